This is an optimization exercise on Yosys and OpenROAD, whose aim is small area and a short achievable clock period, not a production implementation. RTL that was checked went through simulation tests only; none was proved equivalent to the original. Order is by start time. A run may have started before the one above it ended, and the first run may already hold edits. Some runs may be left out. An edit can pass the tests and still lose a function that they never use. The RTL of run 11 was laid out without a check of its function. No activity file was given, so power comes from the tool's default toggle rates.

--- design/flow/config.mk ---
export PLATFORM = sky130hd
export DESIGN_NAME = fx_step_eval
export DESIGN_NICKNAME = fx_step_eval
export VERILOG_FILES = /design/flow/design.v
export SDC_FILE = /design/flow/constraint.sdc
export NUM_CORES = 4
export LEC_CHECK = 0
export CAP_MARGIN = 20
export CORE_MARGIN = 2
export CORE_UTILIZATION = 40
export SLEW_MARGIN = 20
--- design/flow/constraint.sdc ---
create_clock -name core_clock -period 8.0 [get_ports {clk}]
set_input_delay 1.6000 -clock core_clock [delete_from_list [all_inputs] [get_ports {clk}]]
set_output_delay 1.6000 -clock core_clock [all_outputs]
set_load 0.01 [all_outputs]
--- design/flow/design.v ---
module fx_lane_eval (
    input  wire [30:0] ins,     
    input  wire [7:0]  opv,     
    input  wire [1:0]  pv,      
    output reg  [1:0]  res,     
    output wire [1:0]  rch,     
    output wire        ill,     
    output wire        stg,     
    output wire [3:0]  trg_one,  
    output wire [3:0]  trg_unk   
);
    localparam [1:0] V0 = 2'b00;
    localparam [1:0] V1 = 2'b01;
    localparam [1:0] VZ = 2'b10;
    localparam [1:0] VX = 2'b11;
    localparam [1:0] K_EVAL = 2'b00;
    localparam [1:0] K_MEM  = 2'b01;
    localparam [1:0] K_PORT = 2'b10;
    localparam [1:0] K_CTRL = 2'b11;
    wire [15:0] tt    = ins[30:15];
    wire [10:0] opd   = ins[14:4];
    wire [1:0]  kind  = ins[3:2];
    wire        exp_b = ins[1];
    wire        state = ins[0];
    wire [3:0]  sub   = tt[15:12];
    wire [11:0] prm   = tt[11:0];
    wire [1:0]  nm1   = tt[11:10];
    wire [1:0] va = opv[1:0];
    wire [1:0] vb = opv[3:2];
    wire [1:0] vc = opv[5:4];
    wire [1:0] vd = state ? V0 : opv[7:6];
    reg        listed;    
    reg [11:0] allowed;   
    reg        range_ok;  
    always @* begin
        listed   = 1'b0;
        allowed  = 12'h000;
        range_ok = 1'b1;
        case (kind)
            K_EVAL: begin
                listed  = 1'b1;
                allowed = 12'hFFF;
            end
            K_MEM: begin
                case (sub)
                    4'h1: begin listed = 1'b1; allowed = 12'hD00; end               
                    4'h2: begin                                                    
                        listed   = 1'b1;
                        allowed  = 12'hDFF;
                        range_ok = ({1'b0, prm[8:0]} + {8'd0, nm1}) <= 10'd511;
                    end
                    4'h3, 4'h4: begin                                              
                        listed   = 1'b1;
                        allowed  = 12'h1FF;
                        range_ok = prm[8:0] < 9'd384;
                    end
                    4'h5: begin listed = 1'b1; allowed = 12'h1FF; end               
                    default: ;
                endcase
            end
            K_PORT: begin
                case (sub)
                    4'h1: begin listed = 1'b1; allowed = 12'hD00; end               
                    4'h2: begin                                                    
                        listed   = 1'b1;
                        allowed  = 12'hC3F;
                        range_ok = ({1'b0, prm[5:0]} + {5'd0, nm1}) <= 7'd63;
                    end
                    4'h3, 4'h4: begin listed = 1'b1; allowed = 12'h0FF; end         
                    4'h5: begin listed = 1'b1; allowed = 12'h3FF; end               
                    4'h8: begin                                                    
                        listed   = 1'b1;
                        allowed  = 12'hC1F;
                        range_ok = ({1'b0, prm[4:0]} + {4'd0, nm1}) <= 6'd31;
                    end
                    4'h9: begin listed = 1'b1; allowed = 12'h00F; end               
                    4'hC: begin listed = 1'b1; allowed = 12'h03F; end               
                    4'hD: begin listed = 1'b1; allowed = 12'h03F; end               
                    default: ;
                endcase
            end
            K_CTRL: begin
                case (sub)
                    4'h0: begin listed = 1'b1; allowed = 12'h000; end               
                    4'h1: begin listed = 1'b1; allowed = 12'h00F; end               
                    4'h2: begin listed = 1'b1; allowed = 12'h01F; end               
                    4'h3: begin listed = 1'b1; allowed = 12'h003; end               
                    4'h4: begin listed = 1'b1; allowed = 12'h001; end               
                    4'h5: begin                                                    
                        listed   = 1'b1;
                        allowed  = 12'hF00;
                        range_ok = prm[9:8] != 2'b11;
                    end
                    default: ;
                endcase
            end
        endcase
    end
    wire reserved_set = |(prm & ~allowed);
    wire state_ok     = !state || (kind == K_EVAL && opd[10:8] == 3'b111);
    wire legal        = listed && !reserved_set && range_ok && state_ok;
    reg [1:0] eval_res;
    reg       found;
    reg       match;
    integer   i;
    always @* begin
        eval_res = V0;
        found    = 1'b0;
        for (i = 0; i < 16; i = i + 1) begin
            match = 1'b1;
            if (!va[1] && va[0] != i[0]) match = 1'b0;
            if (!vb[1] && vb[0] != i[1]) match = 1'b0;
            if (!vc[1] && vc[0] != i[2]) match = 1'b0;
            if (!vd[1] && vd[0] != i[3]) match = 1'b0;
            if (match) begin
                if (!found) begin
                    eval_res = {1'b0, tt[i]};
                    found    = 1'b1;
                end else if (eval_res != VX && eval_res != {1'b0, tt[i]}) begin
                    eval_res = VX;
                end
            end
        end
    end
    reg [1:0] zbuf_res;
    always @* begin
        if (vb[1])
            zbuf_res = VX;                          
        else if ((vb[0] ^ tt[0]) == 1'b0)
            zbuf_res = VZ;                          
        else if (va[1])
            zbuf_res = VX;                          
        else
            zbuf_res = va;
    end
    reg [1:0] wire_res;
    reg       any0, any1, anyx;
    reg [1:0] drv [0:3];
    integer   j;
    always @* begin
        drv[0] = va;
        drv[1] = vb;
        drv[2] = vc;
        drv[3] = opv[7:6];
        any0 = 1'b0;
        any1 = 1'b0;
        anyx = 1'b0;
        for (j = 0; j < 4; j = j + 1) begin
            if (j <= nm1) begin
                if (drv[j] == V0) any0 = 1'b1;
                if (drv[j] == V1) any1 = 1'b1;
                if (drv[j] == VX) anyx = 1'b1;
            end
        end
        if (!any0 && !any1 && !anyx) begin
            case (prm[9:8])
                2'b00:   wire_res = VZ;
                2'b01:   wire_res = V0;
                2'b10:   wire_res = V1;
                default: wire_res = VX;
            endcase
        end else if (any0 && !any1 && !anyx)
            wire_res = V0;
        else if (any1 && !any0 && !anyx)
            wire_res = V1;
        else
            wire_res = VX;
    end
    always @* begin
        if (!legal)
            res = VX;
        else begin
            case (kind)
                K_EVAL: res = eval_res;
                K_MEM:  res = (sub == 4'h5) ? pv : VZ;                     
                K_PORT: res = (sub == 4'h5 || sub == 4'hD) ? pv : VZ;      
                default: begin
                    case (sub)
                        4'h1:       res = pv;                              
                        4'h2, 4'h3: res = va;                              
                        4'h4:       res = zbuf_res;
                        4'h5:       res = wire_res;
                        default:    res = VZ;                              
                    endcase
                end
            endcase
        end
    end
    assign rch = exp_b ? res : VZ;
    assign ill = !legal;
    assign stg = legal && state;
    wire is_trig = legal && kind == K_CTRL && sub == 4'h3;
    genvar n;
    generate
        for (n = 0; n < 4; n = n + 1) begin : g_trg
            assign trg_one[n] = is_trig && prm[1:0] == n && va == V1;
            assign trg_unk[n] = is_trig && prm[1:0] == n && va[1];
        end
    endgenerate
endmodule
module fx_step_eval #(
    parameter LANES = 16
) (
    input  wire                 clk,
    input  wire [31*LANES-1:0]  ins,    
    input  wire [8*LANES-1:0]   opv,    
    input  wire [2*LANES-1:0]   pv,     
    output reg  [2*LANES-1:0]   res,
    output reg  [2*LANES-1:0]   rch,
    output reg  [LANES-1:0]     ill,
    output reg  [LANES-1:0]     stg,
    output reg  [7:0]           trg     
);
    wire [2*LANES-1:0] res_c;
    wire [2*LANES-1:0] rch_c;
    wire [LANES-1:0]   ill_c;
    wire [LANES-1:0]   stg_c;
    wire [4*LANES-1:0] one_c;
    wire [4*LANES-1:0] unk_c;
    genvar l;
    generate
        for (l = 0; l < LANES; l = l + 1) begin : g_lane
            fx_lane_eval u_lane (
                .ins     (ins[31*l +: 31]),
                .opv     (opv[8*l +: 8]),
                .pv      (pv[2*l +: 2]),
                .res     (res_c[2*l +: 2]),
                .rch     (rch_c[2*l +: 2]),
                .ill     (ill_c[l]),
                .stg     (stg_c[l]),
                .trg_one (one_c[4*l +: 4]),
                .trg_unk (unk_c[4*l +: 4])
            );
        end
    endgenerate
    reg [7:0] trg_c;
    reg       any_one, any_unk;
    integer   n, k;
    always @* begin
        for (n = 0; n < 4; n = n + 1) begin
            any_one = 1'b0;
            any_unk = 1'b0;
            for (k = 0; k < LANES; k = k + 1) begin
                any_one = any_one | one_c[4*k + n];
                any_unk = any_unk | unk_c[4*k + n];
            end
            if (any_one)
                trg_c[2*n +: 2] = 2'b01;
            else if (any_unk)
                trg_c[2*n +: 2] = 2'b11;
            else
                trg_c[2*n +: 2] = 2'b00;
        end
    end
    always @(posedge clk) begin
        res <= res_c;
        rch <= rch_c;
        ill <= ill_c;
        stg <= stg_c;
        trg <= trg_c;
    end
endmodule
--- design/flow/run.sh ---
#!/bin/bash
# synth_recipe.tcl (not shown) runs the flow's synth.tcl, then flattens the netlist and writes it again
# the make line also repeats each setting of config.mk as NAME=value (left out here)
make -C /OpenROAD-flow-scripts/flow DESIGN_CONFIG=/design/flow/config.mk WORK_HOME=/design/flow/orfs CLKGATE_MAP_FILE= SYNTH_SCRIPT=/design/flow/synth_recipe.tcl finish
==> results of run 1 <==
## area by class of cell
cell class                      instances  area [um^2]  share of cell area
Antenna cell                           41        102.6            0.002603
Clock buffer                            9        225.2            0.005714
Tap cell                             1050         1314             0.03333
Timing Repair Buffer                  769         7355              0.1866
Sequential cell                       104         2082             0.05282
Multi-Input combinational cell       4493        27460              0.6965
Inverter                              216        810.8             0.02057
Clock inverter                          7        72.57            0.001841
## metrics by stage
| stage | worst slack, ns | util | std cells | power [W] |
|---|---|---|---|---|
| after detailed placement | 0.4266 | 0.4961 | 6632 | 0.002864 |
| after global routing | 0.1921 | 0.5012 | 6681 | 0.003684 |
| after CTS | 0.9390 | 0.4999 | 6648 | 0.003402 |
| final | 0.7917 | 0.5014 | 6689 | 0.003433 |
| after floorplan | 1.446 | - | 5133 | 0.002024 |
| after global placement | 0.4984 | 0.4961 | 6632 | 0.002857 |
## where the power goes
| group | internal, W | switching (W) | total (W) |
|---|---|---|---|
| Clock | 0.000222 | 0.000294 | 0.000516 |
| Combinational | 0.000965 | 0.00141 | 0.00237 |
| Sequential | 0.000539 | 0.00000653 | 0.000546 |
## worst min-delay path by stage
stage / start / cells after the start / endpoint
2_1_floorplan: ins[218] / 1 / rch[15]
3_3_place_gp: ins[63] / 2 / rch[5]
3_5_place_dp: ins[63] / 2 / rch[5]
4_1_cts: ins[63] / 2 / rch[5]
5_1_grt: ins[63] / 2 / rch[5]
6_report: ins[63] / 2 / rch[5]
## state kept, by name, indices dropped and copies added (netlist names)
register and cells:
stg 16, res 32, rch 32, trg 8, ill 16
## Yosys cell counts (all sizes together), types with 30 or more instances
library cell	instances
o2111ai	46
nor2	648
or2	46
or3	46
a311oi	34
a21oi	336
and2	62
nand4	62
o31ai	48
nor3b	39
xor2	56
nand2	543
o21a	31
nor4	76
a22o	34
a31oi	153
nor3	223
inv	211
o22ai	43
nand3	275
nand2b	104
buf	32
a22oi	50
xnor2	80
o211ai	91
nand3b	38
o221ai	34
clkbuf	286
mux2i	42
dfxtp	104
a32oi	30
nor2b	115
ha	96
o21ai	368
a211oi	69
and3	51
## layout by cell type, fill, tap and decap left out, types with 43 or more instances in the layout
master	synthesis	layout
or3_1	46	46
nand3_1	275	275
a31oi_1	152	152
nand4_1	62	62
ha_1	96	96
nor3_1	220	220
o211ai_1	91	91
buf_4	2	137
clkdlybuf4s50_1	0	632
a21oi_1	336	336
nor2b_1	115	115
a211oi_1	66	66
a22oi_1	50	50
nand2_1	542	542
xnor2_1	80	80
and3_1	51	51
inv_1	211	211
and2_1	61	61
or2_2	43	43
o2111ai_1	45	45
nand2b_1	103	103
nor2_1	645	645
nor4_1	76	73
xor2_1	56	56
dfxtp_1	104	104
o21ai_0	348	348
o31ai_1	44	44
## worst max-delay path, cell delays in order
cell	delay, ns
clkdlybuf4s50_1	0.57
nor2b_1	0.22
nor2_1	0.29
nand3_1	0.13
ha_1	0.32
a21o_1	0.16
o221ai_1	0.09
nand2_1	0.13
mux2i_1	0.21
o311ai_0	0.59
o311ai_1	0.30
nor3_1	0.41
mux2_2	0.39
a31oi_1	0.21
o21ai_1	0.13
and2_1	0.21
a31o_2	0.25
a221oi_1	0.36
nand3b_1	0.13
a21boi_1	0.24
xnor2_1	0.11
a211oi_1	0.36
nand3b_1	0.11
## cell families after synthesis
logic type,after synthesis,synth area share
compound gates,1759,0.3833
xor+xnor,136,0.03764
fa+ha+maj,112,0.04808
buf+inv,536,0.06714
flops,104,0.06579
mux,62,0.02052
simple gates,2424,0.3775
## layer usage
metal | wire length (um) | up-vias
met5 | 269 | -
met4 | 5474 | 44
met3 | 13930 | 342
met2 | 65530 | 2329
met1 | 60370 | 20287
li1 | - | 20374
==> qor.csv, run 1 <==
stage;metric;value;unit
grt;GR Util met1;0.4415;
floorplanning;initial cell density of the core;0.4025;
route;average wire per standard cell;21.76;um
synthesis;top cell type by total area after synthesis;nor2_1;
synthesis;Yosys cell types;118;
sta;Final Hold Viols;0;
critical_path;peak fanout along the critical path;9;
synthesis;most frequently used flop master after synthesis;dfxtp_1;
placed_design;global placer's final weighted congestion;0.9808;
route;overall via count from detail_route;43376;
job;number of max-capacitance violations reported;0;
clocking;H-tree levels;3;
synthesis;most area-consuming cells after synthesis;nor2_1 (7.7%), dfxtp_1 (6.6%), nand2_1 (6.4%);
route;detail-routed via count per cell;6.485;
grt;most used routing layer in global routing;met2;
synthesis;cell area after technology mapping;0.03164;mm^2
critical_path;launch point of the worst path;opv[42];
sta;Final period util;0.9010;
route;total DRC errors in the routed layout;0;
grt;aggregate global routing overflow;0;
synthesis;FF+latch count, synth;104;
synthesis;post-synthesis async set-or-reset flop share;0;
floorplanning;Row Count;103;
finish;layout overhead on the synthesized area;24.57;%
critical_path;worst setup path class;in -> reg;
floorplanning;standard cell core area;0.07861;mm^2
clocking;TritonCTS clock tree;built;
floorplanning;overall die height;285.3;um
placed_design;detailed-placement wirelength estimate;116800;um
placed_design;instance area at placement;0.03900;mm^2
clocking;Gates resized, CTS repair;0;
placed_design;number of buffers added on ports;632;
critical_path;critical path capture point;rch[11];
synthesis;Gate Count Post-Synth;5133;
worst_hold_path;hold crit path type;in -> reg;
synthesis;synthesized area divided by synthesized cell count;6.165;um^2
grt;number of antenna violations at the first check in global routing;58;
grt;via count of the first global-routing pass;39008;
finish;number of nets in the layout;6362;
sta;transition time of the tightest slew-check pin;1.126;ns
floorplanning;number of top-level pins;761;
floorplanning;area of the die;0.08138;mm^2
synthesis;proportion of netlist area held by the largest area contributor;0.07651;
sta;final critical-path required period;7.208;ns
clocking;number of buffers created by CTS;9;
synthesis;count of flip-flops with a built-in enable after synthesis;0;
synthesis;Synth Net Count;5902;
clocking;sink count of the clock tree;104;
route;drt total wl;145600;um
critical_path;Crit. End Element;flip-flop;
clocking;clock root buffer master;clkbuf_16;
grt;maximum number of pins on one net before global-route repair;24;
power_and_ir_drop;pwr/cell area;87.09;mW/mm^2
floorplanning;chip width;285.3;um
synthesis;number of warnings reported in the yosys synthesis log;3;
sta;total negative slack;0;ns
critical_path;startpoint class of the critical path;input pin;
clocking;clock-pin slew of the registers on the worst-case setup and hold paths;0.10;ns
critical_path;Worst EP required;8.30;ns
sta;worst relative slew slack;0.2424;
finish;number of fill cells;8225;
route;number of routed nets with antenna violations;0;
grt;wire length of the first global-routing pass;224500;um
critical_path;arrival time of the worst setup path;7.51;ns
sta;Final Max Tran Viols;0;
grt;met3 track demand over resource;0.07040;
synthesis;portion of the post-synthesis area used by sequential elements;0.06579;
power_and_ir_drop;peak supply drop;0.1044;mV
finish;proportion of layout cells with a drive suffix above 1;0.05127;
route;initial DRC count;4843;
sta;Worst Hold Margin;1.669;ns
grt;GR Layer Usage met2;0.5382;
clocking;number of buffers inserted by post-CTS setup repair;0;
grt;All-Layer GR Usage;0.3382;
sta;timing-limited maximum frequency;0.1387;GHz
clocking;number of buffers on the longest clock path;2;
status;outcome;no timing/DRC/antenna violations;
clocking;CTS Hold Buffers Added;0;
power_and_ir_drop;leakage;14.25;nW
route;iteration count of the initial detailed-routing pass;8;
sta;Final Setup Violations;0;
sta;unrepaired setup endpoints after global routing;no;
finish;post-layout instance area;0.03942;mm^2
==> inputs of run 2 (changes only) <==
==> design/flow/design.v (replaced) <==
module fx_lane_eval (
    input  wire [30:0] ins,     
    input  wire [7:0]  opv,     
    input  wire [1:0]  pv,      
    output wire [1:0]  res,     
    output wire [1:0]  rch,     
    output wire        ill,     
    output wire        stg,     
    output wire [3:0]  trg_nz,  
    output wire [3:0]  trg_one  
);
    wire [15:0] tt    = ins[30:15];
    wire [2:0]  opdh  = ins[14:12];
    wire [1:0]  kind  = ins[3:2];
    wire        exp_b = ins[1];
    wire        state = ins[0];
    wire [3:0]  s     = tt[15:12];
    wire [11:0] p     = tt[11:0];
    wire [1:0] va = opv[1:0];
    wire [1:0] vb = opv[3:2];
    wire [1:0] vc = opv[5:4];
    wire [1:0] vd = opv[7:6];
    wire k_eval = (kind == 2'b00);
    wire k_mem  = (kind == 2'b01);
    wire k_port = (kind == 2'b10);
    wire k_ctrl = (kind == 2'b11);
    wire cy   = (p[1] & p[11]) | ((p[1] | p[11]) & p[0] & p[10]);
    wire z98  = ~p[9] & ~p[8];
    wire z76  = ~p[7] & ~p[6];
    wire z54  = ~p[5] & ~p[4];
    wire z32  = ~p[3] & ~p[2];
    wire z10  = ~p[1] & ~p[0];
    wire zb   = ~p[11] & ~p[10];
    wire z7_0 = z76 & z54 & z32 & z10;
    wire z7_4 = z76 & z54;
    reg lg_mem, lg_port, lg_ctrl;
    always @* begin
        case (s)
            4'h1:    lg_mem = ~p[9] & z7_0;
            4'h2:    lg_mem = ~p[9] & ~(p[8] & p[7] & p[6] & p[5] & p[4] & p[3] & p[2] & cy);
            4'h3,
            4'h4:    lg_mem = zb & ~p[9] & ~(p[8] & p[7]);
            4'h5:    lg_mem = zb & ~p[9];
            default: lg_mem = 1'b0;
        endcase
        case (s)
            4'h1:    lg_port = ~p[9] & z7_0;
            4'h2:    lg_port = z98 & z76 & ~(p[5] & p[4] & p[3] & p[2] & cy);
            4'h3,
            4'h4:    lg_port = zb & z98;
            4'h5:    lg_port = zb;
            4'h8:    lg_port = z98 & z76 & ~p[5] & ~(p[4] & p[3] & p[2] & cy);
            4'h9:    lg_port = zb & z98 & z7_4;
            4'hC,
            4'hD:    lg_port = zb & z98 & z76;
            default: lg_port = 1'b0;
        endcase
        case (s)
            4'h0:    lg_ctrl = zb & z98 & z7_0;
            4'h1:    lg_ctrl = zb & z98 & z7_4;
            4'h2:    lg_ctrl = zb & z98 & z76 & ~p[5];
            4'h3:    lg_ctrl = zb & z98 & z7_4 & z32;
            4'h4:    lg_ctrl = zb & z98 & z7_4 & z32 & ~p[1];
            4'h5:    lg_ctrl = z7_0 & ~(p[9] & p[8]);
            default: lg_ctrl = 1'b0;
        endcase
    end
    wire legal = k_eval ? (~state | (&opdh))
                        : (~state & (k_mem ? lg_mem : k_port ? lg_port : lg_ctrl));
    wire a0 = va[1] | ~va[0];    
    wire a1 = va[1] |  va[0];    
    wire b0 = vb[1] | ~vb[0];
    wire b1 = vb[1] |  vb[0];
    wire c0 = vc[1] | ~vc[0];
    wire c1 = vc[1] |  vc[0];
    wire d0 = state | vd[1] | ~vd[0];
    wire d1 = ~state & (vd[1] | vd[0]);
    wire [7:0] o1a, o0a;
    wire [3:0] o1b, o0b;
    wire [1:0] o1c, o0c;
    genvar g;
    generate
        for (g = 0; g < 8; g = g + 1) begin : g_a
            assign o1a[g] = (a0 &  tt[2*g]) | (a1 &  tt[2*g+1]);
            assign o0a[g] = (a0 & ~tt[2*g]) | (a1 & ~tt[2*g+1]);
        end
        for (g = 0; g < 4; g = g + 1) begin : g_b
            assign o1b[g] = (b0 & o1a[2*g]) | (b1 & o1a[2*g+1]);
            assign o0b[g] = (b0 & o0a[2*g]) | (b1 & o0a[2*g+1]);
        end
        for (g = 0; g < 2; g = g + 1) begin : g_c
            assign o1c[g] = (c0 & o1b[2*g]) | (c1 & o1b[2*g+1]);
            assign o0c[g] = (c0 & o0b[2*g]) | (c1 & o0b[2*g+1]);
        end
    endgenerate
    wire any1 = (d0 & o1c[0]) | (d1 & o1c[1]);
    wire any0 = (d0 & o0c[0]) | (d1 & o0c[1]);
    wire       zb_en  = vb[0] ^ p[0];
    wire [1:0] zb_res = vb[1] ? 2'b11 : (zb_en ? {va[1], va[0] | va[1]} : 2'b10);
    wire ub = p[11] | p[10];
    wire uc = p[11];
    wire ud = p[11] & p[10];
    wire w0 = (~va[0]) & ~va[1] | (va[1] & va[0])
            | ub & ((~vb[0] & ~vb[1]) | (vb[1] & vb[0]))
            | uc & ((~vc[0] & ~vc[1]) | (vc[1] & vc[0]))
            | ud & ((~vd[0] & ~vd[1]) | (vd[1] & vd[0]));
    wire w1 = va[0]
            | ub & vb[0]
            | uc & vc[0]
            | ud & vd[0];
    wire [1:0] wire_res = (w0 | w1) ? {w0 & w1, w1} : {~p[9] & ~p[8], p[9]};
    reg [1:0] lres;
    always @* begin
        case (kind)
            2'b00: lres = {any1 & any0, any1};
            2'b01,
            2'b10: lres = (s[2] & s[0]) ? pv : 2'b10;          
            default: begin
                if (s[2])
                    lres = s[0] ? wire_res : zb_res;            
                else if (s[1])
                    lres = va;                                  
                else if (s[0])
                    lres = pv;                                  
                else
                    lres = 2'b10;                               
            end
        endcase
    end
    assign res = legal ? lres : 2'b11;
    assign rch = exp_b ? res : 2'b10;
    assign ill = ~legal;
    assign stg = state & k_eval & (&opdh);
    wire is_trig = k_ctrl & ~state & (s == 4'h3) & zb & z98 & z7_4 & z32;
    wire t_nz  = is_trig & (va[1] | va[0]);
    wire t_one = is_trig & ~va[1] & va[0];
    assign trg_nz  = {4{t_nz}}  & {p[1] & p[0], p[1] & ~p[0], ~p[1] & p[0], ~p[1] & ~p[0]};
    assign trg_one = {4{t_one}} & {p[1] & p[0], p[1] & ~p[0], ~p[1] & p[0], ~p[1] & ~p[0]};
endmodule
module fx_step_eval #(
    parameter LANES = 16
) (
    input  wire                 clk,
    input  wire [31*LANES-1:0]  ins,    
    input  wire [8*LANES-1:0]   opv,    
    input  wire [2*LANES-1:0]   pv,     
    output reg  [2*LANES-1:0]   res,
    output reg  [2*LANES-1:0]   rch,
    output reg  [LANES-1:0]     ill,
    output reg  [LANES-1:0]     stg,
    output reg  [7:0]           trg     
);
    wire [2*LANES-1:0] res_c;
    wire [2*LANES-1:0] rch_c;
    wire [LANES-1:0]   ill_c;
    wire [LANES-1:0]   stg_c;
    wire [4*LANES-1:0] nz_c;
    wire [4*LANES-1:0] one_c;
    genvar l;
    generate
        for (l = 0; l < LANES; l = l + 1) begin : g_lane
            fx_lane_eval u_lane (
                .ins     (ins[31*l +: 31]),
                .opv     (opv[8*l +: 8]),
                .pv      (pv[2*l +: 2]),
                .res     (res_c[2*l +: 2]),
                .rch     (rch_c[2*l +: 2]),
                .ill     (ill_c[l]),
                .stg     (stg_c[l]),
                .trg_nz  (nz_c[4*l +: 4]),
                .trg_one (one_c[4*l +: 4])
            );
        end
    endgenerate
    reg [7:0] trg_c;
    reg       any_nz, any_one;
    integer   n, k;
    always @* begin
        for (n = 0; n < 4; n = n + 1) begin
            any_nz  = 1'b0;
            any_one = 1'b0;
            for (k = 0; k < LANES; k = k + 1) begin
                any_nz  = any_nz  | nz_c[4*k + n];
                any_one = any_one | one_c[4*k + n];
            end
            trg_c[2*n +: 2] = {any_nz & ~any_one, any_nz};
        end
    end
    always @(posedge clk) begin
        res <= res_c;
        rch <= rch_c;
        ill <= ill_c;
        stg <= stg_c;
        trg <= trg_c;
    end
endmodule
==> qor.csv, run 2 <==
stage;metric;value;unit
status;outcome;no timing/DRC/antenna violations;
route;iteration count of the initial detailed-routing pass;6;
clocking;number of buffers created by CTS;9;
critical_path;startpoint class of the critical path;input pin;
sta;Final Setup Violations;0;
synthesis;Gate Count Post-Synth;3226;
sta;Final period util;0.5665;
finish;leading cell types in the layout, fill and taps excluded;clkdlybuf4s50_1 (632), inv_1 (284), nand2b_1 (211);
sta;unrepaired setup endpoints after global routing;no;
synthesis;top cell type by total area after synthesis;ha_1;
sta;Final Hold Viols;0;
critical_path;worst setup path class;in -> reg;
synthesis;most area-consuming cells after synthesis;ha_1 (11%), dfxtp_1 (9.6%), o22a_1 (6.5%);
route;average wire per standard cell;23.86;um
placed_design;global placer's final weighted congestion;0.9956;
finish;flip-flop and latch area;0.002082;mm^2
power_and_ir_drop;leakage;11.08;nW
synthesis;proportion of netlist area held by the largest area contributor;0.1108;
sta;timing-limited maximum frequency;0.2207;GHz
floorplanning;area of the die;0.05606;mm^2
route;detail-routed via count per cell;6.476;
grt;wire length of the first global-routing pass;158300;um
finish;area of the multi-input gates;0.01759;mm^2
finish;proportion of layout cells with a drive suffix above 1;0.02198;
clocking;sink count of the clock tree;104;
clocking;CTS Hold Buffers Added;0;
synthesis;portion of the post-synthesis area used by sequential elements;0.09606;
synthesis;FF+latch count, synth;104;
clocking;number of buffers inserted by post-CTS setup repair;0;
critical_path;critical-path cell list;clkdlybuf4s50_1, or4b_1, o32ai_1, o21ai_0, a32oi_1, o2111ai_1, and2_1;
placed_design;dpl ws;3.108;ns
grt;via count of the first global-routing pass;26551;
clocking;number of buffers on the longest clock path;2;
finish;leading cell type in the layout, fill and taps excluded;clkdlybuf4s50_1;
grt;All-Layer GR Usage;0.3541;
sta;total negative slack;0;ns
finish;post-layout instance area;0.02837;mm^2
clocking;Gates resized, CTS repair;0;
finish;leading registers by flop count;rch (32), res (32);
sta;transition time of the tightest slew-check pin;1.099;ns
sta;worst path setup slack after routing;3.468;ns
clocking;H-tree levels;3;
grt;number of antenna violations at the first check in global routing;30;
synthesis;synthesized area divided by synthesized cell count;6.718;um^2
synthesis;Yosys cell types;93;
placed_design;number of buffers added on ports;632;
synthesis;most repeated cell in the gate-level netlist after synthesis;inv_1;
power_and_ir_drop;net switching power;0.001005;W
power_and_ir_drop;share of total power in the clock network;0.234;
finish;number of fill cells;5190;
critical_path;worst path buffer plus inverter count;1;
worst_hold_path;hold crit path type;in -> reg;
power_and_ir_drop;part of the total power dissipated in combinational logic;0.543;
critical_path;Worst EP required;8.30;ns
finish;layout overhead on the synthesized area;30.90;%
floorplanning;chip width;236.8;um
route;routed wl met2;47660;um
route;M1 WL;42570;um
placed_design;detailed-placement wirelength estimate;83740;um
route;overall via count from detail_route;28192;
critical_path;cell with the largest stage delay on the worst path;clkdlybuf4s50_1;
critical_path;launch point of the worst path;ins[246];
power_and_ir_drop;proportion of power drawn by flip-flops and latches;0.223;
critical_path;peak fanout along the critical path;20;
synthesis;count of flip-flops with a built-in enable after synthesis;0;
critical_path;arrival time of the worst setup path;4.83;ns
clocking;clock-pin slew of the registers on the worst-case setup and hold paths;0.09;ns
floorplanning;overall die height;236.8;um
grt;aggregate global routing overflow;0;
job;number of max-capacitance violations reported;0;
route;number of routed nets with antenna violations;0;
placed_design;instance area at placement;0.02798;mm^2
sta;Worst Hold Margin;1.710;ns
critical_path;cell family with most CP delay;compound AO/OA/AOI/OAI gates;
worst_hold_path;worst min-delay path startpoint;ins[187];
route;total DRC errors in the routed layout;0;
floorplanning;initial cell density of the core;0.4035;
synthesis;most frequently used flop master after synthesis;dfxtp_1;
power_and_ir_drop;pwr/cell area;87.26;mW/mm^2
synthesis;number of warnings reported in the yosys synthesis log;2;
grt;maximum number of pins on one net before global-route repair;23;
sta;final critical-path required period;4.532;ns
finish;number of nets in the layout;4484;
floorplanning;number of top-level pins;761;
route;initial DRC count;3366;
synthesis;Synth Net Count;4075;
clocking;TritonCTS clock tree;built;
route;wire length on met3;9837;um
clocking;clock root buffer master;clkbuf_16;
power_and_ir_drop;peak supply drop;0.1091;mV
sta;worst relative slew slack;0.2605;
critical_path;slowest cell delay on critical path;0.78;ns
worst_hold_path;number of instances on the worst hold path;2;
route;drt total wl;103900;um
synthesis;leading cell types by count after synthesis;inv_1 (284), clkbuf_1 (227), nand2b_1 (211);
synthesis;post-synthesis async set-or-reset flop share;0;
worst_hold_path;Hold Path End;rch[13];
power_and_ir_drop;switching power as a share of total power;0.4059;
synthesis;cell area after technology mapping;0.02167;mm^2
critical_path;Crit. End Element;flip-flop;
sta;Final Max Tran Viols;0;
power_and_ir_drop;internal power contribution;0.001471;W
route;top sig layer;met5;
floorplanning;Row Count;85;
floorplanning;standard cell core area;0.05371;mm^2
## run 2: power groups by stage
stage	registers, W	clock network (W)	logic (W)
CTS	0.000552	0.000588	0.00132
finish	0.000552	0.000580	0.00134
floorplan	0.000576	0	0.000698
detailed placement	0.000564	0	0.00131
global route	0.000554	0.000601	0.00145
global placement	0.000564	0	0.00129
## run 2: cells by family (layout without fill, tap and decap cells)
group,after synthesis,count (layout),share of synthesized area
multiplexers,4,4,0.001847
buffers and inverters,524,938,0.09225
flip-flops,104,104,0.09606
other,0,17,0
AND/OR/NAND/NOR,1248,1248,0.3200
adder cells (fa/ha/maj),192,192,0.1108
XOR/XNOR,17,17,0.006870
AO/OA/AOI/OAI,1137,1137,0.3721
## run 2: worst max-delay path by stage
stage / to / slack (ns) / depth (start not counted)
floorplan: trg[7] / 4.24 / 7
global placement: rch[14] / 3.10 / 7
detailed placement: rch[14] / 3.11 / 7
CTS: rch[14] / 3.54 / 7
global route: rch[14] / 3.33 / 7
finish: rch[14] / 3.47 / 7
## run 2: layer usage
metal | track usage | up-vias
met3 | 0.07659 | 217
met1 | 0.4538 | 13364
li1 | - | 13007
met2 | 0.5803 | 1580
met5 | 0 | -
met4 | 0.1343 | 24
## run 2: area by class of cell
type                    instances  share of cell area
multi-input cells            2598              0.6201
diodes                         17            0.001499
clock buffers                   9            0.007938
well taps                     696             0.03069
repair buffers                637              0.2243
clock inverters                 7            0.004410
inverters                     285             0.03771
flip-flops and latches        104             0.07338
## run 2: metrics by stage
step,util,total power (W),std cells
after floorplan,-,0.001274,3226
after CTS,0.5275,0.002456,4336
after global placement,0.5209,0.001856,4320
final,0.5282,0.002476,4353
after detailed placement,0.5209,0.001873,4320
after global routing,0.5282,0.002608,4352
==> inputs of run 3 (changes only) <==
==> design/flow/design.v (replaced) <==
module fx_lane_eval (
    input  wire [30:0] ins,     
    input  wire [7:0]  opv,     
    input  wire [1:0]  pv,      
    output wire [1:0]  res,     
    output wire [1:0]  rch,     
    output wire        ill,     
    output wire        stg,     
    output wire [3:0]  trg_nz,  
    output wire [3:0]  trg_one  
);
    wire [15:0] tt    = ins[30:15];
    wire [1:0]  kind  = ins[3:2];
    wire        exp_b = ins[1];
    wire        state = ins[0];
    wire [1:0] va = opv[1:0];
    wire [1:0] vb = opv[3:2];
    wire [1:0] vc = opv[5:4];
    wire [1:0] vd = opv[7:6];
    wire F0, F1;   
    fx_lane_ctl u_ctl (.tt(tt), .opdh(ins[14:12]), .kind(kind), .state(state),
        .opv(opv[5:0]), .vd(vd), .pv(pv), .ill(ill), .stg(stg), .F0(F0), .F1(F1),
        .tz(trg_nz), .to(trg_one));
    wire a0, a1, ka0, ka1, b0, b1, kb0, kb1, c0, c1, kc0, kc1, keval, ke_ns, d0, d1, kd0r, kd1g, kd0g, n1a0, p0a0, n1a1, p0a1, n1a2, p0a2, n1a3, p0a3, n1a4, p0a4, n1a5, p0a5, n1a6, p0a6, n1a7, p0a7, p1b0, n0b0, p1b1, n0b1, p1b2, n0b2, p1b3, n0b3, n1c0, p0c0, n1c1, p0c1, any1g, any0;
    g_nand2b_1 u1 (.A_N(va[1]), .B(va[0]), .Y(a0));
    g_or2_1 u2 (.A(va[1]), .B(va[0]), .X(a1));
    g_nor2_1 u3 (.A(va[1]), .B(va[0]), .Y(ka0));
    g_nor2b_1 u4 (.A(va[1]), .B_N(va[0]), .Y(ka1));
    g_nor2b_1 u5 (.A(vb[1]), .B_N(vb[0]), .Y(kb1));
    g_nor2_1 u6 (.A(vb[1]), .B(vb[0]), .Y(kb0));
    g_inv_1 u7 (.A(kb1), .Y(b0));
    g_inv_1 u8 (.A(kb0), .Y(b1));
    g_nor2b_1 u9 (.A(vc[1]), .B_N(vc[0]), .Y(kc1));
    g_nor2_1 u10 (.A(vc[1]), .B(vc[0]), .Y(kc0));
    g_inv_1 u11 (.A(kc1), .Y(c0));
    g_inv_1 u12 (.A(kc0), .Y(c1));
    g_nor2_1 u13 (.A(kind[1]), .B(kind[0]), .Y(keval));
    g_nor3_1 u14 (.A(kind[1]), .B(kind[0]), .C(state), .Y(ke_ns));
    g_or3b_1 u15 (.A(state), .B(vd[1]), .C_N(vd[0]), .X(d0));
    g_nor2_1 u16 (.A(vd[1]), .B(vd[0]), .Y(kd0r));
    g_nor2_1 u17 (.A(state), .B(kd0r), .Y(d1));
    g_nand2_1 u18 (.A(keval), .B(d0), .Y(kd1g));
    g_o21ai_0 u19 (.A1(vd[1]), .A2(vd[0]), .B1(ke_ns), .Y(kd0g));
    g_a22oi_1 u20 (.A1(a0), .A2(tt[0]), .B1(a1), .B2(tt[1]), .Y(n1a0));
    g_o22ai_1 u21 (.A1(ka1), .A2(tt[0]), .B1(ka0), .B2(tt[1]), .Y(p0a0));
    g_a22oi_1 u22 (.A1(a0), .A2(tt[2]), .B1(a1), .B2(tt[3]), .Y(n1a1));
    g_o22ai_1 u23 (.A1(ka1), .A2(tt[2]), .B1(ka0), .B2(tt[3]), .Y(p0a1));
    g_a22oi_1 u24 (.A1(a0), .A2(tt[4]), .B1(a1), .B2(tt[5]), .Y(n1a2));
    g_o22ai_1 u25 (.A1(ka1), .A2(tt[4]), .B1(ka0), .B2(tt[5]), .Y(p0a2));
    g_a22oi_1 u26 (.A1(a0), .A2(tt[6]), .B1(a1), .B2(tt[7]), .Y(n1a3));
    g_o22ai_1 u27 (.A1(ka1), .A2(tt[6]), .B1(ka0), .B2(tt[7]), .Y(p0a3));
    g_a22oi_1 u28 (.A1(a0), .A2(tt[8]), .B1(a1), .B2(tt[9]), .Y(n1a4));
    g_o22ai_1 u29 (.A1(ka1), .A2(tt[8]), .B1(ka0), .B2(tt[9]), .Y(p0a4));
    g_a22oi_1 u30 (.A1(a0), .A2(tt[10]), .B1(a1), .B2(tt[11]), .Y(n1a5));
    g_o22ai_1 u31 (.A1(ka1), .A2(tt[10]), .B1(ka0), .B2(tt[11]), .Y(p0a5));
    g_a22oi_1 u32 (.A1(a0), .A2(tt[12]), .B1(a1), .B2(tt[13]), .Y(n1a6));
    g_o22ai_1 u33 (.A1(ka1), .A2(tt[12]), .B1(ka0), .B2(tt[13]), .Y(p0a6));
    g_a22oi_1 u34 (.A1(a0), .A2(tt[14]), .B1(a1), .B2(tt[15]), .Y(n1a7));
    g_o22ai_1 u35 (.A1(ka1), .A2(tt[14]), .B1(ka0), .B2(tt[15]), .Y(p0a7));
    g_o22ai_1 u36 (.A1(kb1), .A2(n1a0), .B1(kb0), .B2(n1a1), .Y(p1b0));
    g_a22oi_1 u37 (.A1(b0), .A2(p0a0), .B1(b1), .B2(p0a1), .Y(n0b0));
    g_o22ai_1 u38 (.A1(kb1), .A2(n1a2), .B1(kb0), .B2(n1a3), .Y(p1b1));
    g_a22oi_1 u39 (.A1(b0), .A2(p0a2), .B1(b1), .B2(p0a3), .Y(n0b1));
    g_o22ai_1 u40 (.A1(kb1), .A2(n1a4), .B1(kb0), .B2(n1a5), .Y(p1b2));
    g_a22oi_1 u41 (.A1(b0), .A2(p0a4), .B1(b1), .B2(p0a5), .Y(n0b2));
    g_o22ai_1 u42 (.A1(kb1), .A2(n1a6), .B1(kb0), .B2(n1a7), .Y(p1b3));
    g_a22oi_1 u43 (.A1(b0), .A2(p0a6), .B1(b1), .B2(p0a7), .Y(n0b3));
    g_a22oi_1 u44 (.A1(c0), .A2(p1b0), .B1(c1), .B2(p1b1), .Y(n1c0));
    g_o22ai_1 u45 (.A1(kc1), .A2(n0b0), .B1(kc0), .B2(n0b1), .Y(p0c0));
    g_a22oi_1 u46 (.A1(c0), .A2(p1b2), .B1(c1), .B2(p1b3), .Y(n1c1));
    g_o22ai_1 u47 (.A1(kc1), .A2(n0b2), .B1(kc0), .B2(n0b3), .Y(p0c1));
    g_o22ai_1 u48 (.A1(kd1g), .A2(n1c0), .B1(kd0g), .B2(n1c1), .Y(any1g));
    g_a22o_1 u49 (.A1(d0), .A2(p0c0), .B1(d1), .B2(p0c1), .X(any0));
    g_or2_1 u50 (.A(F0), .B(any1g), .X(res[0]));
    g_a21o_1 u51 (.A1(any1g), .A2(any0), .B1(F1), .X(res[1]));
    g_and2_1 u52 (.A(exp_b), .B(res[0]), .X(rch[0]));
    g_nand2b_1 u53 (.A_N(res[1]), .B(exp_b), .Y(rch[1]));
endmodule
module fx_lane_ctl(tt, opdh, kind, state, opv, vd, pv, ill, stg, F0, F1, tz, to);
  input [15:0] tt;
  wire [15:0] tt;
  input [2:0] opdh;
  wire [2:0] opdh;
  input [1:0] kind;
  wire [1:0] kind;
  input state;
  wire state;
  input [5:0] opv;
  wire [5:0] opv;
  input [1:0] vd;
  wire [1:0] vd;
  input [1:0] pv;
  wire [1:0] pv;
  output ill;
  wire ill;
  output stg;
  wire stg;
  output F0;
  wire F0;
  output F1;
  wire F1;
  output [3:0] tz;
  wire [3:0] tz;
  output [3:0] to;
  wire [3:0] to;
  wire _000_;
  wire _001_;
  wire _002_;
  wire _003_;
  wire _004_;
  wire _005_;
  wire _006_;
  wire _007_;
  wire _008_;
  wire _009_;
  wire _010_;
  wire _011_;
  wire _012_;
  wire _013_;
  wire _014_;
  wire _015_;
  wire _016_;
  wire _017_;
  wire _018_;
  wire _019_;
  wire _020_;
  wire _021_;
  wire _022_;
  wire _023_;
  wire _024_;
  wire _025_;
  wire _026_;
  wire _027_;
  wire _028_;
  wire _029_;
  wire _030_;
  wire _031_;
  wire _032_;
  wire _033_;
  wire _034_;
  wire _035_;
  wire _036_;
  wire _037_;
  wire _038_;
  wire _039_;
  wire _040_;
  wire _041_;
  wire _042_;
  wire _043_;
  wire _044_;
  wire _045_;
  wire _046_;
  wire _047_;
  wire _048_;
  wire _049_;
  wire _050_;
  wire _051_;
  wire _052_;
  wire _053_;
  wire _054_;
  wire _055_;
  wire _056_;
  wire _057_;
  wire _058_;
  wire _059_;
  wire _060_;
  wire _061_;
  wire _062_;
  wire _063_;
  wire _064_;
  wire _065_;
  wire _066_;
  wire _067_;
  wire _068_;
  wire _069_;
  wire _070_;
  wire _071_;
  wire _072_;
  wire _073_;
  wire _074_;
  wire _075_;
  wire _076_;
  wire _077_;
  wire _078_;
  g_nor2b_1 _079_ (
    .A(tt[1]),
    .B_N(_039_),
    .Y(_041_)
  );
  g_nand2_1 _080_ (
    .A(_037_),
    .B(_041_),
    .Y(_042_)
  );
  g_nor2_1 _081_ (
    .A(_031_),
    .B(_042_),
    .Y(tz[1])
  );
  g_nor3_1 _082_ (
    .A(opv[1]),
    .B(_031_),
    .C(_042_),
    .Y(to[1])
  );
  g_nor2_1 _083_ (
    .A(tt[0]),
    .B(_042_),
    .Y(tz[0])
  );
  g_nor3_1 _084_ (
    .A(opv[1]),
    .B(tt[0]),
    .C(_042_),
    .Y(to[0])
  );
  g_nor2_1 _085_ (
    .A(kind[1]),
    .B(kind[0]),
    .Y(_043_)
  );
  g_nand3_1 _086_ (
    .A(opdh[1]),
    .B(opdh[0]),
    .C(opdh[2]),
    .Y(_044_)
  );
  g_a21boi_0 _087_ (
    .A1(state),
    .A2(_044_),
    .B1_N(_043_),
    .Y(_045_)
  );
  g_and2_0 _088_ (
    .A(state),
    .B(_045_),
    .X(stg)
  );
  g_a22oi_1 _089_ (
    .A1(tt[11]),
    .A2(tt[1]),
    .B1(tt[0]),
    .B2(tt[10]),
    .Y(_046_)
  );
  g_nand3_1 _090_ (
    .A(tt[4]),
    .B(tt[3]),
    .C(tt[2]),
    .Y(_047_)
  );
  g_o22ai_1 _091_ (
    .A1(tt[15]),
    .A2(tt[5]),
    .B1(tt[1]),
    .B2(tt[11]),
    .Y(_048_)
  );
  g_nor3_1 _092_ (
    .A(_046_),
    .B(_047_),
    .C(_048_),
    .Y(_049_)
  );
  g_a211oi_1 _093_ (
    .A1(tt[6]),
    .A2(_049_),
    .B1(tt[12]),
    .C1(tt[14]),
    .Y(_050_)
  );
  g_nand2_1 _094_ (
    .A(tt[8]),
    .B(tt[7]),
    .Y(_051_)
  );
  g_nor2_1 _095_ (
    .A(_050_),
    .B(_051_),
    .Y(_052_)
  );
  g_nand2b_1 _096_ (
    .A_N(tt[8]),
    .B(tt[12]),
    .Y(_053_)
  );
  g_nor2_1 _097_ (
    .A(tt[13]),
    .B(_032_),
    .Y(_054_)
  );
  g_a21oi_1 _098_ (
    .A1(tt[14]),
    .A2(_054_),
    .B1(_036_),
    .Y(_055_)
  );
  g_nor2_1 _099_ (
    .A(tt[15]),
    .B(_055_),
    .Y(_056_)
  );
  g_a221oi_1 _100_ (
    .A1(tt[12]),
    .A2(_032_),
    .B1(_053_),
    .B2(kind[1]),
    .C1(_052_),
    .Y(_057_)
  );
  g_nor2b_1 _101_ (
    .A(tt[5]),
    .B_N(tt[15]),
    .Y(_058_)
  );
  g_nor2b_1 _102_ (
    .A(tt[4]),
    .B_N(_058_),
    .Y(_059_)
  );
  g_o21ai_0 _103_ (
    .A1(tt[6]),
    .A2(tt[7]),
    .B1(tt[15]),
    .Y(_060_)
  );
  g_o211ai_1 _104_ (
    .A1(tt[14]),
    .A2(_059_),
    .B1(_060_),
    .C1(_054_),
    .Y(_061_)
  );
  g_or4_1 _105_ (
    .A(tt[12]),
    .B(tt[14]),
    .C(tt[6]),
    .D(tt[7]),
    .X(_062_)
  );
  g_a21oi_1 _106_ (
    .A1(tt[13]),
    .A2(tt[15]),
    .B1(_062_),
    .Y(_063_)
  );
  g_o21ai_0 _107_ (
    .A1(tt[13]),
    .A2(_058_),
    .B1(_063_),
    .Y(_064_)
  );
  g_o21ai_0 _108_ (
    .A1(_049_),
    .A2(_064_),
    .B1(_061_),
    .Y(_065_)
  );
  g_nand2_1 _109_ (
    .A(kind[1]),
    .B(_065_),
    .Y(_066_)
  );
  g_nor3_1 _110_ (
    .A(tt[8]),
    .B(tt[9]),
    .C(_066_),
    .Y(_067_)
  );
  g_nand2b_1 _111_ (
    .A_N(tt[13]),
    .B(tt[12]),
    .Y(_068_)
  );
  g_clkinv_1 _112_ (
    .A(_068_),
    .Y(_069_)
  );
  g_a21oi_1 _113_ (
    .A1(tt[14]),
    .A2(_034_),
    .B1(tt[0]),
    .Y(_070_)
  );
  g_a21oi_1 _114_ (
    .A1(_041_),
    .A2(_070_),
    .B1(_056_),
    .Y(_071_)
  );
  g_o22ai_1 _115_ (
    .A1(tt[14]),
    .A2(_034_),
    .B1(_068_),
    .B2(_071_),
    .Y(_072_)
  );
  g_a211o_1 _116_ (
    .A1(_056_),
    .A2(_057_),
    .B1(_067_),
    .C1(_072_),
    .X(_073_)
  );
  g_nand2_1 _117_ (
    .A(tt[8]),
    .B(tt[9]),
    .Y(_074_)
  );
  g_a21oi_1 _118_ (
    .A1(tt[14]),
    .A2(_074_),
    .B1(_033_),
    .Y(_075_)
  );
  g_nand2b_1 _119_ (
    .A_N(tt[12]),
    .B(tt[14]),
    .Y(_076_)
  );
  g_o21ai_0 _120_ (
    .A1(tt[0]),
    .A2(_075_),
    .B1(_076_),
    .Y(_077_)
  );
  g_a21oi_1 _121_ (
    .A1(_041_),
    .A2(_077_),
    .B1(_034_),
    .Y(_078_)
  );
  g_o31ai_1 _122_ (
    .A1(tt[4]),
    .A2(tt[3]),
    .A3(tt[2]),
    .B1(tt[12]),
    .Y(_000_)
  );
  g_nand2_1 _123_ (
    .A(tt[13]),
    .B(_000_),
    .Y(_001_)
  );
  g_o21ai_0 _124_ (
    .A1(tt[4]),
    .A2(_068_),
    .B1(_001_),
    .Y(_002_)
  );
  g_nor2_1 _125_ (
    .A(tt[14]),
    .B(_038_),
    .Y(_003_)
  );
  g_nand3_1 _126_ (
    .A(_033_),
    .B(_002_),
    .C(_003_),
    .Y(_004_)
  );
  g_nand3_1 _127_ (
    .A(tt[9]),
    .B(_034_),
    .C(_066_),
    .Y(_005_)
  );
  g_a21oi_1 _128_ (
    .A1(_078_),
    .A2(_004_),
    .B1(state),
    .Y(_006_)
  );
  g_a31oi_1 _129_ (
    .A1(_073_),
    .A2(_005_),
    .A3(_006_),
    .B1(_045_),
    .Y(ill)
  );
  g_nor2_1 _130_ (
    .A(opv[3]),
    .B(_076_),
    .Y(_007_)
  );
  g_xor2_1 _131_ (
    .A(tt[0]),
    .B(opv[2]),
    .X(_008_)
  );
  g_nand2_1 _132_ (
    .A(tt[12]),
    .B(tt[14]),
    .Y(_009_)
  );
  g_a221oi_1 _133_ (
    .A1(tt[12]),
    .A2(tt[14]),
    .B1(_007_),
    .B2(_008_),
    .C1(tt[13]),
    .Y(_010_)
  );
  g_nor2_1 _134_ (
    .A(_034_),
    .B(_010_),
    .Y(_011_)
  );
  g_a21o_1 _135_ (
    .A1(tt[10]),
    .A2(vd[0]),
    .B1(opv[4]),
    .X(_012_)
  );
  g_a221o_1 _136_ (
    .A1(opv[2]),
    .A2(_032_),
    .B1(_012_),
    .B2(tt[11]),
    .C1(opv[0]),
    .X(_013_)
  );
  g_xnor2_1 _137_ (
    .A(vd[1]),
    .B(vd[0]),
    .Y(_014_)
  );
  g_xnor2_1 _138_ (
    .A(opv[5]),
    .B(opv[4]),
    .Y(_015_)
  );
  g_a21oi_1 _139_ (
    .A1(tt[10]),
    .A2(_014_),
    .B1(_015_),
    .Y(_016_)
  );
  g_clkinv_1 _140_ (
    .A(_016_),
    .Y(_017_)
  );
  g_xnor2_1 _141_ (
    .A(opv[3]),
    .B(opv[2]),
    .Y(_018_)
  );
  g_xnor2_1 _142_ (
    .A(opv[1]),
    .B(opv[0]),
    .Y(_019_)
  );
  g_a221oi_1 _143_ (
    .A1(tt[11]),
    .A2(_017_),
    .B1(_018_),
    .B2(_032_),
    .C1(_019_),
    .Y(_020_)
  );
  g_nor2_1 _144_ (
    .A(_013_),
    .B(_020_),
    .Y(_021_)
  );
  g_o31a_1 _145_ (
    .A1(tt[8]),
    .A2(tt[9]),
    .A3(_013_),
    .B1(_020_),
    .X(_022_)
  );
  g_o21ai_0 _146_ (
    .A1(_021_),
    .A2(_022_),
    .B1(_011_),
    .Y(_023_)
  );
  g_xor2_1 _147_ (
    .A(tt[14]),
    .B(_034_),
    .X(_024_)
  );
  g_o31ai_1 _148_ (
    .A1(pv[1]),
    .A2(_068_),
    .A3(_024_),
    .B1(_023_),
    .Y(_025_)
  );
  g_o21bai_1 _149_ (
    .A1(_043_),
    .A2(_025_),
    .B1_N(ill),
    .Y(F1)
  );
  g_nor2_1 _150_ (
    .A(_043_),
    .B(_009_),
    .Y(_026_)
  );
  g_a211oi_1 _151_ (
    .A1(tt[9]),
    .A2(_020_),
    .B1(_013_),
    .C1(_009_),
    .Y(_027_)
  );
  g_o21ai_0 _152_ (
    .A1(opv[1]),
    .A2(opv[0]),
    .B1(_008_),
    .Y(_028_)
  );
  g_a221oi_1 _153_ (
    .A1(tt[13]),
    .A2(opv[0]),
    .B1(pv[0]),
    .B2(_069_),
    .C1(tt[14]),
    .Y(_029_)
  );
  g_a2111oi_0 _154_ (
    .A1(_007_),
    .A2(_028_),
    .B1(_029_),
    .C1(_027_),
    .D1(_034_),
    .Y(_030_)
  );
  g_a311o_1 _155_ (
    .A1(pv[0]),
    .A2(_034_),
    .A3(_026_),
    .B1(_030_),
    .C1(ill),
    .X(F0)
  );
  g_and2_0 _156_ (
    .A(tt[0]),
    .B(_040_),
    .X(tz[3])
  );
  g_nor2b_1 _157_ (
    .A(opv[1]),
    .B_N(tz[3]),
    .Y(to[3])
  );
  g_clkinv_1 _158_ (
    .A(tt[0]),
    .Y(_031_)
  );
  g_or2_0 _159_ (
    .A(tt[10]),
    .B(tt[11]),
    .X(_032_)
  );
  g_nor3_1 _160_ (
    .A(tt[8]),
    .B(tt[9]),
    .C(_032_),
    .Y(_033_)
  );
  g_nand2_1 _161_ (
    .A(kind[1]),
    .B(kind[0]),
    .Y(_034_)
  );
  g_nor3b_1 _162_ (
    .A(state),
    .B(_034_),
    .C_N(tt[12]),
    .Y(_035_)
  );
  g_nor2b_1 _163_ (
    .A(tt[14]),
    .B_N(tt[13]),
    .Y(_036_)
  );
  g_o2111a_1 _164_ (
    .A1(opv[1]),
    .A2(opv[0]),
    .B1(_033_),
    .C1(_035_),
    .D1(_036_),
    .X(_037_)
  );
  g_or4_1 _165_ (
    .A(tt[15]),
    .B(tt[6]),
    .C(tt[7]),
    .D(tt[5]),
    .X(_038_)
  );
  g_nor4_1 _166_ (
    .A(tt[4]),
    .B(tt[3]),
    .C(tt[2]),
    .D(_038_),
    .Y(_039_)
  );
  g_and3_1 _167_ (
    .A(tt[1]),
    .B(_037_),
    .C(_039_),
    .X(_040_)
  );
  g_and2_0 _168_ (
    .A(_031_),
    .B(_040_),
    .X(tz[2])
  );
  g_nor2b_1 _169_ (
    .A(opv[1]),
    .B_N(tz[2]),
    .Y(to[2])
  );
endmodule
module g_a2111oi_0 (input wire A1, input wire A2, input wire B1, input wire C1, input wire D1, output wire Y);
    assign Y = (~A1&~B1&~C1&~D1) | (~A2&~B1&~C1&~D1);
 endmodule
module g_a211o_1 (input wire A1, input wire A2, input wire B1, input wire C1, output wire X);
    assign X = (A1&A2) | (B1) | (C1);
 endmodule
module g_a211oi_1 (input wire A1, input wire A2, input wire B1, input wire C1, output wire Y);
    assign Y = (~A1&~B1&~C1) | (~A2&~B1&~C1);
 endmodule
module g_a21boi_0 (input wire A1, input wire A2, input wire B1_N, output wire Y);
    assign Y = (~A1&B1_N) | (~A2&B1_N);
 endmodule
module g_a21o_1 (input wire A1, input wire A2, input wire B1, output wire X);
    assign X = (A1&A2) | (B1);
 endmodule
module g_a21oi_1 (input wire A1, input wire A2, input wire B1, output wire Y);
    assign Y = (~A1&~B1) | (~A2&~B1);
 endmodule
module g_a221o_1 (input wire A1, input wire A2, input wire B1, input wire B2, input wire C1, output wire X);
    assign X = (B1&B2) | (A1&A2) | (C1);
 endmodule
module g_a221oi_1 (input wire A1, input wire A2, input wire B1, input wire B2, input wire C1, output wire Y);
    assign Y = (~A1&~B1&~C1) | (~A1&~B2&~C1) | (~A2&~B1&~C1) | (~A2&~B2&~C1);
 endmodule
module g_a22o_1 (input wire A1, input wire A2, input wire B1, input wire B2, output wire X);
    assign X = (B1&B2) | (A1&A2);
 endmodule
module g_a22oi_1 (input wire A1, input wire A2, input wire B1, input wire B2, output wire Y);
    assign Y = (~A1&~B1) | (~A1&~B2) | (~A2&~B1) | (~A2&~B2);
 endmodule
module g_a311o_1 (input wire A1, input wire A2, input wire A3, input wire B1, input wire C1, output wire X);
    assign X = (A1&A2&A3) | (B1) | (C1);
 endmodule
module g_a31oi_1 (input wire A1, input wire A2, input wire A3, input wire B1, output wire Y);
    assign Y = (~A1&~B1) | (~A2&~B1) | (~A3&~B1);
 endmodule
module g_and2_0 (input wire A, input wire B, output wire X);
    assign X = (A&B);
 endmodule
module g_and2_1 (input wire A, input wire B, output wire X);
    assign X = (A&B);
 endmodule
module g_and3_1 (input wire A, input wire B, input wire C, output wire X);
    assign X = (A&B&C);
 endmodule
module g_buf_1 (input wire A, output wire X);
    assign X = (A);
 endmodule
module g_clkinv_1 (input wire A, output wire Y);
    assign Y = (~A);
 endmodule
module g_inv_1 (input wire A, output wire Y);
    assign Y = (~A);
 endmodule
module g_nand2_1 (input wire A, input wire B, output wire Y);
    assign Y = (~A) | (~B);
 endmodule
module g_nand2b_1 (input wire A_N, input wire B, output wire Y);
    assign Y = (A_N) | (~B);
 endmodule
module g_nand3_1 (input wire A, input wire B, input wire C, output wire Y);
    assign Y = (~A) | (~B) | (~C);
 endmodule
module g_nand4_1 (input wire A, input wire B, input wire C, input wire D, output wire Y);
    assign Y = (~A) | (~B) | (~C) | (~D);
 endmodule
module g_nor2_1 (input wire A, input wire B, output wire Y);
    assign Y = (~A&~B);
 endmodule
module g_nor2b_1 (input wire A, input wire B_N, output wire Y);
    assign Y = (~A&B_N);
 endmodule
module g_nor3_1 (input wire A, input wire B, input wire C, output wire Y);
    assign Y = (~A&~B&~C);
 endmodule
module g_nor3b_1 (input wire A, input wire B, input wire C_N, output wire Y);
    assign Y = (~A&~B&C_N);
 endmodule
module g_nor4_1 (input wire A, input wire B, input wire C, input wire D, output wire Y);
    assign Y = (~A&~B&~C&~D);
 endmodule
module g_o2111a_1 (input wire A1, input wire A2, input wire B1, input wire C1, input wire D1, output wire X);
    assign X = (A1&B1&C1&D1) | (A2&B1&C1&D1);
 endmodule
module g_o211ai_1 (input wire A1, input wire A2, input wire B1, input wire C1, output wire Y);
    assign Y = (~A1&~A2) | (~B1) | (~C1);
 endmodule
module g_o21ai_0 (input wire A1, input wire A2, input wire B1, output wire Y);
    assign Y = (~A1&~A2) | (~B1);
 endmodule
module g_o21bai_1 (input wire A1, input wire A2, input wire B1_N, output wire Y);
    assign Y = (~A1&~A2) | (B1_N);
 endmodule
module g_o22ai_1 (input wire A1, input wire A2, input wire B1, input wire B2, output wire Y);
    assign Y = (~B1&~B2) | (~A1&~A2);
 endmodule
module g_o31a_1 (input wire A1, input wire A2, input wire A3, input wire B1, output wire X);
    assign X = (A1&B1) | (A2&B1) | (A3&B1);
 endmodule
module g_o31ai_1 (input wire A1, input wire A2, input wire A3, input wire B1, output wire Y);
    assign Y = (~A1&~A2&~A3) | (~B1);
 endmodule
module g_or2_0 (input wire A, input wire B, output wire X);
    assign X = (A) | (B);
 endmodule
module g_or2_1 (input wire A, input wire B, output wire X);
    assign X = (A) | (B);
 endmodule
module g_or3b_1 (input wire A, input wire B, input wire C_N, output wire X);
    assign X = (A) | (B) | (~C_N);
 endmodule
module g_or4_1 (input wire A, input wire B, input wire C, input wire D, output wire X);
    assign X = (A) | (B) | (C) | (D);
 endmodule
module g_xnor2_1 (input wire A, input wire B, output wire Y);
    assign Y = (~A&~B) | (A&B);
 endmodule
module g_xor2_1 (input wire A, input wire B, output wire X);
    assign X = (A&~B) | (~A&B);
 endmodule
module fx_step_eval #(
    parameter LANES = 16
) (
    input  wire                 clk,
    input  wire [31*LANES-1:0]  ins,    
    input  wire [8*LANES-1:0]   opv,    
    input  wire [2*LANES-1:0]   pv,     
    output reg  [2*LANES-1:0]   res,
    output reg  [2*LANES-1:0]   rch,
    output reg  [LANES-1:0]     ill,
    output reg  [LANES-1:0]     stg,
    output reg  [7:0]           trg     
);
    wire [2*LANES-1:0] res_c;
    wire [2*LANES-1:0] rch_c;
    wire [LANES-1:0]   ill_c;
    wire [LANES-1:0]   stg_c;
    wire [4*LANES-1:0] nz_c;
    wire [4*LANES-1:0] one_c;
    genvar l;
    generate
        for (l = 0; l < LANES; l = l + 1) begin : g_lane
            fx_lane_eval u_lane (
                .ins     (ins[31*l +: 31]),
                .opv     (opv[8*l +: 8]),
                .pv      (pv[2*l +: 2]),
                .res     (res_c[2*l +: 2]),
                .rch     (rch_c[2*l +: 2]),
                .ill     (ill_c[l]),
                .stg     (stg_c[l]),
                .trg_nz  (nz_c[4*l +: 4]),
                .trg_one (one_c[4*l +: 4])
            );
        end
    endgenerate
    wire [7:0] trg_c;
    wire z0_0, z0_1, z0_2, z0_3, any_z0, o0_0, o0_1, o0_2, o0_3, any_o0, z1_0, z1_1, z1_2, z1_3, any_z1, o1_0, o1_1, o1_2, o1_3, any_o1, z2_0, z2_1, z2_2, z2_3, any_z2, o2_0, o2_1, o2_2, o2_3, any_o2, z3_0, z3_1, z3_2, z3_3, any_z3, o3_0, o3_1, o3_2, o3_3, any_o3;
    g_nor4_1 u1 (.A(nz_c[0]), .B(nz_c[4]), .C(nz_c[8]), .D(nz_c[12]), .Y(z0_0));
    g_nor4_1 u2 (.A(nz_c[16]), .B(nz_c[20]), .C(nz_c[24]), .D(nz_c[28]), .Y(z0_1));
    g_nor4_1 u3 (.A(nz_c[32]), .B(nz_c[36]), .C(nz_c[40]), .D(nz_c[44]), .Y(z0_2));
    g_nor4_1 u4 (.A(nz_c[48]), .B(nz_c[52]), .C(nz_c[56]), .D(nz_c[60]), .Y(z0_3));
    g_nand4_1 u5 (.A(z0_0), .B(z0_1), .C(z0_2), .D(z0_3), .Y(any_z0));
    g_nor4_1 u6 (.A(one_c[0]), .B(one_c[4]), .C(one_c[8]), .D(one_c[12]), .Y(o0_0));
    g_nor4_1 u7 (.A(one_c[16]), .B(one_c[20]), .C(one_c[24]), .D(one_c[28]), .Y(o0_1));
    g_nor4_1 u8 (.A(one_c[32]), .B(one_c[36]), .C(one_c[40]), .D(one_c[44]), .Y(o0_2));
    g_nor4_1 u9 (.A(one_c[48]), .B(one_c[52]), .C(one_c[56]), .D(one_c[60]), .Y(o0_3));
    g_nand4_1 u10 (.A(o0_0), .B(o0_1), .C(o0_2), .D(o0_3), .Y(any_o0));
    g_buf_1 u11 (.A(any_z0), .X(trg_c[0]));
    g_nor2b_1 u12 (.A(any_o0), .B_N(any_z0), .Y(trg_c[1]));
    g_nor4_1 u13 (.A(nz_c[1]), .B(nz_c[5]), .C(nz_c[9]), .D(nz_c[13]), .Y(z1_0));
    g_nor4_1 u14 (.A(nz_c[17]), .B(nz_c[21]), .C(nz_c[25]), .D(nz_c[29]), .Y(z1_1));
    g_nor4_1 u15 (.A(nz_c[33]), .B(nz_c[37]), .C(nz_c[41]), .D(nz_c[45]), .Y(z1_2));
    g_nor4_1 u16 (.A(nz_c[49]), .B(nz_c[53]), .C(nz_c[57]), .D(nz_c[61]), .Y(z1_3));
    g_nand4_1 u17 (.A(z1_0), .B(z1_1), .C(z1_2), .D(z1_3), .Y(any_z1));
    g_nor4_1 u18 (.A(one_c[1]), .B(one_c[5]), .C(one_c[9]), .D(one_c[13]), .Y(o1_0));
    g_nor4_1 u19 (.A(one_c[17]), .B(one_c[21]), .C(one_c[25]), .D(one_c[29]), .Y(o1_1));
    g_nor4_1 u20 (.A(one_c[33]), .B(one_c[37]), .C(one_c[41]), .D(one_c[45]), .Y(o1_2));
    g_nor4_1 u21 (.A(one_c[49]), .B(one_c[53]), .C(one_c[57]), .D(one_c[61]), .Y(o1_3));
    g_nand4_1 u22 (.A(o1_0), .B(o1_1), .C(o1_2), .D(o1_3), .Y(any_o1));
    g_buf_1 u23 (.A(any_z1), .X(trg_c[2]));
    g_nor2b_1 u24 (.A(any_o1), .B_N(any_z1), .Y(trg_c[3]));
    g_nor4_1 u25 (.A(nz_c[2]), .B(nz_c[6]), .C(nz_c[10]), .D(nz_c[14]), .Y(z2_0));
    g_nor4_1 u26 (.A(nz_c[18]), .B(nz_c[22]), .C(nz_c[26]), .D(nz_c[30]), .Y(z2_1));
    g_nor4_1 u27 (.A(nz_c[34]), .B(nz_c[38]), .C(nz_c[42]), .D(nz_c[46]), .Y(z2_2));
    g_nor4_1 u28 (.A(nz_c[50]), .B(nz_c[54]), .C(nz_c[58]), .D(nz_c[62]), .Y(z2_3));
    g_nand4_1 u29 (.A(z2_0), .B(z2_1), .C(z2_2), .D(z2_3), .Y(any_z2));
    g_nor4_1 u30 (.A(one_c[2]), .B(one_c[6]), .C(one_c[10]), .D(one_c[14]), .Y(o2_0));
    g_nor4_1 u31 (.A(one_c[18]), .B(one_c[22]), .C(one_c[26]), .D(one_c[30]), .Y(o2_1));
    g_nor4_1 u32 (.A(one_c[34]), .B(one_c[38]), .C(one_c[42]), .D(one_c[46]), .Y(o2_2));
    g_nor4_1 u33 (.A(one_c[50]), .B(one_c[54]), .C(one_c[58]), .D(one_c[62]), .Y(o2_3));
    g_nand4_1 u34 (.A(o2_0), .B(o2_1), .C(o2_2), .D(o2_3), .Y(any_o2));
    g_buf_1 u35 (.A(any_z2), .X(trg_c[4]));
    g_nor2b_1 u36 (.A(any_o2), .B_N(any_z2), .Y(trg_c[5]));
    g_nor4_1 u37 (.A(nz_c[3]), .B(nz_c[7]), .C(nz_c[11]), .D(nz_c[15]), .Y(z3_0));
    g_nor4_1 u38 (.A(nz_c[19]), .B(nz_c[23]), .C(nz_c[27]), .D(nz_c[31]), .Y(z3_1));
    g_nor4_1 u39 (.A(nz_c[35]), .B(nz_c[39]), .C(nz_c[43]), .D(nz_c[47]), .Y(z3_2));
    g_nor4_1 u40 (.A(nz_c[51]), .B(nz_c[55]), .C(nz_c[59]), .D(nz_c[63]), .Y(z3_3));
    g_nand4_1 u41 (.A(z3_0), .B(z3_1), .C(z3_2), .D(z3_3), .Y(any_z3));
    g_nor4_1 u42 (.A(one_c[3]), .B(one_c[7]), .C(one_c[11]), .D(one_c[15]), .Y(o3_0));
    g_nor4_1 u43 (.A(one_c[19]), .B(one_c[23]), .C(one_c[27]), .D(one_c[31]), .Y(o3_1));
    g_nor4_1 u44 (.A(one_c[35]), .B(one_c[39]), .C(one_c[43]), .D(one_c[47]), .Y(o3_2));
    g_nor4_1 u45 (.A(one_c[51]), .B(one_c[55]), .C(one_c[59]), .D(one_c[63]), .Y(o3_3));
    g_nand4_1 u46 (.A(o3_0), .B(o3_1), .C(o3_2), .D(o3_3), .Y(any_o3));
    g_buf_1 u47 (.A(any_z3), .X(trg_c[6]));
    g_nor2b_1 u48 (.A(any_o3), .B_N(any_z3), .Y(trg_c[7]));
    always @(posedge clk) begin
        res <= res_c;
        rch <= rch_c;
        ill <= ill_c;
        stg <= stg_c;
        trg <= trg_c;
    end
endmodule
--- a/design/flow/config.mk
+++ b/design/flow/config.mk
@@ -9,3 +9,4 @@
 export CORE_MARGIN = 2
 export CORE_UTILIZATION = 40
 export SLEW_MARGIN = 20
+export SYNTH_HIERARCHICAL = 1
==> qor.csv, run 3 <==
stage;metric;value;unit
power_and_ir_drop;pwr/cell area;85.77;mW/mm^2
clocking;number of buffers created by CTS;9;
sta;timing-limited maximum frequency;0.2209;GHz
synthesis;FF+latch count, synth;104;
finish;layout overhead on the synthesized area;35.72;%
synthesis;number of warnings reported in the yosys synthesis log;7;
floorplanning;initial cell density of the core;0.4068;
floorplanning;overall die height;232.9;um
clocking;clock-pin slew of the registers on the worst-case setup and hold paths;0.08;ns
route;detail-routed via count per cell;6.249;
power_and_ir_drop;total power consumption of the routed design;0.002439;W
worst_hold_path;hold crit path type;in -> reg;
synthesis;Gate Count Post-Synth;2456;
clocking;number of buffers inserted by post-CTS setup repair;0;
sta;total negative slack;0;ns
critical_path;peak fanout along the critical path;16;
grt;via count of the first global-routing pass;22928;
clocking;CTS Hold Buffers Added;0;
synthesis;most frequently used flop master after synthesis;dfxtp_1;
synthesis;synthesized area divided by synthesized cell count;8.532;um^2
critical_path;arrival time of the worst setup path;4.83;ns
route;iteration count of the initial detailed-routing pass;5;
status;outcome;no timing/DRC/antenna violations;
finish;number of fill cells;4746;
clocking;number of buffers on the longest clock path;2;
finish;flip-flop and latch area;0.002082;mm^2
finish;leading registers by flop count;rch (32), res (32);
clocking;TritonCTS clock tree;built;
grt;wire length of the first global-routing pass;137000;um
critical_path;launch point of the worst path;ins[91];
sta;unrepaired setup endpoints after global routing;no;
route;average wire per standard cell;23.66;um
critical_path;Worst EP required;8.30;ns
placed_design;detailed-placement wirelength estimate;73650;um
critical_path;worst setup path class;in -> reg;
grt;maximum number of pins on one net before global-route repair;20;
grt;All-Layer GR Usage;0.3196;
sta;Final Hold Viols;0;
sta;worst relative slew slack;0.3314;
clocking;Gates resized, CTS repair;0;
floorplanning;chip width;232.9;um
synthesis;top cell type by total area after synthesis;a22oi_2;
power_and_ir_drop;leakage;9.404;nW
grt;number of antenna violations at the first check in global routing;30;
synthesis;post-synthesis async set-or-reset flop share;0;
route;total DRC errors in the routed layout;0;
sta;Final period util;0.5659;
sta;transition time of the tightest slew-check pin;0.9997;ns
route;number of routed nets with antenna violations;0;
finish;area of the multi-input gates;0.01842;mm^2
route;initial DRC count;1563;
clocking;sink count of the clock tree;104;
synthesis;most area-consuming cells after synthesis;a22oi_2 (14%), dfxtp_1 (9.9%), nor2b_4 (9.7%);
critical_path;startpoint class of the critical path;input pin;
floorplanning;Row Count;83;
critical_path;critical path capture point;rch[4];
finish;number of nets in the layout;3752;
floorplanning;number of top-level pins;761;
floorplanning;area of the die;0.05424;mm^2
finish;leading cell type in the layout, fill and taps excluded;clkdlybuf4s50_1;
synthesis;Synth Net Count;3113;
sta;Final Max Tran Viols;0;
finish;proportion of layout cells with a drive suffix above 1;0.2800;
synthesis;proportion of netlist area held by the largest area contributor;0.1433;
grt;aggregate global routing overflow;0;
placed_design;number of buffers added on ports;632;
sta;Worst Hold Margin;1.709;ns
sta;final critical-path required period;4.527;ns
synthesis;Yosys cell types;38;
job;number of max-capacitance violations reported;0;
sta;Final Setup Violations;0;
clocking;clock root buffer master;clkbuf_16;
floorplanning;standard cell core area;0.05151;mm^2
finish;leading cell types in the layout, fill and taps excluded;clkdlybuf4s50_1 (632), nor2_1 (272), o22ai_1 (272);
route;drt total wl;89970;um
power_and_ir_drop;peak supply drop;0.09183;mV
clocking;H-tree levels;3;
synthesis;portion of the post-synthesis area used by sequential elements;0.09936;
synthesis;cell area after technology mapping;0.02096;mm^2
synthesis;leading cell types by count after synthesis;nor2_1 (272), o22ai_1 (272), a22oi_2 (240);
route;overall via count from detail_route;23759;
synthesis;count of flip-flops with a built-in enable after synthesis;0;
placed_design;global placer's final weighted congestion;0.9381;
critical_path;Crit. End Element;flip-flop;
run 3: cell count changes after synthesis, sizes merged, moves of 54 or more:
cell / delta
nor2: +71
inv: -172
nand2: -71
nand2b: -131
clkbuf: -227
a21oi: -54
a22oi: +152
o22a: -163
o22ai: +176
ha: -192
nor2b: +109
run 3: report_power, final:
| part | switching (W) | total (W) | internal, W |
|---|---|---|---|
| Sequential | 0.00000742 | 0.000551 | 0.000543 |
| Combinational | 0.000757 | 0.00141 | 0.000649 |
| Clock | 0.000265 | 0.000483 | 0.000218 |
| Total | 0.00103 | 0.00244 | 0.00141 |
run 3: area by class of cell:
class,instances,share of cell area
timing repair buffer,632,0.2224
multi-input combinational,2236,0.6478
inverter,112,0.01478
sequential,104,0.07320
clock inverter,7,0.002068
antenna,22,0.001936
clock buffer,9,0.007919
tap,680,0.02992
run 3: worst max-delay path, stage by stage:
cell	delay [ns]
clkdlybuf4s50_1	0.88
or4_1	0.74
a21oi_2	0.12
o21ai_1	0.07
o21ai_1	0.18
nand2_1	0.10
nor3_2	0.11
a211o_1	0.12
a31oi_1	0.17
a311o_1	0.37
or2_1	0.22
and2_1	0.13
run 3: per-layer routing:
metal  up-vias  routed length (um)  GRT usage
met1     11508               36710     0.3953
met5         -                 192          0
met3       143                7801    0.07488
met4        30                2152    0.09733
li1      11064                   -          -
met2      1014               43110     0.5466
run 3: cell families after synthesis:
logic type / after synthesis / share of synthesized area
AO/OA/AOI/OAI: 1104 / 0.4882
AND/OR/NAND/NOR: 1036 / 0.3508
buffers and inverters: 116 / 0.02150
flip-flops: 104 / 0.09936
XOR/XNOR: 96 / 0.04012
run 3: how the worst min path moves through the flow:
stage / startpoint / endpoint / slack [ns] / cells after the start
CTS: ins[187] / rch[13] / 1.69 / 2
global route: ins[187] / rch[13] / 1.72 / 2
global placement: ins[280] / rch[19] / 2.11 / 2
finish: ins[187] / rch[13] / 1.71 / 2
floorplan: ins[156] / rch[11] / 1.67 / 1
detailed placement: ins[187] / rch[13] / 2.12 / 2
run 3: modules after synthesis, one instance, submodules excluded, a selection:
module,cell area (um^2),cells inside,times used
g_nand2_1,3.754,1,128
g_xnor2_1,8.758,1,64
g_nand2b_1,6.256,1,80
g_a211o_1,8.758,1,16
g_nor2_1,3.754,1,272
g_a22o_1,8.758,1,16
g_xor2_1,8.758,1,32
g_a31oi_1,6.256,1,16
g_and2_1,6.256,1,16
g_and3_1,6.256,1,16
g_o22ai_1,6.256,1,272
g_nor3_1,10.01,1,96
run 3: stage by stage:
stage / setup WS (ns) / std cells / util / area, um^2
6_report: 3.473 / 3802 / 0.5522 / 28440
5_1_grt: 3.296 / 3792 / 0.5517 / 28420
4_1_cts: 3.519 / 3780 / 0.5511 / 28390
3_5_place_dp: 3.080 / 3764 / 0.5456 / 28100
3_3_place_gp: 3.073 / 3764 / 0.5456 / 28100
2_1_floorplan: 4.254 / 2456 / - / 20960
==> inputs of run 4 (changes only) <==
==> design/flow/flow/run.sh (new file) <==
#!/bin/bash
# Standard synthesis, then every combinational cell set to its smallest size,
# then the standard layout with 1x buffers on the ports.
set -euo pipefail
RES=orfs/results/sky130hd/fx_step_eval/base
bash standard.sh synth > synth.log 2>&1
SYNTH_ODB=$RES/1_synth.odb openroad -no_init -exit flow/downsize.tcl > downsize.log 2>&1
bash standard.sh BUFFER_PORTS_ARGS="-buffer_cell sky130_fd_sc_hd__buf_1" finish > layout.log 2>&1
==> design/flow/flow/downsize.tcl (new file) <==
# Swap every combinational cell of the synthesized netlist for the smallest
# cell of its family (same function and pins, lowest drive strength), so that
# timing repair later upsizes only where the paths need it.
read_db $::env(SYNTH_ODB)
set db [ord::get_db]
set fam [dict create]
foreach lib [$db getLibs] {
  foreach m [$lib getMasters] {
    set n [$m getName]
    if {![regexp {^(sky130_fd_sc_hd__[a-z0-9]+)_([0-9]+)$} $n -> base drv]} continue
    if {[string match "*lpflow*" $n] || [string match "*probe*" $n]} continue
    set a [expr {[$m getWidth] * [$m getHeight]}]
    if {![dict exists $fam $base] || $a < [lindex [dict get $fam $base] 1]} {
      dict set fam $base [list $m $a]
    }
  }
}
set swapped 0
foreach inst [[[$db getChip] getBlock] getInsts] {
  set m [$inst getMaster]
  set n [$m getName]
  if {![regexp {^(sky130_fd_sc_hd__[a-z0-9]+)_([0-9]+)$} $n -> base drv]} continue
  if {[string match "*df*" $base] || [string match "*conb*" $base]} continue
  if {![dict exists $fam $base]} continue
  set nm [lindex [dict get $fam $base] 0]
  if {[$nm getName] ne $n} {
    $inst swapMaster $nm
    incr swapped
  }
}
puts "downsize: swapped $swapped cells"
write_db $::env(SYNTH_ODB)
==> design/flow/standard.sh (new file) <==
#!/bin/bash
# synth_recipe.tcl (not shown) runs the flow's synth.tcl, then flattens the netlist and writes it again
# the make line also repeats each setting of config.mk as NAME=value (left out here)
make -C /OpenROAD-flow-scripts/flow DESIGN_CONFIG=/design/flow/config.mk WORK_HOME=/design/flow/orfs CLKGATE_MAP_FILE= SYNTH_SCRIPT=/design/flow/synth_recipe.tcl "${@:-finish}"
removed: design/flow/run.sh
==> qor.csv, run 4 <==
stage;metric;value;unit
synthesis;cell area after technology mapping;0.01633;mm^2
floorplanning;chip width;206.0;um
synthesis;Synth Net Count;3113;
synthesis;number of warnings reported in the yosys synthesis log;7;
floorplanning;overall die height;206.0;um
synthesis;Gate Count Post-Synth;2456;
status;outcome;aborted with a tool error;
floorplanning;Row Count;74;
status;Stop Error;[ERROR PPL-0024] Number of IO pins (761) exceeds maximum number of available positions (740). Increase the die perimeter from 824.10um to 1034.96um.;
synthesis;synthesized area divided by synthesized cell count;6.647;um^2
status;Fail Step;I/O pin placement;
floorplanning;initial cell density of the core;0.4026;
==> inputs of run 5 (changes only) <==
--- a/design/flow/config.mk
+++ b/design/flow/config.mk
@@ -6,7 +6,8 @@
 export NUM_CORES = 4
 export LEC_CHECK = 0
 export CAP_MARGIN = 20
-export CORE_MARGIN = 2
-export CORE_UTILIZATION = 40
+export CORE_AREA = 5 5 375 85
+export DIE_AREA = 0 0 380 90
+export PLACE_DENSITY = 0.75
 export SLEW_MARGIN = 20
 export SYNTH_HIERARCHICAL = 1
==> qor.csv, run 5 <==
stage;metric;value;unit
status;outcome;no timing/DRC/antenna violations;
power_and_ir_drop;pwr/cell area;100.8;mW/mm^2
power_and_ir_drop;peak supply drop;0.08312;mV
floorplanning;overall die height;90;um
critical_path;launch point of the worst path;ins[305];
sta;Final Max Tran Viols;0;
finish;leading cell types in the layout, fill and taps excluded;buf_1 (632), nor2_1 (272), o22ai_1 (272);
sta;worst relative slew slack;0.1127;
sta;Final period util;0.5130;
critical_path;peak fanout along the critical path;7;
grt;maximum number of pins on one net before global-route repair;19;
floorplanning;number of top-level pins;761;
synthesis;synthesized area divided by synthesized cell count;6.647;um^2
critical_path;worst setup path class;in -> reg;
route;detail-routed via count per cell;6.790;
floorplanning;Row Count;29;
critical_path;total stage count of the critical path;9;
route;number of routed nets with antenna violations;0;
worst_hold_path;number of instances on the worst hold path;2;
finish;proportion of layout cells with a drive suffix above 1;0.006452;
clocking;number of buffers created by CTS;9;
finish;layout overhead on the synthesized area;19.57;%
clocking;number of buffers on the longest clock path;2;
finish;number of fill cells;2777;
clocking;clock-pin slew of the registers on the worst-case setup and hold paths;0.09;ns
synthesis;number of warnings reported in the yosys synthesis log;7;
finish;number of nets in the layout;3752;
clocking;Gates resized, CTS repair;0;
clocking;TritonCTS clock tree;built;
floorplanning;standard cell core area;0.02917;mm^2
critical_path;cell with the largest stage delay on the worst path;nor4_1;
finish;post-layout instance area;0.01952;mm^2
placed_design;detailed-placement wirelength estimate;52310;um
job;number of max-capacitance violations reported;0;
grt;number of antenna violations at the first check in global routing;0;
sta;Final Hold Viols;0;
critical_path;slowest cell delay on critical path;1.10;ns
sta;timing-limited maximum frequency;0.2437;GHz
critical_path;Crit. End Element;flip-flop;
route;initial DRC count;2998;
power_and_ir_drop;leakage;6.663;nW
grt;wire length of the first global-routing pass;107300;um
finish;leading cell type in the layout, fill and taps excluded;buf_1;
route;average wire per standard cell;19.21;um
placed_design;instance area at placement;0.01919;mm^2
synthesis;Gate Count Post-Synth;2456;
finish;total inserted antenna cells;0;
finish;leading registers by flop count;rch (32), res (32);
placed_design;global placer's final weighted congestion;0.9893;
sta;Worst Hold Margin;1.376;ns
worst_hold_path;hold crit path type;in -> reg;
critical_path;Worst EP required;8.28;ns
critical_path;arrival time of the worst setup path;4.38;ns
critical_path;startpoint class of the critical path;input pin;
synthesis;Synth Net Count;3113;
sta;total negative slack;0;ns
grt;via count of the first global-routing pass;21646;
route;total DRC errors in the routed layout;0;
critical_path;cell family with most CP delay;simple AND/OR/NAND/NOR gates;
floorplanning;initial cell density of the core;0.5596;
clocking;clock root buffer master;clkbuf_16;
placed_design;number of buffers added on ports;632;
floorplanning;chip width;380;um
finish;area of the multi-input gates;0.01384;mm^2
sta;Final Setup Violations;0;
sta;transition time of the tightest slew-check pin;1.319;ns
finish;flip-flop and latch area;0.002082;mm^2
route;drt total wl;67300;um
floorplanning;area of the die;0.03420;mm^2
grt;All-Layer GR Usage;0.3618;
route;overall via count from detail_route;23786;
critical_path;worst path buffer plus inverter count;1;
sta;unrepaired setup endpoints after global routing;no;
synthesis;cell area after technology mapping;0.01633;mm^2
finish;end-of-flow core utilization;0.6692;
sta;final critical-path required period;4.104;ns
route;iteration count of the initial detailed-routing pass;9;
clocking;number of buffers inserted by post-CTS setup repair;0;
worst_hold_path;worst min-delay path startpoint;ins[125];
critical_path;critical-path cell list;buf_1, or2_0, nor3_1, o2111a_1, and3_1, and2_0, nor4_1, nand4_1, nor2b_1;
clocking;sink count of the clock tree;104;
clocking;CTS Hold Buffers Added;0;
clocking;H-tree levels;3;
grt;aggregate global routing overflow;0;
[run 5: worst paths after layout]
check | endpoint
worst max-delay path | trg[5]
worst min-delay path | rch[9]
[run 5: where the power goes]
group / leakage, nW / switching [W] / total (W) / internal, W
logic: 5.67 / 0.000581 / 0.000921 / 0.000341
clock network: 0.142 / 0.000247 / 0.000496 / 0.000248
registers: 0.855 / 0.00000688 / 0.000550 / 0.000543
[run 5: layout make-up]
type                       count  area share
inverter                     112     0.02154
sequential                   104      0.1067
timing repair buffer         632      0.1215
clock buffer                  10     0.01173
multi-input combinational   2236      0.7089
clock inverter                 6    0.003782
tap                          403     0.02583
[run 5: per-stage QoR]
| stage | worst slack [ns] | std cells | power, W |
|---|---|---|---|
| 2_1_floorplan | 4.232 | 2456 | 0.001057 |
| 3_3_place_gp | 3.705 | 3487 | 0.001425 |
| 3_5_place_dp | 3.666 | 3487 | 0.001449 |
| 4_1_cts | 4.057 | 3503 | 0.001940 |
| 5_1_grt | 3.827 | 3503 | 0.002081 |
| 6_report | 3.896 | 3503 | 0.001967 |
[run 5: layer usage]
metal,track usage,vias up,routed length [um]
li1,-,11055,-
met2,0.6008,1588,31010
met1,0.4706,10927,26580
met4,0.1073,0,1863
met3,0.08324,216,7843
met5,0,-,0
==> inputs of run 6 (changes only) <==
--- a/design/flow/config.mk
+++ b/design/flow/config.mk
@@ -6,8 +6,7 @@
 export NUM_CORES = 4
 export LEC_CHECK = 0
 export CAP_MARGIN = 20
-export CORE_AREA = 5 5 375 85
-export DIE_AREA = 0 0 380 90
-export PLACE_DENSITY = 0.75
+export CORE_AREA = 5 5 265 265
+export DIE_AREA = 0 0 270 270
 export SLEW_MARGIN = 20
 export SYNTH_HIERARCHICAL = 1
==> qor.csv, run 6 <==
stage;metric;value;unit
placed_design;number of buffers added on ports;632;
grt;number of antenna violations at the first check in global routing;12;
floorplanning;standard cell core area;0.06716;mm^2
route;overall via count from detail_route;23437;
placed_design;global placer's final weighted congestion;0.9852;
sta;transition time of the tightest slew-check pin;1.389;ns
sta;total negative slack;0;ns
synthesis;Gate Count Post-Synth;2456;
clocking;sink count of the clock tree;104;
sta;Final Max Tran Viols;0;
grt;wire length of the first global-routing pass;122900;um
job;number of max-capacitance violations reported;0;
clocking;CTS Hold Buffers Added;0;
power_and_ir_drop;leakage;6.687;nW
critical_path;Crit. End Element;flip-flop;
clocking;H-tree levels;3;
sta;unrepaired setup endpoints after global routing;no;
sta;timing-limited maximum frequency;0.2340;GHz
grt;All-Layer GR Usage;0.2055;
worst_hold_path;hold crit path type;in -> reg;
floorplanning;number of top-level pins;761;
finish;leading registers by flop count;rch (32), res (32);
critical_path;startpoint class of the critical path;input pin;
grt;aggregate global routing overflow;0;
floorplanning;area of the die;0.07290;mm^2
power_and_ir_drop;pwr/cell area;97.49;mW/mm^2
power_and_ir_drop;proportion of power drawn by flip-flops and latches;0.281;
route;initial DRC count;2735;
synthesis;cell area after technology mapping;0.01633;mm^2
floorplanning;initial cell density of the core;0.2431;
critical_path;arrival time of the worst setup path;4.58;ns
finish;leading cell types in the layout, fill and taps excluded;buf_1 (632), nor2_1 (272), o22ai_1 (272);
route;total DRC errors in the routed layout;0;
critical_path;Worst EP required;8.31;ns
worst_hold_path;worst min-delay path startpoint;ins[1];
synthesis;synthesized area divided by synthesized cell count;6.647;um^2
clocking;number of buffers on the longest clock path;2;
grt;via count of the first global-routing pass;21075;
finish;proportion of layout cells with a drive suffix above 1;0.008041;
route;number of routed nets with antenna violations;0;
floorplanning;chip width;270;um
clocking;TritonCTS clock tree;built;
sta;Final Setup Violations;0;
clocking;clock root buffer master;clkbuf_16;
finish;number of nets in the layout;3761;
power_and_ir_drop;switching power as a share of total power;0.4395;
route;average wire per standard cell;20.47;um
placed_design;instance area at placement;0.01984;mm^2
clocking;Gates resized, CTS repair;0;
power_and_ir_drop;internal power contribution;0.001101;W
status;outcome;no timing/DRC/antenna violations;
sta;Final Hold Viols;0;
synthesis;number of warnings reported in the yosys synthesis log;7;
synthesis;Synth Net Count;3113;
route;detail-routed via count per cell;5.874;
route;iteration count of the initial detailed-routing pass;6;
placed_design;detailed-placement wirelength estimate;66330;um
clocking;number of buffers inserted by post-CTS setup repair;0;
clocking;clock-pin slew of the registers on the worst-case setup and hold paths;0.09;ns
critical_path;worst setup path class;in -> reg;
route;drt total wl;81690;um
floorplanning;Row Count;95;
grt;maximum number of pins on one net before global-route repair;19;
finish;number of fill cells;7553;
sta;final critical-path required period;4.274;ns
floorplanning;overall die height;270;um
worst_hold_path;Hold Path End;rch[1];
power_and_ir_drop;peak supply drop;0.08596;mV
sta;Final period util;0.5343;
power_and_ir_drop;part of the total power dissipated in combinational logic;0.475;
critical_path;peak fanout along the critical path;7;
finish;post-layout instance area;0.02015;mm^2
power_and_ir_drop;net switching power;0.0008635;W
finish;leading cell type in the layout, fill and taps excluded;buf_1;
power_and_ir_drop;share of total power in the clock network;0.244;
finish;layout overhead on the synthesized area;23.44;%
clocking;number of buffers created by CTS;9;
worst_hold_path;number of instances on the worst hold path;2;
sta;worst relative slew slack;0.06547;
## run 6: layer usage
| metal | global-route usage | vias to the layer above | share of wire |
|---|---|---|---|
| li1 | - | 11073 | - |
| met1 | 0.2832 | 10910 | 0.44 |
| met2 | 0.3255 | 1293 | 0.45 |
| met3 | 0.04362 | 143 | 0.088 |
| met4 | 0.05609 | 18 | 0.024 |
| met5 | 0 | - | 0.0013 |
## run 6: critical path, cell delays in order
cell and delay, ns:
buf_1 0.28, or2_0 0.39, nor3_1 0.13, o2111a_1 0.18, and3_1 0.20, and2_0 0.16, nor2b_1 0.13, nor4_1 1.17
nand4_1 0.17, nor2b_1 0.17
## run 6: per-stage QoR
stage               total power, W  hold WS (ns)  setup slack, ns  cells    util
global route              0.002103         1.361            3.706   3984  0.2998
finish                    0.001965         1.378            3.726   3990  0.3001
CTS                       0.001972         1.336            3.946   3982  0.2997
detailed placement        0.001472         1.773            3.507   3966  0.2955
floorplan                 0.001057         1.673            4.232   2456       -
global placement          0.001467         1.773            3.554   3966  0.2955
## run 6: power by group through the flow
stage	clock network [W]	logic, W	registers [W]
CTS	0.000508	0.000912	0.000552
global route	0.000527	0.00102	0.000555
global placement	0	0.000904	0.000563
detailed placement	0	0.000908	0.000564
floorplan	0	0.000482	0.000576
finish	0.000480	0.000933	0.000552
## run 6: worst max path at each step
stage / startpoint / endpoint / cells past startpoint / slack (ns)
6_report: ins[429] / trg[5] / 10 / 3.73
5_1_grt: ins[246] / rch[14] / 12 / 3.71
4_1_cts: ins[123] / rch[6] / 11 / 3.95
3_5_place_dp: ins[123] / rch[6] / 11 / 3.51
3_3_place_gp: ins[429] / trg[5] / 9 / 3.55
2_1_floorplan: ins[21] / rch[0] / 10 / 4.23
## run 6: layout make-up
type                            count  area (um^2)  share of cell area
Clock inverter                      6        53.80            0.002670
Tap cell                          873         1092             0.05420
Inverter                          112        420.4             0.02086
Antenna cell                        8        20.02           0.0009934
Multi-Input combinational cell   2236        13810              0.6855
Clock buffer                       10        229.0             0.01136
Timing Repair Buffer              641         2440              0.1211
Sequential cell                   104         2082              0.1033
==> inputs of run 7 (changes only) <==
--- a/design/flow/config.mk
+++ b/design/flow/config.mk
@@ -6,7 +6,9 @@
 export NUM_CORES = 4
 export LEC_CHECK = 0
 export CAP_MARGIN = 20
-export CORE_AREA = 5 5 265 265
-export DIE_AREA = 0 0 270 270
+export CORE_AREA = 5 5 375 85
+export DIE_AREA = 0 0 380 90
+export PLACE_DENSITY = 0.75
+export SETUP_SLACK_MARGIN = 4.6
 export SLEW_MARGIN = 20
 export SYNTH_HIERARCHICAL = 1
==> qor.csv, run 7 <==
stage;metric;value;unit
route;detail-routed via count per cell;6.953;
floorplanning;number of top-level pins;761;
sta;unrepaired setup endpoints after global routing;yes;
sta;transition time of the tightest slew-check pin;0.8024;ns
power_and_ir_drop;internal power contribution;0.001187;W
route;average wire per standard cell;20.40;um
placed_design;detailed-placement wirelength estimate;52980;um
finish;layout overhead on the synthesized area;34.95;%
grt;number of antenna violations at the first check in global routing;0;
synthesis;cell area after technology mapping;0.01633;mm^2
sta;Final Hold Viols;0;
clocking;clock root buffer master;clkbuf_16;
placed_design;number of buffers added on ports;632;
route;iteration count of the initial detailed-routing pass;8;
power_and_ir_drop;pwr/cell area;95.25;mW/mm^2
critical_path;critical path capture point;rch[18];
critical_path;peak fanout along the critical path;3;
synthesis;Gate Count Post-Synth;2456;
power_and_ir_drop;leakage;7.806;nW
critical_path;slowest cell delay on critical path;0.55;ns
power_and_ir_drop;share of total power in the clock network;0.236;
sta;Final period util;0.4536;
sta;worst relative slew slack;0.4606;
finish;leading registers by flop count;rch (32), res (32);
critical_path;cell with the largest stage delay on the worst path;or4_4;
placed_design;global placer's final weighted congestion;0.9934;
floorplanning;overall die height;90;um
clocking;H-tree levels;3;
job;number of max-capacitance violations reported;0;
route;drt total wl;72730;um
synthesis;synthesized area divided by synthesized cell count;6.647;um^2
route;number of routed nets with antenna violations;0;
power_and_ir_drop;switching power as a share of total power;0.4343;
route;initial DRC count;3776;
critical_path;Crit. End Element;flip-flop;
finish;number of nets in the layout;3814;
finish;leading cell type in the layout, fill and taps excluded;buf_1;
grt;All-Layer GR Usage;0.3756;
sta;timing-limited maximum frequency;0.2756;GHz
power_and_ir_drop;peak supply drop;0.09398;mV
floorplanning;chip width;380;um
power_and_ir_drop;proportion of power drawn by flip-flops and latches;0.262;
power_and_ir_drop;net switching power;0.0009114;W
sta;total negative slack;0;ns
floorplanning;initial cell density of the core;0.5596;
clocking;sink count of the clock tree;104;
clocking;clock-pin slew of the registers on the worst-case setup and hold paths;0.09;ns
sta;final critical-path required period;3.629;ns
critical_path;launch point of the worst path;ins[300];
worst_hold_path;hold crit path type;in -> reg;
critical_path;worst setup path class;in -> reg;
critical_path;startpoint class of the critical path;input pin;
critical_path;arrival time of the worst setup path;3.92;ns
clocking;CTS Hold Buffers Added;0;
sta;Final Setup Violations;0;
critical_path;critical-path cell list;buf_8, or4_4, nor4_4, nor2b_4, a21oi_2, o22ai_1, a211o_1, a31oi_4, a311o_1, or2_1, and2_1;
status;outcome;no timing/DRC/antenna violations;
clocking;number of buffers created by CTS;9;
floorplanning;area of the die;0.03420;mm^2
clocking;TritonCTS clock tree;built;
route;total DRC errors in the routed layout;0;
grt;maximum number of pins on one net before global-route repair;20;
route;overall via count from detail_route;24786;
critical_path;Worst EP required;8.29;ns
synthesis;Synth Net Count;3113;
floorplanning;Row Count;29;
finish;leading cell types in the layout, fill and taps excluded;buf_1 (532), nor2_1 (271), o22ai_1 (270);
power_and_ir_drop;part of the total power dissipated in combinational logic;0.502;
synthesis;number of warnings reported in the yosys synthesis log;7;
sta;Final Max Tran Viols;0;
grt;aggregate global routing overflow;0;
power_and_ir_drop;total power consumption of the routed design;0.002098;W
clocking;number of buffers on the longest clock path;2;
floorplanning;standard cell core area;0.02917;mm^2
grt;via count of the first global-routing pass;22333;
finish;total inserted antenna cells;0;
grt;wire length of the first global-routing pass;111300;um
finish;proportion of layout cells with a drive suffix above 1;0.1110;
## run 7: cell types whose count changed in the layout (fill, tap and decap cells not counted), sizes merged
cell      before  now
diode          8    0
inv          113  115
clkbuf        10   34
clkinv         4    1
clkinvlp       1    2
buf          641  670
## run 7: cell type report
| class | instances | area (um^2) |
|---|---|---|
| clock inverters | 6 | 60.06 |
| multi-input cells | 2236 | 15170 |
| repair buffers | 694 | 3555 |
| inverters | 112 | 420.4 |
| clock buffers | 10 | 239.0 |
| fillers | 2351 | 7142 |
| flip-flops and latches | 104 | 2082 |
| well taps | 403 | 504.2 |
## run 7: metrics by stage
| stage | setup WS (ns) | instances | util | hold slack [ns] | instance area (um^2) |
|---|---|---|---|---|---|
| finish | 4.371 | 3565 | 0.7552 | 1.370 | 22030 |
| global route | 4.258 | 3565 | 0.7552 | 1.379 | 22030 |
| CTS | 4.377 | 3519 | 0.7089 | 1.366 | 20680 |
| detailed placement | 3.648 | 3487 | 0.6646 | 1.773 | 19390 |
| global placement | 3.726 | 3487 | 0.6646 | 1.764 | 19390 |
| floorplan | 4.398 | 2456 | - | 1.673 | 16530 |
## run 7: worst min-delay path by stage
| stage | startpoint | end | cells after the start |
|---|---|---|---|
| after global placement | ins[311] | rch[21] | 2 |
| after detailed placement | ins[1] | rch[1] | 2 |
| final | ins[156] | rch[11] | 2 |
| after floorplan | ins[156] | rch[11] | 1 |
| after global routing | ins[32] | rch[3] | 2 |
| after CTS | ins[32] | rch[3] | 2 |
## run 7: repair_timing
| action | in CTS | in global routing |
|---|---|---|
| pin swaps | 39 | 68 |
| endpoints found under the setup margin | 69 | 60 |
| gates cloned | 0 | 0 |
| resized for setup | 236 | 337 |
| setup buffers | 16 | 46 |
## run 7: worst max-delay path, delay by kind of cell
kind | cells | cell delay [ns]
buf+inv | 1 | 0.10
simple gates | 5 | 1.39
compound gates | 5 | 0.82
## run 7: layer usage
| metal | up-vias | GRT usage | part of all wire |
|---|---|---|---|
| li1 | 11171 | - | - |
| met4 | 0 | 0.1422 | 0.038 |
| met3 | 312 | 0.07089 | 0.12 |
| met2 | 1877 | 0.6257 | 0.46 |
| met5 | - | 0 | 0 |
| met1 | 11426 | 0.4853 | 0.39 |
## run 7: power by group through the flow
stage	logic, W	registers [W]	clock network (W)
finish	0.00105	0.000551	0.000495
global route	0.00113	0.000553	0.000517
CTS	0.000941	0.000550	0.000493
detailed placement	0.000896	0.000562	0
global placement	0.000870	0.000562	0
floorplan	0.000484	0.000576	0
==> inputs of run 8 (changes only) <==
==> design/flow/design.v (replaced) <==
module fx_lane_eval (
    input  wire [30:0] ins,     
    input  wire [7:0]  opv,     
    input  wire [1:0]  pv,      
    output wire [1:0]  res,     
    output wire [1:0]  rch,     
    output wire        ill,     
    output wire        stg,     
    output wire [3:0]  trg_nnz,  
    output wire [3:0]  trg_none  
);
    wire [15:0] tt    = ins[30:15];
    wire [1:0]  kind  = ins[3:2];
    wire        exp_b = ins[1];
    wire        state = ins[0];
    wire [1:0] va = opv[1:0];
    wire [1:0] vb = opv[3:2];
    wire [1:0] vc = opv[5:4];
    wire [1:0] vd = opv[7:6];
    wire F0, F1;   
    wire F1e;      
    fx_lane_ctl u_ctl (.tt(tt), .opdh(ins[14:12]), .kind(kind), .state(state),
        .opv(opv[5:0]), .vd(vd), .pv(pv), .exp_b(exp_b), .ill(ill), .stg(stg),
        .F0(F0), .F1(F1), .F1e(F1e), .ntz(trg_nnz), .nto(trg_none));
    wire a0, a1, ka0, ka1, b0, b1, kb0, kb1, c0, c1, kc0, kc1, keval, ke_ns, d0, d1, kd0r, kd1g, kd0g, n1a0, p0a0, n1a1, p0a1, n1a2, p0a2, n1a3, p0a3, n1a4, p0a4, n1a5, p0a5, n1a6, p0a6, n1a7, p0a7, p1b0, n0b0, p1b1, n0b1, p1b2, n0b2, p1b3, n0b3, n1c0, p0c0, n1c1, p0c1, any1g, any0;
    g_nand2b_1 u1 (.A_N(va[1]), .B(va[0]), .Y(a0));
    g_or2_1 u2 (.A(va[1]), .B(va[0]), .X(a1));
    g_nor2_1 u3 (.A(va[1]), .B(va[0]), .Y(ka0));
    g_nor2b_1 u4 (.A(va[1]), .B_N(va[0]), .Y(ka1));
    g_nor2b_1 u5 (.A(vb[1]), .B_N(vb[0]), .Y(kb1));
    g_nor2_1 u6 (.A(vb[1]), .B(vb[0]), .Y(kb0));
    g_inv_1 u7 (.A(kb1), .Y(b0));
    g_inv_1 u8 (.A(kb0), .Y(b1));
    g_nor2b_1 u9 (.A(vc[1]), .B_N(vc[0]), .Y(kc1));
    g_nor2_1 u10 (.A(vc[1]), .B(vc[0]), .Y(kc0));
    g_inv_1 u11 (.A(kc1), .Y(c0));
    g_inv_1 u12 (.A(kc0), .Y(c1));
    g_nor2_1 u13 (.A(kind[1]), .B(kind[0]), .Y(keval));
    g_nor3_1 u14 (.A(kind[1]), .B(kind[0]), .C(state), .Y(ke_ns));
    g_or3b_1 u15 (.A(state), .B(vd[1]), .C_N(vd[0]), .X(d0));
    g_nor2_1 u16 (.A(vd[1]), .B(vd[0]), .Y(kd0r));
    g_nor2_1 u17 (.A(state), .B(kd0r), .Y(d1));
    g_nand2_1 u18 (.A(keval), .B(d0), .Y(kd1g));
    g_o21ai_0 u19 (.A1(vd[1]), .A2(vd[0]), .B1(ke_ns), .Y(kd0g));
    g_a22oi_1 u20 (.A1(a0), .A2(tt[0]), .B1(a1), .B2(tt[1]), .Y(n1a0));
    g_o22ai_1 u21 (.A1(ka1), .A2(tt[0]), .B1(ka0), .B2(tt[1]), .Y(p0a0));
    g_a22oi_1 u22 (.A1(a0), .A2(tt[2]), .B1(a1), .B2(tt[3]), .Y(n1a1));
    g_o22ai_1 u23 (.A1(ka1), .A2(tt[2]), .B1(ka0), .B2(tt[3]), .Y(p0a1));
    g_a22oi_1 u24 (.A1(a0), .A2(tt[4]), .B1(a1), .B2(tt[5]), .Y(n1a2));
    g_o22ai_1 u25 (.A1(ka1), .A2(tt[4]), .B1(ka0), .B2(tt[5]), .Y(p0a2));
    g_a22oi_1 u26 (.A1(a0), .A2(tt[6]), .B1(a1), .B2(tt[7]), .Y(n1a3));
    g_o22ai_1 u27 (.A1(ka1), .A2(tt[6]), .B1(ka0), .B2(tt[7]), .Y(p0a3));
    g_a22oi_1 u28 (.A1(a0), .A2(tt[8]), .B1(a1), .B2(tt[9]), .Y(n1a4));
    g_o22ai_1 u29 (.A1(ka1), .A2(tt[8]), .B1(ka0), .B2(tt[9]), .Y(p0a4));
    g_a22oi_1 u30 (.A1(a0), .A2(tt[10]), .B1(a1), .B2(tt[11]), .Y(n1a5));
    g_o22ai_1 u31 (.A1(ka1), .A2(tt[10]), .B1(ka0), .B2(tt[11]), .Y(p0a5));
    g_a22oi_1 u32 (.A1(a0), .A2(tt[12]), .B1(a1), .B2(tt[13]), .Y(n1a6));
    g_o22ai_1 u33 (.A1(ka1), .A2(tt[12]), .B1(ka0), .B2(tt[13]), .Y(p0a6));
    g_a22oi_1 u34 (.A1(a0), .A2(tt[14]), .B1(a1), .B2(tt[15]), .Y(n1a7));
    g_o22ai_1 u35 (.A1(ka1), .A2(tt[14]), .B1(ka0), .B2(tt[15]), .Y(p0a7));
    g_o22ai_1 u36 (.A1(kb1), .A2(n1a0), .B1(kb0), .B2(n1a1), .Y(p1b0));
    g_a22oi_1 u37 (.A1(b0), .A2(p0a0), .B1(b1), .B2(p0a1), .Y(n0b0));
    g_o22ai_1 u38 (.A1(kb1), .A2(n1a2), .B1(kb0), .B2(n1a3), .Y(p1b1));
    g_a22oi_1 u39 (.A1(b0), .A2(p0a2), .B1(b1), .B2(p0a3), .Y(n0b1));
    g_o22ai_1 u40 (.A1(kb1), .A2(n1a4), .B1(kb0), .B2(n1a5), .Y(p1b2));
    g_a22oi_1 u41 (.A1(b0), .A2(p0a4), .B1(b1), .B2(p0a5), .Y(n0b2));
    g_o22ai_1 u42 (.A1(kb1), .A2(n1a6), .B1(kb0), .B2(n1a7), .Y(p1b3));
    g_a22oi_1 u43 (.A1(b0), .A2(p0a6), .B1(b1), .B2(p0a7), .Y(n0b3));
    g_a22oi_1 u44 (.A1(c0), .A2(p1b0), .B1(c1), .B2(p1b1), .Y(n1c0));
    g_o22ai_1 u45 (.A1(kc1), .A2(n0b0), .B1(kc0), .B2(n0b1), .Y(p0c0));
    g_a22oi_1 u46 (.A1(c0), .A2(p1b2), .B1(c1), .B2(p1b3), .Y(n1c1));
    g_o22ai_1 u47 (.A1(kc1), .A2(n0b2), .B1(kc0), .B2(n0b3), .Y(p0c1));
    g_o22ai_1 u48 (.A1(kd1g), .A2(n1c0), .B1(kd0g), .B2(n1c1), .Y(any1g));
    g_a22o_1 u49 (.A1(d0), .A2(p0c0), .B1(d1), .B2(p0c1), .X(any0));
    g_or2_1 u50 (.A(F0), .B(any1g), .X(res[0]));
    g_a21o_1 u51 (.A1(any1g), .A2(any0), .B1(F1), .X(res[1]));
    g_o21a_1 u52 (.A1(F0), .A2(any1g), .B1(exp_b), .X(rch[0]));
    g_a21o_1 u53 (.A1(any1g), .A2(any0), .B1(F1e), .X(rch[1]));
endmodule
module fx_lane_ctl(tt, opdh, kind, state, opv, vd, pv, exp_b, ill, stg, F0, F1, F1e, ntz, nto);
  input [15:0] tt;
  wire [15:0] tt;
  input [2:0] opdh;
  wire [2:0] opdh;
  input [1:0] kind;
  wire [1:0] kind;
  input state;
  wire state;
  input [5:0] opv;
  wire [5:0] opv;
  input [1:0] vd;
  wire [1:0] vd;
  input [1:0] pv;
  wire [1:0] pv;
  input exp_b;
  wire exp_b;
  output ill;
  wire ill;
  output stg;
  wire stg;
  output F0;
  wire F0;
  output F1;
  wire F1;
  output F1e;
  wire F1e;
  output [3:0] ntz;
  wire [3:0] ntz;
  output [3:0] nto;
  wire [3:0] nto;
  wire _000_;
  wire _001_;
  wire _002_;
  wire _003_;
  wire _004_;
  wire _005_;
  wire _006_;
  wire _007_;
  wire _008_;
  wire _009_;
  wire _010_;
  wire _011_;
  wire _012_;
  wire _013_;
  wire _014_;
  wire _015_;
  wire _016_;
  wire _017_;
  wire _018_;
  wire _019_;
  wire _020_;
  wire _021_;
  wire _022_;
  wire _023_;
  wire _024_;
  wire _025_;
  wire _026_;
  wire _027_;
  wire _028_;
  wire _029_;
  wire _030_;
  wire _031_;
  wire _032_;
  wire _033_;
  wire _034_;
  wire _035_;
  wire _036_;
  wire _037_;
  wire _038_;
  wire _039_;
  wire _040_;
  wire _041_;
  wire _042_;
  wire _043_;
  wire _044_;
  wire _045_;
  wire _046_;
  wire _047_;
  wire _048_;
  wire _049_;
  wire _050_;
  wire _051_;
  wire _052_;
  wire _053_;
  wire _054_;
  wire _055_;
  wire _056_;
  wire _057_;
  wire _058_;
  wire _059_;
  wire _060_;
  wire _061_;
  wire _062_;
  wire _063_;
  wire _064_;
  wire _065_;
  wire _066_;
  wire _067_;
  wire _068_;
  wire _069_;
  wire _070_;
  wire _071_;
  wire _072_;
  wire _073_;
  wire _074_;
  wire _075_;
  wire _076_;
  wire _077_;
  wire _078_;
  wire _079_;
  wire _080_;
  wire _081_;
  wire _082_;
  wire _083_;
  wire _084_;
  wire _085_;
  wire _086_;
  wire _087_;
  wire _088_;
  wire _089_;
  wire _090_;
  wire _091_;
  wire _092_;
  wire _093_;
  wire _094_;
  wire _095_;
  wire _096_;
  wire _097_;
  wire _098_;
  wire _099_;
  wire _100_;
  wire _101_;
  wire _102_;
  wire _103_;
  wire _104_;
  wire _105_;
  wire _106_;
  wire _107_;
  wire _108_;
  wire _109_;
  wire _110_;
  wire _111_;
  wire _112_;
  wire _113_;
  wire _114_;
  wire _115_;
  wire _116_;
  wire _117_;
  g_clkinv_1 _118_ (
    .A(tt[1]),
    .Y(_072_)
  );
  g_nor2_1 _119_ (
    .A(tt[3]),
    .B(tt[2]),
    .Y(_073_)
  );
  g_clkinv_1 _120_ (
    .A(_073_),
    .Y(_074_)
  );
  g_nor2_1 _121_ (
    .A(opv[1]),
    .B(opv[0]),
    .Y(_075_)
  );
  g_clkinv_1 _122_ (
    .A(kind[1]),
    .Y(_076_)
  );
  g_clkinv_1 _123_ (
    .A(kind[0]),
    .Y(_077_)
  );
  g_nor2_1 _124_ (
    .A(_076_),
    .B(_077_),
    .Y(_078_)
  );
  g_clkinv_1 _125_ (
    .A(_078_),
    .Y(_079_)
  );
  g_clkinv_1 _126_ (
    .A(tt[15]),
    .Y(_080_)
  );
  g_nand2_1 _127_ (
    .A(_080_),
    .B(tt[13]),
    .Y(_081_)
  );
  g_nor2_1 _128_ (
    .A(tt[14]),
    .B(_081_),
    .Y(_082_)
  );
  g_nand2_1 _129_ (
    .A(_082_),
    .B(tt[12]),
    .Y(_083_)
  );
  g_nor4_1 _130_ (
    .A(state),
    .B(_075_),
    .C(_079_),
    .D(_083_),
    .Y(_084_)
  );
  g_nor2_1 _131_ (
    .A(tt[6]),
    .B(tt[7]),
    .Y(_085_)
  );
  g_clkinv_1 _132_ (
    .A(_085_),
    .Y(_086_)
  );
  g_nor2_1 _133_ (
    .A(tt[5]),
    .B(_086_),
    .Y(_087_)
  );
  g_clkinv_1 _134_ (
    .A(tt[4]),
    .Y(_088_)
  );
  g_nand2_1 _135_ (
    .A(_087_),
    .B(_088_),
    .Y(_089_)
  );
  g_nor2_1 _136_ (
    .A(tt[10]),
    .B(tt[11]),
    .Y(_090_)
  );
  g_clkinv_1 _137_ (
    .A(_090_),
    .Y(_091_)
  );
  g_nor2_1 _138_ (
    .A(tt[8]),
    .B(tt[9]),
    .Y(_092_)
  );
  g_clkinv_1 _139_ (
    .A(_092_),
    .Y(_093_)
  );
  g_nor2_1 _140_ (
    .A(_091_),
    .B(_093_),
    .Y(_094_)
  );
  g_clkinv_1 _141_ (
    .A(_094_),
    .Y(_095_)
  );
  g_nor2_1 _142_ (
    .A(_089_),
    .B(_095_),
    .Y(_096_)
  );
  g_nand2_1 _143_ (
    .A(_084_),
    .B(_096_),
    .Y(_097_)
  );
  g_nor3_1 _144_ (
    .A(_072_),
    .B(_074_),
    .C(_097_),
    .Y(_098_)
  );
  g_clkinv_1 _145_ (
    .A(opv[1]),
    .Y(_099_)
  );
  g_clkinv_1 _146_ (
    .A(tt[0]),
    .Y(_100_)
  );
  g_nand3_1 _147_ (
    .A(_098_),
    .B(_099_),
    .C(_100_),
    .Y(nto[2])
  );
  g_clkinv_1 _148_ (
    .A(_097_),
    .Y(_101_)
  );
  g_nor2_1 _149_ (
    .A(tt[1]),
    .B(_074_),
    .Y(_102_)
  );
  g_nand4_1 _150_ (
    .A(_101_),
    .B(_099_),
    .C(tt[0]),
    .D(_102_),
    .Y(nto[1])
  );
  g_nand2_1 _151_ (
    .A(_102_),
    .B(_100_),
    .Y(_103_)
  );
  g_clkinv_1 _152_ (
    .A(_103_),
    .Y(_104_)
  );
  g_nand3_1 _153_ (
    .A(_101_),
    .B(_099_),
    .C(_104_),
    .Y(nto[0])
  );
  g_nand2_1 _154_ (
    .A(_098_),
    .B(_100_),
    .Y(ntz[2])
  );
  g_nand3_1 _155_ (
    .A(_101_),
    .B(tt[0]),
    .C(_102_),
    .Y(ntz[1])
  );
  g_nand2_1 _156_ (
    .A(_101_),
    .B(_104_),
    .Y(ntz[0])
  );
  g_clkinv_1 _157_ (
    .A(state),
    .Y(_105_)
  );
  g_nand3_1 _158_ (
    .A(opdh[1]),
    .B(opdh[0]),
    .C(opdh[2]),
    .Y(_106_)
  );
  g_nor2_1 _159_ (
    .A(kind[1]),
    .B(kind[0]),
    .Y(_107_)
  );
  g_clkinv_1 _160_ (
    .A(_107_),
    .Y(_108_)
  );
  g_nor3_1 _161_ (
    .A(_105_),
    .B(_106_),
    .C(_108_),
    .Y(stg)
  );
  g_a21oi_1 _162_ (
    .A1(state),
    .A2(_106_),
    .B1(_108_),
    .Y(_109_)
  );
  g_clkinv_1 _163_ (
    .A(tt[13]),
    .Y(_110_)
  );
  g_nand2_1 _164_ (
    .A(_110_),
    .B(tt[15]),
    .Y(_111_)
  );
  g_clkinv_1 _165_ (
    .A(tt[14]),
    .Y(_112_)
  );
  g_nor2_1 _166_ (
    .A(tt[13]),
    .B(_112_),
    .Y(_113_)
  );
  g_o21ai_0 _167_ (
    .A1(_080_),
    .A2(_085_),
    .B1(_113_),
    .Y(_114_)
  );
  g_o211ai_1 _168_ (
    .A1(_111_),
    .A2(_089_),
    .B1(_083_),
    .C1(_114_),
    .Y(_115_)
  );
  g_nand2_1 _169_ (
    .A(_115_),
    .B(_094_),
    .Y(_116_)
  );
  g_clkinv_1 _170_ (
    .A(tt[12]),
    .Y(_117_)
  );
  g_nand2_1 _171_ (
    .A(_113_),
    .B(_080_),
    .Y(_000_)
  );
  g_nor2_1 _172_ (
    .A(_117_),
    .B(_000_),
    .Y(_001_)
  );
  g_nand2_1 _173_ (
    .A(_001_),
    .B(_090_),
    .Y(_002_)
  );
  g_clkinv_1 _174_ (
    .A(tt[11]),
    .Y(_003_)
  );
  g_nand3_1 _175_ (
    .A(tt[4]),
    .B(tt[3]),
    .C(tt[2]),
    .Y(_004_)
  );
  g_a22oi_1 _176_ (
    .A1(tt[10]),
    .A2(tt[0]),
    .B1(tt[11]),
    .B2(tt[1]),
    .Y(_005_)
  );
  g_nor2_1 _177_ (
    .A(tt[5]),
    .B(_110_),
    .Y(_006_)
  );
  g_a2111o_1 _178_ (
    .A1(_003_),
    .A2(_072_),
    .B1(_004_),
    .C1(_005_),
    .D1(_006_),
    .X(_007_)
  );
  g_o21ai_0 _179_ (
    .A1(tt[5]),
    .A2(_111_),
    .B1(_081_),
    .Y(_008_)
  );
  g_nor3_1 _180_ (
    .A(tt[12]),
    .B(tt[14]),
    .C(_086_),
    .Y(_009_)
  );
  g_nand4_1 _181_ (
    .A(_007_),
    .B(_092_),
    .C(_008_),
    .D(_009_),
    .Y(_010_)
  );
  g_nand4_1 _182_ (
    .A(_116_),
    .B(_077_),
    .C(_002_),
    .D(_010_),
    .Y(_011_)
  );
  g_nand3_1 _183_ (
    .A(tt[8]),
    .B(tt[6]),
    .C(tt[7]),
    .Y(_012_)
  );
  g_clkinv_1 _184_ (
    .A(_082_),
    .Y(_013_)
  );
  g_nand2_1 _185_ (
    .A(_013_),
    .B(_000_),
    .Y(_014_)
  );
  g_a21oi_1 _186_ (
    .A1(tt[8]),
    .A2(tt[7]),
    .B1(_091_),
    .Y(_015_)
  );
  g_nor2_1 _187_ (
    .A(tt[12]),
    .B(_013_),
    .Y(_016_)
  );
  g_a21oi_1 _188_ (
    .A1(_014_),
    .A2(_015_),
    .B1(_016_),
    .Y(_017_)
  );
  g_o21ai_0 _189_ (
    .A1(kind[1]),
    .A2(_017_),
    .B1(_002_),
    .Y(_018_)
  );
  g_o21ai_0 _190_ (
    .A1(_007_),
    .A2(_012_),
    .B1(_018_),
    .Y(_019_)
  );
  g_nor2_1 _191_ (
    .A(_103_),
    .B(_089_),
    .Y(_020_)
  );
  g_nand2_1 _192_ (
    .A(_110_),
    .B(tt[12]),
    .Y(_021_)
  );
  g_nor3_1 _193_ (
    .A(tt[14]),
    .B(tt[15]),
    .C(_021_),
    .Y(_022_)
  );
  g_nand2_1 _194_ (
    .A(_020_),
    .B(_022_),
    .Y(_023_)
  );
  g_a21oi_1 _195_ (
    .A1(_019_),
    .A2(_023_),
    .B1(tt[9]),
    .Y(_024_)
  );
  g_a21oi_1 _196_ (
    .A1(kind[1]),
    .A2(_011_),
    .B1(_024_),
    .Y(_025_)
  );
  g_o21ai_0 _197_ (
    .A1(tt[12]),
    .A2(tt[1]),
    .B1(_013_),
    .Y(_026_)
  );
  g_a31oi_1 _198_ (
    .A1(_026_),
    .A2(_014_),
    .A3(_073_),
    .B1(_022_),
    .Y(_027_)
  );
  g_nand2_1 _199_ (
    .A(_016_),
    .B(_087_),
    .Y(_028_)
  );
  g_o21ai_0 _200_ (
    .A1(_089_),
    .A2(_027_),
    .B1(_028_),
    .Y(_029_)
  );
  g_a31oi_1 _201_ (
    .A1(_112_),
    .A2(_080_),
    .A3(_020_),
    .B1(_029_),
    .Y(_030_)
  );
  g_nand2_1 _202_ (
    .A(tt[8]),
    .B(tt[9]),
    .Y(_031_)
  );
  g_a31oi_1 _203_ (
    .A1(_020_),
    .A2(_001_),
    .A3(_031_),
    .B1(_079_),
    .Y(_032_)
  );
  g_o21ai_0 _204_ (
    .A1(_095_),
    .A2(_030_),
    .B1(_032_),
    .Y(_033_)
  );
  g_nand2_1 _205_ (
    .A(_033_),
    .B(_105_),
    .Y(_034_)
  );
  g_nor2_1 _206_ (
    .A(_025_),
    .B(_034_),
    .Y(_035_)
  );
  g_nor2_1 _207_ (
    .A(_109_),
    .B(_035_),
    .Y(ill)
  );
  g_clkinv_1 _208_ (
    .A(ill),
    .Y(_036_)
  );
  g_nor2_1 _209_ (
    .A(vd[1]),
    .B(vd[0]),
    .Y(_037_)
  );
  g_and2_2 _210_ (
    .A(vd[1]),
    .B(vd[0]),
    .X(_038_)
  );
  g_o21ai_0 _211_ (
    .A1(_037_),
    .A2(_038_),
    .B1(tt[10]),
    .Y(_039_)
  );
  g_xor2_1 _212_ (
    .A(opv[5]),
    .B(opv[4]),
    .X(_040_)
  );
  g_nand2_1 _213_ (
    .A(_039_),
    .B(_040_),
    .Y(_041_)
  );
  g_clkinv_1 _214_ (
    .A(opv[2]),
    .Y(_042_)
  );
  g_a21oi_1 _215_ (
    .A1(_042_),
    .A2(opv[3]),
    .B1(_090_),
    .Y(_043_)
  );
  g_o21ai_0 _216_ (
    .A1(opv[3]),
    .A2(_042_),
    .B1(_043_),
    .Y(_044_)
  );
  g_clkinv_1 _217_ (
    .A(_075_),
    .Y(_045_)
  );
  g_nand2_1 _218_ (
    .A(opv[1]),
    .B(opv[0]),
    .Y(_046_)
  );
  g_nand3_1 _219_ (
    .A(_044_),
    .B(_045_),
    .C(_046_),
    .Y(_047_)
  );
  g_a21oi_1 _220_ (
    .A1(tt[11]),
    .A2(_041_),
    .B1(_047_),
    .Y(_048_)
  );
  g_a21oi_1 _221_ (
    .A1(tt[10]),
    .A2(vd[0]),
    .B1(opv[4]),
    .Y(_049_)
  );
  g_nor2_1 _222_ (
    .A(_003_),
    .B(_049_),
    .Y(_050_)
  );
  g_a211oi_1 _223_ (
    .A1(_091_),
    .A2(opv[2]),
    .B1(opv[0]),
    .C1(_050_),
    .Y(_051_)
  );
  g_xor2_1 _224_ (
    .A(tt[0]),
    .B(opv[2]),
    .X(_052_)
  );
  g_clkinv_1 _225_ (
    .A(opv[3]),
    .Y(_053_)
  );
  g_nand2_1 _226_ (
    .A(_052_),
    .B(_053_),
    .Y(_054_)
  );
  g_nand2_1 _227_ (
    .A(_078_),
    .B(tt[14]),
    .Y(_055_)
  );
  g_a21oi_1 _228_ (
    .A1(_054_),
    .A2(_117_),
    .B1(_055_),
    .Y(_056_)
  );
  g_nand3_1 _229_ (
    .A(_048_),
    .B(_092_),
    .C(_051_),
    .Y(_057_)
  );
  g_o211ai_1 _230_ (
    .A1(_048_),
    .A2(_051_),
    .B1(_056_),
    .C1(_057_),
    .Y(_058_)
  );
  g_xor2_1 _231_ (
    .A(tt[14]),
    .B(_078_),
    .X(_059_)
  );
  g_o22ai_1 _232_ (
    .A1(_110_),
    .A2(opv[1]),
    .B1(pv[1]),
    .B2(_021_),
    .Y(_060_)
  );
  g_a21oi_1 _233_ (
    .A1(_059_),
    .A2(_060_),
    .B1(_107_),
    .Y(_061_)
  );
  g_nand2_1 _234_ (
    .A(_058_),
    .B(_061_),
    .Y(_062_)
  );
  g_nand2_1 _235_ (
    .A(_036_),
    .B(_062_),
    .Y(F1)
  );
  g_nand2_1 _236_ (
    .A(_048_),
    .B(tt[9]),
    .Y(_063_)
  );
  g_nand3_1 _237_ (
    .A(_063_),
    .B(tt[12]),
    .C(_051_),
    .Y(_064_)
  );
  g_nand2_1 _238_ (
    .A(_052_),
    .B(_045_),
    .Y(_065_)
  );
  g_a31oi_1 _239_ (
    .A1(_065_),
    .A2(_117_),
    .A3(_053_),
    .B1(_055_),
    .Y(_066_)
  );
  g_nand2_1 _240_ (
    .A(_064_),
    .B(_066_),
    .Y(_067_)
  );
  g_nand3_1 _241_ (
    .A(_110_),
    .B(tt[12]),
    .C(pv[0]),
    .Y(_068_)
  );
  g_nand2_1 _242_ (
    .A(tt[13]),
    .B(opv[0]),
    .Y(_069_)
  );
  g_nand2_1 _243_ (
    .A(_068_),
    .B(_069_),
    .Y(_070_)
  );
  g_nand3_1 _244_ (
    .A(_059_),
    .B(_108_),
    .C(_070_),
    .Y(_071_)
  );
  g_nand3_1 _245_ (
    .A(_036_),
    .B(_067_),
    .C(_071_),
    .Y(F0)
  );
  g_nand2_1 _246_ (
    .A(_098_),
    .B(tt[0]),
    .Y(ntz[3])
  );
  g_nand3_1 _247_ (
    .A(_036_),
    .B(exp_b),
    .C(_062_),
    .Y(F1e)
  );
  g_nand3_1 _248_ (
    .A(_098_),
    .B(_099_),
    .C(tt[0]),
    .Y(nto[3])
  );
endmodule
module g_a2111o_1 (input wire A1, input wire A2, input wire B1, input wire C1, input wire D1, output wire X);
    assign X = (A1&A2) | (B1) | (C1) | (D1);
 endmodule
module g_a211oi_1 (input wire A1, input wire A2, input wire B1, input wire C1, output wire Y);
    assign Y = (~A1&~B1&~C1) | (~A2&~B1&~C1);
 endmodule
module g_a21o_1 (input wire A1, input wire A2, input wire B1, output wire X);
    assign X = (A1&A2) | (B1);
 endmodule
module g_a21oi_1 (input wire A1, input wire A2, input wire B1, output wire Y);
    assign Y = (~A1&~B1) | (~A2&~B1);
 endmodule
module g_a22o_1 (input wire A1, input wire A2, input wire B1, input wire B2, output wire X);
    assign X = (B1&B2) | (A1&A2);
 endmodule
module g_a22oi_1 (input wire A1, input wire A2, input wire B1, input wire B2, output wire Y);
    assign Y = (~A1&~B1) | (~A1&~B2) | (~A2&~B1) | (~A2&~B2);
 endmodule
module g_a31oi_1 (input wire A1, input wire A2, input wire A3, input wire B1, output wire Y);
    assign Y = (~A1&~B1) | (~A2&~B1) | (~A3&~B1);
 endmodule
module g_and2_2 (input wire A, input wire B, output wire X);
    assign X = (A&B);
 endmodule
module g_clkinv_1 (input wire A, output wire Y);
    assign Y = (~A);
 endmodule
module g_inv_1 (input wire A, output wire Y);
    assign Y = (~A);
 endmodule
module g_nand2_1 (input wire A, input wire B, output wire Y);
    assign Y = (~A) | (~B);
 endmodule
module g_nand2b_1 (input wire A_N, input wire B, output wire Y);
    assign Y = (A_N) | (~B);
 endmodule
module g_nand3_1 (input wire A, input wire B, input wire C, output wire Y);
    assign Y = (~A) | (~B) | (~C);
 endmodule
module g_nand4_1 (input wire A, input wire B, input wire C, input wire D, output wire Y);
    assign Y = (~A) | (~B) | (~C) | (~D);
 endmodule
module g_nor2_1 (input wire A, input wire B, output wire Y);
    assign Y = (~A&~B);
 endmodule
module g_nor2b_1 (input wire A, input wire B_N, output wire Y);
    assign Y = (~A&B_N);
 endmodule
module g_nor3_1 (input wire A, input wire B, input wire C, output wire Y);
    assign Y = (~A&~B&~C);
 endmodule
module g_nor4_1 (input wire A, input wire B, input wire C, input wire D, output wire Y);
    assign Y = (~A&~B&~C&~D);
 endmodule
module g_o211ai_1 (input wire A1, input wire A2, input wire B1, input wire C1, output wire Y);
    assign Y = (~A1&~A2) | (~B1) | (~C1);
 endmodule
module g_o21a_1 (input wire A1, input wire A2, input wire B1, output wire X);
    assign X = (A1&B1) | (A2&B1);
 endmodule
module g_o21ai_0 (input wire A1, input wire A2, input wire B1, output wire Y);
    assign Y = (~A1&~A2) | (~B1);
 endmodule
module g_o22ai_1 (input wire A1, input wire A2, input wire B1, input wire B2, output wire Y);
    assign Y = (~B1&~B2) | (~A1&~A2);
 endmodule
module g_or2_1 (input wire A, input wire B, output wire X);
    assign X = (A) | (B);
 endmodule
module g_or3b_1 (input wire A, input wire B, input wire C_N, output wire X);
    assign X = (A) | (B) | (~C_N);
 endmodule
module g_xor2_1 (input wire A, input wire B, output wire X);
    assign X = (A&~B) | (~A&B);
 endmodule
module fx_step_eval #(
    parameter LANES = 16
) (
    input  wire                 clk,
    input  wire [31*LANES-1:0]  ins,    
    input  wire [8*LANES-1:0]   opv,    
    input  wire [2*LANES-1:0]   pv,     
    output reg  [2*LANES-1:0]   res,
    output reg  [2*LANES-1:0]   rch,
    output reg  [LANES-1:0]     ill,
    output reg  [LANES-1:0]     stg,
    output reg  [7:0]           trg     
);
    wire [2*LANES-1:0] res_c;
    wire [2*LANES-1:0] rch_c;
    wire [LANES-1:0]   ill_c;
    wire [LANES-1:0]   stg_c;
    wire [4*LANES-1:0] nnz_c;    
    wire [4*LANES-1:0] none_c;   
    genvar l;
    generate
        for (l = 0; l < LANES; l = l + 1) begin : g_lane
            fx_lane_eval u_lane (
                .ins     (ins[31*l +: 31]),
                .opv     (opv[8*l +: 8]),
                .pv      (pv[2*l +: 2]),
                .res     (res_c[2*l +: 2]),
                .rch     (rch_c[2*l +: 2]),
                .ill     (ill_c[l]),
                .stg     (stg_c[l]),
                .trg_nnz (nnz_c[4*l +: 4]),
                .trg_none(none_c[4*l +: 4])
            );
        end
    endgenerate
    wire [7:0] trg_c;
    wire z0_0, z0_1, z0_2, z0_3, nany_z0, o0_0, o0_1, o0_2, o0_3, nany_o0, z1_0, z1_1, z1_2, z1_3, nany_z1, o1_0, o1_1, o1_2, o1_3, nany_o1, z2_0, z2_1, z2_2, z2_3, nany_z2, o2_0, o2_1, o2_2, o2_3, nany_o2, z3_0, z3_1, z3_2, z3_3, nany_z3, o3_0, o3_1, o3_2, o3_3, nany_o3;
    g_nand4_1 u1 (.A(nnz_c[0]), .B(nnz_c[4]), .C(nnz_c[8]), .D(nnz_c[12]), .Y(z0_0));
    g_nand4_1 u2 (.A(nnz_c[16]), .B(nnz_c[20]), .C(nnz_c[24]), .D(nnz_c[28]), .Y(z0_1));
    g_nand4_1 u3 (.A(nnz_c[32]), .B(nnz_c[36]), .C(nnz_c[40]), .D(nnz_c[44]), .Y(z0_2));
    g_nand4_1 u4 (.A(nnz_c[48]), .B(nnz_c[52]), .C(nnz_c[56]), .D(nnz_c[60]), .Y(z0_3));
    g_nor4_1 u5 (.A(z0_0), .B(z0_1), .C(z0_2), .D(z0_3), .Y(nany_z0));
    g_nand4_1 u6 (.A(none_c[0]), .B(none_c[4]), .C(none_c[8]), .D(none_c[12]), .Y(o0_0));
    g_nand4_1 u7 (.A(none_c[16]), .B(none_c[20]), .C(none_c[24]), .D(none_c[28]), .Y(o0_1));
    g_nand4_1 u8 (.A(none_c[32]), .B(none_c[36]), .C(none_c[40]), .D(none_c[44]), .Y(o0_2));
    g_nand4_1 u9 (.A(none_c[48]), .B(none_c[52]), .C(none_c[56]), .D(none_c[60]), .Y(o0_3));
    g_nor4_1 u10 (.A(o0_0), .B(o0_1), .C(o0_2), .D(o0_3), .Y(nany_o0));
    g_inv_1 u11 (.A(nany_z0), .Y(trg_c[0]));
    g_nor2b_1 u12 (.A(nany_z0), .B_N(nany_o0), .Y(trg_c[1]));
    g_nand4_1 u13 (.A(nnz_c[1]), .B(nnz_c[5]), .C(nnz_c[9]), .D(nnz_c[13]), .Y(z1_0));
    g_nand4_1 u14 (.A(nnz_c[17]), .B(nnz_c[21]), .C(nnz_c[25]), .D(nnz_c[29]), .Y(z1_1));
    g_nand4_1 u15 (.A(nnz_c[33]), .B(nnz_c[37]), .C(nnz_c[41]), .D(nnz_c[45]), .Y(z1_2));
    g_nand4_1 u16 (.A(nnz_c[49]), .B(nnz_c[53]), .C(nnz_c[57]), .D(nnz_c[61]), .Y(z1_3));
    g_nor4_1 u17 (.A(z1_0), .B(z1_1), .C(z1_2), .D(z1_3), .Y(nany_z1));
    g_nand4_1 u18 (.A(none_c[1]), .B(none_c[5]), .C(none_c[9]), .D(none_c[13]), .Y(o1_0));
    g_nand4_1 u19 (.A(none_c[17]), .B(none_c[21]), .C(none_c[25]), .D(none_c[29]), .Y(o1_1));
    g_nand4_1 u20 (.A(none_c[33]), .B(none_c[37]), .C(none_c[41]), .D(none_c[45]), .Y(o1_2));
    g_nand4_1 u21 (.A(none_c[49]), .B(none_c[53]), .C(none_c[57]), .D(none_c[61]), .Y(o1_3));
    g_nor4_1 u22 (.A(o1_0), .B(o1_1), .C(o1_2), .D(o1_3), .Y(nany_o1));
    g_inv_1 u23 (.A(nany_z1), .Y(trg_c[2]));
    g_nor2b_1 u24 (.A(nany_z1), .B_N(nany_o1), .Y(trg_c[3]));
    g_nand4_1 u25 (.A(nnz_c[2]), .B(nnz_c[6]), .C(nnz_c[10]), .D(nnz_c[14]), .Y(z2_0));
    g_nand4_1 u26 (.A(nnz_c[18]), .B(nnz_c[22]), .C(nnz_c[26]), .D(nnz_c[30]), .Y(z2_1));
    g_nand4_1 u27 (.A(nnz_c[34]), .B(nnz_c[38]), .C(nnz_c[42]), .D(nnz_c[46]), .Y(z2_2));
    g_nand4_1 u28 (.A(nnz_c[50]), .B(nnz_c[54]), .C(nnz_c[58]), .D(nnz_c[62]), .Y(z2_3));
    g_nor4_1 u29 (.A(z2_0), .B(z2_1), .C(z2_2), .D(z2_3), .Y(nany_z2));
    g_nand4_1 u30 (.A(none_c[2]), .B(none_c[6]), .C(none_c[10]), .D(none_c[14]), .Y(o2_0));
    g_nand4_1 u31 (.A(none_c[18]), .B(none_c[22]), .C(none_c[26]), .D(none_c[30]), .Y(o2_1));
    g_nand4_1 u32 (.A(none_c[34]), .B(none_c[38]), .C(none_c[42]), .D(none_c[46]), .Y(o2_2));
    g_nand4_1 u33 (.A(none_c[50]), .B(none_c[54]), .C(none_c[58]), .D(none_c[62]), .Y(o2_3));
    g_nor4_1 u34 (.A(o2_0), .B(o2_1), .C(o2_2), .D(o2_3), .Y(nany_o2));
    g_inv_1 u35 (.A(nany_z2), .Y(trg_c[4]));
    g_nor2b_1 u36 (.A(nany_z2), .B_N(nany_o2), .Y(trg_c[5]));
    g_nand4_1 u37 (.A(nnz_c[3]), .B(nnz_c[7]), .C(nnz_c[11]), .D(nnz_c[15]), .Y(z3_0));
    g_nand4_1 u38 (.A(nnz_c[19]), .B(nnz_c[23]), .C(nnz_c[27]), .D(nnz_c[31]), .Y(z3_1));
    g_nand4_1 u39 (.A(nnz_c[35]), .B(nnz_c[39]), .C(nnz_c[43]), .D(nnz_c[47]), .Y(z3_2));
    g_nand4_1 u40 (.A(nnz_c[51]), .B(nnz_c[55]), .C(nnz_c[59]), .D(nnz_c[63]), .Y(z3_3));
    g_nor4_1 u41 (.A(z3_0), .B(z3_1), .C(z3_2), .D(z3_3), .Y(nany_z3));
    g_nand4_1 u42 (.A(none_c[3]), .B(none_c[7]), .C(none_c[11]), .D(none_c[15]), .Y(o3_0));
    g_nand4_1 u43 (.A(none_c[19]), .B(none_c[23]), .C(none_c[27]), .D(none_c[31]), .Y(o3_1));
    g_nand4_1 u44 (.A(none_c[35]), .B(none_c[39]), .C(none_c[43]), .D(none_c[47]), .Y(o3_2));
    g_nand4_1 u45 (.A(none_c[51]), .B(none_c[55]), .C(none_c[59]), .D(none_c[63]), .Y(o3_3));
    g_nor4_1 u46 (.A(o3_0), .B(o3_1), .C(o3_2), .D(o3_3), .Y(nany_o3));
    g_inv_1 u47 (.A(nany_z3), .Y(trg_c[6]));
    g_nor2b_1 u48 (.A(nany_z3), .B_N(nany_o3), .Y(trg_c[7]));
    always @(posedge clk) begin
        res <= res_c;
        rch <= rch_c;
        ill <= ill_c;
        stg <= stg_c;
        trg <= trg_c;
    end
endmodule
--- a/design/flow/config.mk
+++ b/design/flow/config.mk
@@ -5,10 +5,9 @@
 export SDC_FILE = /design/flow/constraint.sdc
 export NUM_CORES = 4
 export LEC_CHECK = 0
-export CAP_MARGIN = 20
+export CAP_MARGIN = 40
 export CORE_AREA = 5 5 375 85
 export DIE_AREA = 0 0 380 90
 export PLACE_DENSITY = 0.75
-export SETUP_SLACK_MARGIN = 4.6
 export SLEW_MARGIN = 20
 export SYNTH_HIERARCHICAL = 1
==> qor.csv, run 8 <==
stage;metric;value;unit
grt;maximum number of pins on one net before global-route repair;18;
grt;All-Layer GR Usage;0.3845;
sta;worst relative slew slack;0.6255;
route;drt total wl;72090;um
floorplanning;standard cell core area;0.02917;mm^2
critical_path;worst path buffer plus inverter count;1;
worst_hold_path;Hold Path End;rch[14];
sta;Final Setup Violations;0;
finish;leading cell type in the layout, fill and taps excluded;buf_1;
placed_design;global placer's final weighted congestion;1.029;
power_and_ir_drop;net switching power;0.0008771;W
placed_design;Placed Cells;4131;
job;number of max-capacitance violations reported;0;
synthesis;cell area after technology mapping;0.01723;mm^2
status;outcome;no timing/DRC/antenna violations;
synthesis;Gate Count Post-Synth;3096;
finish;proportion of layout cells with a drive suffix above 1;0.004007;
clocking;number of buffers on the longest clock path;2;
synthesis;Synth Net Count;3753;
clocking;Gates resized, CTS repair;0;
power_and_ir_drop;internal power contribution;0.001086;W
critical_path;worst setup path class;in -> reg;
power_and_ir_drop;leakage;8.389;nW
sta;timing-limited maximum frequency;0.2778;GHz
worst_hold_path;number of instances on the worst hold path;2;
sta;Final Max Tran Viols;0;
floorplanning;Row Count;29;
critical_path;critical-path cell list;buf_1, nand2_1, nor2_1, nand2_1, nor4_1, nand2_1, nor3_1, nand3_1, nand4_1, nor4_1, nor2b_1;
power_and_ir_drop;proportion of power drawn by flip-flops and latches;0.282;
critical_path;cell family with most CP delay;simple AND/OR/NAND/NOR gates;
route;initial DRC count;3791;
floorplanning;chip width;380;um
grt;aggregate global routing overflow;0;
clocking;H-tree levels;3;
grt;via count of the first global-routing pass;24110;
finish;post-route non-filler standard cell count;4149;
placed_design;number of buffers added on ports;632;
floorplanning;area of the die;0.03420;mm^2
critical_path;peak fanout along the critical path;6;
floorplanning;number of top-level pins;761;
clocking;clock-pin slew of the registers on the worst-case setup and hold paths;0.09;ns
placed_design;detailed-placement wirelength estimate;58170;um
sta;unrepaired setup endpoints after global routing;no;
power_and_ir_drop;switching power as a share of total power;0.4468;
finish;post-layout instance area;0.02039;mm^2
finish;leading cell types in the layout, fill and taps excluded;buf_1 (632), inv_1 (484), nand2_1 (480);
sta;final critical-path required period;3.600;ns
finish;number of fill cells;2695;
worst_hold_path;worst min-delay path startpoint;ins[218];
clocking;sink count of the clock tree;104;
sta;Final Hold Viols;0;
clocking;clock root buffer master;clkbuf_16;
critical_path;Worst EP required;8.25;ns
power_and_ir_drop;peak supply drop;0.08898;mV
placed_design;instance area at placement;0.02010;mm^2
route;average wire per standard cell;17.37;um
critical_path;cell with the largest stage delay on the worst path;nor3_1;
clocking;CTS Hold Buffers Added;0;
route;total DRC errors in the routed layout;0;
critical_path;startpoint class of the critical path;input pin;
critical_path;Crit. End Element;flip-flop;
grt;number of antenna violations at the first check in global routing;3;
route;iteration count of the initial detailed-routing pass;9;
critical_path;arrival time of the worst setup path;3.85;ns
power_and_ir_drop;part of the total power dissipated in combinational logic;0.481;
critical_path;most prevalent standard cell on the critical path;nand2_1;
power_and_ir_drop;pwr/cell area;96.27;mW/mm^2
route;number of routed nets with antenna violations;0;
grt;wire length of the first global-routing pass;113900;um
power_and_ir_drop;share of total power in the clock network;0.237;
floorplanning;overall die height;90;um
finish;leading registers by flop count;rch (32), res (32);
synthesis;number of warnings reported in the yosys synthesis log;7;
finish;number of nets in the layout;4396;
critical_path;slowest cell delay on critical path;0.40;ns
route;overall via count from detail_route;26480;
critical_path;launch point of the worst path;ins[245];
synthesis;synthesized area divided by synthesized cell count;5.564;um^2
finish;layout overhead on the synthesized area;18.36;%
clocking;number of buffers inserted by post-CTS setup repair;0;
clocking;TritonCTS clock tree;built;
clocking;number of buffers created by CTS;9;
sta;transition time of the tightest slew-check pin;0.5618;ns
floorplanning;initial cell density of the core;0.5905;
sta;Final period util;0.4500;
sta;total negative slack;0;ns
worst_hold_path;hold crit path type;in -> reg;
route;detail-routed via count per cell;6.382;
-- run 8: power by group through the flow --
stage / registers (W) / logic, W / clock network (W)
2_1_floorplan: 0.000580 / 0.000512 / 0
3_3_place_gp: 0.000565 / 0.000875 / 0
3_5_place_dp: 0.000566 / 0.000902 / 0
4_1_cts: 0.000554 / 0.000907 / 0.000468
5_1_grt: 0.000557 / 0.00103 / 0.000492
6_report: 0.000554 / 0.000943 / 0.000465
-- run 8: through the flow --
step / hold slack, ns / worst slack [ns] / power (W) / util
final: 1.435 / 4.400 / 0.001963 / 0.6989
after global routing: 1.422 / 4.295 / 0.002079 / 0.6987
after CTS: 1.421 / 4.530 / 0.001930 / 0.6987
after detailed placement: 1.835 / 4.146 / 0.001468 / 0.6891
after global placement: 1.824 / 4.240 / 0.001441 / 0.6891
after floorplan: 1.718 / 4.924 / 0.001093 / -
-- run 8: worst max path at each step --
stage / end / slack (ns) / depth (start not counted)
finish: trg[7] / 4.40 / 11
global route: trg[5] / 4.30 / 12
global placement: trg[7] / 4.24 / 12
CTS: trg[7] / 4.53 / 11
detailed placement: trg[7] / 4.15 / 11
floorplan: res[0] / 4.92 / 15
-- run 8: final cells by class --
class / count / area (um^2) / area share
tap: 403 / 504.2 / 0.02473
sequential: 104 / 2082 / 0.1021
inverter: 484 / 1817 / 0.08910
timing repair buffer: 632 / 2372 / 0.1163
clock buffer: 10 / 239.0 / 0.01172
multi-input combinational: 2508 / 13330 / 0.6537
clock inverter: 5 / 40.04 / 0.001964
antenna: 3 / 7.507 / 0.0003682
-- run 8: metal layers --
| layer | global-route usage | share of wire |
|---|---|---|
| met5 | 0 | 0.0022 |
| met4 | 0.1566 | 0.043 |
| met3 | 0.1132 | 0.14 |
| met2 | 0.6338 | 0.44 |
| met1 | 0.4736 | 0.37 |
==> inputs of run 9 (changes only) <==
--- a/design/flow/config.mk
+++ b/design/flow/config.mk
@@ -9,5 +9,6 @@
 export CORE_AREA = 5 5 375 85
 export DIE_AREA = 0 0 380 90
 export PLACE_DENSITY = 0.75
+export SETUP_SLACK_MARGIN = 4.6
 export SLEW_MARGIN = 20
 export SYNTH_HIERARCHICAL = 1
==> qor.csv, run 9 <==
stage;metric;value;unit
status;outcome;no timing/DRC/antenna violations;
job;number of max-capacitance violations reported;0;
grt;via count of the first global-routing pass;24119;
placed_design;global placer's final weighted congestion;1.029;
critical_path;cell family with most CP delay;simple AND/OR/NAND/NOR gates;
finish;number of nets in the layout;4397;
grt;aggregate global routing overflow;0;
floorplanning;Row Count;29;
route;drt total wl;72400;um
sta;unrepaired setup endpoints after global routing;yes;
floorplanning;standard cell core area;0.02917;mm^2
route;overall via count from detail_route;26621;
clocking;number of buffers on the longest clock path;2;
sta;final critical-path required period;3.385;ns
critical_path;cell with the largest stage delay on the worst path;nand4_1;
power_and_ir_drop;leakage;8.547;nW
synthesis;Gate Count Post-Synth;3096;
critical_path;most prevalent standard cell on the critical path;nand2_1;
finish;leading registers by flop count;rch (32), res (32);
route;iteration count of the initial detailed-routing pass;12;
clocking;number of buffers created by CTS;9;
sta;total negative slack;0;ns
critical_path;arrival time of the worst setup path;3.64;ns
critical_path;peak fanout along the critical path;5;
clocking;clock root buffer master;clkbuf_16;
synthesis;cell area after technology mapping;0.01723;mm^2
critical_path;slowest cell delay on critical path;0.34;ns
synthesis;Synth Net Count;3753;
critical_path;worst path buffer plus inverter count;2;
clocking;H-tree levels;3;
finish;post-layout instance area;0.02063;mm^2
placed_design;instance area at placement;0.02010;mm^2
route;total DRC errors in the routed layout;0;
floorplanning;area of the die;0.03420;mm^2
finish;proportion of layout cells with a drive suffix above 1;0.02885;
finish;leading cell type in the layout, fill and taps excluded;buf_1;
clocking;sink count of the clock tree;104;
synthesis;synthesized area divided by synthesized cell count;5.564;um^2
floorplanning;chip width;380;um
sta;Final Max Tran Viols;0;
critical_path;critical-path cell list;buf_1, inv_1, nand2_1, nor2_1, nand2_1, nor4_1, nand2_1, nor3_4, nand3_1, nand4_1, nor4_1, nor2b_1;
synthesis;number of warnings reported in the yosys synthesis log;7;
route;detail-routed via count per cell;6.415;
clocking;clock-pin slew of the registers on the worst-case setup and hold paths;0.09;ns
grt;wire length of the first global-routing pass;113900;um
sta;timing-limited maximum frequency;0.2954;GHz
floorplanning;initial cell density of the core;0.5905;
sta;Final Hold Viols;0;
worst_hold_path;hold crit path type;in -> reg;
placed_design;detailed-placement wirelength estimate;58170;um
sta;Final Setup Violations;0;
grt;maximum number of pins on one net before global-route repair;18;
clocking;CTS Hold Buffers Added;0;
finish;leading cell types in the layout, fill and taps excluded;buf_1 (588), nand2_1 (479), inv_1 (475);
clocking;TritonCTS clock tree;built;
sta;transition time of the tightest slew-check pin;0.5680;ns
route;average wire per standard cell;17.45;um
critical_path;Crit. End Element;flip-flop;
grt;number of antenna violations at the first check in global routing;3;
placed_design;number of buffers added on ports;632;
finish;layout overhead on the synthesized area;19.76;%
critical_path;startpoint class of the critical path;input pin;
floorplanning;overall die height;90;um
power_and_ir_drop;pwr/cell area;95.70;mW/mm^2
critical_path;worst setup path class;in -> reg;
critical_path;Worst EP required;8.25;ns
floorplanning;number of top-level pins;761;
sta;Final period util;0.4231;
route;initial DRC count;4016;
route;number of routed nets with antenna violations;0;
sta;worst relative slew slack;0.6213;
power_and_ir_drop;peak supply drop;0.08938;mV
grt;All-Layer GR Usage;0.3846;
-- run 9: through the flow --
step	hold slack, ns	std cells	utilization	setup slack, ns	total power, W
2_1_floorplan	1.718	3096	-	4.924	0.001093
3_3_place_gp	1.824	4131	0.6891	4.240	0.001441
3_5_place_dp	1.835	4131	0.6891	4.146	0.001468
4_1_cts	1.421	4146	0.6988	4.625	0.001930
5_1_grt	1.417	4148	0.7070	4.543	0.002090
6_report	1.434	4150	0.7072	4.615	0.001974
-- run 9: layout make-up --
cell class                      count  area, um^2
Antenna cell                        3       7.507
Sequential cell                   104        2082
Fill cell                        2669        8542
Multi-Input combinational cell   2508       13510
Tap cell                          403       504.2
Clock inverter                      5       40.04
Clock buffer                       10       239.0
Inverter                          484        1817
Timing Repair Buffer              633        2435
-- run 9: per-layer routing --
| metal | up-vias | routed length, um | GRT usage |
|---|---|---|---|
| li1 | 12406 | - | - |
| met1 | 11762 | 27000 | 0.4735 |
| met2 | 2052 | 32160 | 0.6341 |
| met3 | 393 | 9898 | 0.1132 |
| met4 | 8 | 3176 | 0.1566 |
| met5 | - | 161 | 0 |
-- run 9: path summary, 6_finish.rpt --
kind | to | cells past startpoint | start
setup / recovery | trg[7] | 12 | ins[185]
hold / removal | rch[14] | 2 | ins[218]
-- run 9: what timing repair did --
item	CTS	global route
resized for setup	1	109
pin swaps	0	7
endpoints found under the setup margin	2	66
endpoints found under the hold margin	0	0
setup buffers	0	1
-- run 9: power by group --
part           internal [W]  switching, W
sequential         0.000546    0.00000858
clock              0.000222      0.000245
combinational      0.000323      0.000631
total               0.00109      0.000884
==> inputs of run 10 (changes only) <==
--- a/design/flow/config.mk
+++ b/design/flow/config.mk
@@ -9,6 +9,6 @@
 export CORE_AREA = 5 5 375 85
 export DIE_AREA = 0 0 380 90
 export PLACE_DENSITY = 0.75
-export SETUP_SLACK_MARGIN = 4.6
+export SETUP_SLACK_MARGIN = 5.0
 export SLEW_MARGIN = 20
 export SYNTH_HIERARCHICAL = 1
==> qor.csv, run 10 <==
stage;metric;value;unit
power_and_ir_drop;peak supply drop;0.08831;mV
clocking;H-tree levels;3;
finish;leading registers by flop count;rch (32), res (32);
grt;via count of the first global-routing pass;24843;
grt;GR Layer Usage met2;0.6657;
grt;aggregate global routing overflow;0;
sta;unrepaired setup endpoints after global routing;yes;
floorplanning;initial cell density of the core;0.5905;
synthesis;Synth Net Count;3753;
placed_design;instance area at placement;0.02014;mm^2
grt;maximum number of pins on one net before global-route repair;19;
synthesis;cell area after technology mapping;0.01723;mm^2
clocking;sink count of the clock tree;104;
grt;most used routing layer in global routing;met2;
grt;number of antenna violations at the first check in global routing;5;
worst_hold_path;Hold Path End;rch[16];
route;total DRC errors in the routed layout;0;
finish;number of fill cells;1814;
critical_path;peak fanout along the critical path;6;
sta;final critical-path required period;3.163;ns
finish;layout overhead on the synthesized area;43.60;%
floorplanning;area of the die;0.03420;mm^2
placed_design;number of buffers added on ports;632;
route;overall via count from detail_route;29062;
sta;total negative slack;0;ns
finish;number of nets in the layout;4532;
finish;post-layout instance area;0.02474;mm^2
placed_design;dpl ws;4.172;ns
floorplanning;standard cell core area;0.02917;mm^2
sta;transition time of the tightest slew-check pin;0.5622;ns
critical_path;worst setup path class;in -> reg;
sta;worst relative slew slack;0.6244;
floorplanning;overall die height;90;um
placed_design;detailed-placement wirelength estimate;57090;um
status;outcome;no timing/DRC/antenna violations;
clocking;clock-pin slew of the registers on the worst-case setup and hold paths;0.09;ns
clocking;TritonCTS clock tree;built;
route;number of routed nets with antenna violations;0;
clocking;number of buffers on the longest clock path;2;
synthesis;synthesized area divided by synthesized cell count;5.564;um^2
finish;leading cell type in the layout, fill and taps excluded;nand2_1;
grt;GR Util met1;0.4725;
critical_path;startpoint class of the critical path;input pin;
critical_path;arrival time of the worst setup path;3.42;ns
power_and_ir_drop;leakage;10.46;nW
sta;Final Setup Violations;0;
worst_hold_path;hold crit path type;in -> reg;
finish;proportion of layout cells with a drive suffix above 1;0.2497;
critical_path;Worst EP required;8.26;ns
sta;timing-limited maximum frequency;0.3161;GHz
route;average wire per standard cell;19.61;um
critical_path;Crit. End Element;flip-flop;
route;iteration count of the initial detailed-routing pass;10;
power_and_ir_drop;pwr/cell area;92.78;mW/mm^2
floorplanning;Row Count;29;
job;number of max-capacitance violations reported;0;
sta;worst path setup slack after routing;4.837;ns
route;drt total wl;84080;um
route;detail-routed via count per cell;6.779;
clocking;clock root buffer master;clkbuf_16;
finish;leading cell types in the layout, fill and taps excluded;nand2_1 (382), inv_1 (371), buf_1 (361);
worst_hold_path;worst min-delay path startpoint;ins[249];
placed_design;global placer's final weighted congestion;1.030;
synthesis;Gate Count Post-Synth;3096;
grt;wire length of the first global-routing pass;116600;um
synthesis;number of warnings reported in the yosys synthesis log;7;
sta;Final Hold Viols;0;
grt;All-Layer GR Usage;0.3922;
sta;Final period util;0.3954;
clocking;number of buffers created by CTS;9;
sta;Final Max Tran Viols;0;
grt;met3 track demand over resource;0.1085;
floorplanning;chip width;380;um
worst_hold_path;number of instances on the worst hold path;2;
floorplanning;number of top-level pins;761;
route;initial DRC count;4954;
-- run 10: final cells by class --
type                       count  area (um^2)  area share
multi-input combinational   2508        15570      0.6293
timing repair buffer         768         4285      0.1732
sequential                   104         2082     0.08416
inverter                     484         1962     0.07931
tap                          403        504.2     0.02038
clock buffer                  10        229.0    0.009256
clock inverter                 6        97.59    0.003945
antenna                        4        10.01   0.0004046
-- run 10: stage by stage --
stage / power, W / hold WS (ns) / std cells / util
floorplan: 0.001096 / 1.718 / 3096 / -
global placement: 0.001444 / 1.829 / 4131 / 0.6905
detailed placement: 0.001470 / 1.835 / 4131 / 0.6905
CTS: 0.002033 / 1.433 / 4162 / 0.7250
global route: 0.002401 / 1.430 / 4286 / 0.8479
finish: 0.002295 / 1.439 / 4287 / 0.8480
-- run 10: where the power goes --
group	switching (W)	total [W]	internal, W
Sequential	0.00000901	0.000555	0.000546
Combinational	0.000757	0.00120	0.000441
Clock	0.000261	0.000543	0.000281
-- run 10: how the worst max path moves through the flow --
stage          cells after the start  startpoint  endpoint  slack [ns]
3_5_place_dp                      11    ins[307]    trg[7]        4.17
6_report                          12    ins[395]    trg[7]        4.84
2_1_floorplan                     13     ins[22]    res[0]        5.01
3_3_place_gp                      11    ins[245]    trg[5]        4.27
4_1_cts                           12    ins[154]    trg[5]        4.97
5_1_grt                           11    ins[313]    trg[7]        4.78
-- run 10: layer usage --
metal / share of wire / wire length [um]
met1: 0.33 / 27880
met4: 0.073 / 6161
met5: 0.00056 / 47
met3: 0.15 / 12330
met2: 0.45 / 37660
-- run 10: critical path: stages --
cell and delay (ns):
clkbuf_2 0.17, nor2_2 0.20, inv_1 0.09, nor2_2 0.18, inv_1 0.09, nor2_1 0.12
nand2_1 0.13, nor3_4 0.29, nand3_2 0.13, nand4_1 0.21, nor4_2 0.06, nor2b_1 0.15
-- run 10: timing repair --
action,CTS,global route
hold buffers,0,0
setup buffers,15,121
pin swaps,70,384
resized for setup,230,1088
endpoints found under the setup margin,72,72
==> inputs of run 11 (changes only) <==
==> design/flow/design.v (replaced) <==
module fx_lane_eval (
    input  wire [30:0] ins,     
    input  wire [7:0]  opv,     
    input  wire [1:0]  pv,      
    output wire [1:0]  res,     
    output wire [1:0]  rch,     
    output wire        ill,     
    output wire        stg,     
    output wire [3:0]  trg_nnz,  
    output wire [3:0]  trg_none  
);
    wire [15:0] tt    = ins[30:15];
    wire [1:0]  kind  = ins[3:2];
    wire        exp_b = ins[1];
    wire        state = ins[0];
    wire [1:0] va = opv[1:0];
    wire [1:0] vb = opv[3:2];
    wire [1:0] vc = opv[5:4];
    wire [1:0] vd = opv[7:6];
    wire F0, F1;   
    wire F1e;      
    fx_lane_ctl u_ctl (.tt(tt), .opdh(ins[14:12]), .kind(kind), .state(state),
        .opv(opv[5:0]), .vd(vd), .pv(pv), .exp_b(exp_b), .ill(ill), .stg(stg),
        .F0(F0), .F1(F1), .F1e(F1e));
    wire a0, a1, ka0, ka1, b0, b1, kb0, kb1, c0, c1, kc0, kc1, keval, ke_ns, d0, d1, kd0r, kd1g, kd0g, n1a0, p0a0, n1a1, p0a1, n1a2, p0a2, n1a3, p0a3, n1a4, p0a4, n1a5, p0a5, n1a6, p0a6, n1a7, p0a7, p1b0, n0b0, p1b1, n0b1, p1b2, n0b2, p1b3, n0b3, n1c0, p0c0, n1c1, p0c1, any1g, any0, tA, tB, tC, tD, tnT, tTz, tTo, np1, np0;
    g_nand2b_1 u1 (.A_N(va[1]), .B(va[0]), .Y(a0));
    g_or2_1 u2 (.A(va[1]), .B(va[0]), .X(a1));
    g_nor2_1 u3 (.A(va[1]), .B(va[0]), .Y(ka0));
    g_nor2b_1 u4 (.A(va[1]), .B_N(va[0]), .Y(ka1));
    g_nor2b_1 u5 (.A(vb[1]), .B_N(vb[0]), .Y(kb1));
    g_nor2_1 u6 (.A(vb[1]), .B(vb[0]), .Y(kb0));
    g_inv_1 u7 (.A(kb1), .Y(b0));
    g_inv_1 u8 (.A(kb0), .Y(b1));
    g_nor2b_1 u9 (.A(vc[1]), .B_N(vc[0]), .Y(kc1));
    g_nor2_1 u10 (.A(vc[1]), .B(vc[0]), .Y(kc0));
    g_inv_1 u11 (.A(kc1), .Y(c0));
    g_inv_1 u12 (.A(kc0), .Y(c1));
    g_nor2_1 u13 (.A(kind[1]), .B(kind[0]), .Y(keval));
    g_nor3_1 u14 (.A(kind[1]), .B(kind[0]), .C(state), .Y(ke_ns));
    g_or3b_1 u15 (.A(state), .B(vd[1]), .C_N(vd[0]), .X(d0));
    g_nor2_1 u16 (.A(vd[1]), .B(vd[0]), .Y(kd0r));
    g_nor2_1 u17 (.A(state), .B(kd0r), .Y(d1));
    g_nand2_1 u18 (.A(keval), .B(d0), .Y(kd1g));
    g_o21ai_0 u19 (.A1(vd[1]), .A2(vd[0]), .B1(ke_ns), .Y(kd0g));
    g_a22oi_1 u20 (.A1(a0), .A2(tt[0]), .B1(a1), .B2(tt[1]), .Y(n1a0));
    g_o22ai_1 u21 (.A1(ka1), .A2(tt[0]), .B1(ka0), .B2(tt[1]), .Y(p0a0));
    g_a22oi_1 u22 (.A1(a0), .A2(tt[2]), .B1(a1), .B2(tt[3]), .Y(n1a1));
    g_o22ai_1 u23 (.A1(ka1), .A2(tt[2]), .B1(ka0), .B2(tt[3]), .Y(p0a1));
    g_a22oi_1 u24 (.A1(a0), .A2(tt[4]), .B1(a1), .B2(tt[5]), .Y(n1a2));
    g_o22ai_1 u25 (.A1(ka1), .A2(tt[4]), .B1(ka0), .B2(tt[5]), .Y(p0a2));
    g_a22oi_1 u26 (.A1(a0), .A2(tt[6]), .B1(a1), .B2(tt[7]), .Y(n1a3));
    g_o22ai_1 u27 (.A1(ka1), .A2(tt[6]), .B1(ka0), .B2(tt[7]), .Y(p0a3));
    g_a22oi_1 u28 (.A1(a0), .A2(tt[8]), .B1(a1), .B2(tt[9]), .Y(n1a4));
    g_o22ai_1 u29 (.A1(ka1), .A2(tt[8]), .B1(ka0), .B2(tt[9]), .Y(p0a4));
    g_a22oi_1 u30 (.A1(a0), .A2(tt[10]), .B1(a1), .B2(tt[11]), .Y(n1a5));
    g_o22ai_1 u31 (.A1(ka1), .A2(tt[10]), .B1(ka0), .B2(tt[11]), .Y(p0a5));
    g_a22oi_1 u32 (.A1(a0), .A2(tt[12]), .B1(a1), .B2(tt[13]), .Y(n1a6));
    g_o22ai_1 u33 (.A1(ka1), .A2(tt[12]), .B1(ka0), .B2(tt[13]), .Y(p0a6));
    g_a22oi_1 u34 (.A1(a0), .A2(tt[14]), .B1(a1), .B2(tt[15]), .Y(n1a7));
    g_o22ai_1 u35 (.A1(ka1), .A2(tt[14]), .B1(ka0), .B2(tt[15]), .Y(p0a7));
    g_o22ai_1 u36 (.A1(kb1), .A2(n1a0), .B1(kb0), .B2(n1a1), .Y(p1b0));
    g_a22oi_1 u37 (.A1(b0), .A2(p0a0), .B1(b1), .B2(p0a1), .Y(n0b0));
    g_o22ai_1 u38 (.A1(kb1), .A2(n1a2), .B1(kb0), .B2(n1a3), .Y(p1b1));
    g_a22oi_1 u39 (.A1(b0), .A2(p0a2), .B1(b1), .B2(p0a3), .Y(n0b1));
    g_o22ai_1 u40 (.A1(kb1), .A2(n1a4), .B1(kb0), .B2(n1a5), .Y(p1b2));
    g_a22oi_1 u41 (.A1(b0), .A2(p0a4), .B1(b1), .B2(p0a5), .Y(n0b2));
    g_o22ai_1 u42 (.A1(kb1), .A2(n1a6), .B1(kb0), .B2(n1a7), .Y(p1b3));
    g_a22oi_1 u43 (.A1(b0), .A2(p0a6), .B1(b1), .B2(p0a7), .Y(n0b3));
    g_a22oi_1 u44 (.A1(c0), .A2(p1b0), .B1(c1), .B2(p1b1), .Y(n1c0));
    g_o22ai_1 u45 (.A1(kc1), .A2(n0b0), .B1(kc0), .B2(n0b1), .Y(p0c0));
    g_a22oi_1 u46 (.A1(c0), .A2(p1b2), .B1(c1), .B2(p1b3), .Y(n1c1));
    g_o22ai_1 u47 (.A1(kc1), .A2(n0b2), .B1(kc0), .B2(n0b3), .Y(p0c1));
    g_o22ai_1 u48 (.A1(kd1g), .A2(n1c0), .B1(kd0g), .B2(n1c1), .Y(any1g));
    g_a22o_1 u49 (.A1(d0), .A2(p0c0), .B1(d1), .B2(p0c1), .X(any0));
    g_nor4_1 u50 (.A(tt[11]), .B(tt[10]), .C(tt[9]), .D(tt[8]), .Y(tA));
    g_nor4_1 u51 (.A(tt[7]), .B(tt[6]), .C(tt[5]), .D(tt[4]), .Y(tB));
    g_nor4_1 u52 (.A(tt[3]), .B(tt[2]), .C(state), .D(tt[15]), .Y(tC));
    g_nand4_1 u53 (.A(kind[1]), .B(kind[0]), .C(tt[13]), .D(tt[12]), .Y(tD));
    g_nand3_1 u54 (.A(tA), .B(tB), .C(tC), .Y(tnT));
    g_nor3_1 u55 (.A(tnT), .B(tD), .C(tt[14]), .Y(tTz));
    g_nor3_1 u56 (.A(tnT), .B(tD), .C(tt[14]), .Y(tTo));
    g_inv_1 u57 (.A(tt[1]), .Y(np1));
    g_inv_1 u58 (.A(tt[0]), .Y(np0));
    g_nand4_1 u59 (.A(tTz), .B(a1), .C(np1), .D(np0), .Y(trg_nnz[0]));
    g_nand4_1 u60 (.A(tTo), .B(ka1), .C(np1), .D(np0), .Y(trg_none[0]));
    g_nand4_1 u61 (.A(tTz), .B(a1), .C(np1), .D(tt[0]), .Y(trg_nnz[1]));
    g_nand4_1 u62 (.A(tTo), .B(ka1), .C(np1), .D(tt[0]), .Y(trg_none[1]));
    g_nand4_1 u63 (.A(tTz), .B(a1), .C(tt[1]), .D(np0), .Y(trg_nnz[2]));
    g_nand4_1 u64 (.A(tTo), .B(ka1), .C(tt[1]), .D(np0), .Y(trg_none[2]));
    g_nand4_1 u65 (.A(tTz), .B(a1), .C(tt[1]), .D(tt[0]), .Y(trg_nnz[3]));
    g_nand4_1 u66 (.A(tTo), .B(ka1), .C(tt[1]), .D(tt[0]), .Y(trg_none[3]));
    g_or2_1 u67 (.A(F0), .B(any1g), .X(res[0]));
    g_a21o_1 u68 (.A1(any1g), .A2(any0), .B1(F1), .X(res[1]));
    g_o21a_1 u69 (.A1(F0), .A2(any1g), .B1(exp_b), .X(rch[0]));
    g_a21o_1 u70 (.A1(any1g), .A2(any0), .B1(F1e), .X(rch[1]));
endmodule
module fx_lane_ctl(tt, opdh, kind, state, opv, vd, pv, exp_b, ill, stg, F0, F1, F1e);
  input [15:0] tt;
  wire [15:0] tt;
  input [2:0] opdh;
  wire [2:0] opdh;
  input [1:0] kind;
  wire [1:0] kind;
  input state;
  wire state;
  input [5:0] opv;
  wire [5:0] opv;
  input [1:0] vd;
  wire [1:0] vd;
  input [1:0] pv;
  wire [1:0] pv;
  input exp_b;
  wire exp_b;
  output ill;
  wire ill;
  output stg;
  wire stg;
  output F0;
  wire F0;
  output F1;
  wire F1;
  output F1e;
  wire F1e;
  wire _000_;
  wire _001_;
  wire _002_;
  wire _003_;
  wire _004_;
  wire _005_;
  wire _006_;
  wire _007_;
  wire _008_;
  wire _009_;
  wire _010_;
  wire _011_;
  wire _012_;
  wire _013_;
  wire _014_;
  wire _015_;
  wire _016_;
  wire _017_;
  wire _018_;
  wire _019_;
  wire _020_;
  wire _021_;
  wire _022_;
  wire _023_;
  wire _024_;
  wire _025_;
  wire _026_;
  wire _027_;
  wire _028_;
  wire _029_;
  wire _030_;
  wire _031_;
  wire _032_;
  wire _033_;
  wire _034_;
  wire _035_;
  wire _036_;
  wire _037_;
  wire _038_;
  wire _039_;
  wire _040_;
  wire _041_;
  wire _042_;
  wire _043_;
  wire _044_;
  wire _045_;
  wire _046_;
  wire _047_;
  wire _048_;
  wire _049_;
  wire _050_;
  wire _051_;
  wire _052_;
  wire _053_;
  wire _054_;
  wire _055_;
  wire _056_;
  wire _057_;
  wire _058_;
  wire _059_;
  wire _060_;
  wire _061_;
  wire _062_;
  wire _063_;
  wire _064_;
  wire _065_;
  wire _066_;
  wire _067_;
  wire _068_;
  wire _069_;
  wire _070_;
  wire _071_;
  wire _072_;
  wire _073_;
  wire _074_;
  wire _075_;
  wire _076_;
  wire _077_;
  wire _078_;
  wire _079_;
  wire _080_;
  wire _081_;
  wire _082_;
  wire _083_;
  wire _084_;
  wire _085_;
  wire _086_;
  wire _087_;
  wire _088_;
  wire _089_;
  wire _090_;
  wire _091_;
  wire _092_;
  wire _093_;
  wire _094_;
  wire _095_;
  wire _096_;
  g_nand2_1 _097_ (
    .A(_007_),
    .B(_061_),
    .Y(_030_)
  );
  g_o21ai_0 _098_ (
    .A1(_023_),
    .A2(_030_),
    .B1(_029_),
    .Y(_031_)
  );
  g_clkinv_1 _099_ (
    .A(pv[1]),
    .Y(_032_)
  );
  g_a21oi_1 _100_ (
    .A1(_081_),
    .A2(_032_),
    .B1(_090_),
    .Y(_033_)
  );
  g_a21oi_1 _101_ (
    .A1(_012_),
    .A2(_009_),
    .B1(tt[13]),
    .Y(_034_)
  );
  g_o221ai_1 _102_ (
    .A1(opv[1]),
    .A2(_034_),
    .B1(_070_),
    .B2(_031_),
    .C1(_033_),
    .Y(_035_)
  );
  g_o211ai_1 _103_ (
    .A1(pv[1]),
    .A2(_070_),
    .B1(_090_),
    .C1(_076_),
    .Y(_036_)
  );
  g_nand3_1 _104_ (
    .A(_000_),
    .B(_035_),
    .C(_036_),
    .Y(F1)
  );
  g_nand4_1 _105_ (
    .A(_000_),
    .B(exp_b),
    .C(_035_),
    .D(_036_),
    .Y(F1e)
  );
  g_o22ai_1 _106_ (
    .A1(tt[11]),
    .A2(tt[1]),
    .B1(tt[15]),
    .B2(tt[5]),
    .Y(_037_)
  );
  g_clkinv_1 _107_ (
    .A(tt[10]),
    .Y(_038_)
  );
  g_clkinv_1 _108_ (
    .A(tt[11]),
    .Y(_039_)
  );
  g_clkinv_1 _109_ (
    .A(tt[1]),
    .Y(_040_)
  );
  g_clkinv_1 _110_ (
    .A(tt[0]),
    .Y(_041_)
  );
  g_o22ai_1 _111_ (
    .A1(_038_),
    .A2(_041_),
    .B1(_039_),
    .B2(_040_),
    .Y(_042_)
  );
  g_nand4_1 _112_ (
    .A(_042_),
    .B(tt[3]),
    .C(tt[4]),
    .D(tt[2]),
    .Y(_043_)
  );
  g_nor2_1 _113_ (
    .A(_037_),
    .B(_043_),
    .Y(_044_)
  );
  g_nand4_1 _114_ (
    .A(_044_),
    .B(tt[7]),
    .C(tt[8]),
    .D(tt[6]),
    .Y(_045_)
  );
  g_nand2_1 _115_ (
    .A(tt[7]),
    .B(tt[8]),
    .Y(_046_)
  );
  g_nor2_1 _116_ (
    .A(tt[10]),
    .B(tt[11]),
    .Y(_047_)
  );
  g_clkinv_1 _117_ (
    .A(tt[12]),
    .Y(_048_)
  );
  g_clkinv_1 _118_ (
    .A(tt[14]),
    .Y(_049_)
  );
  g_nor2_1 _119_ (
    .A(_048_),
    .B(_049_),
    .Y(_050_)
  );
  g_o21ai_0 _120_ (
    .A1(_046_),
    .A2(_050_),
    .B1(_047_),
    .Y(_051_)
  );
  g_o21ai_0 _121_ (
    .A1(tt[12]),
    .A2(tt[14]),
    .B1(_051_),
    .Y(_052_)
  );
  g_clkinv_1 _122_ (
    .A(tt[13]),
    .Y(_053_)
  );
  g_nand2_1 _123_ (
    .A(_053_),
    .B(tt[14]),
    .Y(_054_)
  );
  g_nand2_1 _124_ (
    .A(_049_),
    .B(tt[13]),
    .Y(_055_)
  );
  g_a211oi_1 _125_ (
    .A1(_054_),
    .A2(_055_),
    .B1(tt[9]),
    .C1(tt[15]),
    .Y(_056_)
  );
  g_a31oi_1 _126_ (
    .A1(_045_),
    .A2(_052_),
    .A3(_056_),
    .B1(kind[1]),
    .Y(_057_)
  );
  g_clkinv_1 _127_ (
    .A(tt[15]),
    .Y(_058_)
  );
  g_nor2_1 _128_ (
    .A(tt[7]),
    .B(tt[6]),
    .Y(_059_)
  );
  g_nand3_1 _129_ (
    .A(_059_),
    .B(_048_),
    .C(_049_),
    .Y(_060_)
  );
  g_nor2_1 _130_ (
    .A(tt[9]),
    .B(tt[8]),
    .Y(_061_)
  );
  g_clkinv_1 _131_ (
    .A(_061_),
    .Y(_062_)
  );
  g_o21ai_0 _132_ (
    .A1(tt[13]),
    .A2(tt[5]),
    .B1(tt[15]),
    .Y(_063_)
  );
  g_o21ai_0 _133_ (
    .A1(tt[13]),
    .A2(tt[15]),
    .B1(_063_),
    .Y(_064_)
  );
  g_nor4_1 _134_ (
    .A(_060_),
    .B(_062_),
    .C(_064_),
    .D(_044_),
    .Y(_065_)
  );
  g_nor3_1 _135_ (
    .A(tt[10]),
    .B(tt[11]),
    .C(_062_),
    .Y(_066_)
  );
  g_o21ai_0 _136_ (
    .A1(_048_),
    .A2(_055_),
    .B1(_054_),
    .Y(_067_)
  );
  g_nor3_1 _137_ (
    .A(tt[5]),
    .B(tt[4]),
    .C(_058_),
    .Y(_068_)
  );
  g_o2111ai_1 _138_ (
    .A1(tt[14]),
    .A2(_068_),
    .B1(_053_),
    .C1(_059_),
    .D1(_066_),
    .Y(_069_)
  );
  g_clkinv_1 _139_ (
    .A(_050_),
    .Y(_070_)
  );
  g_nor3_1 _140_ (
    .A(tt[13]),
    .B(tt[15]),
    .C(_070_),
    .Y(_071_)
  );
  g_a21oi_1 _141_ (
    .A1(_071_),
    .A2(_047_),
    .B1(kind[0]),
    .Y(_072_)
  );
  g_nand2_1 _142_ (
    .A(_072_),
    .B(_069_),
    .Y(_073_)
  );
  g_a311oi_1 _143_ (
    .A1(_058_),
    .A2(_066_),
    .A3(_067_),
    .B1(_065_),
    .C1(_073_),
    .Y(_074_)
  );
  g_nor2_1 _144_ (
    .A(kind[1]),
    .B(kind[0]),
    .Y(_075_)
  );
  g_clkinv_1 _145_ (
    .A(_075_),
    .Y(_076_)
  );
  g_nor4_1 _146_ (
    .A(tt[7]),
    .B(tt[6]),
    .C(tt[5]),
    .D(tt[4]),
    .Y(_077_)
  );
  g_nor4_1 _147_ (
    .A(tt[3]),
    .B(tt[2]),
    .C(tt[1]),
    .D(tt[0]),
    .Y(_078_)
  );
  g_nand2_1 _148_ (
    .A(_078_),
    .B(_077_),
    .Y(_079_)
  );
  g_clkinv_1 _149_ (
    .A(tt[9]),
    .Y(_080_)
  );
  g_nor3_1 _150_ (
    .A(tt[13]),
    .B(tt[14]),
    .C(_048_),
    .Y(_081_)
  );
  g_nand3_1 _151_ (
    .A(_081_),
    .B(_080_),
    .C(_058_),
    .Y(_082_)
  );
  g_o221ai_1 _152_ (
    .A1(_079_),
    .A2(_082_),
    .B1(_057_),
    .B2(_074_),
    .C1(_076_),
    .Y(_083_)
  );
  g_o21ai_0 _153_ (
    .A1(tt[14]),
    .A2(tt[0]),
    .B1(_054_),
    .Y(_084_)
  );
  g_a21oi_1 _154_ (
    .A1(_084_),
    .A2(_040_),
    .B1(tt[12]),
    .Y(_085_)
  );
  g_o22ai_1 _155_ (
    .A1(tt[3]),
    .A2(tt[2]),
    .B1(tt[13]),
    .B2(_048_),
    .Y(_086_)
  );
  g_nand3_1 _156_ (
    .A(_070_),
    .B(_077_),
    .C(_086_),
    .Y(_087_)
  );
  g_o32ai_1 _157_ (
    .A1(_053_),
    .A2(tt[5]),
    .A3(_060_),
    .B1(_085_),
    .B2(_087_),
    .Y(_088_)
  );
  g_nand3_1 _158_ (
    .A(_088_),
    .B(_058_),
    .C(_066_),
    .Y(_089_)
  );
  g_nand2_1 _159_ (
    .A(kind[1]),
    .B(kind[0]),
    .Y(_090_)
  );
  g_a21oi_1 _160_ (
    .A1(tt[9]),
    .A2(tt[8]),
    .B1(_079_),
    .Y(_091_)
  );
  g_a21oi_1 _161_ (
    .A1(_091_),
    .A2(_071_),
    .B1(_090_),
    .Y(_092_)
  );
  g_clkinv_1 _162_ (
    .A(state),
    .Y(_093_)
  );
  g_nand4_1 _163_ (
    .A(state),
    .B(opdh[1]),
    .C(opdh[0]),
    .D(opdh[2]),
    .Y(_094_)
  );
  g_nor2_1 _164_ (
    .A(_094_),
    .B(_076_),
    .Y(stg)
  );
  g_nor2_1 _165_ (
    .A(_093_),
    .B(stg),
    .Y(_095_)
  );
  g_a21oi_1 _166_ (
    .A1(_089_),
    .A2(_092_),
    .B1(_095_),
    .Y(_096_)
  );
  g_nand2_1 _167_ (
    .A(_083_),
    .B(_096_),
    .Y(ill)
  );
  g_clkinv_1 _168_ (
    .A(ill),
    .Y(_000_)
  );
  g_clkinv_1 _169_ (
    .A(vd[0]),
    .Y(_001_)
  );
  g_nor3_1 _170_ (
    .A(_038_),
    .B(_039_),
    .C(_001_),
    .Y(_002_)
  );
  g_clkinv_1 _171_ (
    .A(opv[2]),
    .Y(_003_)
  );
  g_clkinv_1 _172_ (
    .A(opv[4]),
    .Y(_004_)
  );
  g_a21oi_1 _173_ (
    .A1(_003_),
    .A2(_004_),
    .B1(_039_),
    .Y(_005_)
  );
  g_nor2_1 _174_ (
    .A(_038_),
    .B(_003_),
    .Y(_006_)
  );
  g_nor4_1 _175_ (
    .A(opv[0]),
    .B(_006_),
    .C(_005_),
    .D(_002_),
    .Y(_007_)
  );
  g_clkinv_1 _176_ (
    .A(_007_),
    .Y(_008_)
  );
  g_clkinv_1 _177_ (
    .A(opv[3]),
    .Y(_009_)
  );
  g_nand2_1 _178_ (
    .A(_041_),
    .B(opv[2]),
    .Y(_010_)
  );
  g_nand2_1 _179_ (
    .A(_003_),
    .B(tt[0]),
    .Y(_011_)
  );
  g_a311oi_1 _180_ (
    .A1(_010_),
    .A2(_011_),
    .A3(_009_),
    .B1(tt[12]),
    .C1(_049_),
    .Y(_012_)
  );
  g_a21oi_1 _181_ (
    .A1(_053_),
    .A2(_070_),
    .B1(_007_),
    .Y(_013_)
  );
  g_o32ai_1 _182_ (
    .A1(opv[3]),
    .A2(opv[1]),
    .A3(_008_),
    .B1(_012_),
    .B2(_013_),
    .Y(_014_)
  );
  g_nand2_1 _183_ (
    .A(_081_),
    .B(pv[0]),
    .Y(_015_)
  );
  g_xor2_1 _184_ (
    .A(opv[0]),
    .B(opv[1]),
    .X(_016_)
  );
  g_o21ai_0 _185_ (
    .A1(opv[5]),
    .A2(_004_),
    .B1(tt[11]),
    .Y(_017_)
  );
  g_a21o_2 _186_ (
    .A1(_004_),
    .A2(opv[5]),
    .B1(_017_),
    .X(_018_)
  );
  g_xnor2_1 _187_ (
    .A(vd[0]),
    .B(vd[1]),
    .Y(_019_)
  );
  g_nand3_1 _188_ (
    .A(_019_),
    .B(tt[10]),
    .C(tt[11]),
    .Y(_020_)
  );
  g_a21oi_1 _189_ (
    .A1(_003_),
    .A2(opv[3]),
    .B1(_047_),
    .Y(_021_)
  );
  g_o21ai_0 _190_ (
    .A1(opv[3]),
    .A2(_003_),
    .B1(_021_),
    .Y(_022_)
  );
  g_nand4_1 _191_ (
    .A(_018_),
    .B(_020_),
    .C(_016_),
    .D(_022_),
    .Y(_023_)
  );
  g_o2111ai_1 _192_ (
    .A1(_080_),
    .A2(_023_),
    .B1(kind[0]),
    .C1(_015_),
    .D1(_014_),
    .Y(_024_)
  );
  g_clkinv_1 _193_ (
    .A(pv[0]),
    .Y(_025_)
  );
  g_nor2_1 _194_ (
    .A(_025_),
    .B(_070_),
    .Y(_026_)
  );
  g_o211ai_1 _195_ (
    .A1(kind[0]),
    .A2(_026_),
    .B1(kind[1]),
    .C1(_024_),
    .Y(_027_)
  );
  g_nand3b_1 _196_ (
    .A_N(kind[1]),
    .B(_026_),
    .C(kind[0]),
    .Y(_028_)
  );
  g_nand3_1 _197_ (
    .A(_000_),
    .B(_027_),
    .C(_028_),
    .Y(F0)
  );
  g_nand2_1 _198_ (
    .A(_008_),
    .B(_023_),
    .Y(_029_)
  );
endmodule
module g_a211oi_1 (input wire A1, input wire A2, input wire B1, input wire C1, output wire Y);
    assign Y = (~A1&~B1&~C1) | (~A2&~B1&~C1);
 endmodule
module g_a21o_1 (input wire A1, input wire A2, input wire B1, output wire X);
    assign X = (A1&A2) | (B1);
 endmodule
module g_a21o_2 (input wire A1, input wire A2, input wire B1, output wire X);
    assign X = (A1&A2) | (B1);
 endmodule
module g_a21oi_1 (input wire A1, input wire A2, input wire B1, output wire Y);
    assign Y = (~A1&~B1) | (~A2&~B1);
 endmodule
module g_a22o_1 (input wire A1, input wire A2, input wire B1, input wire B2, output wire X);
    assign X = (B1&B2) | (A1&A2);
 endmodule
module g_a22oi_1 (input wire A1, input wire A2, input wire B1, input wire B2, output wire Y);
    assign Y = (~A1&~B1) | (~A1&~B2) | (~A2&~B1) | (~A2&~B2);
 endmodule
module g_a311oi_1 (input wire A1, input wire A2, input wire A3, input wire B1, input wire C1, output wire Y);
    assign Y = (~A1&~B1&~C1) | (~A2&~B1&~C1) | (~A3&~B1&~C1);
 endmodule
module g_a31oi_1 (input wire A1, input wire A2, input wire A3, input wire B1, output wire Y);
    assign Y = (~A1&~B1) | (~A2&~B1) | (~A3&~B1);
 endmodule
module g_clkinv_1 (input wire A, output wire Y);
    assign Y = (~A);
 endmodule
module g_inv_1 (input wire A, output wire Y);
    assign Y = (~A);
 endmodule
module g_nand2_1 (input wire A, input wire B, output wire Y);
    assign Y = (~A) | (~B);
 endmodule
module g_nand2b_1 (input wire A_N, input wire B, output wire Y);
    assign Y = (A_N) | (~B);
 endmodule
module g_nand3_1 (input wire A, input wire B, input wire C, output wire Y);
    assign Y = (~A) | (~B) | (~C);
 endmodule
module g_nand3b_1 (input wire A_N, input wire B, input wire C, output wire Y);
    assign Y = (A_N) | (~B) | (~C);
 endmodule
module g_nand4_1 (input wire A, input wire B, input wire C, input wire D, output wire Y);
    assign Y = (~A) | (~B) | (~C) | (~D);
 endmodule
module g_nor2_1 (input wire A, input wire B, output wire Y);
    assign Y = (~A&~B);
 endmodule
module g_nor2b_1 (input wire A, input wire B_N, output wire Y);
    assign Y = (~A&B_N);
 endmodule
module g_nor3_1 (input wire A, input wire B, input wire C, output wire Y);
    assign Y = (~A&~B&~C);
 endmodule
module g_nor4_1 (input wire A, input wire B, input wire C, input wire D, output wire Y);
    assign Y = (~A&~B&~C&~D);
 endmodule
module g_o2111ai_1 (input wire A1, input wire A2, input wire B1, input wire C1, input wire D1, output wire Y);
    assign Y = (~A1&~A2) | (~B1) | (~C1) | (~D1);
 endmodule
module g_o211ai_1 (input wire A1, input wire A2, input wire B1, input wire C1, output wire Y);
    assign Y = (~A1&~A2) | (~B1) | (~C1);
 endmodule
module g_o21a_1 (input wire A1, input wire A2, input wire B1, output wire X);
    assign X = (A1&B1) | (A2&B1);
 endmodule
module g_o21ai_0 (input wire A1, input wire A2, input wire B1, output wire Y);
    assign Y = (~A1&~A2) | (~B1);
 endmodule
module g_o221ai_1 (input wire A1, input wire A2, input wire B1, input wire B2, input wire C1, output wire Y);
    assign Y = (~B1&~B2) | (~A1&~A2) | (~C1);
 endmodule
module g_o22ai_1 (input wire A1, input wire A2, input wire B1, input wire B2, output wire Y);
    assign Y = (~B1&~B2) | (~A1&~A2);
 endmodule
module g_o32ai_1 (input wire A1, input wire A2, input wire A3, input wire B1, input wire B2, output wire Y);
    assign Y = (~A1&~A2&~A3) | (~B1&~B2);
 endmodule
module g_or2_1 (input wire A, input wire B, output wire X);
    assign X = (A) | (B);
 endmodule
module g_or3b_1 (input wire A, input wire B, input wire C_N, output wire X);
    assign X = (A) | (B) | (~C_N);
 endmodule
module g_xnor2_1 (input wire A, input wire B, output wire Y);
    assign Y = (~A&~B) | (A&B);
 endmodule
module g_xor2_1 (input wire A, input wire B, output wire X);
    assign X = (A&~B) | (~A&B);
 endmodule
module fx_step_eval #(
    parameter LANES = 16
) (
    input  wire                 clk,
    input  wire [31*LANES-1:0]  ins,    
    input  wire [8*LANES-1:0]   opv,    
    input  wire [2*LANES-1:0]   pv,     
    output reg  [2*LANES-1:0]   res,
    output reg  [2*LANES-1:0]   rch,
    output reg  [LANES-1:0]     ill,
    output reg  [LANES-1:0]     stg,
    output reg  [7:0]           trg     
);
    wire [2*LANES-1:0] res_c;
    wire [2*LANES-1:0] rch_c;
    wire [LANES-1:0]   ill_c;
    wire [LANES-1:0]   stg_c;
    wire [4*LANES-1:0] nnz_c;    
    wire [4*LANES-1:0] none_c;   
    genvar l;
    generate
        for (l = 0; l < LANES; l = l + 1) begin : g_lane
            fx_lane_eval u_lane (
                .ins     (ins[31*l +: 31]),
                .opv     (opv[8*l +: 8]),
                .pv      (pv[2*l +: 2]),
                .res     (res_c[2*l +: 2]),
                .rch     (rch_c[2*l +: 2]),
                .ill     (ill_c[l]),
                .stg     (stg_c[l]),
                .trg_nnz (nnz_c[4*l +: 4]),
                .trg_none(none_c[4*l +: 4])
            );
        end
    endgenerate
    wire [7:0] trg_c;
    wire z0_0, z0_1, z0_2, z0_3, nany_z0, o0_0, o0_1, o0_2, o0_3, nany_o0, z1_0, z1_1, z1_2, z1_3, nany_z1, o1_0, o1_1, o1_2, o1_3, nany_o1, z2_0, z2_1, z2_2, z2_3, nany_z2, o2_0, o2_1, o2_2, o2_3, nany_o2, z3_0, z3_1, z3_2, z3_3, nany_z3, o3_0, o3_1, o3_2, o3_3, nany_o3;
    g_nand4_1 u1 (.A(nnz_c[0]), .B(nnz_c[4]), .C(nnz_c[8]), .D(nnz_c[12]), .Y(z0_0));
    g_nand4_1 u2 (.A(nnz_c[16]), .B(nnz_c[20]), .C(nnz_c[24]), .D(nnz_c[28]), .Y(z0_1));
    g_nand4_1 u3 (.A(nnz_c[32]), .B(nnz_c[36]), .C(nnz_c[40]), .D(nnz_c[44]), .Y(z0_2));
    g_nand4_1 u4 (.A(nnz_c[48]), .B(nnz_c[52]), .C(nnz_c[56]), .D(nnz_c[60]), .Y(z0_3));
    g_nor4_1 u5 (.A(z0_0), .B(z0_1), .C(z0_2), .D(z0_3), .Y(nany_z0));
    g_nand4_1 u6 (.A(none_c[0]), .B(none_c[4]), .C(none_c[8]), .D(none_c[12]), .Y(o0_0));
    g_nand4_1 u7 (.A(none_c[16]), .B(none_c[20]), .C(none_c[24]), .D(none_c[28]), .Y(o0_1));
    g_nand4_1 u8 (.A(none_c[32]), .B(none_c[36]), .C(none_c[40]), .D(none_c[44]), .Y(o0_2));
    g_nand4_1 u9 (.A(none_c[48]), .B(none_c[52]), .C(none_c[56]), .D(none_c[60]), .Y(o0_3));
    g_nor4_1 u10 (.A(o0_0), .B(o0_1), .C(o0_2), .D(o0_3), .Y(nany_o0));
    g_inv_1 u11 (.A(nany_z0), .Y(trg_c[0]));
    g_nor2b_1 u12 (.A(nany_z0), .B_N(nany_o0), .Y(trg_c[1]));
    g_nand4_1 u13 (.A(nnz_c[1]), .B(nnz_c[5]), .C(nnz_c[9]), .D(nnz_c[13]), .Y(z1_0));
    g_nand4_1 u14 (.A(nnz_c[17]), .B(nnz_c[21]), .C(nnz_c[25]), .D(nnz_c[29]), .Y(z1_1));
    g_nand4_1 u15 (.A(nnz_c[33]), .B(nnz_c[37]), .C(nnz_c[41]), .D(nnz_c[45]), .Y(z1_2));
    g_nand4_1 u16 (.A(nnz_c[49]), .B(nnz_c[53]), .C(nnz_c[57]), .D(nnz_c[61]), .Y(z1_3));
    g_nor4_1 u17 (.A(z1_0), .B(z1_1), .C(z1_2), .D(z1_3), .Y(nany_z1));
    g_nand4_1 u18 (.A(none_c[1]), .B(none_c[5]), .C(none_c[9]), .D(none_c[13]), .Y(o1_0));
    g_nand4_1 u19 (.A(none_c[17]), .B(none_c[21]), .C(none_c[25]), .D(none_c[29]), .Y(o1_1));
    g_nand4_1 u20 (.A(none_c[33]), .B(none_c[37]), .C(none_c[41]), .D(none_c[45]), .Y(o1_2));
    g_nand4_1 u21 (.A(none_c[49]), .B(none_c[53]), .C(none_c[57]), .D(none_c[61]), .Y(o1_3));
    g_nor4_1 u22 (.A(o1_0), .B(o1_1), .C(o1_2), .D(o1_3), .Y(nany_o1));
    g_inv_1 u23 (.A(nany_z1), .Y(trg_c[2]));
    g_nor2b_1 u24 (.A(nany_z1), .B_N(nany_o1), .Y(trg_c[3]));
    g_nand4_1 u25 (.A(nnz_c[2]), .B(nnz_c[6]), .C(nnz_c[10]), .D(nnz_c[14]), .Y(z2_0));
    g_nand4_1 u26 (.A(nnz_c[18]), .B(nnz_c[22]), .C(nnz_c[26]), .D(nnz_c[30]), .Y(z2_1));
    g_nand4_1 u27 (.A(nnz_c[34]), .B(nnz_c[38]), .C(nnz_c[42]), .D(nnz_c[46]), .Y(z2_2));
    g_nand4_1 u28 (.A(nnz_c[50]), .B(nnz_c[54]), .C(nnz_c[58]), .D(nnz_c[62]), .Y(z2_3));
    g_nor4_1 u29 (.A(z2_0), .B(z2_1), .C(z2_2), .D(z2_3), .Y(nany_z2));
    g_nand4_1 u30 (.A(none_c[2]), .B(none_c[6]), .C(none_c[10]), .D(none_c[14]), .Y(o2_0));
    g_nand4_1 u31 (.A(none_c[18]), .B(none_c[22]), .C(none_c[26]), .D(none_c[30]), .Y(o2_1));
    g_nand4_1 u32 (.A(none_c[34]), .B(none_c[38]), .C(none_c[42]), .D(none_c[46]), .Y(o2_2));
    g_nand4_1 u33 (.A(none_c[50]), .B(none_c[54]), .C(none_c[58]), .D(none_c[62]), .Y(o2_3));
    g_nor4_1 u34 (.A(o2_0), .B(o2_1), .C(o2_2), .D(o2_3), .Y(nany_o2));
    g_inv_1 u35 (.A(nany_z2), .Y(trg_c[4]));
    g_nor2b_1 u36 (.A(nany_z2), .B_N(nany_o2), .Y(trg_c[5]));
    g_nand4_1 u37 (.A(nnz_c[3]), .B(nnz_c[7]), .C(nnz_c[11]), .D(nnz_c[15]), .Y(z3_0));
    g_nand4_1 u38 (.A(nnz_c[19]), .B(nnz_c[23]), .C(nnz_c[27]), .D(nnz_c[31]), .Y(z3_1));
    g_nand4_1 u39 (.A(nnz_c[35]), .B(nnz_c[39]), .C(nnz_c[43]), .D(nnz_c[47]), .Y(z3_2));
    g_nand4_1 u40 (.A(nnz_c[51]), .B(nnz_c[55]), .C(nnz_c[59]), .D(nnz_c[63]), .Y(z3_3));
    g_nor4_1 u41 (.A(z3_0), .B(z3_1), .C(z3_2), .D(z3_3), .Y(nany_z3));
    g_nand4_1 u42 (.A(none_c[3]), .B(none_c[7]), .C(none_c[11]), .D(none_c[15]), .Y(o3_0));
    g_nand4_1 u43 (.A(none_c[19]), .B(none_c[23]), .C(none_c[27]), .D(none_c[31]), .Y(o3_1));
    g_nand4_1 u44 (.A(none_c[35]), .B(none_c[39]), .C(none_c[43]), .D(none_c[47]), .Y(o3_2));
    g_nand4_1 u45 (.A(none_c[51]), .B(none_c[55]), .C(none_c[59]), .D(none_c[63]), .Y(o3_3));
    g_nor4_1 u46 (.A(o3_0), .B(o3_1), .C(o3_2), .D(o3_3), .Y(nany_o3));
    g_inv_1 u47 (.A(nany_z3), .Y(trg_c[6]));
    g_nor2b_1 u48 (.A(nany_z3), .B_N(nany_o3), .Y(trg_c[7]));
    always @(posedge clk) begin
        res <= res_c;
        rch <= rch_c;
        ill <= ill_c;
        stg <= stg_c;
        trg <= trg_c;
    end
endmodule
--- a/design/flow/config.mk
+++ b/design/flow/config.mk
@@ -9,6 +9,6 @@
 export CORE_AREA = 5 5 375 85
 export DIE_AREA = 0 0 380 90
 export PLACE_DENSITY = 0.75
-export SETUP_SLACK_MARGIN = 5.0
+export SETUP_SLACK_MARGIN = 4.6
 export SLEW_MARGIN = 20
 export SYNTH_HIERARCHICAL = 1
==> qor.csv, run 11 <==
stage;metric;value;unit
status;outcome;no timing/DRC/antenna violations;
critical_path;startpoint class of the critical path;input pin;
power_and_ir_drop;pwr/cell area;96.73;mW/mm^2
power_and_ir_drop;total power consumption of the routed design;0.002019;W
grt;wire length of the first global-routing pass;122700;um
grt;aggregate global routing overflow;0;
sta;timing-limited maximum frequency;0.2945;GHz
sta;unrepaired setup endpoints after global routing;yes;
floorplanning;number of top-level pins;761;
floorplanning;overall die height;90;um
finish;leading registers by flop count;rch (32), res (32);
synthesis;synthesized area divided by synthesized cell count;6.042;um^2
route;overall via count from detail_route;28392;
placed_design;detailed-placement wirelength estimate;59980;um
finish;leading cell types in the layout, fill and taps excluded;buf_1 (585), inv_1 (436), o22ai_1 (288);
finish;proportion of layout cells with a drive suffix above 1;0.02252;
synthesis;Synth Net Count;3561;
sta;Final Max Tran Viols;0;
critical_path;Worst EP required;8.27;ns
sta;worst relative slew slack;0.4529;
clocking;TritonCTS clock tree;built;
floorplanning;chip width;380;um
placed_design;number of buffers added on ports;632;
route;number of routed nets with antenna violations;0;
sta;final critical-path required period;3.396;ns
critical_path;peak fanout along the critical path;11;
clocking;number of buffers on the longest clock path;2;
finish;layout overhead on the synthesized area;18.93;%
synthesis;number of warnings reported in the yosys synthesis log;7;
sta;transition time of the tightest slew-check pin;0.8189;ns
grt;via count of the first global-routing pass;25461;
floorplanning;standard cell core area;0.02917;mm^2
power_and_ir_drop;leakage;7.759;nW
route;initial DRC count;5302;
job;number of max-capacitance violations reported;0;
finish;post-route non-filler standard cell count;3963;
clocking;sink count of the clock tree;104;
sta;Final Hold Viols;0;
power_and_ir_drop;peak supply drop;0.09137;mV
finish;number of fill cells;2542;
floorplanning;Row Count;29;
synthesis;cell area after technology mapping;0.01755;mm^2
critical_path;worst setup path class;in -> reg;
route;drt total wl;78690;um
clocking;clock-pin slew of the registers on the worst-case setup and hold paths;0.08;ns
worst_hold_path;worst min-delay path startpoint;ins[292];
route;total DRC errors in the routed layout;0;
clocking;H-tree levels;3;
worst_hold_path;hold crit path type;in -> reg;
route;detail-routed via count per cell;7.164;
finish;leading cell type in the layout, fill and taps excluded;buf_1;
floorplanning;initial cell density of the core;0.6015;
floorplanning;area of the die;0.03420;mm^2
grt;All-Layer GR Usage;0.4125;
sta;Final period util;0.4245;
route;iteration count of the initial detailed-routing pass;14;
sta;Final Setup Violations;0;
grt;maximum number of pins on one net before global-route repair;18;
placed_design;global placer's final weighted congestion;1.098;
placed_design;Placed Cells;3939;
critical_path;launch point of the worst path;ins[152];
sta;total negative slack;0;ns
synthesis;Gate Count Post-Synth;2904;
critical_path;Crit. End Element;flip-flop;
grt;number of antenna violations at the first check in global routing;9;
clocking;clock root buffer master;clkbuf_16;
finish;number of nets in the layout;4205;
critical_path;arrival time of the worst setup path;3.66;ns
clocking;number of buffers created by CTS;9;
route;average wire per standard cell;19.86;um
run 11: stage by stage:
stage	worst slack [ns]	area (um^2)	utilization	hold WS, ns
after floorplan	4.933	17550	-	1.718
after global placement	4.247	20420	0.7001	1.825
after detailed placement	4.232	20420	0.7001	1.831
after CTS	4.613	20700	0.7094	1.419
after global routing	4.559	20860	0.7151	1.425
final	4.604	20870	0.7153	1.425
run 11: cell type report:
type,count,area [um^2],share of cell area
Clock inverter,6,42.54,0.002038
Inverter,436,1637,0.07842
Multi-Input combinational cell,2364,13920,0.6669
Timing Repair Buffer,633,2439,0.1169
Antenna cell,7,17.52,0.0008394
Tap cell,403,504.2,0.02416
Sequential cell,104,2082,0.09977
Clock buffer,10,229.0,0.01097
run 11: critical path, cell delays in order:
cell and delay [ns]:
buf_1 0.47, nand4_1 0.24, nor3_1 0.46, nand4_1 0.20, nand4_1 0.42, nor4_1 0.11
nor2b_1 0.14
run 11: repair_timing:
item,in CTS,in global routing
resized for setup,1,63
hold buffers,0,0
setup endpoints to repair,4,68
setup buffers,0,0
gates cloned,0,0
run 11: path summary, 6_finish.rpt:
kind / end / slack [ns] / depth (start not counted)
min: stg[9] / 1.43 / 3
max: trg[5] / 4.60 / 7
run 11: metal layers:
metal	global-route usage	up-vias	routed length, um	part of all wire
met5	0	-	213	0.0027
met4	0.1974	12	4407	0.056
met3	0.1289	627	11640	0.15
met2	0.6731	2637	34510	0.44
met1	0.4982	12419	27920	0.35
li1	-	12697	-	-
run 11: power breakdown:
group	total (W)	switching, W	leakage (nW)	internal, W
registers	0.000547	0.00000672	0.854	0.000540
logic	0.00101	0.000680	6.78	0.000330
clock network	0.000461	0.000248	0.129	0.000213
==> inputs of run 12 (changes only) <==
==> design/flow/design.v: back to that of run 8 <==
--- a/design/flow/config.mk
+++ b/design/flow/config.mk
@@ -9,6 +9,7 @@
 export CORE_AREA = 5 5 375 85
 export DIE_AREA = 0 0 380 90
 export PLACE_DENSITY = 0.75
-export SETUP_SLACK_MARGIN = 4.6
+export SETUP_SLACK_MARGIN = 4.8
 export SLEW_MARGIN = 20
 export SYNTH_HIERARCHICAL = 1
+export TNS_END_PERCENT = 10
==> qor.csv, run 12 <==
stage;metric;value;unit
sta;worst relative slew slack;0.6189;
power_and_ir_drop;leakage;8.915;nW
sta;final critical-path required period;3.233;ns
floorplanning;number of top-level pins;761;
clocking;clock root buffer master;clkbuf_16;
floorplanning;area of the die;0.03420;mm^2
finish;layout overhead on the synthesized area;24.26;%
finish;number of fill cells;2531;
worst_hold_path;worst min-delay path startpoint;ins[218];
clocking;clock-pin slew of the registers on the worst-case setup and hold paths;0.09;ns
sta;timing-limited maximum frequency;0.3093;GHz
clocking;number of buffers on the longest clock path;2;
route;top sig layer;met5;
sta;total negative slack;0;ns
power_and_ir_drop;part of the total power dissipated in combinational logic;0.494;
route;iteration count of the initial detailed-routing pass;13;
synthesis;Synth Net Count;3753;
floorplanning;standard cell core area;0.02917;mm^2
route;average wire per standard cell;17.84;um
grt;maximum number of pins on one net before global-route repair;18;
route;routed wl met2;33100;um
critical_path;arrival time of the worst setup path;3.49;ns
route;overall via count from detail_route;27049;
clocking;number of buffers created by CTS;9;
sta;transition time of the tightest slew-check pin;0.5704;ns
grt;All-Layer GR Usage;0.3853;
clocking;TritonCTS clock tree;built;
power_and_ir_drop;switching power as a share of total power;0.4500;
sta;unrepaired setup endpoints after global routing;yes;
status;outcome;no timing/DRC/antenna violations;
grt;wire length of the first global-routing pass;114100;um
route;initial DRC count;3964;
worst_hold_path;hold crit path type;in -> reg;
finish;leading cell types in the layout, fill and taps excluded;buf_1 (519), nand2_1 (464), inv_1 (458);
worst_hold_path;number of instances on the worst hold path;2;
critical_path;worst setup path class;in -> reg;
synthesis;number of warnings reported in the yosys synthesis log;7;
synthesis;synthesized area divided by synthesized cell count;5.564;um^2
sta;Worst Hold Margin;1.431;ns
synthesis;cell area after technology mapping;0.01723;mm^2
route;number of routed nets with antenna violations;0;
route;total DRC errors in the routed layout;0;
critical_path;startpoint class of the critical path;input pin;
clocking;H-tree levels;3;
critical_path;Worst EP required;8.26;ns
finish;number of nets in the layout;4421;
clocking;sink count of the clock tree;104;
power_and_ir_drop;pwr/cell area;94.27;mW/mm^2
clocking;CTS Hold Buffers Added;0;
synthesis;Gate Count Post-Synth;3096;
job;number of max-capacitance violations reported;0;
grt;via count of the first global-routing pass;24134;
placed_design;detailed-placement wirelength estimate;58170;um
power_and_ir_drop;proportion of power drawn by flip-flops and latches;0.275;
route;wire length on met3;10330;um
grt;aggregate global routing overflow;0;
finish;leading registers by flop count;rch (32), res (32);
floorplanning;initial cell density of the core;0.5905;
sta;Final Max Tran Viols;0;
floorplanning;chip width;380;um
sta;Final period util;0.4042;
critical_path;peak fanout along the critical path;5;
finish;proportion of layout cells with a drive suffix above 1;0.09236;
power_and_ir_drop;total power consumption of the routed design;0.002018;W
grt;number of antenna violations at the first check in global routing;3;
finish;post-layout instance area;0.02141;mm^2
route;detail-routed via count per cell;6.483;
floorplanning;overall die height;90;um
sta;Final Setup Violations;0;
critical_path;Crit. End Element;flip-flop;
placed_design;global placer's final weighted congestion;1.029;
power_and_ir_drop;peak supply drop;0.08954;mV
route;drt total wl;74450;um
placed_design;instance area at placement;0.02010;mm^2
sta;Final Hold Viols;0;
floorplanning;Row Count;29;
power_and_ir_drop;share of total power in the clock network;0.231;
power_and_ir_drop;net switching power;0.0009081;W
finish;leading cell type in the layout, fill and taps excluded;buf_1;
power_and_ir_drop;internal power contribution;0.001110;W
route;M1 WL;27190;um
worst_hold_path;Hold Path End;rch[14];
placed_design;number of buffers added on ports;632;
## run 12: cell types whose count changed in the layout (fill, tap and decap cells not counted), moves of 36 or more
cell and change:
a31oi_1 +48, nand4_1 -176, nor3_1 -62, nor2_1 +66, buf_1 -66, clkbuf_2 +38, o21ai_1 +36, nand2_1 +256
o21ai_0 -36, nor2_2 +99, nor4_1 -102, nand3_1 +92
## run 12: worst max path at each step
stage	from	end	slack (ns)	cells past startpoint
global placement	ins[247]	trg[7]	4.24	12
CTS	ins[275]	res[16]	4.76	13
floorplan	ins[30]	res[0]	4.92	15
detailed placement	ins[245]	trg[7]	4.15	11
global route	ins[84]	res[4]	4.67	14
finish	ins[208]	trg[3]	4.77	12
## run 12: layer usage
metal,track usage,up-vias
li1,-,12456
met1,0.4741,11943
met2,0.6349,2182
met3,0.1132,464
met4,0.1588,4
met5,0,-
## run 12: critical path, stage by stage
cell and delay (ns):
buf_1 0.21, nor2_1 0.11, inv_1 0.09, nor2_1 0.06
nand2_1 0.16, nor2_1 0.06, nand2_1 0.12, inv_1 0.10
nand3_1 0.09, nand4_1 0.39, nor4_2 0.40, nor2b_1 0.10
## run 12: timing repair
item,CTS,global route
setup endpoints to repair,41,72
setup buffers,0,25
resized for setup,36,350
pin swaps,2,85
## run 12: power by group through the flow
stage,Combinational (W),Sequential (W),Clock (W)
after CTS,0.000910,0.000554,0.000468
after global routing,0.00108,0.000557,0.000492
final,0.000997,0.000555,0.000466
after floorplan,0.000512,0.000580,0
after detailed placement,0.000902,0.000566,0
after global placement,0.000875,0.000565,0
## run 12: area by class of cell
type                       instances  area, um^2  area share
inverter                         484        1817     0.08487
sequential                       104        2082     0.09726
clock inverter                     5       40.04    0.001870
multi-input combinational       2508       14000      0.6539
timing repair buffer             657        2724      0.1273
tap                              403       504.2     0.02356
antenna                            1       2.502   0.0001169
clock buffer                      10       239.0     0.01116
## run 12: per-stage QoR
stage	util	instances	setup WS [ns]
after CTS	0.7019	4146	4.764
after floorplan	-	3096	4.924
after detailed placement	0.6891	4131	4.146
after global routing	0.7337	4172	4.669
after global placement	0.6891	4131	4.240
final	0.7337	4172	4.767
==> inputs of run 13 (changes only) <==
--- a/design/flow/config.mk
+++ b/design/flow/config.mk
@@ -9,7 +9,7 @@
 export CORE_AREA = 5 5 375 85
 export DIE_AREA = 0 0 380 90
 export PLACE_DENSITY = 0.75
-export SETUP_SLACK_MARGIN = 4.8
+export SETUP_SLACK_MARGIN = 5.0
 export SLEW_MARGIN = 20
 export SYNTH_HIERARCHICAL = 1
-export TNS_END_PERCENT = 10
+export TNS_END_PERCENT = 5
==> qor.csv, run 13 <==
stage;metric;value;unit
placed_design;instance area at placement;0.02014;mm^2
sta;Final Hold Viols;0;
clocking;sink count of the clock tree;104;
route;detail-routed via count per cell;6.465;
clocking;number of buffers on the longest clock path;2;
route;iteration count of the initial detailed-routing pass;10;
worst_hold_path;hold crit path type;in -> reg;
finish;number of nets in the layout;4460;
critical_path;Worst EP required;8.27;ns
synthesis;Synth Net Count;3753;
grt;via count of the first global-routing pass;24050;
finish;leading registers by flop count;rch (32), res (32);
sta;Final Setup Violations;0;
grt;aggregate global routing overflow;0;
sta;unrepaired setup endpoints after global routing;yes;
clocking;number of buffers created by CTS;9;
finish;layout overhead on the synthesized area;32.95;%
clocking;H-tree levels;3;
finish;leading cell types in the layout, fill and taps excluded;buf_1 (430), inv_1 (418), nand2_1 (408);
critical_path;Crit. End Element;flip-flop;
job;number of max-capacitance violations reported;0;
placed_design;number of buffers added on ports;632;
finish;post-layout instance area;0.02290;mm^2
placed_design;global placer's final weighted congestion;1.040;
sta;Worst Hold Margin;1.422;ns
finish;leading cell type in the layout, fill and taps excluded;buf_1;
power_and_ir_drop;pwr/cell area;93.56;mW/mm^2
finish;end-of-flow core utilization;0.7850;
synthesis;cell area after technology mapping;0.01723;mm^2
route;overall via count from detail_route;27236;
sta;worst relative slew slack;0.6366;
clocking;TritonCTS clock tree;built;
sta;transition time of the tightest slew-check pin;0.5439;ns
floorplanning;area of the die;0.03420;mm^2
route;total DRC errors in the routed layout;0;
route;initial DRC count;4069;
synthesis;number of warnings reported in the yosys synthesis log;7;
floorplanning;standard cell core area;0.02917;mm^2
sta;timing-limited maximum frequency;0.3205;GHz
critical_path;peak fanout along the critical path;4;
grt;number of antenna violations at the first check in global routing;3;
grt;All-Layer GR Usage;0.3775;
floorplanning;overall die height;90;um
synthesis;Gate Count Post-Synth;3096;
floorplanning;chip width;380;um
sta;Final period util;0.3900;
grt;maximum number of pins on one net before global-route repair;19;
power_and_ir_drop;leakage;9.555;nW
critical_path;arrival time of the worst setup path;3.39;ns
route;drt total wl;74950;um
critical_path;worst setup path class;in -> reg;
route;number of routed nets with antenna violations;0;
power_and_ir_drop;total power consumption of the routed design;0.002143;W
floorplanning;Row Count;29;
status;outcome;no timing/DRC/antenna violations;
floorplanning;number of top-level pins;761;
grt;wire length of the first global-routing pass;112300;um
sta;total negative slack;0;ns
sta;final critical-path required period;3.120;ns
finish;proportion of layout cells with a drive suffix above 1;0.1849;
route;average wire per standard cell;17.79;um
synthesis;synthesized area divided by synthesized cell count;5.564;um^2
floorplanning;initial cell density of the core;0.5905;
placed_design;detailed-placement wirelength estimate;55920;um
sta;Final Max Tran Viols;0;
power_and_ir_drop;peak supply drop;0.09209;mV
clocking;clock root buffer master;clkbuf_16;
critical_path;startpoint class of the critical path;input pin;
clocking;clock-pin slew of the registers on the worst-case setup and hold paths;0.10;ns
[run 13: worst paths after layout]
path	end	from	slack, ns	depth (start not counted)
max	trg[7]	ins[269]	4.88	12
min	rch[8]	ins[125]	1.42	2
[run 13: repair_timing]
item / CTS / global route
hold buffers: 0 / 0
resized for setup: 120 / 711
setup buffers: 8 / 56
setup endpoints to repair: 72 / 72
pin swaps: 29 / 256
[run 13: metal layers]
| metal | up-vias | global-route usage | routed length, um |
|---|---|---|---|
| li1 | 12530 | - | - |
| met1 | 12031 | 0.4544 | 26940 |
| met2 | 2197 | 0.6349 | 33840 |
| met3 | 476 | 0.1098 | 10180 |
| met4 | 2 | 0.1594 | 3985 |
| met5 | - | 0 | 7 |
[run 13: layout make-up]
| class | count | area [um^2] |
|---|---|---|
| Multi-Input combinational cell | 2508 | 14890 |
| Tap cell | 403 | 504.2 |
| Antenna cell | 2 | 5.005 |
| Fill cell | 2304 | 6271 |
| Timing Repair Buffer | 696 | 3273 |
| Sequential cell | 104 | 2082 |
| Inverter | 484 | 1834 |
| Clock inverter | 6 | 75.07 |
| Clock buffer | 10 | 239.0 |
[run 13: where the power goes]
part | switching, W | internal, W | total, W
clock network | 0.000259 | 0.000258 | 0.000518
logic | 0.000689 | 0.000381 | 0.00107
registers | 0.00000866 | 0.000546 | 0.000555
total | 0.000957 | 0.00119 | 0.00214
[run 13: through the flow]
stage | cells | worst slack [ns]
after floorplan | 3096 | 4.999
after global placement | 4131 | 4.329
after detailed placement | 4131 | 4.294
after CTS | 4155 | 4.945
after global routing | 4213 | 4.808
final | 4213 | 4.880
[run 13: worst max-delay path, cell delays in order]
cell and delay, ns:
buf_1 0.13, nor2_2 0.18, inv_1 0.09, nor2_2 0.13
nand2_2 0.12, nor2_2 0.12, nand2_2 0.10, nor3_4 0.24
nand3_1 0.10, nand4_1 0.34, nor4_2 0.10, nor2b_1 0.14

==> separate check: timing with driven ports <==
Ports are ideal in the flow. The routed layouts listed here were re-timed in OpenROAD. Step 1 sets driving cells, clkbuf_16 on the clock port and buf_2 on the other inputs (assumed; they add their load-dependent delay and slew). Step 2 moves the port delays by t, midway between the first and last clock arrival at a register: inputs arrive t later, outputs are due t later. That takes back most of the time a late clock gives input paths. Slacks: ideal / step 1 / step 2; pairs: ideal / step 1.
run | shift t [ns] | setup slack, ns | cell pins on the clock port's net
run 1 | 0.502 | 0.792 / 0.789 / 0.287 | 1
run 2 | 0.465 | 3.468 / 3.466 / 3.001 | 1
run 3 | 0.460 | 3.473 / 3.496 / 3.036 | 1
run 5 | 0.428 | 3.896 / 3.920 / 3.492 | 1
run 6 | 0.435 | 3.726 / 3.753 / 3.318 | 1
run 7 | 0.440 | 4.371 / 4.380 / 3.941 | 1
run 8 | 0.428 | 4.400 / 4.426 / 3.998 | 1
run 9 | 0.427 | 4.615 / 4.643 / 4.216 | 1
run 10 | 0.428 | 4.837 / 4.857 / 4.429 | 1
run 11 | 0.435 | 4.604 / 4.625 / 4.190 | 1
run 12 | 0.428 | 4.767 / 4.787 / 4.359 | 1
run 13 | 0.432 | 4.880 / 4.904 / 4.471 | 1
After both steps setup and hold are still met in every run listed. For run 1, which loses most, drivers alone change the setup slack by -0.003 ns; drivers and shift together by -0.505 ns.
